This design comes from an exercise in tuning for small area, a short achievable clock period and few clock cycles on the open sky130 flow, not from production work.
RTL that was checked went through simulation tests only; none was proved equivalent to the original.
Runs are listed by start time; runs that overlapped did not see each other's results, and the first one shown may already differ from the original design.
Not every run is shown, and edits may drop behaviour that the tests do not exercise.
Function not checked in runs 9 and 14: the RTL went through the layout flow alone.

$ cat flow/design.v
module hallmark_lane (
    input  wire         clk,
    input  wire         rst,
    input  wire         start,
    input  wire [7:0]   stream,
    input  wire [1:0]   tflag,
    input  wire         restart,
    input  wire [63:0]  seq,
    input  wire [47:0]  sec,
    input  wire [31:0]  nsec,
    input  wire [3:0]   nrange,
    input  wire [63:0]  devser,
    input  wire [255:0] prev,
    output wire         idle,
    input  wire         in_valid,
    input  wire [63:0]  in_data,
    output wire         in_ready,
    output reg          done,
    output wire [255:0] hallmark
);
    localparam [1:0] S_IDLE  = 2'd0,
                     S_FILL  = 2'd1,
                     S_ROUND = 2'd2,
                     S_ADD   = 2'd3;
    localparam [2:0] PH_PREFIX = 3'd0,
                     PH_RANGE  = 3'd1,
                     PH_DATA   = 3'd2,
                     PH_PAD80  = 3'd3,
                     PH_PAD    = 3'd4;
    function [31:0] rotr(input [31:0] x, input integer n);
        rotr = (x >> n) | (x << (32 - n));
    endfunction
    function [31:0] bsig0(input [31:0] x);
        bsig0 = rotr(x, 2) ^ rotr(x, 13) ^ rotr(x, 22);
    endfunction
    function [31:0] bsig1(input [31:0] x);
        bsig1 = rotr(x, 6) ^ rotr(x, 11) ^ rotr(x, 25);
    endfunction
    function [31:0] ssig0(input [31:0] x);
        ssig0 = rotr(x, 7) ^ rotr(x, 18) ^ (x >> 3);
    endfunction
    function [31:0] ssig1(input [31:0] x);
        ssig1 = rotr(x, 17) ^ rotr(x, 19) ^ (x >> 10);
    endfunction
    localparam [2047:0] KTAB = {
        256'hc67178f2bef9a3f7a4506ceb90befffa8cc7020884c8781478a5636f748f82ee,
        256'h682e6ff35b9cca4f4ed8aa4a391c0cb334b0bcb52748774c1e376c0819a4c116,
        256'h106aa070f40e3585d6990624d192e819c76c51a3c24b8b70a81a664ba2bfe8a1,
        256'h92722c8581c2c92e766a0abb650a735453380d134d2c6dfc2e1b213827b70a85,
        256'h1429296706ca6351d5a79147c6e00bf3bf597fc7b00327c8a831c66d983e5152,
        256'h76f988da5cb0a9dc4a7484aa2de92c6f240ca1cc0fc19dc6efbe4786e49b69c1,
        256'hc19bf1749bdc06a780deb1fe72be5d74550c7dc3243185be12835b01d807aa98,
        256'hab1c5ed5923f82a459f111f13956c25be9b5dba5b5c0fbcf71374491428a2f98
    };
    function [63:0] bswap64(input [63:0] x);
        integer i;
        for (i = 0; i < 8; i = i + 1)
            bswap64[8*i +: 8] = x[56 - 8*i +: 8];
    endfunction
    reg [1:0]   state;
    reg [2:0]   phase;
    reg [3:0]   pidx;         
    reg [3:0]   rleft;        
    reg [35:0]  dleft;        
    reg [2:0]   wpos;         
    reg [5:0]   round;
    reg         last_block;
    reg [63:0]  bitlen;       
    reg [7:0]   h_stream;
    reg [7:0]   h_flags;
    reg [63:0]  h_seq;
    reg [47:0]  h_sec;
    reg [31:0]  h_nsec;
    reg [3:0]   h_nrange;
    reg [63:0]  h_devser;
    reg [255:0] h_prev;
    reg [31:0]  H [0:7];
    reg [31:0]  a, b, c, d, e, f, g, h;
    reg [31:0]  w [0:15];
    assign idle     = (state == S_IDLE);
    assign in_ready = (state == S_FILL) && (phase == PH_RANGE || phase == PH_DATA);
    genvar gi;
    generate
        for (gi = 0; gi < 32; gi = gi + 1) begin : g_out
            assign hallmark[8*gi +: 8] = H[gi / 4][31 - 8*(gi % 4) -: 8];
        end
    endgenerate
    reg  [63:0] prefix_word;
    reg  [63:0] word_be;
    reg         word_valid;
    always @* begin
        case (pidx)
            4'd0:    prefix_word = {32'h4B484C4D, 16'h0100, h_stream, h_flags};
            4'd1:    prefix_word = bswap64(h_seq);
            4'd2:    prefix_word = bswap64({16'h0000, h_sec});
            4'd3:    prefix_word = {h_nsec[7:0], h_nsec[15:8], h_nsec[23:16], h_nsec[31:24],
                                    4'h0, h_nrange, 24'h000000};
            4'd4:    prefix_word = bswap64(h_devser);
            4'd5:    prefix_word = bswap64(h_prev[63:0]);
            4'd6:    prefix_word = bswap64(h_prev[127:64]);
            4'd7:    prefix_word = bswap64(h_prev[191:128]);
            default: prefix_word = bswap64(h_prev[255:192]);
        endcase
        case (phase)
            PH_PREFIX: begin word_valid = 1'b1;     word_be = prefix_word; end
            PH_RANGE,
            PH_DATA:   begin word_valid = in_valid; word_be = bswap64(in_data); end
            PH_PAD80:  begin word_valid = 1'b1;     word_be = 64'h80000000_00000000; end
            default:   begin word_valid = 1'b1;     word_be = (wpos == 3'd7) ? bitlen : 64'd0; end
        endcase
    end
    wire [31:0] ch  = (e & f) ^ (~e & g);
    wire [31:0] maj = (a & b) ^ (a & c) ^ (b & c);
    wire [31:0] t1  = h + bsig1(e) + ch + KTAB[32*round +: 32] + w[0];
    wire [31:0] t2  = bsig0(a) + maj;
    wire [31:0] wn  = ssig1(w[14]) + w[9] + ssig0(w[1]) + w[0];
    integer i;
    always @(posedge clk) begin
        if (rst) begin
            state <= S_IDLE;
            done  <= 1'b0;
        end else begin
            done <= 1'b0;
            case (state)
                S_IDLE: begin
                    if (start) begin
                        h_stream   <= stream;
                        h_flags    <= {5'b00000, restart, tflag};
                        h_seq      <= seq;
                        h_sec      <= sec;
                        h_nsec     <= nsec;
                        h_nrange   <= nrange;
                        h_devser   <= devser;
                        h_prev     <= prev;
                        H[0] <= 32'h6a09e667; H[1] <= 32'hbb67ae85;
                        H[2] <= 32'h3c6ef372; H[3] <= 32'ha54ff53a;
                        H[4] <= 32'h510e527f; H[5] <= 32'h9b05688c;
                        H[6] <= 32'h1f83d9ab; H[7] <= 32'h5be0cd19;
                        phase      <= PH_PREFIX;
                        pidx       <= 4'd0;
                        rleft      <= nrange;
                        dleft      <= 36'd0;
                        wpos       <= 3'd0;
                        bitlen     <= 64'd0;
                        last_block <= 1'b0;
                        state      <= S_FILL;
                    end
                end
                S_FILL: begin
                    if (word_valid) begin
                        w[{wpos, 1'b0}] <= word_be[63:32];
                        w[{wpos, 1'b1}] <= word_be[31:0];
                        wpos <= wpos + 3'd1;
                        case (phase)
                            PH_PREFIX: begin
                                bitlen <= bitlen + 64'd64;
                                pidx   <= pidx + 4'd1;
                                if (pidx == 4'd8)
                                    phase <= PH_RANGE;
                            end
                            PH_RANGE: begin
                                bitlen <= bitlen + 64'd64;
                                dleft  <= dleft + {5'd0, in_data[63:36], 3'b000};
                                rleft  <= rleft - 4'd1;
                                if (rleft == 4'd1)
                                    phase <= PH_DATA;
                            end
                            PH_DATA: begin
                                bitlen <= bitlen + 64'd64;
                                dleft  <= dleft - 36'd1;
                                if (dleft == 36'd1)
                                    phase <= PH_PAD80;
                            end
                            PH_PAD80: begin
                                phase <= PH_PAD;
                            end
                            default: begin
                                if (wpos == 3'd7)
                                    last_block <= 1'b1;
                            end
                        endcase
                        if (wpos == 3'd7) begin
                            a <= H[0]; b <= H[1]; c <= H[2]; d <= H[3];
                            e <= H[4]; f <= H[5]; g <= H[6]; h <= H[7];
                            round <= 6'd0;
                            state <= S_ROUND;
                        end
                    end
                end
                S_ROUND: begin
                    h <= g;
                    g <= f;
                    f <= e;
                    e <= d + t1;
                    d <= c;
                    c <= b;
                    b <= a;
                    a <= t1 + t2;
                    for (i = 0; i < 15; i = i + 1)
                        w[i] <= w[i + 1];
                    w[15] <= wn;
                    round <= round + 6'd1;
                    if (round == 6'd63)
                        state <= S_ADD;
                end
                default: begin  
                    H[0] <= H[0] + a; H[1] <= H[1] + b;
                    H[2] <= H[2] + c; H[3] <= H[3] + d;
                    H[4] <= H[4] + e; H[5] <= H[5] + f;
                    H[6] <= H[6] + g; H[7] <= H[7] + h;
                    if (last_block) begin
                        done  <= 1'b1;
                        state <= S_IDLE;
                    end else begin
                        state <= S_FILL;
                    end
                end
            endcase
        end
    end
endmodule
$ cat flow/run.sh
#!/bin/bash
# synth_recipe.tcl (not shown) runs the flow's synth.tcl, then flattens the netlist and writes it again
# the make line also repeats each setting of config.mk as NAME=value (left out here)
make -C /OpenROAD-flow-scripts/flow DESIGN_CONFIG=/design/flow/config.mk WORK_HOME=/design/flow/orfs CLKGATE_MAP_FILE= SYNTH_SCRIPT=/design/flow/synth_recipe.tcl finish
$ cat flow/config.mk
export PLATFORM = sky130hd
export DESIGN_NAME = hallmark_lane
export DESIGN_NICKNAME = hallmark_lane
export VERILOG_FILES = /design/flow/design.v
export SDC_FILE = /design/flow/constraint.sdc
export NUM_CORES = 4
export LEC_CHECK = 0
export CAP_MARGIN = 20
export CORE_MARGIN = 2
export CORE_UTILIZATION = 30
export PLACE_DENSITY = 0.5
export SLEW_MARGIN = 20
$ cat flow/constraint.sdc
create_clock -name core_clock -period 10.0 [get_ports {clk}]
set_input_delay 2.0000 -clock core_clock [delete_from_list [all_inputs] [get_ports {clk}]]
set_output_delay 2.0000 -clock core_clock [all_outputs]
set_load 0.01 [all_outputs]
==> results of run 1 <==
## path summary, 6_finish.rpt
path | startpoint | end | cells after the start
setup / recovery | round[0] | a[31] | 33
hold / removal | w[6][19] | w[5][51] | 1
setup reg to reg | round[0] | a[31] | 33
hold reg to reg | w[6][19] | w[5][51] | 1
## worst reg2reg max path, delay by kind of cell, from the launching register on
family	cells	cell delay, ns
compound gates	9	2.34
simple gates	8	1.60
fa+ha+maj	6	3.02
flops	1	0.35
mux	1	0.28
xor+xnor	3	0.45
buf+inv	6	0.93
## layout by cell type, fill, tap and decap left out, types with 106 or more instances in the layout
cell type / Yosys / routed
edfxtp_1: 1618 / 1618
clkdlybuf4s50_1: 0 / 805
a21o_1: 696 / 696
nor2_1: 486 / 483
a21oi_1: 433 / 433
inv_1: 433 / 431
ha_1: 433 / 431
xnor2_1: 426 / 426
nand2_1: 424 / 424
o21ai_0: 331 / 324
xor2_1: 241 / 241
mux2_2: 240 / 240
fa_1: 196 / 196
clkbuf_16: 0 / 194
nand3_1: 124 / 124
buf_4: 0 / 108
nor3_1: 108 / 106
## per-stage QoR
step | worst slack, ns | TNS, ns | instance area [um2]
after floorplan | -4.600 | -2203.52 | 92390
after global placement | 0.9405 | 0 | 105500
after detailed placement | 1.043 | 0 | 105500
after CTS | 0.9657 | 0 | 111600
after global routing | 0.2974 | 0 | 111600
final | 0.7856 | 0 | 111700
## synth_stat cells (13+ instances only)
cell type  number  share of area, %
a211oi_1       64              0.52
a21boi_0       17              0.14
a21o_1        696               5.7
a21oi_1       433               2.3
a221oi_1       49              0.46
a222oi_1       94               1.0
a22o_1         23              0.22
a22oi_1        70              0.57
a311oi_1       20              0.19
a31oi_1        94              0.64
and2_1         35              0.24
and3_1         53              0.36
and4_1         13              0.12
buf_1          24             0.098
clkbuf_1      296               1.2
edfxtp_1     1618                53
fa_1          196               4.2
ha_1          433               5.9
inv_1         433               1.8
mux2_2        240               2.9
mux2i_1        41              0.44
nand2_1       424               1.7
nand2b_1       57              0.39
nand3_1       124              0.67
nand4_1        36              0.24
nor2_1        486               2.0
nor2b_1        79              0.54
nor3_1        108              0.59
nor4_1         16              0.11
o211ai_1       33              0.27
o21a_1         64              0.52
o21ai_0       331               1.8
o21ai_1        25              0.14
o21bai_1       47              0.38
o31ai_1        29              0.24
or2_2          24              0.16
or3_1          38              0.26
xnor2_1       426               4.0
xor2_1        241               2.3
## final cells by class
type / instances / area (um2) / share of cell area [%]
inverters: 439 / 1652 / 1.479
repair buffers: 923 / 9069 / 8.121
well taps: 4100 / 5130 / 4.594
clock inverters: 111 / 1031 / 0.9233
diodes: 35 / 87.58 / 0.07843
flip-flops and latches: 1621 / 48650 / 43.56
multi-input cells: 5343 / 41040 / 36.75
clock buffers: 235 / 5009 / 4.485
## layer usage
metal | share of wire [%] | vias to the layer above
met3 | 6.6 | 452
li1 | - | 30510
met1 | 43 | 35050
met4 | 2.8 | 22
met2 | 47 | 2566
met5 | 0.036 | -
## cells by family after synthesis
group                      Yosys count  share of synthesized area [%]
AOI/OAI and AO/OA                 2212                          16.28
xor gates and xnor gates           667                          6.325
and+or+nand+nor                   1540                          7.836
DFF                               1621                          52.67
buffers and inverters              761                          3.096
adders and majority gates          632                          10.15
muxes                              292                          3.639
## registers in the layout (all words and copies together), names as in the netlist, 4 cells and up
name / count
d: 32
H: 256
a: 32
w: 512
rleft: 4
c: 32
h_stream: 8
f: 32
h_seq: 64
b: 32
h_sec: 48
bitlen: 58
h_nrange: 4
e: 32
h_prev: 256
h_devser: 64
round: 6
g: 32
h_nsec: 32
dleft: 36
pidx: 4
h: 32
==> impl_metrics.tcl, run 1 <==
set metrics [dict create \
    status "timing/DRC/antenna clean" \
    setup_violations 0 \
    stdcell_count 12810 \
    first_iter_violations 7723 \
    rsz0062_at_grt "no" \
    root_buffer "clkbuf_16" \
    regToRegSetupSlack_ns 0.79 \
    vias 68590 \
    area_delta_synth_final_pct 20.91 \
    cts_resized 0 \
    cp_slowest_cell "ha_1" \
    start_util_pct 30.18 \
    clock-sinks 1621 \
    hold_class "flip-flop to flip-flop" \
    dr.pass1.iters 8 \
    final.period_utilization_pct 92.14 \
    critPathMaxFanout 12 \
    period_needed_ns 9.214 \
    worst_path_dominant_cell_family "adder cells" \
    slew_violations 0 \
    grt.busiest_layer "met2" \
    io_pins 806 \
    post_cts_buffers 0 \
    avgSynthCellArea_um2 11.96 \
    finClkSkew_ns 0.09476 \
    ys_ff_latch 1621 \
    rows 203 \
    grt_pass1_vias 67230 \
    clock_path_buffers 4 \
    drive_gt1_share_pct 8.372 \
    grt_pass1_wl_um 517800 \
    grtUsageMet1_pct 31.44 \
    cts_inserted_buffers 194 \
    grt.total_usage_pct 23.15 \
    maxCapViolCount 0 \
    place_hpwl_um 285100 \
    port_buffers 805 \
    critPathCaptureType "flip-flop" \
    max_stage_delay_ns 0.64 \
    synthesis.area_mm2 0.09236 \
    crit_buf_inv 6 \
    htree_levels 4 \
    vias_per_cell 5.356 \
    synth_edf_count 1618 \
    antenna_found_initial 59 \
    use_met2_pct 38.16 \
    worstPathArrival_ns 9.80 \
    synth_cells 7725 \
    slew_headroom_pct 23.35 \
    critPathKind "flip-flop to flip-flop" \
    tritoncts "done" \
    core_mm2 0.3061 \
    finalHoldViolCount 0 \
    yosysWarnings 2 \
    final.fill_count 29830 \
    dominantRegCellSynth "edfxtp_1" \
    grt_use_met3_pct 3.379 \
    die_h_um 558.8 \
    fin_util_pct 36.48 \
    final_nets 9698 \
    ant_nets 0 \
    synth_cell_type_count 93 \
    clock_latency_ns 0.91 \
    wirelength_um 371800 \
    yosysSeqAreaShare_pct 52.67 \
    synth_fp_nets 8901 \
    async_flop_share_pct 0 \
    drc_errors 0 \
    die_x_um 558.8 \
    tightest_slew_ns 1.142 \
    required_ns 10.58 \
    clkTransAtPathRegs_ns 0.06 \
    grt_max_degree 177 \
    die_area_mm2 0.3123 \
    critPathLaunchType "flip-flop" \
    clock.fmax_mhz 108.5 \
    routabilityCongestion 0.9126 \
    whs_ns 0.4850 \
    ctsHoldBuffers 0 \
    grt_overflow_total 0 \
    drt-wirelength-per-cell_um 29.03 \
    placed_cells 12430 \
]
Testbench counts, summed over its fixed seeds: cycles 502,019.
Power of run 1 is not shown: default switching activity piles up to over one toggle a cycle in this logic, so the estimate is an artifact.
==> run 2: changes to the inputs <==
==> flow/design.v (replaced) <==
module hallmark_lane (
    input  wire         clk,
    input  wire         rst,
    input  wire         start,
    input  wire [7:0]   stream,
    input  wire [1:0]   tflag,
    input  wire         restart,
    input  wire [63:0]  seq,
    input  wire [47:0]  sec,
    input  wire [31:0]  nsec,
    input  wire [3:0]   nrange,
    input  wire [63:0]  devser,
    input  wire [255:0] prev,
    output wire         idle,
    input  wire         in_valid,
    input  wire [63:0]  in_data,
    output wire         in_ready,
    output reg          done,
    output wire [255:0] hallmark
);
    function [31:0] rotr(input [31:0] x, input integer n);
        rotr = (x >> n) | (x << (32 - n));
    endfunction
    function [31:0] bsig0(input [31:0] x);
        bsig0 = rotr(x, 2) ^ rotr(x, 13) ^ rotr(x, 22);
    endfunction
    function [31:0] bsig1(input [31:0] x);
        bsig1 = rotr(x, 6) ^ rotr(x, 11) ^ rotr(x, 25);
    endfunction
    function [31:0] ssig0(input [31:0] x);
        ssig0 = rotr(x, 7) ^ rotr(x, 18) ^ (x >> 3);
    endfunction
    function [31:0] ssig1(input [31:0] x);
        ssig1 = rotr(x, 17) ^ rotr(x, 19) ^ (x >> 10);
    endfunction
    function [63:0] csa(input [31:0] x, input [31:0] y, input [31:0] z);
        csa = {((x & y) | (x & z) | (y & z)) << 1, x ^ y ^ z};
    endfunction
    function [63:0] bswap64(input [63:0] x);
        integer i;
        for (i = 0; i < 8; i = i + 1)
            bswap64[8*i +: 8] = x[56 - 8*i +: 8];
    endfunction
    localparam [2047:0] KTAB = {
        256'hc67178f2bef9a3f7a4506ceb90befffa8cc7020884c8781478a5636f748f82ee,
        256'h682e6ff35b9cca4f4ed8aa4a391c0cb334b0bcb52748774c1e376c0819a4c116,
        256'h106aa070f40e3585d6990624d192e819c76c51a3c24b8b70a81a664ba2bfe8a1,
        256'h92722c8581c2c92e766a0abb650a735453380d134d2c6dfc2e1b213827b70a85,
        256'h1429296706ca6351d5a79147c6e00bf3bf597fc7b00327c8a831c66d983e5152,
        256'h76f988da5cb0a9dc4a7484aa2de92c6f240ca1cc0fc19dc6efbe4786e49b69c1,
        256'hc19bf1749bdc06a780deb1fe72be5d74550c7dc3243185be12835b01d807aa98,
        256'hab1c5ed5923f82a459f111f13956c25be9b5dba5b5c0fbcf71374491428a2f98
    };
    localparam [255:0] IV = {
        32'h5be0cd19, 32'h1f83d9ab, 32'h9b05688c, 32'h510e527f,
        32'ha54ff53a, 32'h3c6ef372, 32'hbb67ae85, 32'h6a09e667
    };
    reg         st_idle, st_load, st_run;    
    reg [5:0]   rnd;          
    reg         r_end;        
    reg         r_ins;        
    reg         r_sch;        
    reg         addsel;       
    reg         postrun;      
    reg [1:0]   rphase;       
    reg [4:0]   k;            
    reg [3:0]   rot;          
    reg         fill_last;    
    reg         run_last;     
    reg [1:0]   pad;          
    reg [3:0]   rleft;        
    reg [3:0]   nr;           
    reg [31:0]  gsum;         
    reg [31:0]  gleft;        
    reg [2:0]   wsub;         
    reg         dmore;        
    reg [63:0]  inbuf;        
    reg         ib_full;
    reg         in_ready_r;
    reg [31:0]  a, b, c, d, e, f, g, h;
    reg [31:0]  kreg;         
    reg [31:0]  hkw;          
    reg [31:0]  w [0:15];
    reg [31:0]  xa [0:3];     
    reg [31:0]  xe [0:3];     
    assign idle     = st_idle;
    assign in_ready = in_ready_r;
    wire [31:0] Hout [0:7];
    assign Hout[0] = xa[3]; assign Hout[1] = xa[2];
    assign Hout[2] = xa[1]; assign Hout[3] = xa[0];
    assign Hout[4] = xe[3]; assign Hout[5] = xe[2];
    assign Hout[6] = xe[1]; assign Hout[7] = xe[0];
    genvar gi;
    generate
        for (gi = 0; gi < 32; gi = gi + 1) begin : g_out
            assign hallmark[8*gi +: 8] = Hout[gi / 4][31 - 8*(gi % 4) -: 8];
        end
    endgenerate
    wire        xneed   = (rleft != 4'd0) || dmore;
    wire        xfer    = in_ready_r && in_valid;
    wire        ins_ok  = (r_ins || st_load) && !k[4] && (k == 5'd0 || rot == 4'd0);
    wire        pad_go  = !ib_full && !xneed && (pad != 2'd2);
    wire        ins     = ins_ok && (ib_full || pad_go);
    wire        ins_ib  = ins_ok && ib_full;
    wire        ins_pad = ins_ok && pad_go;
    wire [63:0] ib_be   = bswap64(inbuf);
    wire [63:0] lenw    = {20'd0, {3'b000, gsum, 3'b000} + {34'd0, nr} + 38'd9, 6'd0};
    reg  [31:0] insval;
    always @* begin
        if (ib_full)
            insval = k[0] ? ib_be[31:0] : ib_be[63:32];
        else if (pad == 2'd0)
            insval = k[0] ? 32'h00000000 : 32'h80000000;
        else if (k[3:1] == 3'd7)
            insval = k[0] ? lenw[31:0] : lenw[63:32];
        else
            insval = 32'h00000000;
    end
    wire [63:0] wc1 = csa(ssig1(w[14]), w[9], ssig0(w[1]));
    wire [63:0] wc2 = csa(wc1[31:0], wc1[63:32], w[0]);
    wire [31:0] wn  = wc2[31:0] + wc2[63:32];
    wire [31:0] tail = ins ? insval : (r_sch ? wn : w[0]);
    wire        k_full  = (k == 5'd16);
    wire        wready  = (ins && k == 5'd15) || (k_full && !ins && rot == 4'd15);
    wire        finish  = st_load && postrun && run_last;
    wire        go      = st_load && !finish && (rphase == 2'd0) && wready;
    wire        len_lo  = ins_pad && (pad == 2'd1) && (k == 5'd15);
    wire        fill_last_n = len_lo ? 1'b1 : fill_last;
    wire        idle_n  = rst || (st_idle && !start) || finish;
    wire        run_n   = !rst && ((st_run && !r_end) || go);
    wire        load_n  = !rst && ((st_idle && start) || (st_load && !finish && !go) || (st_run && r_end));
    wire [5:0]  rnd_n   = st_run ? (r_end ? 6'd0 : rnd + 6'd1) : (go ? 6'd1 : 6'd0);
    wire [31:0] kt0 [0:63];
    wire [31:0] kt1 [0:31];
    wire [31:0] kt2 [0:15];
    wire [31:0] kt3 [0:7];
    wire [31:0] kt4 [0:3];
    wire [31:0] kt5 [0:1];
    generate
        for (gi = 0; gi < 64; gi = gi + 1) begin : g_kt0
            assign kt0[gi] = KTAB[32*gi +: 32];
        end
        for (gi = 0; gi < 32; gi = gi + 1) begin : g_kt1
            assign kt1[gi] = rnd_n[0] ? kt0[2*gi+1] : kt0[2*gi];
        end
        for (gi = 0; gi < 16; gi = gi + 1) begin : g_kt2
            assign kt2[gi] = rnd_n[1] ? kt1[2*gi+1] : kt1[2*gi];
        end
        for (gi = 0; gi < 8; gi = gi + 1) begin : g_kt3
            assign kt3[gi] = rnd_n[2] ? kt2[2*gi+1] : kt2[2*gi];
        end
        for (gi = 0; gi < 4; gi = gi + 1) begin : g_kt4
            assign kt4[gi] = rnd_n[3] ? kt3[2*gi+1] : kt3[2*gi];
        end
        for (gi = 0; gi < 2; gi = gi + 1) begin : g_kt5
            assign kt5[gi] = rnd_n[4] ? kt4[2*gi+1] : kt4[2*gi];
        end
    endgenerate
    wire [31:0] k_n = rnd_n[5] ? kt5[1] : kt5[0];
    wire        ring_en = addsel || (st_load && (rphase != 2'd0 || go));
    wire [31:0] sum_a   = xa[0] + (addsel ? a : 32'd0);
    wire [31:0] sum_e   = xe[0] + (addsel ? e : 32'd0);
    wire [31:0] ch  = (e & f) ^ (~e & g);
    wire [31:0] maj = (a & b) ^ (a & c) ^ (b & c);
    wire [63:0] rc1 = csa(hkw, bsig1(e), ch);
    wire [63:0] rc2 = csa(rc1[31:0], rc1[63:32], bsig0(a));
    wire [63:0] rc3 = csa(rc2[31:0], rc2[63:32], maj);
    wire [63:0] rc4 = csa(rc1[31:0], rc1[63:32], d);
    wire [31:0] a_n = rc3[31:0] + rc3[63:32];
    wire [31:0] e_n = rc4[31:0] + rc4[63:32];
    wire [63:0] hc  = csa(st_run ? g : xe[1], kreg, w[1]);
    wire [3:0]  rleft_n = (xfer && rleft != 4'd0) ? rleft - 4'd1 : rleft;
    wire        xrange  = xfer && (rleft != 4'd0);
    wire        xdata   = xfer && (rleft == 4'd0);
    wire [31:0] gsum_n  = gsum + {4'd0, in_data[63:36]};
    wire        glast   = xdata && (wsub == 3'd7);
    wire        dmore_n = xrange ? 1'b1 : (glast && gleft == 32'd1) ? 1'b0 : dmore;
    wire        ib_full_n = xfer ? 1'b1 : (ins_ib && k[0]) ? 1'b0 : ib_full;
    wire        lo_next   = !xfer && ins_ib && !k[0];
    wire        xneed_n   = (rleft_n != 4'd0) || dmore_n;
    wire [63:0] seq_be = bswap64(seq);
    wire [63:0] sec_be = bswap64({16'h0000, sec});
    wire [63:0] dev_be = bswap64(devser);
    wire [63:0] pv0_be = bswap64(prev[63:0]);
    wire [63:0] pv1_be = bswap64(prev[127:64]);
    wire [63:0] pv2_be = bswap64(prev[191:128]);
    integer i;
    always @(posedge clk) begin
        for (i = 0; i < 15; i = i + 1)
            w[i] <= w[i + 1];
        w[15] <= tail;
        if (st_run) begin
            a <= a_n; b <= a; c <= b; d <= c;
            e <= e_n; f <= e; g <= f; h <= g;
        end else begin
            a <= sum_a; b <= xa[3]; c <= xa[2]; d <= xa[1];
            e <= sum_e; f <= xe[3]; g <= xe[2]; h <= xe[1];
        end
        kreg <= k_n;
        hkw  <= hc[31:0] + hc[63:32];
        if (ring_en) begin
            xa[0] <= xa[1]; xa[1] <= xa[2]; xa[2] <= xa[3]; xa[3] <= sum_a;
            xe[0] <= xe[1]; xe[1] <= xe[2]; xe[2] <= xe[3]; xe[3] <= sum_e;
            rphase <= rphase + 2'd1;
        end
        if (in_ready_r || st_idle)
            inbuf <= st_idle ? prev[255:192] : in_data;
        ib_full <= ib_full_n;
        rleft   <= rleft_n;
        dmore   <= dmore_n;
        if (xrange) begin
            gsum  <= gsum_n;
            gleft <= gsum_n;
        end
        if (xdata)
            wsub <= wsub + 3'd1;
        if (glast)
            gleft <= gleft - 32'd1;
        if (ins)
            rot <= 4'd0;
        else
            rot <= rot + 4'd1;
        if (go) begin
            k         <= 5'd0;
            run_last  <= fill_last_n;
            fill_last <= 1'b0;
        end else begin
            if (ins)
                k <= k + 5'd1;
            fill_last <= fill_last_n;
        end
        if (ins_pad && k[0]) begin
            if (pad == 2'd0)
                pad <= 2'd1;
            else if (k == 5'd15)
                pad <= 2'd2;
        end
        st_idle <= idle_n;
        st_load <= load_n;
        st_run  <= run_n;
        rnd     <= rnd_n;
        postrun <= st_run && r_end;
        r_end   <= run_n && (rnd_n == 6'd0);
        r_ins   <= run_n && (rnd_n >= 6'd50 || rnd_n == 6'd0);
        r_sch   <= run_n && (rnd_n != 6'd0) && (rnd_n <= 6'd48);
        addsel  <= (run_n && (rnd_n >= 6'd62 || rnd_n == 6'd0)) || (st_run && r_end);
        if (st_idle) begin
            w[1]  <= 32'h4B484C4D;
            w[2]  <= {16'h0100, stream, 5'b00000, restart, tflag};
            w[3]  <= seq_be[63:32];
            w[4]  <= seq_be[31:0];
            w[5]  <= sec_be[63:32];
            w[6]  <= sec_be[31:0];
            w[7]  <= {nsec[7:0], nsec[15:8], nsec[23:16], nsec[31:24]};
            w[8]  <= {4'h0, nrange, 24'h000000};
            w[9]  <= dev_be[63:32];
            w[10] <= dev_be[31:0];
            w[11] <= pv0_be[63:32];
            w[12] <= pv0_be[31:0];
            w[13] <= pv1_be[63:32];
            w[14] <= pv1_be[31:0];
            w[15] <= pv2_be[63:32];
            w[0]  <= pv2_be[31:0];
            xa[0] <= IV[0*32 +: 32]; xa[1] <= IV[3*32 +: 32];
            xa[2] <= IV[2*32 +: 32]; xa[3] <= IV[1*32 +: 32];
            xe[0] <= IV[4*32 +: 32]; xe[1] <= IV[7*32 +: 32];
            xe[2] <= IV[6*32 +: 32]; xe[3] <= IV[5*32 +: 32];
            rphase <= 2'd0;
            ib_full   <= 1'b1;
            rleft     <= nrange;
            nr        <= nrange;
            dmore     <= 1'b0;
            wsub      <= 3'd0;
            gsum      <= 32'd0;
            k         <= 5'd16;
            rot       <= 4'd15;
            pad       <= 2'd0;
            fill_last <= 1'b0;
            run_last  <= 1'b0;
        end
        if (rst) begin
            done       <= 1'b0;
            in_ready_r <= 1'b0;
        end else begin
            done       <= finish;
            in_ready_r <= xneed_n && (!ib_full_n || lo_next) && !st_idle && !finish;
        end
    end
endmodule
--- a/flow/config.mk
+++ b/flow/config.mk
@@ -9,4 +9,5 @@
 export CORE_MARGIN = 2
 export CORE_UTILIZATION = 30
 export PLACE_DENSITY = 0.5
+export SETUP_SLACK_MARGIN = 5
 export SLEW_MARGIN = 20
==> impl_metrics.tcl, run 2 <==
set metrics [dict create \
    top_register "w" \
    ctsHoldBuffers 0 \
    reg.largest.list "w: 512 flops, xa: 128 flops, xe: 128 flops" \
    grt_pass1_vias 51390 \
    clkTransAtPathRegs_ns 0.07 \
    core_mm2 0.2125 \
    tns_ns 0 \
    async_flop_share_pct 0 \
    yosysSeqAreaShare_pct 39.83 \
    cts_inserted_buffers 144 \
    yosys.area.top_type_share_pct 35.16 \
    grt.busiest_layer "met2" \
    port_buffers 805 \
    dr.pass1.iters 5 \
    final_cell_mix "dfxtp_1, clkdlybuf4s50_1, nand2_1, mux2_2, a21oi_1" \
    use_met2_pct 40.75 \
    layout_commonest_cell "dfxtp_1" \
    ant_nets 0 \
    finalHoldViolCount 0 \
    synth_fp_nets 7661 \
    ys_top_cells_by_count "dfxtp_1, nand2_1, mux2_2, a21oi_1, inv_1" \
    synth_edf_count 100 \
    vias_per_cell 5.037 \
    largest_register_ffs 512 \
    yosysWarnings 4 \
    path_cells "xnor2_4, xnor2_2, fa_1, inv_2, fa_1, inv_1, fa_1, ha_4, a211oi_2, o21bai_1, a21o_1, a2111oi_4, nor2_2, a311o_2, o311ai_4, a21oi_1, o31ai_1, nand3_1" \
    die_h_um 466.7 \
    critPathMaxFanout 5 \
    required_ns 10.68 \
    slew_violations 0 \
    critPathKind "flip-flop to flip-flop" \
    drive_gt1_share_pct 15.19 \
    drt-wirelength-per-cell_um 25.78 \
    htree_levels 4 \
    synth_cells 6647 \
    cpMostUsedCell "fa_1" \
    ys_ff_latch 1228 \
    die_area_mm2 0.2178 \
    start_util_pct 30.22 \
    final.period_utilization_pct 50.32 \
    vias 51590 \
    hold_depth 1 \
    max_stage_delay_ns 0.58 \
    setup_violations 0 \
    avgSynthCellArea_um2 9.662 \
    rsz0062_at_grt "yes" \
    dominantRegCellSynth "dfxtp_1" \
    root_buffer "clkbuf_16" \
    grt_pass1_wl_um 370600 \
    area_delta_synth_final_pct 25.53 \
    slew_headroom_pct 22.26 \
    routabilityCongestion 0.9335 \
    tritoncts "done" \
    final_nets 8301 \
    worstPathArrival_ns 5.71 \
    synth_top_cells_by_area "dfxtp_1, mux2_2, fa_1" \
    place_hpwl_um 208000 \
    grt_overflow_total 0 \
    synthesis.area_mm2 0.06423 \
    grt_max_degree 195 \
    fin_util_pct 37.94 \
    grt.total_usage_pct 23.41 \
    whs_ns 0.4073 \
    first_iter_violations 4109 \
    synth_most_common_cell "dfxtp_1" \
    period_needed_ns 5.032 \
    synth_cell_type_count 89 \
    rows 169 \
    grt_use_met3_pct 3.954 \
    wirelength_um 264100 \
    critPathCaptureType "flip-flop" \
    clock.fmax_mhz 198.7 \
    die_x_um 466.7 \
    antenna_found_initial 37 \
    cp_slowest_cell "fa_1" \
    tightest_slew_ns 1.166 \
    hold_class "flip-flop to flip-flop" \
    drc_errors 0 \
    finClkSkew_ns 0.06906 \
    io_pins 806 \
    grtUsageMet1_pct 28.87 \
    clock-sinks 1228 \
    status "timing/DRC/antenna clean" \
    maxCapViolCount 0 \
    clock_path_buffers 3 \
    clock_latency_ns 0.84 \
    synth_area_leader_cell "dfxtp_1" \
    final.fill_count 21250 \
    reg2reg_depth 18 \
    critPathLaunchType "flip-flop" \
]
==> run 2: cell types whose count changed after synthesis, moves of 101 or more <==
| cell | previous run | this run |
|---|---|---|
| dfxtp_1 | 3 | 1128 |
| xnor2_1 | 426 | 325 |
| mux2_2 | 240 | 682 |
| a21o_1 | 696 | 100 |
| edfxtp_1 | 1618 | 100 |
| nor2_1 | 486 | 286 |
| ha_1 | 433 | 247 |
| nand2_1 | 424 | 789 |
==> run 2: cell type report <==
type | instances | area [um2] | area share, %
Clock inverter | 64 | 1050 | 1.302
Multi-Input combinational cell | 4666 | 36210 | 44.91
Inverter | 370 | 1395 | 1.730
Tap cell | 2821 | 3530 | 4.378
Sequential cell | 1228 | 25690 | 31.86
Timing Repair Buffer | 877 | 8688 | 10.78
Clock buffer | 199 | 4021 | 4.988
Antenna cell | 18 | 45.04 | 0.05587
==> run 2: worst paths after layout <==
check                           startpoint       end  slack (ns)
worst max-delay path                 e[13]     a[24]        4.97
worst min-delay path              w[2][27]  w[1][27]        0.41
worst max register to register       e[13]     a[24]        4.97
worst min register to register    w[2][27]  w[1][27]        0.41
==> run 2: critical path: cells and delay by family, from the launching register on <==
family | cells | cell delay [ns]
compound gates | 8 | 2.13
xor+xnor | 2 | 0.32
fa+ha+maj | 4 | 1.81
buf+inv | 2 | 0.11
flops | 1 | 0.38
simple gates | 2 | 0.17
==> run 2: per-layer routing <==
metal / vias up / share of wire (%)
met3: 367 / 5.4
li1: 24140 / -
met5: - / 0.036
met2: 1618 / 49
met4: 18 / 3.8
met1: 25450 / 41
==> run 2: timing repair <==
item	4_1_cts	5_1_grt
setup buffers	16	4
endpoints found under the setup margin	48	56
resized for setup	72	58
pin swaps	30	28
cloned	0	1
==> run 2: per-stage QoR <==
stage / instance area, um2 / setup WS (ns) / std cells
floorplan: 64230 / 5.015 / 6647
global placement: 74840 / 4.440 / 9941
detailed placement: 74840 / 4.407 / 9941
CTS: 80270 / 4.882 / 10220
global route: 80600 / 4.801 / 10230
finish: 80620 / 4.968 / 10240
==> run 2: kinds of logic (layout without fill, tap and decap cells) <==
kind of cell | count (synthesis) | after routing | share of synthesized area (%)
and+or+nand+nor | 1737 | 1737 | 12.35
AOI/OAI and AO/OA | 1203 | 1203 | 11.75
buffers and inverters | 753 | 1510 | 4.403
muxes | 726 | 726 | 12.64
DFF | 1228 | 1228 | 39.83
other | 0 | 18 | 0
adders and majority gates | 498 | 498 | 12.15
xor gates and xnor gates | 502 | 502 | 6.857
Testbench counts for the RTL of run 2, summed over its fixed seeds: cycles 447,163.
Power of run 2 is not shown: the default activity estimate is doubtful for this run.
==> run 3: changes to the inputs <==
--- a/flow/config.mk
+++ b/flow/config.mk
@@ -7,7 +7,7 @@
 export LEC_CHECK = 0
 export CAP_MARGIN = 20
 export CORE_MARGIN = 2
-export CORE_UTILIZATION = 30
-export PLACE_DENSITY = 0.5
+export CORE_UTILIZATION = 50
+export PLACE_DENSITY = 0.65
 export SETUP_SLACK_MARGIN = 5
 export SLEW_MARGIN = 20
==> impl_metrics.tcl, run 3 <==
set metrics [dict create \
    status "timing/DRC/antenna clean" \
    grt_overflow_total 0 \
    top_register "w" \
    rsz0062_at_grt "yes" \
    tns_ns 0 \
    avgSynthCellArea_um2 9.662 \
    ant_nets 0 \
    antenna_found_initial 25 \
    place_hpwl_um 192700 \
    root_buffer "clkbuf_16" \
    critPathMaxFanout 5 \
    yosys.area.top_type_share_pct 35.16 \
    clock-sinks 1228 \
    synth_cells 6647 \
    final_nets 8298 \
    synth_top_cells_by_area "dfxtp_1, mux2_2, fa_1" \
    synth-simple-area-share_pct 12.35 \
    synth_fp_nets 7661 \
    start_util_pct 50.37 \
    synth_cell_type_count 89 \
    critPathLaunchType "flip-flop" \
    routabilityCongestion 0.9842 \
    grt.total_usage_pct 36.33 \
    slew_headroom_pct 19.08 \
    hold_class "flip-flop to flip-flop" \
    setup_violations 0 \
    period_needed_ns 5.092 \
    ys_top_cells_by_count "dfxtp_1, nand2_1, mux2_2, a21oi_1, inv_1" \
    largest_register_ffs 512 \
    final_cell_mix "dfxtp_1, clkdlybuf4s50_1, nand2_1, mux2_2, a21oi_1" \
    async_flop_share_pct 0 \
    synth_area_leader_cell "dfxtp_1" \
    reg2reg_depth 19 \
    critPathCaptureType "flip-flop" \
    die_h_um 362.4 \
    layout_commonest_cell "dfxtp_1" \
    synth_most_common_cell "dfxtp_1" \
    drt-wirelength-per-cell_um 27.17 \
    htree_levels 4 \
    wirelength_um 246500 \
    fin_util_pct 61.86 \
    tritoncts "done" \
    finClkSkew_ns 0.05325 \
    final.fill_count 10890 \
    die_area_mm2 0.1313 \
    rows 131 \
    first_iter_violations 4960 \
    synthXorXnorAreaFrac_pct 6.857 \
    synth_comb_area_leader "multiplexers" \
    worstPathArrival_ns 5.73 \
    dominantRegCellSynth "dfxtp_1" \
    yosysSeqAreaShare_pct 39.83 \
    slew_violations 0 \
    regToRegSetupSlack_ns 4.91 \
    vias 52480 \
    clock_path_buffers 3 \
    synthesis.area_mm2 0.06423 \
    maxCapViolCount 0 \
    critPathKind "flip-flop to flip-flop" \
    final.period_utilization_pct 50.92 \
    core_mm2 0.1275 \
    area_delta_synth_final_pct 22.82 \
    clock.fmax_mhz 196.4 \
    grt_pass1_vias 51200 \
    reg.largest.list "w: 512 flops, xa: 128 flops, xe: 128 flops" \
    synth_edf_count 100 \
    yosysWarnings 4 \
    io_pins 806 \
    synth_compound_area_share_pct 11.75 \
    drc_errors 0 \
    hold_depth 1 \
    synth_adder_area_share_pct 12.15 \
    synthMuxAreaShare_pct 12.64 \
    tightest_slew_ns 1.206 \
    die_x_um 362.4 \
    required_ns 10.63 \
    grt_pass1_wl_um 349300 \
    dr.pass1.iters 7 \
    port_buffers 805 \
    clock_latency_ns 0.80 \
    finalHoldViolCount 0 \
    clkTransAtPathRegs_ns 0.06 \
    grt_max_degree 208 \
    vias_per_cell 5.785 \
    drive_gt1_share_pct 15.26 \
    cts_inserted_buffers 136 \
    ys_ff_latch 1228 \
]
[run 3: path summary, 6_finish.rpt]
check / start / end
max: e[8] / a[22]
min: w[2][11] / w[1][11]
max reg2reg: e[8] / a[22]
min reg2reg: w[2][11] / w[1][11]
[run 3: through the flow]
step	worst slack, ns	hold WS, ns	std cells	cell area, um2
finish	4.908	0.4046	9072	78880
global route	4.813	0.4210	9065	78870
CTS	4.883	0.4072	9045	78400
detailed placement	4.409	0.3935	8784	73390
global placement	4.446	0.3919	8784	73390
floorplan	5.015	0.3895	6647	64230
[run 3: logic make-up (layout without fill, tap and decap cells)]
group,after synthesis,after routing
AND/OR/NAND/NOR,1737,1737
flip-flops,1228,1228
AO/OA/AOI/OAI,1203,1203
buffers and inverters,753,1503
multiplexers,726,726
XOR/XNOR,502,502
adder cells (fa/ha/maj),498,498
other,0,13
[run 3: timing repair]
item / 4_1_cts / 5_1_grt
endpoints found under the hold margin: 0 / 0
resized for setup: 48 / 80
setup buffers: 10 / 14
hold buffers: 0 / 0
setup endpoints to repair: 24 / 69
pin swaps: 18 / 26
[run 3: per-layer routing]
metal / vias to the layer above / wire, um / global-route usage [%]
met4: 12 / 11610 / 15.11
met3: 494 / 18260 / 7.495
met1: 25750 / 98850 / 45.58
li1: 24130 / - / -
met2: 2101 / 117700 / 60.75
met5: - / 73 / 0
[run 3: area by class of cell]
cell class | instances | area (um2) | area share (%)
multi-input cells | 4666 | 36200 | 45.90
repair buffers | 882 | 8703 | 11.03
clock inverters | 52 | 759.5 | 0.9628
flip-flops and latches | 1228 | 25670 | 32.54
diodes | 13 | 32.53 | 0.04124
clock buffers | 199 | 4031 | 5.111
well taps | 1662 | 2079 | 2.636
inverters | 370 | 1401 | 1.776
[run 3: worst max-delay path: stages, from the launching register on]
cell,delay [ns]
dfxtp_4,0.38
buf_6,0.13
xnor2_4,0.13
xnor2_2,0.15
fa_1,0.51
inv_2,0.07
fa_1,0.50
inv_2,0.04
fa_1,0.57
ha_4,0.22
a211oi_2,0.20
o21bai_1,0.12
a21o_1,0.21
a2111oi_4,0.36
nor2_2,0.08
a311o_2,0.50
o311a_1,0.35
o21a_1,0.19
nor3_2,0.14
o22ai_1,0.08
Power of run 3 is not shown: the default activity estimate is doubtful for this run.
==> run 4: changes to the inputs <==
--- a/flow/config.mk
+++ b/flow/config.mk
@@ -7,7 +7,8 @@
 export LEC_CHECK = 0
 export CAP_MARGIN = 20
 export CORE_MARGIN = 2
-export CORE_UTILIZATION = 50
-export PLACE_DENSITY = 0.65
+export CORE_UTILIZATION = 30
+export CTS_BUF_LIST = sky130_fd_sc_hd__clkbuf_4 sky130_fd_sc_hd__clkbuf_8
+export PLACE_DENSITY = 0.5
 export SETUP_SLACK_MARGIN = 5
 export SLEW_MARGIN = 20
==> impl_metrics.tcl, run 4 <==
set metrics [dict create \
    required_ns 10.85 \
    grt_pass1_wl_um 372000 \
    clkTransAtPathRegs_ns 0.06 \
    crit_buf_inv 2 \
    synth_area_leader_cell "dfxtp_1" \
    yosysSeqAreaShare_pct 39.83 \
    final_cell_mix "dfxtp_1, clkdlybuf4s50_1, nand2_1, mux2_2, a21oi_1" \
    period_needed_ns 5.009 \
    synthXorXnorAreaFrac_pct 6.857 \
    hold_class "flip-flop to flip-flop" \
    drive_gt1_share_pct 17.06 \
    synth_most_common_cell "dfxtp_1" \
    regToRegSetupSlack_ns 4.99 \
    dr.pass1.iters 7 \
    final.fill_count 21450 \
    die_area_mm2 0.2178 \
    reg2reg_to "a[24]" \
    grt_pass1_vias 52030 \
    final_nets 8379 \
    path_cells "xnor2_2, fa_1, inv_2, fa_1, fa_1, inv_1, ha_4, a211oi_2, o21bai_1, a21o_1, a2111oi_4, nor2_2, a311o_2, o311ai_4, a21oi_1, o31ai_1, nand3_1" \
    maxCapViolCount 0 \
    place_hpwl_um 208000 \
    grt_overflow_total 0 \
    avgSynthCellArea_um2 9.662 \
    tightest_slew_ns 1.106 \
    hold_depth 1 \
    synth_top_cells_by_area "dfxtp_1, mux2_2, fa_1" \
    vias_per_cell 5.012 \
    clock_path_buffers 3 \
    yosys.area.top_type_share_pct 35.16 \
    hp-start "w[2][22]" \
    area_delta_synth_final_pct 25.27 \
    rows 169 \
    cpMostUsedCell "fa_1" \
    drt-wirelength-per-cell_um 25.50 \
    timing.rr.start "e[26]" \
    status "timing/DRC/antenna clean" \
    reg.largest.list "w: 512 flops, xa: 128 flops, xe: 128 flops" \
    final.period_utilization_pct 50.09 \
    max_stage_delay_ns 0.58 \
    start_util_pct 30.22 \
    yosysWarnings 4 \
    clock_latency_ns 1.02 \
    critPathCaptureType "flip-flop" \
    cp_slowest_cell "dfxtp_1" \
    critPathLaunchType "flip-flop" \
    cts_inserted_buffers 218 \
    die_x_um 466.7 \
    layout_commonest_cell "dfxtp_1" \
    wirelength_um 264500 \
    dominantRegCellSynth "dfxtp_1" \
    synth_edf_count 100 \
    synth_comb_area_leader "multiplexers" \
    synth_adder_area_share_pct 12.15 \
    ant_nets 0 \
    vias 51990 \
    synthesis.area_mm2 0.06423 \
    drc_errors 0 \
    critPathKind "flip-flop to flip-flop" \
    clock.fmax_mhz 199.6 \
    root_buffer "clkbuf_8" \
    clock-sinks 1228 \
    design_area_mm2 0.08046 \
    synthMuxAreaShare_pct 12.64 \
    io_pins 806 \
    ys_top_cells_by_count "dfxtp_1, nand2_1, mux2_2, a21oi_1, inv_1" \
    synth_fp_nets 7661 \
    placed_area_mm2 0.07484 \
    routabilityCongestion 0.9335 \
    finalHoldViolCount 0 \
    rsz0062_at_grt "yes" \
    setup_violations 0 \
    first_iter_violations 3868 \
    finClkSkew_ns 0.09753 \
    grt_max_degree 195 \
    htree_levels 4 \
    die_h_um 466.7 \
    reg2reg_depth 17 \
    slew_headroom_pct 26.25 \
    worst_path_dominant_cell_family "compound AO/OA/AOI/OAI gates" \
    largest_register_ffs 512 \
    synth_cell_type_count 89 \
    core_mm2 0.2125 \
    ys_ff_latch 1228 \
    tns_ns 0 \
    port_buffers 805 \
    top_register "w" \
    worstHoldEndpoint "w[1][22]" \
    antenna_found_initial 45 \
    synth-simple-area-share_pct 12.35 \
    synth_compound_area_share_pct 11.75 \
    tritoncts "done" \
    slew_violations 0 \
    grt.total_usage_pct 23.48 \
    synth_cells 6647 \
    async_flop_share_pct 0 \
    critPathMaxFanout 6 \
    worstPathArrival_ns 5.86 \
]
[run 4: cell counts after synthesis]
Identical to the previous run, type by type.
[run 4: final cells by class]
cell class | count | area (um2) | share of cell area [%]
clock inverter | 54 | 680.7 | 0.8460
antenna | 18 | 45.04 | 0.05598
sequential | 1228 | 25680 | 31.92
inverter | 370 | 1398 | 1.737
tap | 2821 | 3530 | 4.387
clock buffer | 334 | 4172 | 5.185
timing repair buffer | 881 | 8747 | 10.87
multi-input combinational | 4666 | 36210 | 45.00
[run 4: cell families after synthesis]
family | after synthesis
and+or+nand+nor | 1737
DFF | 1228
AOI/OAI and AO/OA | 1203
buffers and inverters | 753
muxes | 726
xor gates and xnor gates | 502
adders and majority gates | 498
[run 4: worst max path at each step]
| stage | start | end | slack [ns] | depth (start not counted) |
|---|---|---|---|---|
| floorplan | e[7] | a[22] | 5.01 | 18 |
| global placement | in_data[36] | gleft[30] | 4.44 | 14 |
| detailed placement | e[7] | a[24] | 4.41 | 17 |
| CTS | e[7] | a[24] | 4.87 | 17 |
| global route | e[17] | a[24] | 4.87 | 18 |
| finish | e[26] | a[24] | 4.99 | 17 |
[run 4: repair_timing]
item                                    CTS  global route
hold buffers                              0             0
resized for setup                        63            62
gates cloned                              0             1
pin swaps                                24            35
endpoints found under the setup margin   43            54
setup buffers                            12            11
[run 4: routing by layer]
layer | vias up | GRT usage (%) | routed length (um)
met1 | 25520 | 28.82 | 108300
met5 | - | 0 | 137
met3 | 379 | 4.380 | 15600
li1 | 24300 | - | -
met2 | 1773 | 40.40 | 129500
met4 | 20 | 9.213 | 10930
[run 4: through the flow]
step | cells | hold WS (ns) | util, % | setup WS, ns
final | 10370 | 0.3854 | 37.86 | 4.991
after global routing | 10360 | 0.4266 | 37.85 | 4.866
after CTS | 10340 | 0.3935 | 37.64 | 4.866
after detailed placement | 9941 | 0.3958 | 35.22 | 4.407
after global placement | 9941 | 0.3980 | 35.22 | 4.440
after floorplan | 6647 | 0.3895 | - | 5.015
Power of run 4 is not shown: the default activity estimate is doubtful for this run.
==> run 5: changes to the inputs <==
==> flow/flow/run.sh (new file) <==
#!/bin/bash
# Standard layout, with the smallest plain buffer on every port.
set -euo pipefail
export BUFFER_PORTS_ARGS="-buffer_cell sky130_fd_sc_hd__buf_1"
bash standard.sh > standard.log 2>&1
==> flow/standard.sh (new file) <==
#!/bin/bash
# synth_recipe.tcl (not shown) runs the flow's synth.tcl, then flattens the netlist and writes it again
# the make line also repeats each setting of config.mk as NAME=value (left out here)
make -C /OpenROAD-flow-scripts/flow DESIGN_CONFIG=/design/flow/config.mk WORK_HOME=/design/flow/orfs CLKGATE_MAP_FILE= SYNTH_SCRIPT=/design/flow/synth_recipe.tcl "${@:-finish}"
--- a/flow/config.mk
+++ b/flow/config.mk
@@ -8,7 +8,6 @@
 export CAP_MARGIN = 20
 export CORE_MARGIN = 2
 export CORE_UTILIZATION = 30
-export CTS_BUF_LIST = sky130_fd_sc_hd__clkbuf_4 sky130_fd_sc_hd__clkbuf_8
 export PLACE_DENSITY = 0.5
 export SETUP_SLACK_MARGIN = 5
 export SLEW_MARGIN = 20
removed: flow/run.sh
==> impl_metrics.tcl, run 5 <==
set metrics [dict create \
    grt.total_usage_pct 22.86 \
    whs_ns 0.4087 \
    final_nets 8294 \
    die_area_mm2 0.2178 \
    clock_latency_ns 0.84 \
    worstPathArrival_ns 5.67 \
    slew_violations 0 \
    reg2reg_to "a[22]" \
    synthesis.area_mm2 0.06423 \
    grt_pass1_wl_um 362800 \
    period_needed_ns 5.023 \
    hold_class "flip-flop to flip-flop" \
    port_buffers 805 \
    multi_input_area_mm2 0.03614 \
    tightest_slew_ns 1.157 \
    start_util_pct 30.22 \
    hp-start "w[2][11]" \
    synth_edf_count 100 \
    place_hpwl_um 202600 \
    ys_top_cells_by_count "dfxtp_1, nand2_1, mux2_2, a21oi_1, inv_1" \
    regArea_mm2 0.02568 \
    die_x_um 466.7 \
    critPathKind "flip-flop to flip-flop" \
    root_buffer "clkbuf_16" \
    clock-sinks 1228 \
    hold_depth 1 \
    synth_most_common_cell "dfxtp_1" \
    regToRegSetupSlack_ns 4.98 \
    grt_max_degree 178 \
    top_register "w" \
    avgSynthCellArea_um2 9.662 \
    synthXorXnorAreaFrac_pct 6.857 \
    rows 169 \
    grt_overflow_total 0 \
    status "timing/DRC/antenna clean" \
    critPathCaptureType "flip-flop" \
    synth_fp_nets 7661 \
    io_pins 806 \
    timing.rr.start "e[2]" \
    drive_gt1_share_pct 15.34 \
    vias_per_cell 5.017 \
    die_h_um 466.7 \
    reg2reg_depth 17 \
    tns_ns 0 \
    drc_errors 0 \
    ant_nets 0 \
    core_mm2 0.2125 \
    final.fill_count 21790 \
    final_cell_mix "dfxtp_1, buf_1, nand2_1, mux2_2, a21oi_1" \
    worstHoldEndpoint "w[1][11]" \
    reg.largest.list "w: 512 flops, xa: 128 flops, xe: 128 flops" \
    cts_inserted_buffers 145 \
    first_iter_violations 3985 \
    dr.pass1.iters 7 \
    slew_headroom_pct 22.86 \
    final.period_utilization_pct 50.23 \
    synth_cell_type_count 89 \
    async_flop_share_pct 0 \
    synth_cells 6647 \
    clock_path_buffers 3 \
    critPathMaxFanout 6 \
    maxCapViolCount 0 \
    routabilityCongestion 0.9605 \
    clock.fmax_mhz 199.1 \
    synthMuxAreaShare_pct 12.64 \
    yosys.area.top_type_share_pct 35.16 \
    antenna_found_initial 23 \
    tritoncts "done" \
    rsz0062_at_grt "yes" \
    ys_ff_latch 1228 \
    dominantRegCellSynth "dfxtp_1" \
    synth-simple-area-share_pct 12.35 \
    critPathLaunchType "flip-flop" \
    synth_area_leader_cell "dfxtp_1" \
    vias 51350 \
    finClkSkew_ns 0.07886 \
    setup_violations 0 \
    synth_adder_area_share_pct 12.15 \
    synth_top_cells_by_area "dfxtp_1, mux2_2, fa_1" \
    synth_comb_area_leader "multiplexers" \
    htree_levels 4 \
    largest_register_ffs 512 \
    required_ns 10.65 \
    drt-wirelength-per-cell_um 25.15 \
    finalHoldViolCount 0 \
    wirelength_um 257400 \
    clkTransAtPathRegs_ns 0.06 \
    ctsHoldBuffers 0 \
    area_delta_synth_final_pct 17.50 \
    yosysSeqAreaShare_pct 39.83 \
    layout_commonest_cell "dfxtp_1" \
    synth_compound_area_share_pct 11.75 \
    grt_pass1_vias 50880 \
    yosysWarnings 4 \
]
-- run 5: cell counts after synthesis --
No cell type changed its count.
-- run 5: worst max path at each step --
| stage | startpoint | to | cells after the start |
|---|---|---|---|
| 3_3_place_gp | e[7] | a[22] | 17 |
| 3_5_place_dp | e[7] | a[22] | 17 |
| 5_1_grt | e[2] | a[22] | 17 |
| 2_1_floorplan | e[7] | a[22] | 18 |
| 4_1_cts | e[7] | a[22] | 17 |
| 6_report | e[2] | a[22] | 17 |
-- run 5: critical path, cell delays in order, from the launching register on --
cell and delay [ns]:
dfxtp_4 0.40, mux2_2 0.36, fa_1 0.51, inv_1 0.08, fa_1 0.48, inv_1 0.04, fa_1 0.55, ha_4 0.23
a211oi_2 0.20, o21bai_1 0.13, a21o_1 0.24, a2111oi_4 0.37, nor2_2 0.09, a311o_2 0.49, o311a_1 0.33, o21a_1 0.18
nor3_2 0.10, o22ai_1 0.08
-- run 5: routing by layer --
metal	up-vias	wire length [um]	GRT usage [%]
met2	1674	125300	39.17
li1	24120	-	-
met5	-	60	0
met4	10	11530	9.508
met3	357	13460	3.607
met1	25180	107100	28.39
-- run 5: cell families (layout without fill, tap and decap cells) --
| group | count (synthesis) | count (layout) |
|---|---|---|
| multiplexers | 726 | 726 |
| flip-flops | 1228 | 1228 |
| XOR/XNOR | 502 | 502 |
| adder cells (fa/ha/maj) | 498 | 498 |
| other | 0 | 13 |
| buffers and inverters | 753 | 1507 |
| AO/OA/AOI/OAI | 1203 | 1203 |
| AND/OR/NAND/NOR | 1737 | 1737 |
-- run 5: layout make-up --
cell class                      count  area share (%)
Inverter                          370           1.854
Timing Repair Buffer              869           4.727
Sequential cell                  1228           34.03
Antenna cell                       13         0.04311
Multi-Input combinational cell   4666           47.88
Clock inverter                     65           1.219
Clock buffer                      203           5.567
Tap cell                         2821           4.677
-- run 5: stage by stage --
stage / worst slack, ns / util, % / cell area (um2) / cells
after floorplan: 5.015 / - / 64230 / 6647
after global placement: 4.462 / 32.85 / 69800 / 9939
after detailed placement: 4.414 / 32.85 / 69800 / 9939
after CTS: 4.844 / 35.40 / 75220 / 10220
after global routing: 4.808 / 35.50 / 75440 / 10230
final: 4.977 / 35.51 / 75470 / 10240
-- run 5: timing repair --
action,in CTS,in global routing
setup buffers,12,3
endpoints found under the setup margin,35,43
resized for setup,72,55
pin swaps,26,16
Power of run 5 is not shown: the default activity estimate is doubtful for this run.
==> run 6: changes to the inputs <==
==> flow/flow/run.sh (replaced) <==
#!/bin/bash
# Standard layout, with the smallest plain buffer on every port and a clock tree
# built from mid-size buffers without dummy loads.
set -euo pipefail
export BUFFER_PORTS_ARGS="-buffer_cell sky130_fd_sc_hd__buf_1"
export CTS_ARGS="-sink_clustering_enable -repair_clock_nets -dont_use_dummy_load -buf_list {sky130_fd_sc_hd__clkbuf_4 sky130_fd_sc_hd__clkbuf_8}"
bash standard.sh > standard.log 2>&1
--- a/flow/config.mk
+++ b/flow/config.mk
@@ -5,6 +5,7 @@
 export SDC_FILE = /design/flow/constraint.sdc
 export NUM_CORES = 4
 export LEC_CHECK = 0
+export ABC_AREA = 1
 export CAP_MARGIN = 20
 export CORE_MARGIN = 2
 export CORE_UTILIZATION = 30
==> impl_metrics.tcl, run 6 <==
set metrics [dict create \
    period_needed_ns 4.857 \
    regToRegSetupSlack_ns 5.14 \
    fin_util_pct 33.99 \
    die_x_um 480.5 \
    top_register "w" \
    hold_depth 2 \
    dr.pass1.iters 5 \
    die_h_um 480.5 \
    grt_pass1_vias 62890 \
    finalHoldViolCount 0 \
    root_buffer "clkbuf_8" \
    maxCapViolCount 0 \
    grt_overflow_total 0 \
    ys_top_cells_by_count "nand2_1, dfxtp_1, inv_1, nor2_1, o21ai_0" \
    vias_per_cell 4.902 \
    place_hpwl_um 256800 \
    reg2reg_to "e[19]" \
    die_area_mm2 0.2309 \
    slew_headroom_pct 24.24 \
    setup_violations 0 \
    tritoncts "done" \
    critPathMaxFanout 7 \
    critPathCaptureType "flip-flop" \
    grt_pass1_wl_um 444800 \
    final.period_utilization_pct 48.57 \
    port_buffers 805 \
    placed_area_mm2 0.07352 \
    layout_commonest_cell "nand2_1" \
    synth_edf_count 100 \
    ant_nets 0 \
    timing.rr.start "e[17]" \
    clock_latency_ns 1.00 \
    critPathKind "flip-flop to flip-flop" \
    synth_cells 9512 \
    status "timing/DRC/antenna clean" \
    max_stage_delay_ns 0.59 \
    wirelength_um 317000 \
    synth_most_common_cell "nand2_1" \
    critPathLaunchType "flip-flop" \
    yosys.area.top_type_share_pct 33.16 \
    drive_gt1_share_pct 3.539 \
    finClkSkew_ns 0.1316 \
    clock-sinks 1228 \
    cts_inserted_buffers 216 \
    largest_register_ffs 512 \
    design_area_mm2 0.07659 \
    ctsHoldBuffers 0 \
    hold_class "flip-flop to flip-flop" \
    area_delta_synth_final_pct 12.46 \
    yosysSeqAreaShare_pct 37.57 \
    worstPathArrival_ns 5.75 \
    start_util_pct 30.23 \
    async_flop_share_pct 0 \
    clock_path_buffers 3 \
    synth_top_cells_by_area "dfxtp_1, nand2_1, fa_1" \
    clock.fmax_mhz 205.9 \
    synthesis.area_mm2 0.06811 \
    tightest_slew_ns 1.136 \
    clkTransAtPathRegs_ns 0.06 \
    reg.largest.list "w: 512 flops, xa: 128 flops, xe: 128 flops" \
    worst_path_dominant_cell_family "compound AO/OA/AOI/OAI gates" \
    synth_area_leader_cell "dfxtp_1" \
    avgSynthCellArea_um2 7.160 \
    ys_ff_latch 1228 \
    hp-start "w[7][7]" \
    path_cells "xnor2_1, xor2_1, inv_1, fa_1, inv_1, fa_1, inv_1, ha_1, a21oi_1, o21ai_0, a21oi_1, o21ai_1, a21oi_1, or2_0, nand3_1, nand2_1" \
    grt_max_degree 187 \
    antenna_found_initial 20 \
    drt-wirelength-per-cell_um 24.04 \
    slew_violations 0 \
    htree_levels 4 \
    cp_slowest_cell "dfxtp_1" \
    core_mm2 0.2253 \
    rows 174 \
    rsz0062_at_grt "yes" \
    grt.total_usage_pct 26.53 \
    routabilityCongestion 0.9728 \
    worstHoldEndpoint "w[6][7]" \
    synth_cell_type_count 61 \
    yosysWarnings 4 \
    tns_ns 0 \
    timing.final.ws_setup_ns 5.143 \
    reg2reg_depth 16 \
    required_ns 10.89 \
    crit_buf_inv 3 \
    dominantRegCellSynth "dfxtp_1" \
    final_cell_mix "nand2_1, dfxtp_1, inv_1, buf_1, nor2_1" \
    drc_errors 0 \
    synth_fp_nets 10530 \
    io_pins 806 \
    final_nets 11190 \
    dp_slack_ns 4.903 \
    vias 64630 \
    first_iter_violations 5698 \
]
-- run 6: changes by cell type after synthesis, sizes merged, moves of 72 or more --
cell	previous run	this run
buf	30	129
nor2	286	806
mux2	682	0
o21ai	271	590
inv	368	995
and2	90	1
xnor2	326	181
clkbuf	353	281
nand2	789	3299
nor2b	92	0
nand3	208	425
-- run 6: worst max path at each step --
stage	from	to	slack, ns	cells after the start
after detailed placement	e[12]	a[25]	4.90	19
after floorplan	e[7]	a[31]	5.81	20
final	e[17]	e[19]	5.14	16
after CTS	e[12]	a[25]	5.00	19
after global routing	st_run	hkw[25]	4.93	17
after global placement	st_run	hkw[31]	4.92	15
-- run 6: cell type report --
cell class / count / area (um2)
Fill cell: 24700 / 148700
Multi-Input combinational cell: 6876 / 37030
Sequential cell: 1228 / 25600
Inverter: 998 / 3774
Tap cell: 2992 / 3744
Timing Repair Buffer: 855 / 3426
Clock buffer: 216 / 2973
Antenna cell: 20 / 50.05
-- run 6: worst min-delay path, stage by stage, from the launching register on --
cell     delay, ns
dfxtp_1       0.29
inv_1         0.04
nor2_1        0.03
-- run 6: cells by family (layout without fill, tap and decap cells) --
group / count (synthesis) / in the layout / synth area share [%]
other: 0 / 20 / 0
AND/OR/NAND/NOR: 4734 / 4734 / 27.72
buffers and inverters: 1408 / 2069 / 8.111
flip-flops: 1228 / 1228 / 37.57
adder cells (fa/ha/maj): 497 / 497 / 11.45
AO/OA/AOI/OAI: 1227 / 1227 / 9.772
multiplexers: 4 / 4 / 0.05879
XOR/XNOR: 414 / 414 / 5.324
-- run 6: metal layers --
| metal | vias to the layer above | wire, um | GRT usage [%] |
|---|---|---|---|
| li1 | 31130 | - | - |
| met1 | 30800 | 135800 | 34.22 |
| met5 | - | 12 | 0 |
| met3 | 404 | 18920 | 3.979 |
| met2 | 2299 | 152400 | 45.51 |
| met4 | 2 | 9863 | 7.848 |
-- run 6: timing repair --
item / 4_1_cts / 5_1_grt
gates cloned: 0 / 0
resized for setup: 3 / 13
pin swaps: 0 / 0
setup buffers: 1 / 0
endpoints found under the setup margin: 5 / 23
-- run 6: metrics by stage --
| step | hold slack, ns | instances |
|---|---|---|
| after global routing | 0.3567 | 13170 |
| final | 0.3302 | 13190 |
| after floorplan | 0.3883 | 9512 |
| after detailed placement | 0.3924 | 12950 |
| after CTS | 0.3325 | 13170 |
| after global placement | 0.3887 | 12950 |
Power of run 6 is not shown: the default activity estimate is doubtful for this run.
==> run 7: changes to the inputs <==
--- a/flow/flow/run.sh
+++ b/flow/flow/run.sh
@@ -4,4 +4,5 @@
 set -euo pipefail
 export BUFFER_PORTS_ARGS="-buffer_cell sky130_fd_sc_hd__buf_1"
 export CTS_ARGS="-sink_clustering_enable -repair_clock_nets -dont_use_dummy_load -buf_list {sky130_fd_sc_hd__clkbuf_4 sky130_fd_sc_hd__clkbuf_8}"
+export SETUP_SLACK_MARGIN=6
 bash standard.sh > standard.log 2>&1
--- a/flow/config.mk
+++ b/flow/config.mk
@@ -10,5 +10,4 @@
 export CORE_MARGIN = 2
 export CORE_UTILIZATION = 30
 export PLACE_DENSITY = 0.5
-export SETUP_SLACK_MARGIN = 5
 export SLEW_MARGIN = 20
==> impl_metrics.tcl, run 7 <==
set metrics [dict create \
    dr.pass1.iters 5 \
    vias 65500 \
    multi_input_area_mm2 0.03925 \
    yosysWarnings 4 \
    drc_errors 0 \
    placed_area_mm2 0.07352 \
    finalHoldViolCount 0 \
    port_buffers 805 \
    rows 174 \
    place_hpwl_um 258900 \
    tritoncts "done" \
    synth_cells 9512 \
    routabilityCongestion 0.9837 \
    top_register "w" \
    regToRegSetupSlack_ns 5.76 \
    critPathLaunchType "flip-flop" \
    yosys.area.top_type_share_pct 33.16 \
    htree_levels 4 \
    final.period_utilization_pct 42.45 \
    yosysSeqAreaShare_pct 37.57 \
    synth_fp_nets 10530 \
    wirelength_um 322200 \
    clock-sinks 1228 \
    dominantRegCellSynth "dfxtp_1" \
    finClkSkew_ns 0.1711 \
    ys_top_cells_by_count "nand2_1, dfxtp_1, inv_1, nor2_1, o21ai_0" \
    area_delta_synth_final_pct 17.16 \
    grt.total_usage_pct 26.90 \
    synth_most_common_cell "nand2_1" \
    async_flop_share_pct 0 \
    grt_pass1_vias 63760 \
    synth_area_leader_cell "dfxtp_1" \
    slew_violations 0 \
    io_pins 806 \
    period_needed_ns 4.245 \
    slew_headroom_pct 21.73 \
    rsz0062_at_grt "yes" \
    grt_max_degree 217 \
    hold_class "flip-flop to flip-flop" \
    synth_top_cells_by_area "dfxtp_1, nand2_1, fa_1" \
    worstPathArrival_ns 5.00 \
    core_mm2 0.2253 \
    layout_commonest_cell "nand2_1" \
    synth_cell_type_count 61 \
    cts_inserted_buffers 218 \
    clock_path_buffers 3 \
    grt_pass1_wl_um 450700 \
    die_h_um 480.5 \
    first_iter_violations 5389 \
    setup_violations 0 \
    die_area_mm2 0.2309 \
    clock.fmax_mhz 235.6 \
    clkTransAtPathRegs_ns 0.06 \
    largest_register_ffs 512 \
    ys_ff_latch 1228 \
    start_util_pct 30.23 \
    antenna_found_initial 26 \
    avgSynthCellArea_um2 7.160 \
    final.fill_count 24530 \
    critPathMaxFanout 4 \
    root_buffer "clkbuf_8" \
    critPathCaptureType "flip-flop" \
    required_ns 10.75 \
    status "timing/DRC/antenna clean" \
    final_nets 11270 \
    vias_per_cell 4.941 \
    critPathKind "flip-flop to flip-flop" \
    grt_overflow_total 0 \
    tns_ns 0 \
    clock_latency_ns 1.00 \
    tightest_slew_ns 1.174 \
    final_cell_mix "nand2_1, dfxtp_1, inv_1, buf_1, nor2_1" \
    regArea_mm2 0.02580 \
    reg.largest.list "w: 512 flops, xa: 128 flops, xe: 128 flops" \
    ant_nets 0 \
    ctsHoldBuffers 0 \
    design_area_mm2 0.07979 \
    synthesis.area_mm2 0.06811 \
    drive_gt1_share_pct 8.642 \
    die_x_um 480.5 \
    synth_edf_count 100 \
    maxCapViolCount 0 \
    drt-wirelength-per-cell_um 24.31 \
]
-- run 7: worst paths after layout --
path                            startpoint  endpoint  cells after the start
worst min-delay path              w[6][20]  w[5][20]                      2
worst max-delay path                 e[19]     a[23]                     18
worst min register to register    w[6][20]  w[5][20]                      2
worst max register to register       e[19]     a[23]                     18
-- run 7: worst max-delay path, cell delays in order, from the launching register on --
cell      delay, ns
dfxtp_4        0.40
xnor2_2        0.21
xor2_1         0.19
inv_1          0.08
fa_1           0.48
inv_1          0.09
fa_1           0.49
inv_1          0.05
fa_1           0.48
ha_4           0.36
a21oi_4        0.08
o21ai_1        0.34
a21oi_1        0.16
inv_1          0.09
nand2_1        0.05
o211ai_1       0.18
a21oi_1        0.12
o21ai_1        0.12
nand2_1        0.06
-- run 7: layer usage --
metal  part of all wire (%)  vias up  GRT usage (%)
met5                  0.018        -              0
met4                    3.5        8          9.013
met3                    6.2      422          3.954
met2                     48     2424          45.87
met1                     42    31400          34.60
li1                       -    31250              -
-- run 7: kinds of logic (layout without fill, tap and decap cells) --
kind of cell               after synthesis  in the layout  share of synthesized area, %
other                                    0             13                             0
and+or+nand+nor                       4734           4734                         27.72
xor gates and xnor gates               414            414                         5.324
buffers and inverters                 1408           2148                         8.111
AOI/OAI and AO/OA                     1227           1227                         9.772
adders and majority gates              497            497                         11.45
DFF                                   1228           1228                         37.57
muxes                                    4              4                       0.05879
-- run 7: cell type report --
cell class	count	area share [%]
repair buffers	931	5.239
inverters	998	4.739
diodes	13	0.04077
repair inverters	1	0.006272
clock buffers	218	3.760
flip-flops and latches	1228	32.33
multi-input cells	6876	49.19
well taps	2992	4.692
-- run 7: per-stage QoR --
stage                     setup slack (ns)  hold WS [ns]  cells  utilization (%)
after floorplan                      5.978        0.3883   9512                -
after global placement               4.951        0.3898  12940            32.63
after detailed placement             4.971        0.3933  12940            32.63
after CTS                            5.741        0.3238  13200            34.76
after global routing                 5.620        0.3444  13250            35.40
final                                5.755        0.3216  13260            35.41
-- run 7: timing repair --
item                                    CTS  global route
setup buffers                            40            40
resized for setup                       414           291
cloned                                    2             1
hold endpoints to repair                  0             0
endpoints found under the setup margin  130           198
pin swaps                                65            83
Power of run 7 is not shown: default switching activity piles up to over one toggle a cycle in this logic, so the estimate is an artifact.
==> run 8: changes to the inputs <==
--- a/flow/design.v
+++ b/flow/design.v
@@ -118,7 +118,7 @@
     end
     wire [63:0] wc1 = csa(ssig1(w[14]), w[9], ssig0(w[1]));
     wire [63:0] wc2 = csa(wc1[31:0], wc1[63:32], w[0]);
-    wire [31:0] wn  = wc2[31:0] + wc2[63:32];
+    wire [31:0] wn  = (r_sch ? wc2[31:0] : gsum) + (r_sch ? wc2[63:32] : {4'd0, in_data[63:36]});
     wire [31:0] tail = ins ? insval : (r_sch ? wn : w[0]);
     wire        k_full  = (k == 5'd16);
     wire        wready  = (ins && k == 5'd15) || (k_full && !ins && rot == 4'd15);
@@ -129,7 +129,9 @@
     wire        idle_n  = rst || (st_idle && !start) || finish;
     wire        run_n   = !rst && ((st_run && !r_end) || go);
     wire        load_n  = !rst && ((st_idle && start) || (st_load && !finish && !go) || (st_run && r_end));
-    wire [5:0]  rnd_n   = st_run ? (r_end ? 6'd0 : rnd + 6'd1) : (go ? 6'd1 : 6'd0);
+    wire [5:0]  rnd_n;
+    wire        r_sch_n = run_n && (rnd_n != 6'd0) && (rnd_n <= 6'd48);
+    assign      rnd_n   = st_run ? (r_end ? 6'd0 : rnd + 6'd1) : (go ? 6'd1 : 6'd0);
     wire [31:0] kt0 [0:63];
     wire [31:0] kt1 [0:31];
     wire [31:0] kt2 [0:15];
@@ -172,7 +174,7 @@
     wire [3:0]  rleft_n = (xfer && rleft != 4'd0) ? rleft - 4'd1 : rleft;
     wire        xrange  = xfer && (rleft != 4'd0);
     wire        xdata   = xfer && (rleft == 4'd0);
-    wire [31:0] gsum_n  = gsum + {4'd0, in_data[63:36]};
+    wire [31:0] gsum_n  = wn;
     wire        glast   = xdata && (wsub == 3'd7);
     wire        dmore_n = xrange ? 1'b1 : (glast && gleft == 32'd1) ? 1'b0 : dmore;
     wire        ib_full_n = xfer ? 1'b1 : (ins_ib && k[0]) ? 1'b0 : ib_full;
@@ -242,7 +244,7 @@
         postrun <= st_run && r_end;
         r_end   <= run_n && (rnd_n == 6'd0);
         r_ins   <= run_n && (rnd_n >= 6'd50 || rnd_n == 6'd0);
-        r_sch   <= run_n && (rnd_n != 6'd0) && (rnd_n <= 6'd48);
+        r_sch   <= r_sch_n;
         addsel  <= (run_n && (rnd_n >= 6'd62 || rnd_n == 6'd0)) || (st_run && r_end);
         if (st_idle) begin
             w[1]  <= 32'h4B484C4D;
@@ -283,7 +285,7 @@
             in_ready_r <= 1'b0;
         end else begin
             done       <= finish;
-            in_ready_r <= xneed_n && (!ib_full_n || lo_next) && !st_idle && !finish;
+            in_ready_r <= xneed_n && (!ib_full_n || lo_next) && !st_idle && !finish && !r_sch_n;
         end
     end
 endmodule
==> impl_metrics.tcl, run 8 <==
set metrics [dict create \
    whs_ns 0.3463 \
    critPathMaxFanout 5 \
    vias_per_cell 5.043 \
    grt.total_usage_pct 28.17 \
    final.fill_count 24210 \
    ctsHoldBuffers 0 \
    stdcell_count 13150 \
    vias 66330 \
    grt_pass1_wl_um 462800 \
    clock_path_buffers 3 \
    synthesis.area_mm2 0.06718 \
    hold_class "flip-flop to flip-flop" \
    clock_latency_ns 1.03 \
    start_util_pct 30.19 \
    layout_commonest_cell "nand2_1" \
    tritoncts "done" \
    reg.largest.list "w: 512 flops, xa: 128 flops, xe: 128 flops" \
    slew_headroom_pct 15.34 \
    final.period_utilization_pct 43.18 \
    io_pins 806 \
    root_buffer "clkbuf_8" \
    dr.pass1.iters 6 \
    synth_edf_count 100 \
    tightest_slew_ns 1.269 \
    synth_cells 9299 \
    critPathCaptureType "flip-flop" \
    area_delta_synth_final_pct 22.01 \
    routabilityCongestion 1.032 \
    final_cell_mix "nand2_1, dfxtp_1, inv_1, buf_1, nor2_1" \
    dp_slack_ns 4.997 \
    first_iter_violations 6212 \
    placed_cells 12710 \
    ant_nets 0 \
    synth_most_common_cell "nand2_1" \
    top_register "w" \
    critPathKind "flip-flop to flip-flop" \
    status "timing/DRC/antenna clean" \
    die_x_um 477.2 \
    rsz0062_at_grt "yes" \
    die_area_mm2 0.2277 \
    htree_levels 4 \
    ys_top_cells_by_count "nand2_1, dfxtp_1, inv_1, nor2_1, o21ai_0" \
    synth_fp_nets 10290 \
    critPathLaunchType "flip-flop" \
    drive_gt1_share_pct 12.88 \
    setup_violations 0 \
    async_flop_share_pct 0 \
    avgSynthCellArea_um2 7.225 \
    largest_register_ffs 512 \
    dominantRegCellSynth "dfxtp_1" \
    wirelength_um 336800 \
    worstPathArrival_ns 5.20 \
    synth_cell_type_count 64 \
    finalHoldViolCount 0 \
    ys_ff_latch 1228 \
    place_hpwl_um 265700 \
    multi_input_area_mm2 0.04023 \
    timing.final.ws_setup_ns 5.682 \
    maxCapViolCount 0 \
    yosys.area.top_type_share_pct 33.61 \
    clock.fmax_mhz 231.6 \
    tns_ns 0 \
    grt_pass1_vias 63210 \
    slew_violations 0 \
    clkTransAtPathRegs_ns 0.06 \
    required_ns 10.88 \
    yosysSeqAreaShare_pct 38.08 \
    clock-sinks 1228 \
    regArea_mm2 0.02588 \
    drc_errors 0 \
    port_buffers 805 \
    grt_overflow_total 0 \
    die_h_um 477.2 \
    cts_inserted_buffers 221 \
    yosysWarnings 4 \
    drt-wirelength-per-cell_um 25.61 \
    core_mm2 0.2225 \
    finClkSkew_ns 0.1119 \
    final_nets 11140 \
    antenna_found_initial 44 \
    period_needed_ns 4.318 \
    rows 173 \
    synth_area_leader_cell "dfxtp_1" \
    grt_max_degree 227 \
    synth_top_cells_by_area "dfxtp_1, nand2_1, fa_1" \
]
run 8: cell count changes in the layout (fill, tap and decap cells not counted), moves of 27 or more:
cell / delta
o21ai_0: +41
nand2_2: +51
inv_2: +27
nor2_1: -37
buf_4: +103
nand2_1: -226
a21oi_1: -73
nand3_1: -76
ha_1: -36
nand2_4: +44
inv_1: -47
dfxtp_4: +29
run 8: layout make-up:
type                       count  area share (%)
multi-input combinational   6668           49.08
sequential                  1228           31.58
timing repair buffer        1055           6.464
tap                         2975           4.541
inverter                     979           4.537
clock buffer                 221           3.711
antenna                       26         0.07937
timing repair inverter         1         0.01069
run 8: worst max-delay path, cell delays in order, from the launching register on:
cell and delay [ns]:
dfxtp_4 0.39, buf_12 0.14, xnor2_4 0.16, xor2_1 0.19
inv_1 0.07, fa_1 0.51, inv_2 0.07, fa_1 0.48
inv_1 0.05, fa_1 0.48, ha_4 0.30, a21oi_4 0.18
a21boi_2 0.19, o21ai_2 0.09, nand2_2 0.10, nand3b_1 0.18
nand2_1 0.14, nand2_2 0.06, or2_2 0.26, nand3_1 0.07
nand2_1 0.06
run 8: worst paths after layout:
check	from	to	slack, ns	cells after the start
setup reg to reg	e[14]	a[25]	5.68	20
setup / recovery	e[14]	a[25]	5.68	20
hold reg to reg	w[7][3]	w[6][3]	0.35	2
hold / removal	w[7][3]	w[6][3]	0.35	2
run 8: cell families (layout without fill, tap and decap cells):
group	Yosys count	count (layout)	share of synthesized area (%)
XOR/XNOR	403	403	5.254
other	0	26	0
multiplexers	4	4	0.05960
flip-flops	1228	1228	38.08
AND/OR/NAND/NOR	4526	4527	26.80
AO/OA/AOI/OAI	1265	1265	10.36
adder cells (fa/ha/maj)	469	469	11.07
buffers and inverters	1404	2256	8.373
run 8: layer usage:
| layer | global-route usage (%) | up-vias | part of all wire, % |
|---|---|---|---|
| met4 | 13.22 | 28 | 5.4 |
| met5 | 0 | - | 0.059 |
| li1 | - | 30870 | - |
| met1 | 37.30 | 32000 | 43 |
| met2 | 44.01 | 2821 | 44 |
| met3 | 5.472 | 601 | 7.5 |
run 8: through the flow:
step,util (%),cell area (um2)
after floorplan,-,67200
after global placement,32.59,72520
after detailed placement,32.59,72530
after CTS,35.26,78470
after global routing,36.82,81920
final,36.84,81970
run 8: repair_timing:
| action | 4_1_cts | 5_1_grt |
|---|---|---|
| setup endpoints to repair | 358 | 239 |
| setup buffers | 86 | 104 |
| resized for setup | 599 | 627 |
| pin swaps | 105 | 286 |
| cloned | 3 | 2 |
Testbench counts for the RTL of run 8, summed over its fixed seeds: cycles 447,163.
Power of run 8 is not shown: the default activity estimate is doubtful for this run.
==> run 9: changes to the inputs <==
--- a/flow/design.v
+++ b/flow/design.v
@@ -36,6 +36,26 @@
     function [63:0] csa(input [31:0] x, input [31:0] y, input [31:0] z);
         csa = {((x & y) | (x & z) | (y & z)) << 1, x ^ y ^ z};
     endfunction
+    function [31:0] padd(input [31:0] x, input [31:0] y);
+        reg [31:0] gg, pp, g2, p2;
+        integer i, l;
+        begin
+            gg = x & y;
+            pp = x ^ y;
+            for (l = 0; l < 5; l = l + 1) begin
+                g2 = gg;
+                p2 = pp;
+                for (i = 0; i < 32; i = i + 1)
+                    if ((i >> l) & 1) begin
+                        g2[i] = gg[i] | (pp[i] & gg[((i >> l) << l) - 1]);
+                        p2[i] = pp[i] & pp[((i >> l) << l) - 1];
+                    end
+                gg = g2;
+                pp = p2;
+            end
+            padd = (x ^ y) ^ {gg[30:0], 1'b0};
+        end
+    endfunction
     function [63:0] bswap64(input [63:0] x);
         integer i;
         for (i = 0; i < 8; i = i + 1)
@@ -168,8 +188,8 @@
     wire [63:0] rc2 = csa(rc1[31:0], rc1[63:32], bsig0(a));
     wire [63:0] rc3 = csa(rc2[31:0], rc2[63:32], maj);
     wire [63:0] rc4 = csa(rc1[31:0], rc1[63:32], d);
-    wire [31:0] a_n = rc3[31:0] + rc3[63:32];
-    wire [31:0] e_n = rc4[31:0] + rc4[63:32];
+    wire [31:0] a_n = padd(rc3[31:0], rc3[63:32]);
+    wire [31:0] e_n = padd(rc4[31:0], rc4[63:32]);
     wire [63:0] hc  = csa(st_run ? g : xe[1], kreg, w[1]);
     wire [3:0]  rleft_n = (xfer && rleft != 4'd0) ? rleft - 4'd1 : rleft;
     wire        xrange  = xfer && (rleft != 4'd0);
==> impl_metrics.tcl, run 9 <==
set metrics [dict create \
    status "timing/DRC/antenna clean" \
    rsz0062_at_grt "yes" \
    start_util_pct 30.15 \
    period_needed_ns 4.229 \
    antenna_found_initial 40 \
    reg2reg_depth 20 \
    clock_path_buffers 3 \
    required_ns 10.82 \
    worstPathArrival_ns 5.04 \
    synth_area_leader_cell "dfxtp_1" \
    grt_pass1_vias 62300 \
    clock-sinks 1228 \
    dominantRegCellSynth "dfxtp_1" \
    area_delta_synth_final_pct 19.46 \
    critPathCaptureType "flip-flop" \
    die_x_um 476.5 \
    stdcell_count 13170 \
    final.fill_count 24080 \
    drt-wirelength-per-cell_um 24.78 \
    slew_headroom_pct 25.99 \
    reg.largest.list "w: 512 flops, xa: 128 flops, xe: 128 flops" \
    synth_cells 9378 \
    vias_per_cell 4.929 \
    root_buffer "clkbuf_8" \
    multi_input_area_mm2 0.03845 \
    finalHoldViolCount 0 \
    synthesis.area_mm2 0.06697 \
    core_mm2 0.2221 \
    drive_gt1_share_pct 10.86 \
    final_cell_mix "nand2_1, inv_1, dfxtp_1, buf_1, nor2_1" \
    final_nets 11160 \
    clock.fmax_mhz 236.5 \
    first_iter_violations 6603 \
    drc_errors 0 \
    placed_cells 12790 \
    final.period_utilization_pct 42.29 \
    startpoint "e[16]" \
    htree_levels 4 \
    routabilityCongestion 0.9863 \
    die_h_um 476.5 \
    setup_violations 0 \
    grt_max_degree 203 \
    maxCapViolCount 0 \
    reg2reg_to "a[28]" \
    io_pins 806 \
    yosysSeqAreaShare_pct 38.20 \
    yosys.area.top_type_share_pct 33.72 \
    timing.rr.start "e[16]" \
    port_buffers 805 \
    synth_fp_nets 10370 \
    ys_top_cells_by_count "nand2_1, dfxtp_1, inv_1, nor2_1, o21ai_0" \
    vias 64910 \
    tightest_slew_ns 1.110 \
    synth_most_common_cell "nand2_1" \
    grt_pass1_wl_um 450600 \
    place_hpwl_um 260600 \
    clock_latency_ns 1.01 \
    top_register "w" \
    grt_overflow_total 0 \
    grt.total_usage_pct 27.44 \
    fin_util_pct 36.02 \
    finClkSkew_ns 0.1282 \
    die_area_mm2 0.2270 \
    critPathLaunchType "flip-flop" \
    synth_top_cells_by_area "dfxtp_1, nand2_1, fa_1" \
    async_flop_share_pct 0 \
    ant_nets 0 \
    dr.pass1.iters 6 \
    layout_commonest_cell "nand2_1" \
    tritoncts "done" \
    regArea_mm2 0.02587 \
    cts_inserted_buffers 217 \
    synth_edf_count 100 \
    largest_register_ffs 512 \
    critPathMaxFanout 8 \
    slew_violations 0 \
    cp-endpoint "a[28]" \
    hold_class "flip-flop to flip-flop" \
    regToRegSetupSlack_ns 5.77 \
    tns_ns 0 \
    ys_ff_latch 1228 \
    avgSynthCellArea_um2 7.141 \
    synth_cell_type_count 65 \
    rows 173 \
    whs_ns 0.3450 \
    clkTransAtPathRegs_ns 0.07 \
    wirelength_um 326300 \
    critPathKind "flip-flop to flip-flop" \
    yosysWarnings 4 \
]
==> run 9: routing by layer <==
metal | vias up | GRT usage (%) | wire, um
li1 | 30690 | - | -
met1 | 31330 | 38.08 | 146000
met2 | 2437 | 42.96 | 145700
met3 | 435 | 4.712 | 22450
met4 | 26 | 9.127 | 11910
met5 | - | 0 | 178
==> run 9: critical path, cell delays in order (launching register included) <==
cell       delay [ns]
dfxtp_4          0.39
xnor2_4          0.25
xor2_4           0.26
inv_2            0.06
fa_2             0.45
fa_1             0.49
inv_1            0.05
fa_1             0.49
inv_2            0.05
ha_4             0.24
a21o_1           0.21
nand2_2          0.09
nand3_4          0.16
nand3_4          0.13
nand2_8          0.08
clkbuf_16        0.17
a21o_4           0.24
nand2_2          0.07
nand2_1          0.05
nand3_1          0.06
nand2_1          0.05
==> run 9: cell families (layout without fill, tap and decap cells) <==
group / Yosys count / after routing / synth area share, %
fa+ha+maj: 455 / 455 / 10.99
xor+xnor: 379 / 379 / 4.957
other cells: 0 / 29 / 0
mux: 4 / 4 / 0.05979
buf+inv: 1509 / 2297 / 8.850
simple gates: 4645 / 4645 / 27.53
compound gates: 1158 / 1158 / 9.409
flops: 1228 / 1228 / 38.20
==> run 9: stage by stage <==
step,setup slack (ns),cell area (um2)
finish,5.771,80000
global route,5.642,79980
CTS,5.698,77090
detailed placement,4.895,72360
global placement,4.798,72360
floorplan,6.003,66990
==> run 9: how the worst min path moves through the flow <==
| stage | from | to | slack (ns) | cells after the start |
|---|---|---|---|---|
| 2_1_floorplan | w[2][12] | w[1][12] | 0.39 | 2 |
| 3_3_place_gp | w[7][9] | w[6][9] | 0.39 | 2 |
| 3_5_place_dp | w[7][2] | w[6][2] | 0.39 | 2 |
| 4_1_cts | w[7][15] | w[6][15] | 0.35 | 2 |
| 5_1_grt | w[7][15] | w[6][15] | 0.37 | 2 |
| 6_report | w[7][15] | w[6][15] | 0.35 | 2 |
==> run 9: what timing repair did <==
action | in CTS | in global routing
hold buffers | 0 | 0
pin swaps | 82 | 166
gates cloned | 0 | 2
setup endpoints to repair | 265 | 234
setup buffers | 55 | 80
gates resized for setup | 406 | 540
endpoints found under the hold margin | 0 | 0
==> run 9: layout make-up <==
cell class	instances	share of cell area, %
antenna	29	0.09071
clock buffer	217	3.733
inverter	1084	5.139
multi-input combinational	6641	48.06
sequential	1228	32.33
tap	2975	4.653
timing repair buffer	996	5.988
Power of run 9 is not shown: the default activity estimate is doubtful for this run.
==> run 10: changes to the inputs <==
--- a/flow/design.v
+++ b/flow/design.v
@@ -36,26 +36,6 @@
     function [63:0] csa(input [31:0] x, input [31:0] y, input [31:0] z);
         csa = {((x & y) | (x & z) | (y & z)) << 1, x ^ y ^ z};
     endfunction
-    function [31:0] padd(input [31:0] x, input [31:0] y);
-        reg [31:0] gg, pp, g2, p2;
-        integer i, l;
-        begin
-            gg = x & y;
-            pp = x ^ y;
-            for (l = 0; l < 5; l = l + 1) begin
-                g2 = gg;
-                p2 = pp;
-                for (i = 0; i < 32; i = i + 1)
-                    if ((i >> l) & 1) begin
-                        g2[i] = gg[i] | (pp[i] & gg[((i >> l) << l) - 1]);
-                        p2[i] = pp[i] & pp[((i >> l) << l) - 1];
-                    end
-                gg = g2;
-                pp = p2;
-            end
-            padd = (x ^ y) ^ {gg[30:0], 1'b0};
-        end
-    endfunction
     function [63:0] bswap64(input [63:0] x);
         integer i;
         for (i = 0; i < 8; i = i + 1)
@@ -188,8 +168,8 @@
     wire [63:0] rc2 = csa(rc1[31:0], rc1[63:32], bsig0(a));
     wire [63:0] rc3 = csa(rc2[31:0], rc2[63:32], maj);
     wire [63:0] rc4 = csa(rc1[31:0], rc1[63:32], d);
-    wire [31:0] a_n = padd(rc3[31:0], rc3[63:32]);
-    wire [31:0] e_n = padd(rc4[31:0], rc4[63:32]);
+    wire [31:0] a_n = rc3[31:0] + rc3[63:32];
+    wire [31:0] e_n = rc4[31:0] + rc4[63:32];
     wire [63:0] hc  = csa(st_run ? g : xe[1], kreg, w[1]);
     wire [3:0]  rleft_n = (xfer && rleft != 4'd0) ? rleft - 4'd1 : rleft;
     wire        xrange  = xfer && (rleft != 4'd0);
==> flow/flow/run.sh (replaced) <==
#!/bin/bash
# Standard layout, except: no full/half adder cells (plain gates are faster
# here), the smallest plain buffer on every port, a clock tree of mid-size
# buffers without dummy loads, and timing repair aimed at a 4 ns period.
set -euo pipefail
DU="sky130_fd_sc_hd__probe_p_8 sky130_fd_sc_hd__probec_p_8 sky130_fd_sc_hd__lpflow_bleeder_1 sky130_fd_sc_hd__lpflow_clkbufkapwr_1 sky130_fd_sc_hd__lpflow_clkbufkapwr_16 sky130_fd_sc_hd__lpflow_clkbufkapwr_2 sky130_fd_sc_hd__lpflow_clkbufkapwr_4 sky130_fd_sc_hd__lpflow_clkbufkapwr_8 sky130_fd_sc_hd__lpflow_clkinvkapwr_1 sky130_fd_sc_hd__lpflow_clkinvkapwr_16 sky130_fd_sc_hd__lpflow_clkinvkapwr_2 sky130_fd_sc_hd__lpflow_clkinvkapwr_4 sky130_fd_sc_hd__lpflow_clkinvkapwr_8 sky130_fd_sc_hd__lpflow_decapkapwr_12 sky130_fd_sc_hd__lpflow_decapkapwr_3 sky130_fd_sc_hd__lpflow_decapkapwr_4 sky130_fd_sc_hd__lpflow_decapkapwr_6 sky130_fd_sc_hd__lpflow_decapkapwr_8 sky130_fd_sc_hd__lpflow_inputiso0n_1 sky130_fd_sc_hd__lpflow_inputiso0p_1 sky130_fd_sc_hd__lpflow_inputiso1n_1 sky130_fd_sc_hd__lpflow_inputiso1p_1 sky130_fd_sc_hd__lpflow_inputisolatch_1 sky130_fd_sc_hd__lpflow_isobufsrc_1 sky130_fd_sc_hd__lpflow_isobufsrc_16 sky130_fd_sc_hd__lpflow_isobufsrc_2 sky130_fd_sc_hd__lpflow_isobufsrc_4 sky130_fd_sc_hd__lpflow_isobufsrc_8 sky130_fd_sc_hd__lpflow_isobufsrckapwr_16 sky130_fd_sc_hd__lpflow_lsbuf_lh_hl_isowell_tap_1 sky130_fd_sc_hd__lpflow_lsbuf_lh_hl_isowell_tap_2 sky130_fd_sc_hd__lpflow_lsbuf_lh_hl_isowell_tap_4 sky130_fd_sc_hd__lpflow_lsbuf_lh_isowell_4 sky130_fd_sc_hd__lpflow_lsbuf_lh_isowell_tap_1 sky130_fd_sc_hd__lpflow_lsbuf_lh_isowell_tap_2 sky130_fd_sc_hd__lpflow_lsbuf_lh_isowell_tap_4  sky130_fd_sc_hd__fa_1 sky130_fd_sc_hd__fa_2 sky130_fd_sc_hd__fa_4 sky130_fd_sc_hd__ha_1 sky130_fd_sc_hd__ha_2 sky130_fd_sc_hd__ha_4"
export BUFFER_PORTS_ARGS="-buffer_cell sky130_fd_sc_hd__buf_1"
export CTS_ARGS="-sink_clustering_enable -repair_clock_nets -dont_use_dummy_load -buf_list {sky130_fd_sc_hd__clkbuf_4 sky130_fd_sc_hd__clkbuf_8}"
export SETUP_SLACK_MARGIN=6
bash standard.sh "DONT_USE_CELLS=$DU" finish > standard.log 2>&1
==> impl_metrics.tcl, run 10 <==
set metrics [dict create \
    status "timing/DRC/antenna clean" \
    synth_most_common_cell "nand2_1" \
    synth_adder_area_share_pct 0.4493 \
    reg2reg_depth 5 \
    synth_cell_type_count 71 \
    routabilityCongestion 1.009 \
    clock_path_buffers 3 \
    synth_comb_area_leader "simple AND/OR/NAND/NOR gates" \
    tightest_slew_ns 1.156 \
    slew_violations 0 \
    vias 75130 \
    core_mm2 0.2295 \
    timing.rr.start "st_idle" \
    synth_compound_area_share_pct 10.72 \
    stdcell_count 14950 \
    cp-endpoint "w[0][18]" \
    dr.pass1.iters 6 \
    startpoint "st_idle" \
    final_cell_mix "nand2_1, inv_1, dfxtp_1, nor2_1, buf_1" \
    largest_register_ffs 512 \
    grtUsageMet1_pct 34.54 \
    async_flop_share_pct 0 \
    io_pins 806 \
    ctsHoldBuffers 0 \
    reg2reg_to "w[0][18]" \
    synthesis.area_mm2 0.06906 \
    setup_violations 0 \
    port_buffers 805 \
    synth-simple-area-share_pct 38.82 \
    drc_errors 0 \
    synthXorXnorAreaFrac_pct 3.725 \
    yosysSeqAreaShare_pct 37.05 \
    synth_cells 11140 \
    synth_area_leader_cell "dfxtp_1" \
    die_h_um 483.8 \
    htree_levels 4 \
    wirelength_um 368500 \
    hold_class "flip-flop to flip-flop" \
    drive_gt1_share_pct 6.393 \
    grt_overflow_total 0 \
    layout_commonest_cell "nand2_1" \
    root_buffer "clkbuf_8" \
    use_met2_pct 52.99 \
    synth_fp_nets 11690 \
    tritoncts "done" \
    maxCapViolCount 0 \
    synthMuxAreaShare_pct 0.1160 \
    ant_nets 0 \
    tns_ns 0 \
    first_iter_violations 5972 \
    critPathKind "flip-flop to flip-flop" \
    final.period_utilization_pct 39.26 \
    regToRegSetupSlack_ns 6.07 \
    rows 176 \
    critPathMaxFanout 93 \
    cts_inserted_buffers 217 \
    grt_pass1_vias 71790 \
    yosysWarnings 4 \
    worstPathArrival_ns 4.66 \
    rsz0062_at_grt "yes" \
    grt.total_usage_pct 30.09 \
    yosys.area.top_type_share_pct 32.70 \
    grt_max_degree 196 \
    avgSynthCellArea_um2 6.198 \
    placed_area_mm2 0.07485 \
    finalHoldViolCount 0 \
    clock.fmax_mhz 254.7 \
    start_util_pct 30.10 \
    period_needed_ns 3.926 \
    antenna_found_initial 28 \
    grt.busiest_layer "met2" \
    die_x_um 483.8 \
    critPathLaunchType "flip-flop" \
    ys_top_cells_by_count "nand2_1, inv_1, dfxtp_1, nor2_1, nand3_1" \
    synth_top_cells_by_area "dfxtp_1, nand2_1, inv_1" \
    required_ns 10.74 \
    critPathCaptureType "flip-flop" \
    slew_headroom_pct 22.12 \
    grt_use_met3_pct 4.354 \
    drt-wirelength-per-cell_um 24.64 \
    vias_per_cell 5.024 \
    clock-sinks 1228 \
    reg.largest.list "w: 512 flops, xa: 128 flops, xe: 128 flops" \
    final_nets 12450 \
    whs_ns 0.3390 \
    place_hpwl_um 297400 \
    finClkSkew_ns 0.1479 \
    ys_ff_latch 1228 \
    clock_latency_ns 1.00 \
    placed_cells 14650 \
    synth_edf_count 100 \
    die_area_mm2 0.2340 \
    dominantRegCellSynth "dfxtp_1" \
    area_delta_synth_final_pct 15.15 \
    clkTransAtPathRegs_ns 0.06 \
    design_area_mm2 0.07952 \
    top_register "w" \
    grt_pass1_wl_um 509400 \
]
run 10: cell types whose count changed in the layout (fill, tap and decap cells not counted), sizes merged, moves of 40 or more:
cell / before / now
xnor2: 155 / 108
nand2: 3297 / 4552
inv: 1083 / 1252
nor2: 750 / 871
buf: 994 / 917
or2: 33 / 89
nand3: 439 / 836
ha: 220 / 0
o21ai: 592 / 712
xor2: 224 / 184
nor3: 50 / 105
fa: 225 / 0
run 10: area by class of cell:
type,instances,area (um2)
clock buffers,217,2987
well taps,3026,3786
fillers,25690,149900
flip-flops and latches,1228,25700
inverters,1275,4946
repair buffers,922,4210
diodes,24,60.06
repair inverters,4,33.78
multi-input cells,8258,37790
run 10: worst min-delay path by stage:
stage,from,endpoint,slack (ns),cells after the start
3_5_place_dp,w[7][7],w[6][7],0.39,2
3_3_place_gp,w[7][7],w[6][7],0.39,2
5_1_grt,w[8][11],w[7][11],0.35,2
6_report,w[13][29],w[12][29],0.34,2
2_1_floorplan,w[2][12],w[1][12],0.39,2
4_1_cts,w[13][29],w[12][29],0.31,2
run 10: metal layers:
metal,up-vias,wire (um)
li1,36480,-
met1,35220,144700
met2,2721,178400
met3,690,19390
met4,20,25770
met5,-,131
run 10: kinds of logic after synthesis:
logic type,after synthesis
simple gates,6585
buf+inv,1658
compound gates,1340
flops,1228
xor+xnor,292
fa+ha+maj,31
mux,8
run 10: per-stage QoR:
step,setup WS (ns),util (%)
2_1_floorplan,6.337,-
3_3_place_gp,5.011,32.62
3_5_place_dp,4.971,32.62
4_1_cts,5.957,34.18
5_1_grt,5.873,34.64
6_report,6.074,34.66
run 10: repair_timing:
action | CTS | global route
pin swaps | 1 | 3
setup buffers | 24 | 33
cloned | 3 | 8
setup endpoints to repair | 335 | 317
resized for setup | 104 | 205
run 10: critical path: stages (launching register included):
cell and delay, ns:
dfxtp_4 0.67, buf_4 0.64, buf_4 0.54, buf_4 0.80
nand2_1 0.37, o21ai_0 0.55
Testbench counts for the RTL of run 10, summed over its fixed seeds: cycles 447,163.
Power of run 10 is not shown: the default activity estimate is doubtful for this run.
==> run 11: changes to the inputs <==
==> flow/flow/run.sh (replaced) <==
#!/bin/bash
# Standard layout, except: no full/half adder cells (plain gates are faster
# here), the smallest plain buffer on every port, a clock tree of mid-size
# buffers without dummy loads, and timing repair aimed at a 3.5 ns period.
set -euo pipefail
DU="sky130_fd_sc_hd__probe_p_8 sky130_fd_sc_hd__probec_p_8 sky130_fd_sc_hd__lpflow_bleeder_1 sky130_fd_sc_hd__lpflow_clkbufkapwr_1 sky130_fd_sc_hd__lpflow_clkbufkapwr_16 sky130_fd_sc_hd__lpflow_clkbufkapwr_2 sky130_fd_sc_hd__lpflow_clkbufkapwr_4 sky130_fd_sc_hd__lpflow_clkbufkapwr_8 sky130_fd_sc_hd__lpflow_clkinvkapwr_1 sky130_fd_sc_hd__lpflow_clkinvkapwr_16 sky130_fd_sc_hd__lpflow_clkinvkapwr_2 sky130_fd_sc_hd__lpflow_clkinvkapwr_4 sky130_fd_sc_hd__lpflow_clkinvkapwr_8 sky130_fd_sc_hd__lpflow_decapkapwr_12 sky130_fd_sc_hd__lpflow_decapkapwr_3 sky130_fd_sc_hd__lpflow_decapkapwr_4 sky130_fd_sc_hd__lpflow_decapkapwr_6 sky130_fd_sc_hd__lpflow_decapkapwr_8 sky130_fd_sc_hd__lpflow_inputiso0n_1 sky130_fd_sc_hd__lpflow_inputiso0p_1 sky130_fd_sc_hd__lpflow_inputiso1n_1 sky130_fd_sc_hd__lpflow_inputiso1p_1 sky130_fd_sc_hd__lpflow_inputisolatch_1 sky130_fd_sc_hd__lpflow_isobufsrc_1 sky130_fd_sc_hd__lpflow_isobufsrc_16 sky130_fd_sc_hd__lpflow_isobufsrc_2 sky130_fd_sc_hd__lpflow_isobufsrc_4 sky130_fd_sc_hd__lpflow_isobufsrc_8 sky130_fd_sc_hd__lpflow_isobufsrckapwr_16 sky130_fd_sc_hd__lpflow_lsbuf_lh_hl_isowell_tap_1 sky130_fd_sc_hd__lpflow_lsbuf_lh_hl_isowell_tap_2 sky130_fd_sc_hd__lpflow_lsbuf_lh_hl_isowell_tap_4 sky130_fd_sc_hd__lpflow_lsbuf_lh_isowell_4 sky130_fd_sc_hd__lpflow_lsbuf_lh_isowell_tap_1 sky130_fd_sc_hd__lpflow_lsbuf_lh_isowell_tap_2 sky130_fd_sc_hd__lpflow_lsbuf_lh_isowell_tap_4  sky130_fd_sc_hd__fa_1 sky130_fd_sc_hd__fa_2 sky130_fd_sc_hd__fa_4 sky130_fd_sc_hd__ha_1 sky130_fd_sc_hd__ha_2 sky130_fd_sc_hd__ha_4"
export BUFFER_PORTS_ARGS="-buffer_cell sky130_fd_sc_hd__buf_1"
export CTS_ARGS="-sink_clustering_enable -repair_clock_nets -dont_use_dummy_load -buf_list {sky130_fd_sc_hd__clkbuf_4 sky130_fd_sc_hd__clkbuf_8}"
export SETUP_SLACK_MARGIN=6.5
bash standard.sh "DONT_USE_CELLS=$DU" finish > standard.log 2>&1
==> impl_metrics.tcl, run 11 <==
set metrics [dict create \
    status "timing/DRC/antenna clean" \
    rsz0062_at_grt "yes" \
    slew_violations 0 \
    hp-start "w[7][14]" \
    port_buffers 805 \
    ctsHoldBuffers 0 \
    tns_ns 0 \
    regToRegSetupSlack_ns 6.45 \
    maxCapViolCount 0 \
    vias 76560 \
    synth-simple-area-share_pct 38.82 \
    final_cell_mix "nand2_1, inv_1, dfxtp_1, nor2_1, nand3_1" \
    dr.pass1.iters 6 \
    clock.fmax_mhz 281.6 \
    final_nets 12740 \
    die_x_um 483.8 \
    tritoncts "done" \
    required_ns 10.78 \
    critPathKind "flip-flop to flip-flop" \
    synth_compound_area_share_pct 10.72 \
    finalHoldViolCount 0 \
    antenna_found_initial 39 \
    hold_class "flip-flop to flip-flop" \
    clock_path_buffers 3 \
    period_needed_ns 3.551 \
    async_flop_share_pct 0 \
    final.fill_count 25100 \
    finClkSkew_ns 0.1321 \
    synth_comb_area_leader "simple AND/OR/NAND/NOR gates" \
    yosysWarnings 4 \
    start_util_pct 30.10 \
    wirelength_um 380000 \
    io_pins 806 \
    setup_violations 0 \
    drive_gt1_share_pct 18.30 \
    area_delta_synth_final_pct 26.56 \
    routabilityCongestion 1.002 \
    rows 176 \
    clkTransAtPathRegs_ns 0.06 \
    clock_latency_ns 1.05 \
    critPathMaxFanout 89 \
    critPathLaunchType "flip-flop" \
    first_iter_violations 6085 \
    ys_top_cells_by_count "nand2_1, inv_1, dfxtp_1, nor2_1, nand3_1" \
    grt.total_usage_pct 30.99 \
    clock-sinks 1228 \
    critPathCaptureType "flip-flop" \
    stdcell_count 15230 \
    core_mm2 0.2295 \
    reg2reg_depth 15 \
    worstPathArrival_ns 4.33 \
    final.period_utilization_pct 35.51 \
    dominantRegCellSynth "dfxtp_1" \
    synth_edf_count 100 \
    synth_top_cells_by_area "dfxtp_1, nand2_1, inv_1" \
    ys_ff_latch 1228 \
    slew_headroom_pct 21.94 \
    placed_cells 14640 \
    hold_depth 2 \
    cts_inserted_buffers 221 \
    layout_commonest_cell "nand2_1" \
    timing.rr.start "st_run" \
    grt_pass1_vias 73380 \
    grt_overflow_total 0 \
    top_register "w" \
    synth_area_leader_cell "dfxtp_1" \
    tightest_slew_ns 1.161 \
    root_buffer "clkbuf_8" \
    htree_levels 4 \
    avgSynthCellArea_um2 6.198 \
    reg2reg_to "hkw[30]" \
    ant_nets 0 \
    synth_adder_area_share_pct 0.4493 \
    synthMuxAreaShare_pct 0.1160 \
    synth_cells 11140 \
    yosysSeqAreaShare_pct 37.05 \
    synth_fp_nets 11690 \
    synthXorXnorAreaFrac_pct 3.725 \
    largest_register_ffs 512 \
    drc_errors 0 \
    reg.largest.list "w: 512 flops, xa: 128 flops, xe: 128 flops" \
    vias_per_cell 5.026 \
    die_area_mm2 0.2340 \
    synth_most_common_cell "nand2_1" \
    die_h_um 483.8 \
    place_hpwl_um 297000 \
    worstHoldEndpoint "w[6][14]" \
    synthesis.area_mm2 0.06906 \
    grt_max_degree 176 \
    drt-wirelength-per-cell_um 24.94 \
    synth_cell_type_count 71 \
    grt_pass1_wl_um 523700 \
    yosys.area.top_type_share_pct 32.70 \
]
-- run 11: what timing repair did --
| item | in CTS | in global routing |
|---|---|---|
| gates resized for setup | 1264 | 837 |
| setup buffers | 238 | 97 |
| gates cloned | 10 | 7 |
| pin swaps | 25 | 121 |
| setup endpoints to repair | 794 | 485 |
-- run 11: worst max-delay path, cell delays in order (launching register included) --
cell and delay (ns):
dfxtp_4 0.44, clkinv_16 0.16, buf_16 0.31, nand2_1 0.08, nand2_1 0.17, or2_2 0.34, nand2_1 0.08, xor2_1 0.19
or2_2 0.17, nand2_1 0.16, nor2_1 0.23, nor4b_2 0.28, nand4_1 0.15, nand4_1 0.19, a21oi_1 0.12, xor2_1 0.15
-- run 11: routing by layer --
layer,vias up,GRT usage (%),routed length (um)
met4,18,16.99,25680
met1,36030,35.75,147300
met2,2779,54.57,184400
met5,-,0,112
li1,37010,-,-
met3,726,4.862,22500
-- run 11: kinds of logic after synthesis --
group	Yosys count
muxes	8
buffers and inverters	1658
xor gates and xnor gates	292
DFF	1228
AOI/OAI and AO/OA	1340
and+or+nand+nor	6585
adders and majority gates	31
-- run 11: worst max path at each step --
stage / from / endpoint / depth (start not counted)
finish: st_run / hkw[30] / 15
global route: e[9] / e[29] / 21
CTS: st_run / hkw[30] / 15
detailed placement: in_valid / gleft[30] / 13
global placement: in_valid / gleft[30] / 13
floorplan: in_data[37] / gleft[23] / 16
-- run 11: final cells by class --
type / instances / area (um2) / area share, %
Timing Repair Buffer: 1203 / 8006 / 9.161
Antenna cell: 20 / 50.05 / 0.05726
Sequential cell: 1228 / 26470 / 30.28
Tap cell: 3026 / 3786 / 4.332
Multi-Input combinational cell: 8258 / 40970 / 46.88
Clock buffer: 221 / 3042 / 3.480
Timing Repair inverter: 2 / 16.27 / 0.01861
Inverter: 1275 / 5059 / 5.788
-- run 11: through the flow --
stage / hold slack [ns] / area [um2] / setup slack [ns] / util [%]
after global routing: 0.3537 / 87360 / 6.336 / 38.07
after detailed placement: 0.3932 / 74850 / 4.879 / 32.62
after floorplan: 0.3883 / 69080 / 6.503 / -
after CTS: 0.3452 / 83500 / 6.371 / 36.39
after global placement: 0.3895 / 74850 / 4.844 / 32.62
final: 0.3417 / 87400 / 6.449 / 38.09
Power of run 11 is not shown: the default activity estimate is doubtful for this run.
==> run 12: changes to the inputs <==
==> flow/flow/run.sh (replaced) <==
#!/bin/bash
# Standard layout, except: no full/half adder cells (plain gates are faster
# here), the smallest plain buffer on every port, a clock tree of large
# buffers without dummy loads, and timing repair aimed at a 4 ns period.
set -euo pipefail
DU="sky130_fd_sc_hd__probe_p_8 sky130_fd_sc_hd__probec_p_8 sky130_fd_sc_hd__lpflow_bleeder_1 sky130_fd_sc_hd__lpflow_clkbufkapwr_1 sky130_fd_sc_hd__lpflow_clkbufkapwr_16 sky130_fd_sc_hd__lpflow_clkbufkapwr_2 sky130_fd_sc_hd__lpflow_clkbufkapwr_4 sky130_fd_sc_hd__lpflow_clkbufkapwr_8 sky130_fd_sc_hd__lpflow_clkinvkapwr_1 sky130_fd_sc_hd__lpflow_clkinvkapwr_16 sky130_fd_sc_hd__lpflow_clkinvkapwr_2 sky130_fd_sc_hd__lpflow_clkinvkapwr_4 sky130_fd_sc_hd__lpflow_clkinvkapwr_8 sky130_fd_sc_hd__lpflow_decapkapwr_12 sky130_fd_sc_hd__lpflow_decapkapwr_3 sky130_fd_sc_hd__lpflow_decapkapwr_4 sky130_fd_sc_hd__lpflow_decapkapwr_6 sky130_fd_sc_hd__lpflow_decapkapwr_8 sky130_fd_sc_hd__lpflow_inputiso0n_1 sky130_fd_sc_hd__lpflow_inputiso0p_1 sky130_fd_sc_hd__lpflow_inputiso1n_1 sky130_fd_sc_hd__lpflow_inputiso1p_1 sky130_fd_sc_hd__lpflow_inputisolatch_1 sky130_fd_sc_hd__lpflow_isobufsrc_1 sky130_fd_sc_hd__lpflow_isobufsrc_16 sky130_fd_sc_hd__lpflow_isobufsrc_2 sky130_fd_sc_hd__lpflow_isobufsrc_4 sky130_fd_sc_hd__lpflow_isobufsrc_8 sky130_fd_sc_hd__lpflow_isobufsrckapwr_16 sky130_fd_sc_hd__lpflow_lsbuf_lh_hl_isowell_tap_1 sky130_fd_sc_hd__lpflow_lsbuf_lh_hl_isowell_tap_2 sky130_fd_sc_hd__lpflow_lsbuf_lh_hl_isowell_tap_4 sky130_fd_sc_hd__lpflow_lsbuf_lh_isowell_4 sky130_fd_sc_hd__lpflow_lsbuf_lh_isowell_tap_1 sky130_fd_sc_hd__lpflow_lsbuf_lh_isowell_tap_2 sky130_fd_sc_hd__lpflow_lsbuf_lh_isowell_tap_4  sky130_fd_sc_hd__fa_1 sky130_fd_sc_hd__fa_2 sky130_fd_sc_hd__fa_4 sky130_fd_sc_hd__ha_1 sky130_fd_sc_hd__ha_2 sky130_fd_sc_hd__ha_4"
export BUFFER_PORTS_ARGS="-buffer_cell sky130_fd_sc_hd__buf_1"
export CTS_ARGS="-sink_clustering_enable -repair_clock_nets -dont_use_dummy_load -sink_clustering_size 22 -sink_clustering_max_diameter 80 -buf_list {sky130_fd_sc_hd__clkbuf_16}"
export SETUP_SLACK_MARGIN=6
bash standard.sh "DONT_USE_CELLS=$DU" finish > standard.log 2>&1
==> impl_metrics.tcl, run 12 <==
set metrics [dict create \
    vias_per_cell 5.000 \
    synth_adder_area_share_pct 0.4493 \
    required_ns 10.68 \
    clock_path_buffers 3 \
    stdcell_count 14820 \
    final_nets 12320 \
    dr.pass1.iters 6 \
    core_mm2 0.2295 \
    yosysWarnings 4 \
    ys_top_cells_by_count "nand2_1, inv_1, dfxtp_1, nor2_1, nand3_1" \
    worst_path_dominant_cell_family "simple AND/OR/NAND/NOR gates" \
    io_pins 806 \
    cts_inserted_buffers 92 \
    path_cells "buf_1, nor2_1, a31oi_1, nand2_1, nand2_1, inv_1, nand2_1, nor2_2, nand2_1, nand2_1, a21oi_1, nand3_1, nand3_1, nand2_2, a21oi_1" \
    routabilityCongestion 1.009 \
    final.period_utilization_pct 39.05 \
    cpMostUsedCell "nand2_1" \
    die_area_mm2 0.2340 \
    clock-sinks 1228 \
    ctsHoldBuffers 0 \
    clock.fmax_mhz 256.1 \
    status "timing/DRC/antenna clean" \
    synthesis.area_mm2 0.06906 \
    tns_ns 0 \
    finClkSkew_ns 0.09788 \
    max_stage_delay_ns 0.54 \
    htree_levels 3 \
    rows 176 \
    critPathLaunchType "input port" \
    reg.largest.list "w: 512 flops, xa: 128 flops, xe: 128 flops" \
    synth_area_leader_cell "dfxtp_1" \
    whs_ns 0.3921 \
    slew_headroom_pct 17.50 \
    top_register "w" \
    synth_cells 11140 \
    dominantRegCellSynth "dfxtp_1" \
    cp_slowest_cell "buf_1" \
    setup_violations 0 \
    die_x_um 483.8 \
    root_buffer "clkbuf_16" \
    synth_compound_area_share_pct 10.72 \
    crit_buf_inv 2 \
    clock_latency_ns 0.81 \
    slew_violations 0 \
    synthMuxAreaShare_pct 0.1160 \
    grt_overflow_total 0 \
    dp_slack_ns 4.971 \
    final_cell_mix "nand2_1, inv_1, dfxtp_1, nor2_1" \
    grt_max_degree 196 \
    async_flop_share_pct 0 \
    finalHoldViolCount 0 \
    drc_errors 0 \
    synthXorXnorAreaFrac_pct 3.725 \
    layout_commonest_cell "nand2_1" \
    area_delta_synth_final_pct 14.00 \
    clkTransAtPathRegs_ns 0.08 \
    yosysSeqAreaShare_pct 37.05 \
    ant_nets 0 \
    yosys.area.top_type_share_pct 32.70 \
    placed_cells 14650 \
    ys_ff_latch 1228 \
    drive_gt1_share_pct 5.495 \
    avgSynthCellArea_um2 6.198 \
    period_needed_ns 3.905 \
    synth-simple-area-share_pct 38.82 \
    drt-wirelength-per-cell_um 24.58 \
    critPathCaptureType "flip-flop" \
    port_buffers 805 \
    timing.final.ws_setup_ns 6.095 \
    start_util_pct 30.10 \
    tritoncts "done" \
    hold_class "flip-flop to flip-flop" \
    synth_edf_count 100 \
    vias 74100 \
    worstPathArrival_ns 4.59 \
    largest_register_ffs 512 \
    wirelength_um 364200 \
    maxCapViolCount 0 \
    grt_pass1_wl_um 505700 \
    die_h_um 483.8 \
    synth_comb_area_leader "simple AND/OR/NAND/NOR gates" \
    antenna_found_initial 27 \
    critPathMaxFanout 3 \
    synth_fp_nets 11690 \
    synth_cell_type_count 71 \
    tightest_slew_ns 1.226 \
    synth_most_common_cell "nand2_1" \
    first_iter_violations 6052 \
    place_hpwl_um 297400 \
    grt_pass1_vias 70640 \
    critPathKind "input port to flip-flop" \
    rsz0062_at_grt "yes" \
    synth_top_cells_by_area "dfxtp_1, nand2_1, inv_1" \
    grt.total_usage_pct 29.86 \
]
## run 12: repair_timing
| item | 4_1_cts | 5_1_grt |
|---|---|---|
| pin swaps | 1 | 3 |
| setup buffers | 23 | 35 |
| setup endpoints to repair | 330 | 302 |
| resized for setup | 105 | 218 |
| gates cloned | 3 | 3 |
## run 12: layer usage
metal	wire (um)	track usage (%)	share of wire, %	vias to the layer above
met4	24810	16.85	6.8	18
met1	143800	34.84	39	34740
met5	101	0	0.028	-
met3	18020	3.437	4.9	598
li1	-	-	-	36210
met2	177400	52.83	49	2528
## run 12: worst min-delay path: stages, from the launching register on
cell	delay [ns]
dfxtp_1	0.31
nand2_1	0.05
nand2_1	0.04
## run 12: area by class of cell
cell class	count	area (um2)
fill	25710	150700
multi-input combinational	8258	37800
sequential	1228	25710
inverter	1275	4945
timing repair buffer	919	4109
tap	3026	3786
clock buffer	92	2302
antenna	19	47.55
timing repair inverter	3	25.02
## run 12: final timing paths
| path | slack, ns | startpoint | to | depth (start not counted) |
|---|---|---|---|---|
| worst max-delay path | 6.09 | in_data[51] | w[15][25] | 15 |
| worst min-delay path | 0.39 | w[8][17] | w[7][17] | 2 |
| worst max register to register | 6.13 | w[14][6] | w[15][25] | 23 |
| worst min register to register | 0.39 | w[8][17] | w[7][17] | 2 |
## run 12: kinds of logic (layout without fill, tap and decap cells)
logic type      after synthesis  in the layout
simple gates               6585           6587
buf+inv                    1658           2289
compound gates             1340           1340
flops                      1228           1228
xor+xnor                    292            292
fa+ha+maj                    31             31
mux                           8              8
other cells                   0             19
## run 12: metrics by stage
stage / util, % / instance area, um2
after floorplan: - / 69060
after global placement: 32.62 / 74850
after detailed placement: 32.62 / 74850
after CTS: 33.87 / 77710
after global routing: 34.30 / 78700
final: 34.31 / 78720
Power of run 12 is not shown: the default activity estimate is doubtful for this run.
==> run 13: changes to the inputs <==
==> flow/flow/run.sh (replaced) <==
#!/bin/bash
# Standard layout, except: no full/half adder cells (plain gates are faster
# here), the smallest plain buffer on every port, a clock tree of mid-size
# buffers without dummy loads, and timing repair aimed at a 4 ns period.
set -euo pipefail
DU="sky130_fd_sc_hd__probe_p_8 sky130_fd_sc_hd__probec_p_8 sky130_fd_sc_hd__lpflow_bleeder_1 sky130_fd_sc_hd__lpflow_clkbufkapwr_1 sky130_fd_sc_hd__lpflow_clkbufkapwr_16 sky130_fd_sc_hd__lpflow_clkbufkapwr_2 sky130_fd_sc_hd__lpflow_clkbufkapwr_4 sky130_fd_sc_hd__lpflow_clkbufkapwr_8 sky130_fd_sc_hd__lpflow_clkinvkapwr_1 sky130_fd_sc_hd__lpflow_clkinvkapwr_16 sky130_fd_sc_hd__lpflow_clkinvkapwr_2 sky130_fd_sc_hd__lpflow_clkinvkapwr_4 sky130_fd_sc_hd__lpflow_clkinvkapwr_8 sky130_fd_sc_hd__lpflow_decapkapwr_12 sky130_fd_sc_hd__lpflow_decapkapwr_3 sky130_fd_sc_hd__lpflow_decapkapwr_4 sky130_fd_sc_hd__lpflow_decapkapwr_6 sky130_fd_sc_hd__lpflow_decapkapwr_8 sky130_fd_sc_hd__lpflow_inputiso0n_1 sky130_fd_sc_hd__lpflow_inputiso0p_1 sky130_fd_sc_hd__lpflow_inputiso1n_1 sky130_fd_sc_hd__lpflow_inputiso1p_1 sky130_fd_sc_hd__lpflow_inputisolatch_1 sky130_fd_sc_hd__lpflow_isobufsrc_1 sky130_fd_sc_hd__lpflow_isobufsrc_16 sky130_fd_sc_hd__lpflow_isobufsrc_2 sky130_fd_sc_hd__lpflow_isobufsrc_4 sky130_fd_sc_hd__lpflow_isobufsrc_8 sky130_fd_sc_hd__lpflow_isobufsrckapwr_16 sky130_fd_sc_hd__lpflow_lsbuf_lh_hl_isowell_tap_1 sky130_fd_sc_hd__lpflow_lsbuf_lh_hl_isowell_tap_2 sky130_fd_sc_hd__lpflow_lsbuf_lh_hl_isowell_tap_4 sky130_fd_sc_hd__lpflow_lsbuf_lh_isowell_4 sky130_fd_sc_hd__lpflow_lsbuf_lh_isowell_tap_1 sky130_fd_sc_hd__lpflow_lsbuf_lh_isowell_tap_2 sky130_fd_sc_hd__lpflow_lsbuf_lh_isowell_tap_4  sky130_fd_sc_hd__fa_1 sky130_fd_sc_hd__fa_2 sky130_fd_sc_hd__fa_4 sky130_fd_sc_hd__ha_1 sky130_fd_sc_hd__ha_2 sky130_fd_sc_hd__ha_4"
export BUFFER_PORTS_ARGS="-buffer_cell sky130_fd_sc_hd__buf_1"
export CTS_ARGS="-sink_clustering_enable -repair_clock_nets -dont_use_dummy_load -buf_list {sky130_fd_sc_hd__clkbuf_4 sky130_fd_sc_hd__clkbuf_8}"
export SETUP_SLACK_MARGIN=6
bash standard.sh "DONT_USE_CELLS=$DU" finish > standard.log 2>&1
--- a/flow/config.mk
+++ b/flow/config.mk
@@ -8,6 +8,6 @@
 export ABC_AREA = 1
 export CAP_MARGIN = 20
 export CORE_MARGIN = 2
-export CORE_UTILIZATION = 30
-export PLACE_DENSITY = 0.5
+export CORE_UTILIZATION = 45
+export PLACE_DENSITY = 0.6
 export SLEW_MARGIN = 20
==> impl_metrics.tcl, run 13 <==
set metrics [dict create \
    status "timing/DRC/antenna clean" \
    timing.rr.start "w[14][8]" \
    drive_gt1_share_pct 5.883 \
    setup_violations 0 \
    clock.fmax_mhz 251.9 \
    die_h_um 395.7 \
    dr.pass1.iters 8 \
    grt.total_usage_pct 39.32 \
    tightest_slew_ns 1.192 \
    grt_overflow_total 0 \
    finalHoldViolCount 0 \
    required_ns 10.80 \
    rows 143 \
    grt_pass1_vias 69980 \
    yosysSeqAreaShare_pct 37.05 \
    vias 75650 \
    yosys.area.top_type_share_pct 32.70 \
    grt_max_degree 260 \
    clock-sinks 1228 \
    tritoncts "done" \
    area_delta_synth_final_pct 12.56 \
    synth_fp_nets 11690 \
    first_iter_violations 7751 \
    final.fill_count 15930 \
    rsz0062_at_grt "yes" \
    ys_ff_latch 1228 \
    regArea_mm2 0.02568 \
    worstPathArrival_ns 4.77 \
    finClkSkew_ns 0.1410 \
    antenna_found_initial 25 \
    synth_edf_count 100 \
    critPathMaxFanout 4 \
    hold_class "flip-flop to flip-flop" \
    synth_area_leader_cell "dfxtp_1" \
    critPathKind "flip-flop to flip-flop" \
    clock_latency_ns 1.02 \
    clock_path_buffers 3 \
    root_buffer "clkbuf_8" \
    routabilityCongestion 1.061 \
    synth_cell_type_count 71 \
    vias_per_cell 5.438 \
    top_register "w" \
    drt-wirelength-per-cell_um 23.11 \
    synthesis.area_mm2 0.06906 \
    synth_most_common_cell "nand2_1" \
    htree_levels 4 \
    slew_headroom_pct 20.56 \
    startpoint "w[14][8]" \
    dominantRegCellSynth "dfxtp_1" \
    die_x_um 395.7 \
    avgSynthCellArea_um2 6.198 \
    ant_nets 0 \
    clkTransAtPathRegs_ns 0.06 \
    final_nets 12410 \
    slew_violations 0 \
    place_hpwl_um 258200 \
    yosysWarnings 4 \
    port_buffers 805 \
    synth_top_cells_by_area "dfxtp_1, nand2_1, inv_1" \
    reg.largest.list "w: 512 flops, xa: 128 flops, xe: 128 flops" \
    final_cell_mix "nand2_1, inv_1, dfxtp_1, nor2_1, buf_1" \
    critPathCaptureType "flip-flop" \
    io_pins 806 \
    hp-start "w[9][30]" \
    maxCapViolCount 0 \
    tns_ns 0 \
    core_mm2 0.1521 \
    wirelength_um 321500 \
    die_area_mm2 0.1566 \
    cts_inserted_buffers 210 \
    period_needed_ns 3.970 \
    grt_pass1_wl_um 454500 \
    async_flop_share_pct 0 \
    synth_cells 11140 \
    start_util_pct 45.41 \
    largest_register_ffs 512 \
    drc_errors 0 \
    multi_input_area_mm2 0.03777 \
    critPathLaunchType "flip-flop" \
    layout_commonest_cell "nand2_1" \
    ys_top_cells_by_count "nand2_1, inv_1, dfxtp_1, nor2_1, nand3_1" \
    regToRegSetupSlack_ns 6.03 \
    final.period_utilization_pct 39.70 \
    ctsHoldBuffers 0 \
]
==> run 13: cells by family after synthesis <==
kind of cell               synth area share [%]
adders and majority gates                0.4493
and+or+nand+nor                           38.82
AOI/OAI and AO/OA                         10.72
DFF                                       37.05
xor gates and xnor gates                  3.725
muxes                                    0.1160
buffers and inverters                     9.117
==> run 13: path summary, 6_finish.rpt <==
| kind | cells after the start | end |
|---|---|---|
| max | 21 | w[15][28] |
| min | 2 | w[8][30] |
| max reg2reg | 21 | w[15][28] |
| min reg2reg | 2 | w[8][30] |
==> run 13: worst max-delay path: stages (launching register included) <==
cell and delay (ns):
dfxtp_1 0.46, inv_1 0.22, nand2_1 0.12, nand3_1 0.21
nand2_1 0.13, nand2_1 0.11, nand3_1 0.11, nand3_1 0.16
nand2_1 0.10, nand3_1 0.13, o21ai_0 0.19, inv_1 0.07
nand2_1 0.11, nand2_1 0.15, nor2_1 0.26, nand4_1 0.24
nor2_1 0.16, nand3_1 0.20, nand3_1 0.23, nand3_1 0.11
nand2_1 0.23, a21oi_1 0.10
==> run 13: through the flow <==
step,instance area [um2],util [%],worst slack [ns],hold WS [ns],instances
after detailed placement,73590,48.39,5.328,0.3939,13640
after global placement,73590,48.39,5.344,0.3884,13640
after CTS,76780,50.48,5.994,0.3471,13870
after floorplan,69060,-,6.337,0.3883,11140
final,77730,51.11,6.030,0.3580,13910
after global routing,77710,51.10,5.835,0.3880,13910
==> run 13: what timing repair did <==
item | in CTS | in global routing
pin swaps | 0 | 6
setup endpoints to repair | 267 | 407
setup buffers | 15 | 22
cloned | 1 | 4
resized for setup | 58 | 201
==> run 13: layout make-up <==
class	instances	share of cell area, %
repair inverters	2	0.01771
well taps	2030	3.268
clock buffers	210	3.718
multi-input cells	8257	48.59
flip-flops and latches	1228	33.03
inverters	1275	6.297
repair buffers	893	5.024
diodes	18	0.05795
==> run 13: per-layer routing <==
metal  part of all wire (%)  up-vias  global-route usage [%]
met4                    7.1        8                   23.58
met3                    8.0      764                   6.592
met2                     46     3485                   64.67
met5                  0.018        -                       0
met1                     39    35070                   48.20
li1                       -    36330                       -
Power of run 13 is not shown: the default activity estimate is doubtful for this run.
==> run 14: changes to the inputs <==
--- a/flow/design.v
+++ b/flow/design.v
@@ -56,6 +56,8 @@
         32'ha54ff53a, 32'h3c6ef372, 32'hbb67ae85, 32'h6a09e667
     };
     reg         st_idle, st_load, st_run;    
+    reg         sel_eh;       
+    reg         sel_hkw;      
     reg [5:0]   rnd;          
     reg         r_end;        
     reg         r_ins;        
@@ -76,6 +78,7 @@
     reg         dmore;        
     reg [63:0]  inbuf;        
     reg         ib_full;
+    reg         acc_pend;     
     reg         in_ready_r;
     reg [31:0]  a, b, c, d, e, f, g, h;
     reg [31:0]  kreg;         
@@ -118,7 +121,7 @@
     end
     wire [63:0] wc1 = csa(ssig1(w[14]), w[9], ssig0(w[1]));
     wire [63:0] wc2 = csa(wc1[31:0], wc1[63:32], w[0]);
-    wire [31:0] wn  = (r_sch ? wc2[31:0] : gsum) + (r_sch ? wc2[63:32] : {4'd0, in_data[63:36]});
+    wire [31:0] wn  = wc2[31:0] + wc2[63:32];
     wire [31:0] tail = ins ? insval : (r_sch ? wn : w[0]);
     wire        k_full  = (k == 5'd16);
     wire        wready  = (ins && k == 5'd15) || (k_full && !ins && rot == 4'd15);
@@ -129,9 +132,7 @@
     wire        idle_n  = rst || (st_idle && !start) || finish;
     wire        run_n   = !rst && ((st_run && !r_end) || go);
     wire        load_n  = !rst && ((st_idle && start) || (st_load && !finish && !go) || (st_run && r_end));
-    wire [5:0]  rnd_n;
-    wire        r_sch_n = run_n && (rnd_n != 6'd0) && (rnd_n <= 6'd48);
-    assign      rnd_n   = st_run ? (r_end ? 6'd0 : rnd + 6'd1) : (go ? 6'd1 : 6'd0);
+    wire [5:0]  rnd_n   = st_run ? (r_end ? 6'd0 : rnd + 6'd1) : (go ? 6'd1 : 6'd0);
     wire [31:0] kt0 [0:63];
     wire [31:0] kt1 [0:31];
     wire [31:0] kt2 [0:15];
@@ -140,25 +141,26 @@
     wire [31:0] kt5 [0:1];
     generate
         for (gi = 0; gi < 64; gi = gi + 1) begin : g_kt0
-            assign kt0[gi] = KTAB[32*gi +: 32];
+            assign kt0[gi] = KTAB[32*((gi + 1) % 64) +: 32];
         end
         for (gi = 0; gi < 32; gi = gi + 1) begin : g_kt1
-            assign kt1[gi] = rnd_n[0] ? kt0[2*gi+1] : kt0[2*gi];
+            assign kt1[gi] = rnd[0] ? kt0[2*gi+1] : kt0[2*gi];
         end
         for (gi = 0; gi < 16; gi = gi + 1) begin : g_kt2
-            assign kt2[gi] = rnd_n[1] ? kt1[2*gi+1] : kt1[2*gi];
+            assign kt2[gi] = rnd[1] ? kt1[2*gi+1] : kt1[2*gi];
         end
         for (gi = 0; gi < 8; gi = gi + 1) begin : g_kt3
-            assign kt3[gi] = rnd_n[2] ? kt2[2*gi+1] : kt2[2*gi];
+            assign kt3[gi] = rnd[2] ? kt2[2*gi+1] : kt2[2*gi];
         end
         for (gi = 0; gi < 4; gi = gi + 1) begin : g_kt4
-            assign kt4[gi] = rnd_n[3] ? kt3[2*gi+1] : kt3[2*gi];
+            assign kt4[gi] = rnd[3] ? kt3[2*gi+1] : kt3[2*gi];
         end
         for (gi = 0; gi < 2; gi = gi + 1) begin : g_kt5
-            assign kt5[gi] = rnd_n[4] ? kt4[2*gi+1] : kt4[2*gi];
+            assign kt5[gi] = rnd[4] ? kt4[2*gi+1] : kt4[2*gi];
         end
     endgenerate
-    wire [31:0] k_n = rnd_n[5] ? kt5[1] : kt5[0];
+    wire [31:0] k_next = rnd[5] ? kt5[1] : kt5[0];
+    wire [31:0] k_n = (st_run && !r_end) ? k_next : go ? KTAB[32*1 +: 32] : KTAB[0 +: 32];
     wire        ring_en = addsel || (st_load && (rphase != 2'd0 || go));
     wire [31:0] sum_a   = xa[0] + (addsel ? a : 32'd0);
     wire [31:0] sum_e   = xe[0] + (addsel ? e : 32'd0);
@@ -170,11 +172,11 @@
     wire [63:0] rc4 = csa(rc1[31:0], rc1[63:32], d);
     wire [31:0] a_n = rc3[31:0] + rc3[63:32];
     wire [31:0] e_n = rc4[31:0] + rc4[63:32];
-    wire [63:0] hc  = csa(st_run ? g : xe[1], kreg, w[1]);
+    wire [63:0] hc  = csa(sel_hkw ? g : xe[1], kreg, w[1]);
     wire [3:0]  rleft_n = (xfer && rleft != 4'd0) ? rleft - 4'd1 : rleft;
     wire        xrange  = xfer && (rleft != 4'd0);
     wire        xdata   = xfer && (rleft == 4'd0);
-    wire [31:0] gsum_n  = wn;
+    wire [31:0] gsum_n  = gsum + {4'd0, inbuf[63:36]};
     wire        glast   = xdata && (wsub == 3'd7);
     wire        dmore_n = xrange ? 1'b1 : (glast && gleft == 32'd1) ? 1'b0 : dmore;
     wire        ib_full_n = xfer ? 1'b1 : (ins_ib && k[0]) ? 1'b0 : ib_full;
@@ -193,9 +195,12 @@
         w[15] <= tail;
         if (st_run) begin
             a <= a_n; b <= a; c <= b; d <= c;
+        end else begin
+            a <= sum_a; b <= xa[3]; c <= xa[2]; d <= xa[1];
+        end
+        if (sel_eh) begin
             e <= e_n; f <= e; g <= f; h <= g;
         end else begin
-            a <= sum_a; b <= xa[3]; c <= xa[2]; d <= xa[1];
             e <= sum_e; f <= xe[3]; g <= xe[2]; h <= xe[1];
         end
         kreg <= k_n;
@@ -210,7 +215,8 @@
         ib_full <= ib_full_n;
         rleft   <= rleft_n;
         dmore   <= dmore_n;
-        if (xrange) begin
+        acc_pend <= xrange;
+        if (acc_pend) begin
             gsum  <= gsum_n;
             gleft <= gsum_n;
         end
@@ -240,11 +246,13 @@
         st_idle <= idle_n;
         st_load <= load_n;
         st_run  <= run_n;
+        sel_eh  <= !load_n;
+        sel_hkw <= run_n && (rnd_n != 6'd0) || idle_n;
         rnd     <= rnd_n;
         postrun <= st_run && r_end;
         r_end   <= run_n && (rnd_n == 6'd0);
         r_ins   <= run_n && (rnd_n >= 6'd50 || rnd_n == 6'd0);
-        r_sch   <= r_sch_n;
+        r_sch   <= run_n && (rnd_n != 6'd0) && (rnd_n <= 6'd48);
         addsel  <= (run_n && (rnd_n >= 6'd62 || rnd_n == 6'd0)) || (st_run && r_end);
         if (st_idle) begin
             w[1]  <= 32'h4B484C4D;
@@ -285,7 +293,7 @@
             in_ready_r <= 1'b0;
         end else begin
             done       <= finish;
-            in_ready_r <= xneed_n && (!ib_full_n || lo_next) && !st_idle && !finish && !r_sch_n;
+            in_ready_r <= xneed_n && (!ib_full_n || lo_next) && !st_idle && !finish;
         end
     end
 endmodule
--- a/flow/config.mk
+++ b/flow/config.mk
@@ -8,6 +8,6 @@
 export ABC_AREA = 1
 export CAP_MARGIN = 20
 export CORE_MARGIN = 2
-export CORE_UTILIZATION = 45
-export PLACE_DENSITY = 0.6
+export CORE_UTILIZATION = 30
+export PLACE_DENSITY = 0.5
 export SLEW_MARGIN = 20
==> impl_metrics.tcl, run 14 <==
set metrics [dict create \
    status "timing/DRC/antenna clean" \
    dominantRegCellSynth "dfxtp_1" \
    ys_ff_latch 1231 \
    area_delta_synth_final_pct 12.66 \
    grt_pass1_wl_um 494700 \
    die_h_um 493.2 \
    die_x_um 493.2 \
    max_stage_delay_ns 0.75 \
    final_nets 12730 \
    clock_latency_ns 1.01 \
    synthesis.area_mm2 0.07179 \
    use_met2_pct 47.26 \
    antenna_found_initial 33 \
    path_cells "buf_1" \
    final.fill_count 26790 \
    clkTransAtPathRegs_ns 0.06 \
    synth_area_leader_cell "dfxtp_1" \
    rows 179 \
    vias 75110 \
    tritoncts "done" \
    largest_register_ffs 512 \
    final_cell_mix "nand2_1, inv_1, dfxtp_1, nor2_1, nand3_1" \
    clock_path_buffers 3 \
    io_pins 806 \
    setup_violations 0 \
    yosysSeqAreaShare_pct 35.72 \
    period_needed_ns 3.894 \
    drive_gt1_share_pct 6.579 \
    grt_pass1_vias 70860 \
    synth_edf_count 100 \
    routabilityCongestion 1.012 \
    critPathCaptureType "output port" \
    grt_use_met3_pct 4.867 \
    critPathKind "flip-flop to output port" \
    synth_cell_type_count 77 \
    grt.total_usage_pct 28.02 \
    ctsHoldBuffers 0 \
    ys_top_cells_by_count "nand2_1, inv_1, dfxtp_1, nor2_1, nand3_1" \
    tightest_slew_ns 1.255 \
    drc_errors 0 \
    synth_fp_nets 12030 \
    die_area_mm2 0.2432 \
    vias_per_cell 4.888 \
    cts_inserted_buffers 215 \
    yosysWarnings 4 \
    reg.largest.list "w: 512 flops, xa: 128 flops, xe: 128 flops" \
    final.period_utilization_pct 38.94 \
    top_register "w" \
    cp_slowest_cell "dfxtp_1" \
    core_mm2 0.2379 \
    dr.pass1.iters 19 \
    grt.busiest_layer "met2" \
    grt_overflow_total 0 \
    worstPathArrival_ns 1.89 \
    root_buffer "clkbuf_8" \
    yosys.area.top_type_share_pct 31.54 \
    slew_violations 0 \
    first_iter_violations 7163 \
    hold_class "flip-flop to flip-flop" \
    multi_input_area_mm2 0.03971 \
    synth_compound_area_share_pct 11.03 \
    drt-wirelength-per-cell_um 23.08 \
    critPathMaxFanout 4 \
    layout_commonest_cell "nand2_1" \
    rsz0062_at_grt "no" \
    ant_nets 0 \
    synthXorXnorAreaFrac_pct 4.166 \
    place_hpwl_um 286900 \
    regArea_mm2 0.02568 \
    slew_headroom_pct 15.43 \
    finalHoldViolCount 0 \
    synth-simple-area-share_pct 39.68 \
    crit_buf_inv 1 \
    required_ns 8.00 \
    clock-sinks 1231 \
    fin_util_pct 34.00 \
    wirelength_um 354700 \
    synth_comb_area_leader "simple AND/OR/NAND/NOR gates" \
    async_flop_share_pct 0 \
    worst_path_dominant_cell_family "flip-flops" \
    htree_levels 4 \
    synth_top_cells_by_area "dfxtp_1, nand2_1, inv_1" \
    critPathLaunchType "flip-flop" \
    grt_max_degree 180 \
    port_buffers 805 \
    synth_adder_area_share_pct 0.3067 \
    synthMuxAreaShare_pct 0.04183 \
    synth_cells 11490 \
    finClkSkew_ns 0.1233 \
    start_util_pct 30.18 \
    grtUsageMet1_pct 33.24 \
    tns_ns 0 \
    clock.fmax_mhz 256.8 \
    maxCapViolCount 0 \
    synth_most_common_cell "nand2_1" \
    avgSynthCellArea_um2 6.250 \
]
-- run 14: changes by cell type after synthesis, moves of 18 or more --
cell	previous run	this run
nand2_2	42	157
nand2_1	4506	4557
nand3_2	15	62
buf_2	23	62
clkbuf_1	335	299
xor2_1	183	219
nor2_2	18	53
a21oi_1	354	387
nor3_1	98	80
-- run 14: final timing paths --
check | startpoint | endpoint | slack (ns) | depth (start not counted)
hold reg to reg | w[13][27] | w[12][27] | 0.34 | 2
setup / recovery | xa[0][3] | hallmark[123] | 6.11 | 1
hold / removal | w[13][27] | w[12][27] | 0.34 | 2
setup reg to reg | e[15] | a[28] | 6.12 | 24
-- run 14: kinds of logic (layout without fill, tap and decap cells) --
logic type      after synthesis  in the layout
compound gates             1402           1402
flops                      1231           1231
xor+xnor                    332            332
other cells                   0             25
buf+inv                    1683           2372
simple gates               6813           6814
mux                           3              3
fa+ha+maj                    22             22
-- run 14: area by class of cell --
class / instances / area share (%)
Clock buffer: 215 / 3.659
Antenna cell: 25 / 0.07735
Timing Repair Buffer: 869 / 4.463
Sequential cell: 1231 / 31.76
Inverter: 1288 / 6.041
Multi-Input combinational cell: 8573 / 49.10
Tap cell: 3167 / 4.900
-- run 14: what timing repair did --
action | in CTS | in global routing
resized for setup | 17 | 50
gates cloned | 0 | 1
setup buffers | 2 | 5
pin swaps | 0 | 1
endpoints found under the setup margin | 217 | 256
-- run 14: metal layers --
metal	share of wire, %	vias to the layer above	routed length, um
li1	-	37350	-
met1	40	34290	141900
met2	47	2765	166000
met3	6.3	692	22450
met4	6.8	22	24180
met5	0.039	-	138
-- run 14: through the flow --
step / instance area, um2 / hold slack [ns] / setup slack, ns / std cells
4_1_cts: 80650 / 0.3266 / 6.028 / 15340
5_1_grt: 80830 / 0.3414 / 6.001 / 15350
3_5_place_dp: 77610 / 0.3920 / 5.216 / 15120
2_1_floorplan: 71790 / 0.3883 / 6.098 / 11490
3_3_place_gp: 77610 / 0.3893 / 5.274 / 15120
6_report: 80880 / 0.3385 / 6.106 / 15370
Power of run 14 is not shown: the default activity estimate is doubtful for this run.
==> run 15: changes to the inputs <==
==> flow/design.v: back to that of run 8 <==
--- a/flow/config.mk
+++ b/flow/config.mk
@@ -11,3 +11,4 @@
 export CORE_UTILIZATION = 30
 export PLACE_DENSITY = 0.5
 export SLEW_MARGIN = 20
+export TNS_END_PERCENT = 20
==> impl_metrics.tcl, run 15 <==
set metrics [dict create \
    status "timing/DRC/antenna clean" \
    core_mm2 0.2295 \
    finalHoldViolCount 0 \
    final_cell_mix "nand2_1, inv_1, dfxtp_1, nor2_1, buf_1" \
    critPathCaptureType "flip-flop" \
    worst_path_dominant_cell_family "simple AND/OR/NAND/NOR gates" \
    final_nets 12450 \
    dominantRegCellSynth "dfxtp_1" \
    period_needed_ns 3.953 \
    routabilityCongestion 1.009 \
    async_flop_share_pct 0 \
    largest_register_ffs 512 \
    final.period_utilization_pct 39.53 \
    regToRegSetupSlack_ns 6.06 \
    place_hpwl_um 297400 \
    critPathKind "input port to flip-flop" \
    synth_cells 11140 \
    avgSynthCellArea_um2 6.198 \
    finClkSkew_ns 0.1538 \
    io_pins 806 \
    required_ns 10.66 \
    max_stage_delay_ns 0.51 \
    port_buffers 805 \
    stdcell_count 14940 \
    clock_path_buffers 3 \
    slew_headroom_pct 21.60 \
    tritoncts "done" \
    clock_latency_ns 1.04 \
    crit_buf_inv 5 \
    tns_ns 0 \
    rows 176 \
    slew_violations 0 \
    placed_cells 14650 \
    synth_top_cells_by_area "dfxtp_1, nand2_1, inv_1" \
    htree_levels 4 \
    critPathLaunchType "input port" \
    synth_most_common_cell "nand2_1" \
    setup_violations 0 \
    wirelength_um 368000 \
    yosys.area.top_type_share_pct 32.70 \
    rsz0062_at_grt "yes" \
    vias_per_cell 5.003 \
    cpMostUsedCell "nand2_1" \
    yosysWarnings 4 \
    grt.total_usage_pct 30.06 \
    grt_pass1_vias 71740 \
    ys_ff_latch 1228 \
    synth_area_leader_cell "dfxtp_1" \
    critPathMaxFanout 40 \
    synth_edf_count 100 \
    grt_overflow_total 0 \
    synth_cell_type_count 71 \
    worstPathArrival_ns 4.61 \
    regArea_mm2 0.02570 \
    cts_inserted_buffers 217 \
    hold_class "flip-flop to flip-flop" \
    synth_fp_nets 11690 \
    drive_gt1_share_pct 6.320 \
    antenna_found_initial 26 \
    synthesis.area_mm2 0.06906 \
    timing.final.ws_setup_ns 6.047 \
    drt-wirelength-per-cell_um 24.62 \
    final.fill_count 25690 \
    top_register "w" \
    clock.fmax_mhz 252.9 \
    cp_slowest_cell "nor3_1" \
    layout_commonest_cell "nand2_1" \
    die_x_um 483.8 \
    vias 74760 \
    multi_input_area_mm2 0.03776 \
    die_area_mm2 0.2340 \
    path_cells "buf_1, nand2_1, inv_1, nand2_1, nor2_1, inv_1, nor2_1, nand2_1, nor2_2, buf_4, clkinvlp_4, nor3_1, a31oi_1" \
    start_util_pct 30.10 \
    ant_nets 0 \
    first_iter_violations 6025 \
    reg.largest.list "w: 512 flops, xa: 128 flops, xe: 128 flops" \
    maxCapViolCount 0 \
    clock-sinks 1228 \
    yosysSeqAreaShare_pct 37.05 \
    ys_top_cells_by_count "nand2_1, inv_1, dfxtp_1, nor2_1, nand3_1" \
    ctsHoldBuffers 0 \
    grt_max_degree 196 \
    clkTransAtPathRegs_ns 0.06 \
    grt_pass1_wl_um 508900 \
    die_h_um 483.8 \
    drc_errors 0 \
    dr.pass1.iters 8 \
    root_buffer "clkbuf_8" \
    tightest_slew_ns 1.164 \
    area_delta_synth_final_pct 15.00 \
    dp_slack_ns 4.971 \
]
-- run 15: worst register-to-register path: cells and delay by family, from the launching register on --
family,cells,cell delay [ns]
AND/OR/NAND/NOR,21,2.96
buffers and inverters,2,0.42
AO/OA/AOI/OAI,1,0.11
flip-flops,1,0.34
-- run 15: kinds of logic after synthesis --
group,synth area share (%)
muxes,0.1160
buffers and inverters,9.117
adders and majority gates,0.4493
and+or+nand+nor,38.82
xor gates and xnor gates,3.725
DFF,37.05
AOI/OAI and AO/OA,10.72
-- run 15: area by class of cell --
| class | count | share of cell area, % |
|---|---|---|
| multi-input cells | 8258 | 47.55 |
| flip-flops and latches | 1228 | 32.36 |
| inverters | 1275 | 6.218 |
| repair buffers | 917 | 5.243 |
| well taps | 3026 | 4.767 |
| clock buffers | 217 | 3.761 |
| diodes | 18 | 0.05672 |
| repair inverters | 4 | 0.04254 |
-- run 15: routing by layer --
| metal | global-route usage [%] | share of wire (%) | vias up |
|---|---|---|---|
| met4 | 17.78 | 7.1 | 18 |
| li1 | - | - | 36440 |
| met3 | 4.283 | 5.4 | 687 |
| met5 | 0 | 0.032 | - |
| met2 | 52.79 | 48 | 2657 |
| met1 | 34.59 | 39 | 34960 |
-- run 15: what timing repair did --
item	4_1_cts	5_1_grt
setup buffers	12	41
cloned	3	7
hold endpoints to repair	0	0
pin swaps	1	5
endpoints found under the setup margin	335	335
gates resized for setup	75	227
-- run 15: per-stage QoR --
step	hold slack, ns	instance area [um2]	utilization, %
2_1_floorplan	0.3883	69060	-
3_3_place_gp	0.3937	74850	32.62
6_report	0.3399	79420	34.61
5_1_grt	0.3461	79390	34.60
3_5_place_dp	0.3949	74850	32.62
4_1_cts	0.3088	78260	34.11
-- run 15: final timing paths --
path | startpoint | endpoint | cells after the start
max | in_valid | gleft[30] | 13
min | w[13][29] | w[12][29] | 2
max reg2reg | w[14][6] | w[15][28] | 24
min reg2reg | w[13][29] | w[12][29] | 2
Testbench counts for the RTL of run 15, summed over its fixed seeds: cycles 447,163.
Power of run 15 is not shown: the default activity estimate is doubtful for this run.
==> run 16: changes to the inputs <==
==> flow/flow/run.sh (replaced) <==
#!/bin/bash
# Standard layout, except: no full/half adder cells (plain gates are faster
# here), the smallest plain buffer on every port, a clock tree of mid-size
# buffers without dummy loads, and timing repair aimed at a 3.8 ns period.
set -euo pipefail
DU="sky130_fd_sc_hd__probe_p_8 sky130_fd_sc_hd__probec_p_8 sky130_fd_sc_hd__lpflow_bleeder_1 sky130_fd_sc_hd__lpflow_clkbufkapwr_1 sky130_fd_sc_hd__lpflow_clkbufkapwr_16 sky130_fd_sc_hd__lpflow_clkbufkapwr_2 sky130_fd_sc_hd__lpflow_clkbufkapwr_4 sky130_fd_sc_hd__lpflow_clkbufkapwr_8 sky130_fd_sc_hd__lpflow_clkinvkapwr_1 sky130_fd_sc_hd__lpflow_clkinvkapwr_16 sky130_fd_sc_hd__lpflow_clkinvkapwr_2 sky130_fd_sc_hd__lpflow_clkinvkapwr_4 sky130_fd_sc_hd__lpflow_clkinvkapwr_8 sky130_fd_sc_hd__lpflow_decapkapwr_12 sky130_fd_sc_hd__lpflow_decapkapwr_3 sky130_fd_sc_hd__lpflow_decapkapwr_4 sky130_fd_sc_hd__lpflow_decapkapwr_6 sky130_fd_sc_hd__lpflow_decapkapwr_8 sky130_fd_sc_hd__lpflow_inputiso0n_1 sky130_fd_sc_hd__lpflow_inputiso0p_1 sky130_fd_sc_hd__lpflow_inputiso1n_1 sky130_fd_sc_hd__lpflow_inputiso1p_1 sky130_fd_sc_hd__lpflow_inputisolatch_1 sky130_fd_sc_hd__lpflow_isobufsrc_1 sky130_fd_sc_hd__lpflow_isobufsrc_16 sky130_fd_sc_hd__lpflow_isobufsrc_2 sky130_fd_sc_hd__lpflow_isobufsrc_4 sky130_fd_sc_hd__lpflow_isobufsrc_8 sky130_fd_sc_hd__lpflow_isobufsrckapwr_16 sky130_fd_sc_hd__lpflow_lsbuf_lh_hl_isowell_tap_1 sky130_fd_sc_hd__lpflow_lsbuf_lh_hl_isowell_tap_2 sky130_fd_sc_hd__lpflow_lsbuf_lh_hl_isowell_tap_4 sky130_fd_sc_hd__lpflow_lsbuf_lh_isowell_4 sky130_fd_sc_hd__lpflow_lsbuf_lh_isowell_tap_1 sky130_fd_sc_hd__lpflow_lsbuf_lh_isowell_tap_2 sky130_fd_sc_hd__lpflow_lsbuf_lh_isowell_tap_4  sky130_fd_sc_hd__fa_1 sky130_fd_sc_hd__fa_2 sky130_fd_sc_hd__fa_4 sky130_fd_sc_hd__ha_1 sky130_fd_sc_hd__ha_2 sky130_fd_sc_hd__ha_4"
export BUFFER_PORTS_ARGS="-buffer_cell sky130_fd_sc_hd__buf_1"
export CTS_ARGS="-sink_clustering_enable -repair_clock_nets -dont_use_dummy_load -buf_list {sky130_fd_sc_hd__clkbuf_4 sky130_fd_sc_hd__clkbuf_8}"
export SETUP_SLACK_MARGIN=6.2
bash standard.sh "DONT_USE_CELLS=$DU" finish > standard.log 2>&1
--- a/flow/config.mk
+++ b/flow/config.mk
@@ -11,4 +11,3 @@
 export CORE_UTILIZATION = 30
 export PLACE_DENSITY = 0.5
 export SLEW_MARGIN = 20
-export TNS_END_PERCENT = 20
==> impl_metrics.tcl, run 16 <==
set metrics [dict create \
    largest_register_ffs 512 \
    grt_pass1_vias 72200 \
    rows 176 \
    path_cells "buf_2" \
    synth_cell_type_count 71 \
    clock-sinks 1228 \
    finClkSkew_ns 0.1554 \
    synth_most_common_cell "nand2_1" \
    ys_ff_latch 1228 \
    required_ns 8.00 \
    root_buffer "clkbuf_8" \
    die_area_mm2 0.2340 \
    reg2reg_depth 5 \
    drc_errors 0 \
    tightest_slew_ns 1.234 \
    synth_fp_nets 11690 \
    status "timing/DRC/antenna clean" \
    max_stage_delay_ns 0.58 \
    synthesis.area_mm2 0.06906 \
    setup_violations 0 \
    routabilityCongestion 1.009 \
    start_util_pct 30.10 \
    placed_area_mm2 0.07485 \
    cp_slowest_cell "dfxtp_1" \
    critPathLaunchType "flip-flop" \
    synth_edf_count 100 \
    grt_overflow_total 0 \
    dominantRegCellSynth "dfxtp_1" \
    period_needed_ns 3.763 \
    final_nets 12490 \
    rsz0062_at_grt "yes" \
    dp_slack_ns 4.971 \
    reg.largest.list "w: 512 flops, xa: 128 flops, xe: 128 flops" \
    yosysSeqAreaShare_pct 37.05 \
    timing.rr.start "st_idle" \
    top_register "w" \
    final_cell_mix "nand2_1, inv_1, dfxtp_1, buf_1, nor2_1" \
    area_delta_synth_final_pct 17.02 \
    cp_num_cells 1 \
    grt.total_usage_pct 30.29 \
    regToRegSetupSlack_ns 6.31 \
    drt-wirelength-per-cell_um 24.68 \
    ctsHoldBuffers 0 \
    critPathCaptureType "output port" \
    synth_top_cells_by_area "dfxtp_1, nand2_1, inv_1" \
    wirelength_um 369900 \
    avgSynthCellArea_um2 6.198 \
    clkTransAtPathRegs_ns 0.06 \
    ant_nets 0 \
    async_flop_share_pct 0 \
    cts_inserted_buffers 217 \
    yosys.area.top_type_share_pct 32.70 \
    hp-start "w[13][29]" \
    dr.pass1.iters 8 \
    placed_cells 14650 \
    clock.fmax_mhz 265.7 \
    stdcell_count 14990 \
    slew_headroom_pct 16.96 \
    ys_top_cells_by_count "nand2_1, inv_1, dfxtp_1, nor2_1, nand3_1" \
    core_mm2 0.2295 \
    crit_buf_inv 1 \
    first_iter_violations 5834 \
    yosysWarnings 4 \
    critPathMaxFanout 3 \
    startpoint "xe[0][0]" \
    critPathKind "flip-flop to output port" \
    io_pins 806 \
    clock_path_buffers 3 \
    layout_commonest_cell "nand2_1" \
    reg2reg_to "w[0][18]" \
    worstPathArrival_ns 1.76 \
    antenna_found_initial 29 \
    tritoncts "done" \
    synth_cells 11140 \
    cp-endpoint "hallmark[248]" \
    drive_gt1_share_pct 8.582 \
    timing.final.ws_setup_ns 6.237 \
    synth_area_leader_cell "dfxtp_1" \
    die_x_um 483.8 \
    clock_latency_ns 1.00 \
    tns_ns 0 \
    maxCapViolCount 0 \
    finalHoldViolCount 0 \
    slew_violations 0 \
    vias 75290 \
    vias_per_cell 5.024 \
    hold_class "flip-flop to flip-flop" \
    port_buffers 805 \
    final.period_utilization_pct 37.63 \
    grt_max_degree 196 \
    grt_pass1_wl_um 512600 \
    htree_levels 4 \
    design_area_mm2 0.08081 \
    die_h_um 483.8 \
    worst_path_dominant_cell_family "flip-flops" \
    place_hpwl_um 297400 \
]
==> run 16: layer usage <==
metal,wire [um],share of wire (%),track usage (%),vias to the layer above
li1,-,-,-,36530
met1,145000,39,34.94,35260
met2,179000,48,53.31,2775
met3,19980,5.4,4.351,702
met4,25780,7.0,17.34,16
met5,99,0.027,0,-
==> run 16: kinds of logic after synthesis <==
kind of cell             share of synthesized area, %
AND/OR/NAND/NOR                                 38.82
buffers and inverters                           9.117
AO/OA/AOI/OAI                                   10.72
flip-flops                                      37.05
XOR/XNOR                                        3.725
adder cells (fa/ha/maj)                        0.4493
multiplexers                                   0.1160
==> run 16: how the worst min path moves through the flow <==
stage               cells after the start        end  slack (ns)
floorplan                               2   w[1][12]        0.39
global placement                        2    w[6][7]        0.39
detailed placement                      2    w[6][7]        0.39
CTS                                     2  w[12][29]        0.31
global route                            2   w[7][11]        0.35
finish                                  2  w[12][29]        0.34
==> run 16: what timing repair did <==
| action | CTS | global route |
|---|---|---|
| setup endpoints to repair | 441 | 232 |
| pin swaps | 4 | 24 |
| cloned | 7 | 6 |
| resized for setup | 231 | 373 |
| setup buffers | 48 | 45 |
==> run 16: area by class of cell <==
class	count	area (um2)
diodes	18	45.04
clock buffers	217	2987
multi-input cells	8258	38590
flip-flops and latches	1228	25770
repair inverters	6	56.30
repair buffers	959	4559
inverters	1275	5006
well taps	3026	3786
fillers	25620	148700
==> run 16: through the flow <==
step	hold slack [ns]	util, %
6_report	0.3412	35.22
5_1_grt	0.3461	35.21
4_1_cts	0.3088	34.45
3_5_place_dp	0.3949	32.62
3_3_place_gp	0.3937	32.62
2_1_floorplan	0.3883	-
Power of run 16 is not shown: the default activity estimate is doubtful for this run.
==> run 17: changes to the inputs <==
==> flow/flow/run.sh (replaced) <==
#!/bin/bash
# Standard layout, except: no full/half adder cells (plain gates are faster
# here), the smallest plain buffer on every port, a clock tree of mid-size
# buffers without dummy loads, and timing repair aimed at a 3.7 ns period.
set -euo pipefail
DU="sky130_fd_sc_hd__probe_p_8 sky130_fd_sc_hd__probec_p_8 sky130_fd_sc_hd__lpflow_bleeder_1 sky130_fd_sc_hd__lpflow_clkbufkapwr_1 sky130_fd_sc_hd__lpflow_clkbufkapwr_16 sky130_fd_sc_hd__lpflow_clkbufkapwr_2 sky130_fd_sc_hd__lpflow_clkbufkapwr_4 sky130_fd_sc_hd__lpflow_clkbufkapwr_8 sky130_fd_sc_hd__lpflow_clkinvkapwr_1 sky130_fd_sc_hd__lpflow_clkinvkapwr_16 sky130_fd_sc_hd__lpflow_clkinvkapwr_2 sky130_fd_sc_hd__lpflow_clkinvkapwr_4 sky130_fd_sc_hd__lpflow_clkinvkapwr_8 sky130_fd_sc_hd__lpflow_decapkapwr_12 sky130_fd_sc_hd__lpflow_decapkapwr_3 sky130_fd_sc_hd__lpflow_decapkapwr_4 sky130_fd_sc_hd__lpflow_decapkapwr_6 sky130_fd_sc_hd__lpflow_decapkapwr_8 sky130_fd_sc_hd__lpflow_inputiso0n_1 sky130_fd_sc_hd__lpflow_inputiso0p_1 sky130_fd_sc_hd__lpflow_inputiso1n_1 sky130_fd_sc_hd__lpflow_inputiso1p_1 sky130_fd_sc_hd__lpflow_inputisolatch_1 sky130_fd_sc_hd__lpflow_isobufsrc_1 sky130_fd_sc_hd__lpflow_isobufsrc_16 sky130_fd_sc_hd__lpflow_isobufsrc_2 sky130_fd_sc_hd__lpflow_isobufsrc_4 sky130_fd_sc_hd__lpflow_isobufsrc_8 sky130_fd_sc_hd__lpflow_isobufsrckapwr_16 sky130_fd_sc_hd__lpflow_lsbuf_lh_hl_isowell_tap_1 sky130_fd_sc_hd__lpflow_lsbuf_lh_hl_isowell_tap_2 sky130_fd_sc_hd__lpflow_lsbuf_lh_hl_isowell_tap_4 sky130_fd_sc_hd__lpflow_lsbuf_lh_isowell_4 sky130_fd_sc_hd__lpflow_lsbuf_lh_isowell_tap_1 sky130_fd_sc_hd__lpflow_lsbuf_lh_isowell_tap_2 sky130_fd_sc_hd__lpflow_lsbuf_lh_isowell_tap_4  sky130_fd_sc_hd__fa_1 sky130_fd_sc_hd__fa_2 sky130_fd_sc_hd__fa_4 sky130_fd_sc_hd__ha_1 sky130_fd_sc_hd__ha_2 sky130_fd_sc_hd__ha_4"
export BUFFER_PORTS_ARGS="-buffer_cell sky130_fd_sc_hd__buf_1"
export CTS_ARGS="-sink_clustering_enable -repair_clock_nets -dont_use_dummy_load -buf_list {sky130_fd_sc_hd__clkbuf_4 sky130_fd_sc_hd__clkbuf_8}"
export SETUP_SLACK_MARGIN=6.3
bash standard.sh "DONT_USE_CELLS=$DU" finish > standard.log 2>&1
==> impl_metrics.tcl, run 17 <==
set metrics [dict create \
    slew_violations 0 \
    routabilityCongestion 1.009 \
    critPathLaunchType "input port" \
    placed_area_mm2 0.07485 \
    final_nets 12510 \
    async_flop_share_pct 0 \
    ctsHoldBuffers 0 \
    timing.final.ws_setup_ns 6.284 \
    vias_per_cell 5.025 \
    die_area_mm2 0.2340 \
    critPathKind "input port to flip-flop" \
    start_util_pct 30.10 \
    grt.total_usage_pct 30.36 \
    dp_slack_ns 4.971 \
    synth_fp_nets 11690 \
    root_buffer "clkbuf_8" \
    hold_class "flip-flop to flip-flop" \
    synth_cells 11140 \
    ys_ff_latch 1228 \
    die_h_um 483.8 \
    finClkSkew_ns 0.1515 \
    top_register "w" \
    ant_nets 0 \
    grt_max_degree 196 \
    clock_latency_ns 1.03 \
    m1WireLength_um 145200 \
    avgSynthCellArea_um2 6.198 \
    vias 75410 \
    route.met3.wl_um 20200 \
    ys_top_cells_by_count "nand2_1, inv_1, dfxtp_1, nor2_1, nand3_1" \
    final.fill_count 25560 \
    clkTransAtPathRegs_ns 0.06 \
    required_ns 10.61 \
    clock.fmax_mhz 269.1 \
    drt-wirelength-per-cell_um 24.75 \
    dr.pass1.iters 6 \
    whs_ns 0.3394 \
    largest_register_ffs 512 \
    tritoncts "done" \
    yosys.area.top_type_share_pct 32.70 \
    design_area_mm2 0.08162 \
    drive_gt1_share_pct 9.990 \
    grt_pass1_wl_um 513600 \
    synth_area_leader_cell "dfxtp_1" \
    layout_commonest_cell "nand2_1" \
    first_iter_violations 5949 \
    highest_layer "met5" \
    core_mm2 0.2295 \
    synthesis.area_mm2 0.06906 \
    setup_violations 0 \
    critPathCaptureType "flip-flop" \
    finalHoldViolCount 0 \
    period_needed_ns 3.716 \
    dominantRegCellSynth "dfxtp_1" \
    slew_headroom_pct 11.85 \
    status "timing/DRC/antenna clean" \
    drc_errors 0 \
    final_cell_mix "nand2_1, inv_1, dfxtp_1, buf_1, nor2_1" \
    tightest_slew_ns 1.310 \
    critPathMaxFanout 3 \
    grt_overflow_total 0 \
    grt_pass1_vias 72330 \
    antenna_found_initial 28 \
    cts_inserted_buffers 217 \
    die_x_um 483.8 \
    port_buffers 805 \
    place_hpwl_um 297400 \
    htree_levels 4 \
    synth_edf_count 100 \
    clock_path_buffers 3 \
    tns_ns 0 \
    reg.largest.list "w: 512 flops, xa: 128 flops, xe: 128 flops" \
    routed-wl-met2_um 179600 \
    maxCapViolCount 0 \
    synth_cell_type_count 71 \
    area_delta_synth_final_pct 18.20 \
    synth_top_cells_by_area "dfxtp_1, nand2_1, inv_1" \
    clock-sinks 1228 \
    yosysSeqAreaShare_pct 37.05 \
    final.period_utilization_pct 37.16 \
    io_pins 806 \
    worstPathArrival_ns 4.32 \
    wirelength_um 371400 \
    yosysWarnings 4 \
    rsz0062_at_grt "yes" \
    synth_most_common_cell "nand2_1" \
    rows 176 \
]
## run 17: layout make-up
cell class	count	area (um2)	area share [%]
Multi-Input combinational cell	8258	39160	47.98
Timing Repair Buffer	979	4775	5.849
Tap cell	3026	3786	4.638
Clock buffer	217	2987	3.659
Antenna cell	17	42.54	0.05212
Sequential cell	1228	25820	31.64
Inverter	1275	5006	6.133
Timing Repair inverter	5	45.04	0.05518
## run 17: metrics by stage
| step | instances | utilization [%] |
|---|---|---|
| after floorplan | 11140 | - |
| after global placement | 14650 | 32.62 |
| after detailed placement | 14650 | 32.62 |
| after CTS | 14930 | 34.64 |
| after global routing | 15000 | 35.56 |
| final | 15010 | 35.57 |
## run 17: critical path, cell delays in order
cell      delay [ns]
buf_1           0.49
nor2_1          0.14
a31oi_2         0.23
inv_1           0.06
nand2_1         0.08
nand2_1         0.13
nor2_2          0.20
nand2_1         0.13
inv_1           0.09
o21ai_0         0.08
nand3_1         0.23
nand2_1         0.13
nand3b_1        0.18
a31oi_2         0.14
## run 17: timing repair
action                                  in CTS  in global routing
setup buffers                               62                 50
pin swaps                                    8                 37
cloned                                       8                  6
hold endpoints to repair                     0                  0
gates resized for setup                    341                470
endpoints found under the setup margin     564                280
## run 17: path summary, 6_finish.rpt
check | start | endpoint | slack (ns) | cells after the start
max | in_data[45] | gleft[27] | 6.28 | 14
min | w[13][29] | w[12][29] | 0.34 | 2
max reg2reg | st_run | kreg[17] | 6.32 | 14
min reg2reg | w[13][29] | w[12][29] | 0.34 | 2
## run 17: routing by layer
| layer | vias up | track usage (%) |
|---|---|---|
| li1 | 36580 | - |
| met1 | 35350 | 34.96 |
| met2 | 2745 | 53.31 |
| met3 | 715 | 4.403 |
| met4 | 16 | 17.80 |
| met5 | - | 0 |
## run 17: cells by family (layout without fill, tap and decap cells)
family / count (synthesis) / after routing / share of synthesized area [%]
adder cells (fa/ha/maj): 31 / 31 / 0.4493
XOR/XNOR: 292 / 292 / 3.725
multiplexers: 8 / 8 / 0.1160
AND/OR/NAND/NOR: 6585 / 6587 / 38.82
flip-flops: 1228 / 1228 / 37.05
buffers and inverters: 1658 / 2476 / 9.117
AO/OA/AOI/OAI: 1340 / 1340 / 10.72
other: 0 / 17 / 0
Power of run 17 is not shown: the default activity estimate is doubtful for this run.
==> run 18: changes to the inputs <==
==> flow/flow/run.sh (replaced) <==
#!/bin/bash
# Standard layout, except: no full/half adder cells (plain gates are faster
# here), the smallest plain buffer on every port, a clock tree of large
# buffers without dummy loads, and timing repair aimed at a 3.8 ns period.
set -euo pipefail
DU="sky130_fd_sc_hd__probe_p_8 sky130_fd_sc_hd__probec_p_8 sky130_fd_sc_hd__lpflow_bleeder_1 sky130_fd_sc_hd__lpflow_clkbufkapwr_1 sky130_fd_sc_hd__lpflow_clkbufkapwr_16 sky130_fd_sc_hd__lpflow_clkbufkapwr_2 sky130_fd_sc_hd__lpflow_clkbufkapwr_4 sky130_fd_sc_hd__lpflow_clkbufkapwr_8 sky130_fd_sc_hd__lpflow_clkinvkapwr_1 sky130_fd_sc_hd__lpflow_clkinvkapwr_16 sky130_fd_sc_hd__lpflow_clkinvkapwr_2 sky130_fd_sc_hd__lpflow_clkinvkapwr_4 sky130_fd_sc_hd__lpflow_clkinvkapwr_8 sky130_fd_sc_hd__lpflow_decapkapwr_12 sky130_fd_sc_hd__lpflow_decapkapwr_3 sky130_fd_sc_hd__lpflow_decapkapwr_4 sky130_fd_sc_hd__lpflow_decapkapwr_6 sky130_fd_sc_hd__lpflow_decapkapwr_8 sky130_fd_sc_hd__lpflow_inputiso0n_1 sky130_fd_sc_hd__lpflow_inputiso0p_1 sky130_fd_sc_hd__lpflow_inputiso1n_1 sky130_fd_sc_hd__lpflow_inputiso1p_1 sky130_fd_sc_hd__lpflow_inputisolatch_1 sky130_fd_sc_hd__lpflow_isobufsrc_1 sky130_fd_sc_hd__lpflow_isobufsrc_16 sky130_fd_sc_hd__lpflow_isobufsrc_2 sky130_fd_sc_hd__lpflow_isobufsrc_4 sky130_fd_sc_hd__lpflow_isobufsrc_8 sky130_fd_sc_hd__lpflow_isobufsrckapwr_16 sky130_fd_sc_hd__lpflow_lsbuf_lh_hl_isowell_tap_1 sky130_fd_sc_hd__lpflow_lsbuf_lh_hl_isowell_tap_2 sky130_fd_sc_hd__lpflow_lsbuf_lh_hl_isowell_tap_4 sky130_fd_sc_hd__lpflow_lsbuf_lh_isowell_4 sky130_fd_sc_hd__lpflow_lsbuf_lh_isowell_tap_1 sky130_fd_sc_hd__lpflow_lsbuf_lh_isowell_tap_2 sky130_fd_sc_hd__lpflow_lsbuf_lh_isowell_tap_4  sky130_fd_sc_hd__fa_1 sky130_fd_sc_hd__fa_2 sky130_fd_sc_hd__fa_4 sky130_fd_sc_hd__ha_1 sky130_fd_sc_hd__ha_2 sky130_fd_sc_hd__ha_4"
export BUFFER_PORTS_ARGS="-buffer_cell sky130_fd_sc_hd__buf_1"
export CTS_ARGS="-sink_clustering_enable -repair_clock_nets -dont_use_dummy_load -sink_clustering_size 22 -sink_clustering_max_diameter 80 -buf_list {sky130_fd_sc_hd__clkbuf_16}"
export SETUP_SLACK_MARGIN=6.2
bash standard.sh "DONT_USE_CELLS=$DU" finish > standard.log 2>&1
==> impl_metrics.tcl, run 18 <==
set metrics [dict create \
    routed-wl-met2_um 179200 \
    largest_register_ffs 512 \
    rsz0062_at_grt "yes" \
    max_stage_delay_ns 0.42 \
    final_nets 12360 \
    wirelength_um 368000 \
    synth_most_common_cell "nand2_1" \
    vias 74580 \
    avgSynthCellArea_um2 6.198 \
    rows 176 \
    period_needed_ns 3.809 \
    grt_max_degree 196 \
    synth_area_leader_cell "dfxtp_1" \
    tns_ns 0 \
    crit_buf_inv 2 \
    drc_errors 0 \
    critPathCaptureType "flip-flop" \
    clock_latency_ns 0.81 \
    final.fill_count 25650 \
    slew_violations 0 \
    tritoncts "done" \
    highest_layer "met5" \
    grt_overflow_total 0 \
    async_flop_share_pct 0 \
    dr.pass1.iters 7 \
    synth_top_cells_by_area "dfxtp_1, nand2_1, inv_1" \
    clock-sinks 1228 \
    synth_edf_count 100 \
    cts_inserted_buffers 92 \
    io_pins 806 \
    synth_cells 11140 \
    drive_gt1_share_pct 7.309 \
    synthesis.area_mm2 0.06906 \
    core_mm2 0.2295 \
    layout_commonest_cell "nand2_1" \
    die_area_mm2 0.2340 \
    critPathLaunchType "input port" \
    htree_levels 3 \
    vias_per_cell 5.022 \
    area_delta_synth_final_pct 15.67 \
    worst_path_dominant_cell_family "simple AND/OR/NAND/NOR gates" \
    start_util_pct 30.10 \
    drt-wirelength-per-cell_um 24.78 \
    status "timing/DRC/antenna clean" \
    dominantRegCellSynth "dfxtp_1" \
    whs_ns 0.3961 \
    required_ns 10.64 \
    yosysSeqAreaShare_pct 37.05 \
    setup_violations 0 \
    critPathMaxFanout 3 \
    cpMostUsedCell "nand2_1" \
    port_buffers 805 \
    ys_top_cells_by_count "nand2_1, inv_1, dfxtp_1, nor2_1, nand3_1" \
    cp_slowest_cell "buf_1" \
    critPathKind "input port to flip-flop" \
    grt_pass1_wl_um 508400 \
    synth_fp_nets 11690 \
    first_iter_violations 6103 \
    final_cell_mix "nand2_1, inv_1, dfxtp_1, buf_1, nor2_1" \
    antenna_found_initial 27 \
    yosysWarnings 4 \
    ys_ff_latch 1228 \
    synth_cell_type_count 71 \
    die_x_um 483.8 \
    worstPathArrival_ns 4.45 \
    grt_pass1_vias 70880 \
    maxCapViolCount 0 \
    reg.largest.list "w: 512 flops, xa: 128 flops, xe: 128 flops" \
    final.period_utilization_pct 38.09 \
    routabilityCongestion 1.009 \
    finalHoldViolCount 0 \
    root_buffer "clkbuf_16" \
    clock_path_buffers 3 \
    top_register "w" \
    finClkSkew_ns 0.09715 \
    ctsHoldBuffers 0 \
    yosys.area.top_type_share_pct 32.70 \
    slew_headroom_pct 22.20 \
    die_h_um 483.8 \
    clkTransAtPathRegs_ns 0.08 \
    fin_util_pct 34.81 \
    tightest_slew_ns 1.167 \
    clock.fmax_mhz 262.5 \
    route.met3.wl_um 18640 \
    m1WireLength_um 144800 \
    ant_nets 0 \
    place_hpwl_um 297400 \
    path_cells "buf_1, nor2_1, nor2_1, nand3_1, nand2_1, inv_1, nand2_1, nor2_1, a21oi_1, nand2_2, nand2_1, nand2_1, nand2_1, nand3_1, nand2_2, a21oi_1" \
    hold_class "flip-flop to flip-flop" \
    grt.total_usage_pct 30.03 \
]
[run 18: cell counts after synthesis]
No cell type changed its count.
[run 18: final cells by class]
cell class	instances	area [um2]	share of cell area (%)
multi-input cells	8258	38450	48.13
repair inverters	5	45.04	0.05639
repair buffers	949	4478	5.606
clock buffers	92	2302	2.882
diodes	18	45.04	0.05639
inverters	1275	4999	6.258
flip-flops and latches	1228	25780	32.27
well taps	3026	3786	4.740
[run 18: routing by layer]
metal / global-route usage [%] / vias up
met1: 35.10 / 34980
met5: 0 / -
met2: 53.10 / 2717
li1: - / 36280
met4: 17.07 / 16
met3: 3.322 / 593
[run 18: repair_timing]
item	4_1_cts	5_1_grt
pin swaps	2	18
resized for setup	220	355
gates cloned	5	7
setup buffers	49	35
endpoints found under the setup margin	430	367
hold endpoints to repair	0	0
[run 18: worst min-delay path, cell delays in order (launching register included)]
cell     delay, ns
dfxtp_1       0.30
inv_1         0.04
nor2_1        0.03
[run 18: final timing paths]
| path | from | to | slack [ns] | cells past startpoint |
|---|---|---|---|---|
| max | in_data[43] | w[15][25] | 6.19 | 16 |
| min reg2reg | w[2][26] | w[1][26] | 0.40 | 2 |
| max reg2reg | st_run | kreg[8] | 6.26 | 13 |
| min | w[2][26] | w[1][26] | 0.40 | 2 |
[run 18: stage by stage]
step	cell area, um2	cells	setup WS, ns
3_5_place_dp	74850	14650	4.971
6_report	79880	14850	6.191
4_1_cts	78290	14790	6.201
2_1_floorplan	69060	11140	6.337
5_1_grt	79860	14840	6.102
3_3_place_gp	74850	14650	5.011
[run 18: kinds of logic after synthesis]
family	count (synthesis)	synth area share, %
AOI/OAI and AO/OA	1340	10.72
xor gates and xnor gates	292	3.725
buffers and inverters	1658	9.117
DFF	1228	37.05
adders and majority gates	31	0.4493
muxes	8	0.1160
and+or+nand+nor	6585	38.82
Power of run 18 is not shown: the default activity estimate is doubtful for this run.
==> run 19: changes to the inputs <==
==> flow/flow/run.sh (replaced) <==
#!/bin/bash
# Standard layout, except: no full/half adder cells (plain gates are faster
# here), the smallest plain buffer on every port, a clock tree of mid-size
# buffers without dummy loads, and timing repair aimed at a 3.9 ns period.
set -euo pipefail
DU="sky130_fd_sc_hd__probe_p_8 sky130_fd_sc_hd__probec_p_8 sky130_fd_sc_hd__lpflow_bleeder_1 sky130_fd_sc_hd__lpflow_clkbufkapwr_1 sky130_fd_sc_hd__lpflow_clkbufkapwr_16 sky130_fd_sc_hd__lpflow_clkbufkapwr_2 sky130_fd_sc_hd__lpflow_clkbufkapwr_4 sky130_fd_sc_hd__lpflow_clkbufkapwr_8 sky130_fd_sc_hd__lpflow_clkinvkapwr_1 sky130_fd_sc_hd__lpflow_clkinvkapwr_16 sky130_fd_sc_hd__lpflow_clkinvkapwr_2 sky130_fd_sc_hd__lpflow_clkinvkapwr_4 sky130_fd_sc_hd__lpflow_clkinvkapwr_8 sky130_fd_sc_hd__lpflow_decapkapwr_12 sky130_fd_sc_hd__lpflow_decapkapwr_3 sky130_fd_sc_hd__lpflow_decapkapwr_4 sky130_fd_sc_hd__lpflow_decapkapwr_6 sky130_fd_sc_hd__lpflow_decapkapwr_8 sky130_fd_sc_hd__lpflow_inputiso0n_1 sky130_fd_sc_hd__lpflow_inputiso0p_1 sky130_fd_sc_hd__lpflow_inputiso1n_1 sky130_fd_sc_hd__lpflow_inputiso1p_1 sky130_fd_sc_hd__lpflow_inputisolatch_1 sky130_fd_sc_hd__lpflow_isobufsrc_1 sky130_fd_sc_hd__lpflow_isobufsrc_16 sky130_fd_sc_hd__lpflow_isobufsrc_2 sky130_fd_sc_hd__lpflow_isobufsrc_4 sky130_fd_sc_hd__lpflow_isobufsrc_8 sky130_fd_sc_hd__lpflow_isobufsrckapwr_16 sky130_fd_sc_hd__lpflow_lsbuf_lh_hl_isowell_tap_1 sky130_fd_sc_hd__lpflow_lsbuf_lh_hl_isowell_tap_2 sky130_fd_sc_hd__lpflow_lsbuf_lh_hl_isowell_tap_4 sky130_fd_sc_hd__lpflow_lsbuf_lh_isowell_4 sky130_fd_sc_hd__lpflow_lsbuf_lh_isowell_tap_1 sky130_fd_sc_hd__lpflow_lsbuf_lh_isowell_tap_2 sky130_fd_sc_hd__lpflow_lsbuf_lh_isowell_tap_4  sky130_fd_sc_hd__fa_1 sky130_fd_sc_hd__fa_2 sky130_fd_sc_hd__fa_4 sky130_fd_sc_hd__ha_1 sky130_fd_sc_hd__ha_2 sky130_fd_sc_hd__ha_4"
export BUFFER_PORTS_ARGS="-buffer_cell sky130_fd_sc_hd__buf_1"
export CTS_ARGS="-sink_clustering_enable -repair_clock_nets -dont_use_dummy_load -buf_list {sky130_fd_sc_hd__clkbuf_4 sky130_fd_sc_hd__clkbuf_8}"
export SETUP_SLACK_MARGIN=6.1
bash standard.sh "DONT_USE_CELLS=$DU" finish > standard.log 2>&1
==> impl_metrics.tcl, run 19 <==
set metrics [dict create \
    regArea_mm2 0.02574 \
    tritoncts "done" \
    core_mm2 0.2295 \
    maxCapViolCount 0 \
    die_x_um 483.8 \
    critPathKind "flip-flop to output port" \
    area_delta_synth_final_pct 16.09 \
    synth_fp_nets 11690 \
    top_register "w" \
    finalHoldViolCount 0 \
    fin_util_pct 34.94 \
    synth_most_common_cell "nand2_1" \
    async_flop_share_pct 0 \
    clock.fmax_mhz 262.5 \
    yosysWarnings 4 \
    synth_edf_count 100 \
    synth_area_leader_cell "dfxtp_1" \
    wirelength_um 368800 \
    tightest_slew_ns 1.140 \
    place_hpwl_um 297400 \
    ctsHoldBuffers 0 \
    yosysSeqAreaShare_pct 37.05 \
    io_pins 806 \
    clock_path_buffers 3 \
    final_cell_mix "nand2_1, inv_1, dfxtp_1, buf_1, nor2_1" \
    clock-sinks 1228 \
    crit_buf_inv 1 \
    hold_class "flip-flop to flip-flop" \
    worstPathArrival_ns 1.81 \
    port_buffers 805 \
    synth_top_cells_by_area "dfxtp_1, nand2_1, inv_1" \
    yosys.area.top_type_share_pct 32.70 \
    avgSynthCellArea_um2 6.198 \
    slew_headroom_pct 23.33 \
    vias 75040 \
    die_area_mm2 0.2340 \
    required_ns 8.00 \
    die_h_um 483.8 \
    setup_violations 0 \
    synth_cells 11140 \
    dominantRegCellSynth "dfxtp_1" \
    final_nets 12480 \
    path_cells "buf_1" \
    critPathLaunchType "flip-flop" \
    tns_ns 0 \
    ys_top_cells_by_count "nand2_1, inv_1, dfxtp_1, nor2_1, nand3_1" \
    vias_per_cell 5.012 \
    largest_register_ffs 512 \
    drc_errors 0 \
    layout_commonest_cell "nand2_1" \
    drive_gt1_share_pct 7.335 \
    period_needed_ns 3.810 \
    clkTransAtPathRegs_ns 0.06 \
    dr.pass1.iters 6 \
    grt_overflow_total 0 \
    reg.largest.list "w: 512 flops, xa: 128 flops, xe: 128 flops" \
    max_stage_delay_ns 0.71 \
    critPathCaptureType "output port" \
    first_iter_violations 6089 \
    multi_input_area_mm2 0.03815 \
    grt.total_usage_pct 30.23 \
    ant_nets 0 \
    final.fill_count 25660 \
    synth_cell_type_count 71 \
    final.period_utilization_pct 38.10 \
    grt_pass1_vias 72010 \
    start_util_pct 30.10 \
    drt-wirelength-per-cell_um 24.63 \
    rows 176 \
    rsz0062_at_grt "yes" \
    grt_max_degree 196 \
    synthesis.area_mm2 0.06906 \
    clock_latency_ns 1.04 \
    ys_ff_latch 1228 \
    cts_inserted_buffers 217 \
    slew_violations 0 \
    root_buffer "clkbuf_8" \
    routabilityCongestion 1.009 \
    finClkSkew_ns 0.1528 \
    status "timing/DRC/antenna clean" \
    grt_pass1_wl_um 511700 \
    antenna_found_initial 28 \
    cp_slowest_cell "dfxtp_1" \
    worst_path_dominant_cell_family "flip-flops" \
    critPathMaxFanout 4 \
    htree_levels 4 \
]
[run 19: path summary, 6_finish.rpt]
path / from / endpoint / slack [ns] / cells after the start
max: xe[1][30] / hallmark[198] / 6.19 / 1
min: w[13][29] / w[12][29] / 0.34 / 2
max reg2reg: w[1][29] / w[15][25] / 6.20 / 23
min reg2reg: w[13][29] / w[12][29] / 0.34 / 2
[run 19: final cells by class]
class / count / area share [%]
timing repair inverter: 5 / 0.05619
multi-input combinational: 8258 / 47.58
timing repair buffer: 946 / 5.539
inverter: 1275 / 6.213
clock buffer: 217 / 3.725
antenna: 18 / 0.05619
tap: 3026 / 4.723
sequential: 1228 / 32.11
[run 19: what timing repair did]
item	CTS	global route
gates resized for setup	157	280
gates cloned	7	4
setup buffers	40	41
pin swaps	2	13
endpoints found under the setup margin	383	205
[run 19: logic make-up after synthesis]
logic type | after synthesis | share of synthesized area, %
flops | 1228 | 37.05
compound gates | 1340 | 10.72
buf+inv | 1658 | 9.117
fa+ha+maj | 31 | 0.4493
mux | 8 | 0.1160
simple gates | 6585 | 38.82
xor+xnor | 292 | 3.725
[run 19: layer usage]
layer	vias up	part of all wire [%]	track usage, %
met3	691	5.4	4.299
li1	36520	-	-
met5	-	0.027	0
met1	35070	39	34.88
met4	16	7.1	17.69
met2	2751	48	53.07
[run 19: worst min-delay path: stages, from the launching register on]
cell,delay (ns)
dfxtp_1,0.32
nand2_1,0.05
nand2_1,0.04
[run 19: metrics by stage]
step,setup WS (ns),instance area [um2],hold WS [ns],cells
after detailed placement,4.971,74850,0.3949,14650
after CTS,6.068,78810,0.3088,14910
after floorplan,6.337,69060,0.3883,11140
after global placement,5.011,74850,0.3937,14650
final,6.190,80170,0.3368,14970
after global routing,6.023,80150,0.3461,14960
Power of run 19 is not shown: the default activity estimate is doubtful for this run.

re-timing with driven ports:
The results above use ideal ports. As a check the final layouts listed here were re-extracted and re-timed, cells and wires unchanged.
Step 1: set_driving_cell puts a clkbuf_16 on clk and a buf_2 on each other input, an assumption about the parent block.
Step 2 adds t to the input delays and takes it off the output delays; t is the mean of the earliest and latest rising clock arrival at the registers after step 1. Input paths then give back, and output paths get back, about the clock's delay inside the block.
Slacks: no drivers / after step 1 / after step 2; pairs: no drivers / after step 1.
run	t, ns	slack for setup (ns)	worst setup path at the end	worst register clock-pin slew, ns
run 1	0.969	0.786 / 0.786 / 0.786	register to register	0.07 / 0.07
run 2	0.901	4.968 / 4.968 / 4.448	input to register	0.07 / 0.07
run 3	0.864	4.908 / 4.908 / 4.508	input to register	0.08 / 0.08
run 4	1.070	4.991 / 4.991 / 4.391	input to register	0.08 / 0.08
run 5	0.897	4.977 / 4.977 / 4.764	input to register	0.07 / 0.07
run 6	1.040	5.143 / 5.143 / 5.143	register to register	0.07 / 0.07
run 7	1.013	5.755 / 5.755 / 5.239	input to register	0.07 / 0.07
run 8	1.084	5.682 / 5.682 / 4.929	input to register	0.07 / 0.07
run 9	1.046	5.771 / 5.771 / 5.166	input to register	0.07 / 0.07
run 10	1.034	6.074 / 6.030 / 5.210	input to register	0.06 / 0.06
run 11	1.050	6.449 / 6.397 / 5.552	input to register	0.07 / 0.07
run 12	0.840	6.095 / 6.125 / 5.316	input to register	0.10 / 0.10
run 13	1.047	6.030 / 6.005 / 5.225	input to register	0.07 / 0.07
run 14	1.056	6.106 / 6.004 / 5.322	input to register	0.07 / 0.07
run 15	1.032	6.047 / 6.037 / 5.059	input to register	0.07 / 0.07
run 16	1.028	6.237 / 6.152 / 5.347	input to register	0.07 / 0.07
run 17	1.022	6.284 / 6.274 / 5.319	input to register	0.07 / 0.07
run 18	0.839	6.191 / 6.188 / 5.412	input to register	0.09 / 0.09
run 19	1.034	6.190 / 6.106 / 5.256	input to register	0.07 / 0.07
After both steps setup and hold are still met in every run listed. For run 15, which loses most, drivers alone change the setup slack by -0.010 ns; drivers and shift together by -0.988 ns.
